This is an optimization exercise on Yosys and OpenROAD, whose aim is small area, a short achievable clock period and few clock cycles per item, not a production implementation.
Where RTL was checked, it was by simulation tests only, not by an equivalence proof against the original.
Runs are listed by start time; runs that overlapped did not see each other's results, and the first one shown may already differ from the original design.
The series may have gaps, and a smaller design here may also do less where the tests do not look.
Function not checked in runs 3 to 6 and 11 to 15: the RTL went through the layout flow alone.

==> design.v <==
module stripe_recover (
    input  wire         clk,
    input  wire         rst,
    input  wire         cfg_valid,
    output wire         cfg_ready,
    input  wire [4:0]   cfg_k,
    input  wire [1:0]   cfg_m,
    input  wire [18:0]  cfg_avail,
    input  wire         in_valid,
    output wire         in_ready,
    input  wire [151:0] in_data,
    output wire         out_valid,
    input  wire         out_ready,
    output wire         out_ok,
    output wire [127:0] out_data
);
    function [7:0] gf_mul;
        input [7:0] a;
        input [7:0] b;
        reg   [7:0] x, acc;
        integer     t;
        begin
            x   = a;
            acc = 8'h00;
            for (t = 0; t < 8; t = t + 1) begin
                if (b[t])
                    acc = acc ^ x;
                x = {x[6:0], 1'b0} ^ (x[7] ? 8'h1D : 8'h00);
            end
            gf_mul = acc;
        end
    endfunction
    function [7:0] gf_inv;
        input [7:0] a;
        begin
            case (a)
            8'h00: gf_inv = 8'h00;
            8'h01: gf_inv = 8'h01;
            8'h02: gf_inv = 8'h8E;
            8'h03: gf_inv = 8'hF4;
            8'h04: gf_inv = 8'h47;
            8'h05: gf_inv = 8'hA7;
            8'h06: gf_inv = 8'h7A;
            8'h07: gf_inv = 8'hBA;
            8'h08: gf_inv = 8'hAD;
            8'h09: gf_inv = 8'h9D;
            8'h0A: gf_inv = 8'hDD;
            8'h0B: gf_inv = 8'h98;
            8'h0C: gf_inv = 8'h3D;
            8'h0D: gf_inv = 8'hAA;
            8'h0E: gf_inv = 8'h5D;
            8'h0F: gf_inv = 8'h96;
            8'h10: gf_inv = 8'hD8;
            8'h11: gf_inv = 8'h72;
            8'h12: gf_inv = 8'hC0;
            8'h13: gf_inv = 8'h58;
            8'h14: gf_inv = 8'hE0;
            8'h15: gf_inv = 8'h3E;
            8'h16: gf_inv = 8'h4C;
            8'h17: gf_inv = 8'h66;
            8'h18: gf_inv = 8'h90;
            8'h19: gf_inv = 8'hDE;
            8'h1A: gf_inv = 8'h55;
            8'h1B: gf_inv = 8'h80;
            8'h1C: gf_inv = 8'hA0;
            8'h1D: gf_inv = 8'h83;
            8'h1E: gf_inv = 8'h4B;
            8'h1F: gf_inv = 8'h2A;
            8'h20: gf_inv = 8'h6C;
            8'h21: gf_inv = 8'hED;
            8'h22: gf_inv = 8'h39;
            8'h23: gf_inv = 8'h51;
            8'h24: gf_inv = 8'h60;
            8'h25: gf_inv = 8'h56;
            8'h26: gf_inv = 8'h2C;
            8'h27: gf_inv = 8'h8A;
            8'h28: gf_inv = 8'h70;
            8'h29: gf_inv = 8'hD0;
            8'h2A: gf_inv = 8'h1F;
            8'h2B: gf_inv = 8'h4A;
            8'h2C: gf_inv = 8'h26;
            8'h2D: gf_inv = 8'h8B;
            8'h2E: gf_inv = 8'h33;
            8'h2F: gf_inv = 8'h6E;
            8'h30: gf_inv = 8'h48;
            8'h31: gf_inv = 8'h89;
            8'h32: gf_inv = 8'h6F;
            8'h33: gf_inv = 8'h2E;
            8'h34: gf_inv = 8'hA4;
            8'h35: gf_inv = 8'hC3;
            8'h36: gf_inv = 8'h40;
            8'h37: gf_inv = 8'h5E;
            8'h38: gf_inv = 8'h50;
            8'h39: gf_inv = 8'h22;
            8'h3A: gf_inv = 8'hCF;
            8'h3B: gf_inv = 8'hA9;
            8'h3C: gf_inv = 8'hAB;
            8'h3D: gf_inv = 8'h0C;
            8'h3E: gf_inv = 8'h15;
            8'h3F: gf_inv = 8'hE1;
            8'h40: gf_inv = 8'h36;
            8'h41: gf_inv = 8'h5F;
            8'h42: gf_inv = 8'hF8;
            8'h43: gf_inv = 8'hD5;
            8'h44: gf_inv = 8'h92;
            8'h45: gf_inv = 8'h4E;
            8'h46: gf_inv = 8'hA6;
            8'h47: gf_inv = 8'h04;
            8'h48: gf_inv = 8'h30;
            8'h49: gf_inv = 8'h88;
            8'h4A: gf_inv = 8'h2B;
            8'h4B: gf_inv = 8'h1E;
            8'h4C: gf_inv = 8'h16;
            8'h4D: gf_inv = 8'h67;
            8'h4E: gf_inv = 8'h45;
            8'h4F: gf_inv = 8'h93;
            8'h50: gf_inv = 8'h38;
            8'h51: gf_inv = 8'h23;
            8'h52: gf_inv = 8'h68;
            8'h53: gf_inv = 8'h8C;
            8'h54: gf_inv = 8'h81;
            8'h55: gf_inv = 8'h1A;
            8'h56: gf_inv = 8'h25;
            8'h57: gf_inv = 8'h61;
            8'h58: gf_inv = 8'h13;
            8'h59: gf_inv = 8'hC1;
            8'h5A: gf_inv = 8'hCB;
            8'h5B: gf_inv = 8'h63;
            8'h5C: gf_inv = 8'h97;
            8'h5D: gf_inv = 8'h0E;
            8'h5E: gf_inv = 8'h37;
            8'h5F: gf_inv = 8'h41;
            8'h60: gf_inv = 8'h24;
            8'h61: gf_inv = 8'h57;
            8'h62: gf_inv = 8'hCA;
            8'h63: gf_inv = 8'h5B;
            8'h64: gf_inv = 8'hB9;
            8'h65: gf_inv = 8'hC4;
            8'h66: gf_inv = 8'h17;
            8'h67: gf_inv = 8'h4D;
            8'h68: gf_inv = 8'h52;
            8'h69: gf_inv = 8'h8D;
            8'h6A: gf_inv = 8'hEF;
            8'h6B: gf_inv = 8'hB3;
            8'h6C: gf_inv = 8'h20;
            8'h6D: gf_inv = 8'hEC;
            8'h6E: gf_inv = 8'h2F;
            8'h6F: gf_inv = 8'h32;
            8'h70: gf_inv = 8'h28;
            8'h71: gf_inv = 8'hD1;
            8'h72: gf_inv = 8'h11;
            8'h73: gf_inv = 8'hD9;
            8'h74: gf_inv = 8'hE9;
            8'h75: gf_inv = 8'hFB;
            8'h76: gf_inv = 8'hDA;
            8'h77: gf_inv = 8'h79;
            8'h78: gf_inv = 8'hDB;
            8'h79: gf_inv = 8'h77;
            8'h7A: gf_inv = 8'h06;
            8'h7B: gf_inv = 8'hBB;
            8'h7C: gf_inv = 8'h84;
            8'h7D: gf_inv = 8'hCD;
            8'h7E: gf_inv = 8'hFE;
            8'h7F: gf_inv = 8'hFC;
            8'h80: gf_inv = 8'h1B;
            8'h81: gf_inv = 8'h54;
            8'h82: gf_inv = 8'hA1;
            8'h83: gf_inv = 8'h1D;
            8'h84: gf_inv = 8'h7C;
            8'h85: gf_inv = 8'hCC;
            8'h86: gf_inv = 8'hE4;
            8'h87: gf_inv = 8'hB0;
            8'h88: gf_inv = 8'h49;
            8'h89: gf_inv = 8'h31;
            8'h8A: gf_inv = 8'h27;
            8'h8B: gf_inv = 8'h2D;
            8'h8C: gf_inv = 8'h53;
            8'h8D: gf_inv = 8'h69;
            8'h8E: gf_inv = 8'h02;
            8'h8F: gf_inv = 8'hF5;
            8'h90: gf_inv = 8'h18;
            8'h91: gf_inv = 8'hDF;
            8'h92: gf_inv = 8'h44;
            8'h93: gf_inv = 8'h4F;
            8'h94: gf_inv = 8'h9B;
            8'h95: gf_inv = 8'hBC;
            8'h96: gf_inv = 8'h0F;
            8'h97: gf_inv = 8'h5C;
            8'h98: gf_inv = 8'h0B;
            8'h99: gf_inv = 8'hDC;
            8'h9A: gf_inv = 8'hBD;
            8'h9B: gf_inv = 8'h94;
            8'h9C: gf_inv = 8'hAC;
            8'h9D: gf_inv = 8'h09;
            8'h9E: gf_inv = 8'hC7;
            8'h9F: gf_inv = 8'hA2;
            8'hA0: gf_inv = 8'h1C;
            8'hA1: gf_inv = 8'h82;
            8'hA2: gf_inv = 8'h9F;
            8'hA3: gf_inv = 8'hC6;
            8'hA4: gf_inv = 8'h34;
            8'hA5: gf_inv = 8'hC2;
            8'hA6: gf_inv = 8'h46;
            8'hA7: gf_inv = 8'h05;
            8'hA8: gf_inv = 8'hCE;
            8'hA9: gf_inv = 8'h3B;
            8'hAA: gf_inv = 8'h0D;
            8'hAB: gf_inv = 8'h3C;
            8'hAC: gf_inv = 8'h9C;
            8'hAD: gf_inv = 8'h08;
            8'hAE: gf_inv = 8'hBE;
            8'hAF: gf_inv = 8'hB7;
            8'hB0: gf_inv = 8'h87;
            8'hB1: gf_inv = 8'hE5;
            8'hB2: gf_inv = 8'hEE;
            8'hB3: gf_inv = 8'h6B;
            8'hB4: gf_inv = 8'hEB;
            8'hB5: gf_inv = 8'hF2;
            8'hB6: gf_inv = 8'hBF;
            8'hB7: gf_inv = 8'hAF;
            8'hB8: gf_inv = 8'hC5;
            8'hB9: gf_inv = 8'h64;
            8'hBA: gf_inv = 8'h07;
            8'hBB: gf_inv = 8'h7B;
            8'hBC: gf_inv = 8'h95;
            8'hBD: gf_inv = 8'h9A;
            8'hBE: gf_inv = 8'hAE;
            8'hBF: gf_inv = 8'hB6;
            8'hC0: gf_inv = 8'h12;
            8'hC1: gf_inv = 8'h59;
            8'hC2: gf_inv = 8'hA5;
            8'hC3: gf_inv = 8'h35;
            8'hC4: gf_inv = 8'h65;
            8'hC5: gf_inv = 8'hB8;
            8'hC6: gf_inv = 8'hA3;
            8'hC7: gf_inv = 8'h9E;
            8'hC8: gf_inv = 8'hD2;
            8'hC9: gf_inv = 8'hF7;
            8'hCA: gf_inv = 8'h62;
            8'hCB: gf_inv = 8'h5A;
            8'hCC: gf_inv = 8'h85;
            8'hCD: gf_inv = 8'h7D;
            8'hCE: gf_inv = 8'hA8;
            8'hCF: gf_inv = 8'h3A;
            8'hD0: gf_inv = 8'h29;
            8'hD1: gf_inv = 8'h71;
            8'hD2: gf_inv = 8'hC8;
            8'hD3: gf_inv = 8'hF6;
            8'hD4: gf_inv = 8'hF9;
            8'hD5: gf_inv = 8'h43;
            8'hD6: gf_inv = 8'hD7;
            8'hD7: gf_inv = 8'hD6;
            8'hD8: gf_inv = 8'h10;
            8'hD9: gf_inv = 8'h73;
            8'hDA: gf_inv = 8'h76;
            8'hDB: gf_inv = 8'h78;
            8'hDC: gf_inv = 8'h99;
            8'hDD: gf_inv = 8'h0A;
            8'hDE: gf_inv = 8'h19;
            8'hDF: gf_inv = 8'h91;
            8'hE0: gf_inv = 8'h14;
            8'hE1: gf_inv = 8'h3F;
            8'hE2: gf_inv = 8'hE6;
            8'hE3: gf_inv = 8'hF0;
            8'hE4: gf_inv = 8'h86;
            8'hE5: gf_inv = 8'hB1;
            8'hE6: gf_inv = 8'hE2;
            8'hE7: gf_inv = 8'hF1;
            8'hE8: gf_inv = 8'hFA;
            8'hE9: gf_inv = 8'h74;
            8'hEA: gf_inv = 8'hF3;
            8'hEB: gf_inv = 8'hB4;
            8'hEC: gf_inv = 8'h6D;
            8'hED: gf_inv = 8'h21;
            8'hEE: gf_inv = 8'hB2;
            8'hEF: gf_inv = 8'h6A;
            8'hF0: gf_inv = 8'hE3;
            8'hF1: gf_inv = 8'hE7;
            8'hF2: gf_inv = 8'hB5;
            8'hF3: gf_inv = 8'hEA;
            8'hF4: gf_inv = 8'h03;
            8'hF5: gf_inv = 8'h8F;
            8'hF6: gf_inv = 8'hD3;
            8'hF7: gf_inv = 8'hC9;
            8'hF8: gf_inv = 8'h42;
            8'hF9: gf_inv = 8'hD4;
            8'hFA: gf_inv = 8'hE8;
            8'hFB: gf_inv = 8'h75;
            8'hFC: gf_inv = 8'h7F;
            8'hFD: gf_inv = 8'hFF;
            8'hFE: gf_inv = 8'h7E;
            8'hFF: gf_inv = 8'hFD;
            default: gf_inv = 8'h00;
            endcase
        end
    endfunction
    function [7:0] gf_pow;
        input [4:0] e;
        begin
            case (e)
            5'd0: gf_pow = 8'h01;
            5'd1: gf_pow = 8'h02;
            5'd2: gf_pow = 8'h04;
            5'd3: gf_pow = 8'h08;
            5'd4: gf_pow = 8'h10;
            5'd5: gf_pow = 8'h20;
            5'd6: gf_pow = 8'h40;
            5'd7: gf_pow = 8'h80;
            5'd8: gf_pow = 8'h1D;
            5'd9: gf_pow = 8'h3A;
            5'd10: gf_pow = 8'h74;
            5'd11: gf_pow = 8'hE8;
            5'd12: gf_pow = 8'hCD;
            5'd13: gf_pow = 8'h87;
            5'd14: gf_pow = 8'h13;
            5'd15: gf_pow = 8'h26;
            5'd16: gf_pow = 8'h4C;
            5'd17: gf_pow = 8'h98;
            5'd18: gf_pow = 8'h2D;
            5'd19: gf_pow = 8'h5A;
            5'd20: gf_pow = 8'hB4;
            5'd21: gf_pow = 8'h75;
            5'd22: gf_pow = 8'hEA;
            5'd23: gf_pow = 8'hC9;
            5'd24: gf_pow = 8'h8F;
            5'd25: gf_pow = 8'h03;
            5'd26: gf_pow = 8'h06;
            5'd27: gf_pow = 8'h0C;
            5'd28: gf_pow = 8'h18;
            5'd29: gf_pow = 8'h30;
            5'd30: gf_pow = 8'h60;
            5'd31: gf_pow = 8'hC0;
            default: gf_pow = 8'h01;
            endcase
        end
    endfunction
    localparam [2:0] S_IDLE = 3'd0,
                     S_SU1  = 3'd1,    
                     S_SU2  = 3'd2,    
                     S_SU3  = 3'd3,    
                     S_SU4  = 3'd4,    
                     S_CALC = 3'd5,    
                     S_MUL  = 3'd6,    
                     S_OUT  = 3'd7;    
    reg [2:0] state;
    reg [4:0]  r_k;
    reg [1:0]  r_m;
    reg [18:0] r_avail;
    reg [3:0] e_pos [0:2];      
    reg [1:0] r_row [0:2];      
    reg [1:0] ne;               
    reg       fail;             
    reg [7:0] amat [0:8];  
    reg [7:0] adj  [0:8];
    reg [7:0] det;
    reg [7:0] det_inv;
    reg [7:0] minv [0:8];
    reg [3:0] f_epos [0:2];
    reg [1:0] f_row  [0:2];
    reg [2:0] f_ne, f_nr;
    integer   fc, fa, fb;
    always @(*) begin
        f_ne = 3'd0;
        f_nr = 3'd0;
        for (fa = 0; fa < 3; fa = fa + 1) begin
            f_epos[fa] = 4'd0;
            f_row[fa]  = 2'd0;
        end
        for (fc = 0; fc < 16; fc = fc + 1) begin
            if (fc < r_k && !r_avail[fc]) begin
                if (f_ne < 3'd3)
                    f_epos[f_ne[1:0]] = fc[3:0];
                if (f_ne < 3'd4)
                    f_ne = f_ne + 3'd1;
            end
        end
        for (fc = 0; fc < 3; fc = fc + 1) begin
            if (fc < r_m && r_avail[16 + fc]) begin
                f_row[f_nr[1:0]] = fc[1:0];
                f_nr = f_nr + 3'd1;
            end
        end
    end
    reg [151:0] beat;
    reg [7:0]   syn [0:2];      
    reg [127:0] res;
    reg [7:0] s_all [0:2];
    reg [4:0] s_e;
    integer   sj, sc;
    always @(*) begin
        s_e = 5'd0;
        for (sj = 0; sj < 3; sj = sj + 1) begin
            s_all[sj] = beat[(16 + sj)*8 +: 8];
            for (sc = 0; sc < 16; sc = sc + 1)
                if (sc < r_k && r_avail[sc]) begin
                    s_e       = sj * sc;
                    s_all[sj] = s_all[sj] ^ gf_mul(gf_pow(s_e), beat[sc*8 +: 8]);
                end
        end
    end
    reg [7:0] rec [0:2];
    integer   ra, rb;
    always @(*) begin
        for (ra = 0; ra < 3; ra = ra + 1) begin
            rec[ra] = 8'h00;
            for (rb = 0; rb < 3; rb = rb + 1)
                rec[ra] = rec[ra] ^ gf_mul(minv[(ra)*3+(rb)], syn[rb]);
        end
    end
    assign cfg_ready = (state == S_IDLE);
    assign in_ready  = (state == S_IDLE);
    assign out_valid = (state == S_OUT);
    assign out_ok    = !fail;
    assign out_data  = res;
    integer i, j, c;
    always @(posedge clk) begin
        if (rst) begin
            state <= S_IDLE;
        end else begin
            case (state)
            S_IDLE: begin
                if (cfg_valid) begin
                    r_k     <= cfg_k;
                    r_m     <= cfg_m;
                    r_avail <= cfg_avail;
                    state   <= S_SU1;
                end else if (in_valid) begin
                    beat  <= in_data;
                    state <= S_CALC;
                end
            end
            S_SU1: begin
                for (i = 0; i < 3; i = i + 1) begin
                    e_pos[i] <= f_epos[i];
                    r_row[i] <= f_row[i];
                    for (j = 0; j < 3; j = j + 1) begin
                        if (i < f_ne && j < f_ne)
                            amat[(i)*3+(j)] <= gf_pow({3'd0, f_row[i]} * {1'b0, f_epos[j]});
                        else
                            amat[(i)*3+(j)] <= (i == j) ? 8'h01 : 8'h00;
                    end
                end
                ne    <= (f_ne > 3'd3) ? 2'd3 : f_ne[1:0];
                fail  <= (f_ne > f_nr);
                state <= S_SU2;
            end
            S_SU2: begin
                for (i = 0; i < 3; i = i + 1)
                    for (j = 0; j < 3; j = j + 1)
                        adj[(i)*3+(j)] <= gf_mul(amat[((j+1)%3)*3+((i+1)%3)], amat[((j+2)%3)*3+((i+2)%3)]) ^
                                     gf_mul(amat[((j+1)%3)*3+((i+2)%3)], amat[((j+2)%3)*3+((i+1)%3)]);
                det <= gf_mul(amat[(0)*3+(0)], gf_mul(amat[(1)*3+(1)], amat[(2)*3+(2)]) ^ gf_mul(amat[(1)*3+(2)], amat[(2)*3+(1)])) ^
                       gf_mul(amat[(0)*3+(1)], gf_mul(amat[(1)*3+(0)], amat[(2)*3+(2)]) ^ gf_mul(amat[(1)*3+(2)], amat[(2)*3+(0)])) ^
                       gf_mul(amat[(0)*3+(2)], gf_mul(amat[(1)*3+(0)], amat[(2)*3+(1)]) ^ gf_mul(amat[(1)*3+(1)], amat[(2)*3+(0)]));
                state <= S_SU3;
            end
            S_SU3: begin
                det_inv <= gf_inv(det);
                state   <= S_SU4;
            end
            S_SU4: begin
                for (i = 0; i < 3; i = i + 1)
                    for (j = 0; j < 3; j = j + 1)
                        minv[(i)*3+(j)] <= gf_mul(adj[(i)*3+(j)], det_inv);
                state <= S_IDLE;
            end
            S_CALC: begin
                for (i = 0; i < 3; i = i + 1)
                    syn[i] <= (i < ne) ? s_all[r_row[i]] : 8'h00;
                state <= S_MUL;
            end
            S_MUL: begin
                for (c = 0; c < 16; c = c + 1) begin
                    if (c >= r_k)
                        res[c*8 +: 8] <= 8'h00;
                    else if (r_avail[c])
                        res[c*8 +: 8] <= beat[c*8 +: 8];
                    else if (ne > 2'd0 && e_pos[0] == c[3:0])
                        res[c*8 +: 8] <= rec[0];
                    else if (ne > 2'd1 && e_pos[1] == c[3:0])
                        res[c*8 +: 8] <= rec[1];
                    else
                        res[c*8 +: 8] <= rec[2];
                end
                state <= S_OUT;
            end
            S_OUT: begin
                if (out_ready)
                    state <= S_IDLE;
            end
            default: state <= S_IDLE;
            endcase
        end
    end
endmodule
==> run.sh <==
#!/bin/bash
# synth_recipe.tcl (not shown) runs the flow's synth.tcl, then flattens the netlist and writes it again
# the make line also repeats each setting of config.mk as NAME=value (left out here)
make -C /OpenROAD-flow-scripts/flow DESIGN_CONFIG=/design/flow/config.mk WORK_HOME=/design/flow/orfs CLKGATE_MAP_FILE= SYNTH_SCRIPT=/design/flow/synth_recipe.tcl finish
==> config.mk <==
export PLATFORM = sky130hd
export DESIGN_NAME = stripe_recover
export DESIGN_NICKNAME = stripe_recover
export VERILOG_FILES = /design/flow/design.v
export SDC_FILE = /design/flow/constraint.sdc
export NUM_CORES = 4
export LEC_CHECK = 0
export CAP_MARGIN = 20
export CORE_MARGIN = 2
export CORE_UTILIZATION = 40
export SLEW_MARGIN = 20
==> constraint.sdc <==
create_clock -name core_clock -period 14.0 [get_ports {clk}]
set_input_delay 2.8000 -clock core_clock [delete_from_list [all_inputs] [get_ports {clk}]]
set_output_delay 2.8000 -clock core_clock [all_outputs]
set_load 0.01 [all_outputs]
==> results.tsv, run 1 <==
metric	value	unit
outcome	no timing/DRC/antenna violations	
htree_levels	3	
drt_first_iter_violations	9414	
synth_cell_types	116	
grt_pass1_wl	497	mm
io_pins	315	
synth_cells	10935	
final_antenna_net_count	0	
core	207000	um^2
yosysWarnings	11	
cts_max_path_buffers	3	
clockRootBuffer	clkbuf_16	
start_util	0.402	
critPathRequiredTime	14510	ps
cp-end-kind	flop	
tritoncts	built	
clock-skew-final	49.4	ps
worstPathArrival	13820	ps
firstDrtPassIters	6	
final_cell_count_no_fill	13650	
clkTransAtPathRegs	60	ps
ys_top_cells_by_count	2,694 x xnor2_1, 2,663 x nand2_1, 879 x xor2_1, 694 x clkbuf_1, 629 x nor2_1	
slowest_stage	or3b_2	
die_h	460	um
synth_edf_count	578	
syn_area	83200	um^2
critical_path_class	reg2reg	
synthArstFlopShare	0	
grt_usage	0.312	
clkSinkCount	581	
dpl-instance-area	89400	um^2
yosysTopAreaCellShare	0.283	
max_stage_delay	510	ps
crit_top_cell	ha_1	
wirelength	342	mm
min_period_over_period	0.951	
vias	77689	
r2r_cells	64	
dieArea	212000	um^2
gp_congestion	1.04	
finalSetupViolCount	0	
syn-num-nets	11300	
slew_violations	0	
drive_above_1_share	0.0624	
fin_crit	13310	ps
max_slew_margin	0.166	
rows	167	
setup_slack	689	ps
dp_hpwl	248	mm
fmax	75.1	MHz
whs_path_depth	2	
num-nets-final	11174	
finalHoldViolCount	0	
fin_util	0.445	
placed_cells	13510	
final_area	92100	um^2
die_width	460	um
synth.largest_area_cell	xnor2_1	
drv_cap	0	
path_max_fanout	20	
io_buffer_count	314	
fillers	20639	
regArea	17400	um^2
drcViolationCount	0	
start_kind	flop	
antenna_found_initial	13	
avgSynthCellArea	7.61	um^2
vias_per_cell	5.69	
syn2layout_area_growth	10.6	%
hp-class	reg2reg	
synth.most_common_cell	xnor2_1	
grt_max_degree	86	
synth_seq_cells	581	
numCtsBuffers	71	
grt.overflow.total	0	
routedWlPerCell	25.1	um
seq_area_frac_synth	0.209	
dp_slack	-52.1	ps
worstSkewPairLatency	710	ps
grt_pass1_vias	73793	
tightest_slew	1240	ps
ys_top_cells_by_area	xnor2_1 28%, edfxtp_1 21%, nand2_1 12%	
multiInputGateArea	62300	um^2
synth_flop_cell	edfxtp_1	
-- worst max-delay path, delay by kind of cell, from the launching register on --
family / cells / cell delay (ps)
muxes: 1 / 210
xor gates and xnor gates: 4 / 1000
adders and majority gates: 11 / 3110
AOI/OAI and AO/OA: 12 / 2100
DFF: 1 / 490
buffers and inverters: 11 / 1330
and+or+nand+nor: 25 / 4840
-- metal layers --
layer  global-route usage  up-vias  share of wire
met5                    0        -        0.00039
met2                0.488     4247           0.44
met1                0.414    37118           0.41
li1                     -    35338              -
met3               0.0575      974          0.098
met4                0.147       12          0.054
-- final cells by class --
class,instances,area share
Clock buffer,79,0.0199
Clock inverter,45,0.00526
Multi-Input combinational cell,9301,0.677
Tap cell,2788,0.0379
Sequential cell,581,0.189
Antenna cell,2,0.0000544
Inverter,178,0.00726
Timing Repair Buffer,676,0.0637
-- cell families (layout without fill, tap and decap cells) --
logic type	after synthesis	count (layout)	share of synthesized area
AO/OA/AOI/OAI	1524	1524	0.118
XOR/XNOR	3609	3609	0.386
adder cells (fa/ha/maj)	182	182	0.0280
buffers and inverters	1053	978	0.0486
flip-flops	581	581	0.209
multiplexers	154	154	0.0215
other	0	2	0
AND/OR/NAND/NOR	3832	3832	0.189
-- sequential cells by signal (all words and copies together) (netlist names), 8 cells and up --
name / flops
beat: 152
r_avail: 19
minv: 72
det_inv: 8
adj: 72
e_pos: 8
res: 128
amat: 72
syn: 24
det: 8
-- metrics by stage --
stage	TNS, ps	hold slack, ps
6_report	0	581
5_1_grt	-370	631
4_1_cts	0	576
3_5_place_dp	-52.1	567
3_3_place_gp	-0.596	547
2_1_floorplan	0	520
-- cell usage in the layout (no fill, tap or decap), types with 72 or more instances in the layout --
cell | synthesis | final
o21ai_0 | 361 | 356
buf_4 | 10 | 359
nor2b_1 | 89 | 87
xor2_1 | 879 | 870
a22oi_1 | 108 | 108
a21oi_1 | 427 | 420
ha_1 | 175 | 173
clkdlybuf4s50_1 | 0 | 314
clkbuf_16 | 0 | 72
xnor2_1 | 2694 | 2668
nor2_1 | 629 | 625
nand3_1 | 77 | 77
inv_1 | 160 | 158
edfxtp_1 | 578 | 578
nand2_1 | 2663 | 2662
nor3_1 | 91 | 89
a211oi_1 | 143 | 143
mux2i_1 | 89 | 88
-- worst paths after layout --
| check | slack [ps] | start | to |
|---|---|---|---|
| worst max-delay path | 690 | r_k[3] | amat[0][7] |
| worst min-delay path | 580 | state[2] | state[2] |
| worst max register to register | 690 | r_k[3] | amat[0][7] |
| worst min register to register | 580 | state[2] | state[2] |
-- what timing repair did --
action	CTS	global route
cloned	0	1
gates resized for setup	4	45
setup endpoints to repair	9	70
pin swaps	0	10
hold buffers	0	0
setup buffers	0	13
Testbench counts, summed over its fixed seeds: cycles 25,536, items 6,144.
Power of run 1 is left out: the tool's default activity adds up to more than one toggle a clock period on the data nets, which glitch-free logic cannot reach.
==> run 2: changes to the inputs <==
==> design.v (replaced) <==
module stripe_recover (
    input  wire         clk,
    input  wire         rst,
    input  wire         cfg_valid,
    output wire         cfg_ready,
    input  wire [4:0]   cfg_k,
    input  wire [1:0]   cfg_m,
    input  wire [18:0]  cfg_avail,
    input  wire         in_valid,
    output wire         in_ready,
    input  wire [151:0] in_data,
    output wire         out_valid,
    input  wire         out_ready,
    output wire         out_ok,
    output wire [127:0] out_data
);
    function [7:0] gf_mul;
        input [7:0] a;
        input [7:0] b;
        reg   [7:0] x, acc;
        integer     t;
        begin
            x   = a;
            acc = 8'h00;
            for (t = 0; t < 8; t = t + 1) begin
                if (b[t])
                    acc = acc ^ x;
                x = {x[6:0], 1'b0} ^ (x[7] ? 8'h1D : 8'h00);
            end
            gf_mul = acc;
        end
    endfunction
    function [7:0] gf_mulc;
        input [7:0] a;
        input integer e;
        reg   [7:0] x;
        integer     t;
        begin
            x = a;
            for (t = 0; t < e; t = t + 1)
                x = {x[6:0], 1'b0} ^ (x[7] ? 8'h1D : 8'h00);
            gf_mulc = x;
        end
    endfunction
    function [7:0] mod255;
        input [9:0] n;
        reg   [8:0] t;
        begin
            t      = {1'b0, n[7:0]} + {7'd0, n[9:8]};
            mod255 = t[7:0] + {7'd0, t[8]};
        end
    endfunction
    function [7:0] gf_zech;
        input [4:0] n;
        begin
            case (n)
            5'd0: gf_zech = 8'h00;
            5'd1: gf_zech = 8'h19;
            5'd2: gf_zech = 8'h32;
            5'd3: gf_zech = 8'hDF;
            5'd4: gf_zech = 8'h64;
            5'd5: gf_zech = 8'h8A;
            5'd6: gf_zech = 8'hBF;
            5'd7: gf_zech = 8'h70;
            5'd8: gf_zech = 8'hC8;
            5'd9: gf_zech = 8'h78;
            5'd10: gf_zech = 8'h15;
            5'd11: gf_zech = 8'hF5;
            5'd12: gf_zech = 8'h7F;
            5'd13: gf_zech = 8'h63;
            5'd14: gf_zech = 8'hE0;
            5'd15: gf_zech = 8'h21;
            5'd16: gf_zech = 8'h91;
            5'd17: gf_zech = 8'h44;
            5'd18: gf_zech = 8'hF0;
            5'd19: gf_zech = 8'h5C;
            5'd20: gf_zech = 8'h2A;
            5'd21: gf_zech = 8'h0A;
            5'd22: gf_zech = 8'hEB;
            5'd23: gf_zech = 8'hC4;
            5'd24: gf_zech = 8'hFE;
            5'd25: gf_zech = 8'h01;
            5'd26: gf_zech = 8'hC6;
            5'd27: gf_zech = 8'h68;
            5'd28: gf_zech = 8'hC1;
            5'd29: gf_zech = 8'hB5;
            5'd30: gf_zech = 8'h42;
            5'd31: gf_zech = 8'h2D;
            default: gf_zech = 8'h00;
            endcase
        end
    endfunction
    function [7:0] gf_pw;
        input [4:0] n;
        begin
            case (n)
            5'd0: gf_pw = 8'h01;
            5'd1: gf_pw = 8'h02;
            5'd2: gf_pw = 8'h04;
            5'd3: gf_pw = 8'h08;
            5'd4: gf_pw = 8'h10;
            5'd5: gf_pw = 8'h20;
            5'd6: gf_pw = 8'h40;
            5'd7: gf_pw = 8'h80;
            5'd8: gf_pw = 8'h1D;
            5'd9: gf_pw = 8'h3A;
            5'd10: gf_pw = 8'h74;
            5'd11: gf_pw = 8'hE8;
            5'd12: gf_pw = 8'hCD;
            5'd13: gf_pw = 8'h87;
            5'd14: gf_pw = 8'h13;
            5'd15: gf_pw = 8'h26;
            5'd16: gf_pw = 8'h4C;
            5'd17: gf_pw = 8'h98;
            5'd18: gf_pw = 8'h2D;
            5'd19: gf_pw = 8'h5A;
            5'd20: gf_pw = 8'hB4;
            5'd21: gf_pw = 8'h75;
            5'd22: gf_pw = 8'hEA;
            5'd23: gf_pw = 8'hC9;
            5'd24: gf_pw = 8'h8F;
            5'd25: gf_pw = 8'h03;
            5'd26: gf_pw = 8'h06;
            5'd27: gf_pw = 8'h0C;
            5'd28: gf_pw = 8'h18;
            5'd29: gf_pw = 8'h30;
            5'd30: gf_pw = 8'h60;
            5'd31: gf_pw = 8'hC0;
            default: gf_pw = 8'h00;
            endcase
        end
    endfunction
    function [7:0] gf_ipow;
        input [7:0] n;
        begin
            case (n)
            8'd0: gf_ipow = 8'h01;
            8'd1: gf_ipow = 8'h8E;
            8'd2: gf_ipow = 8'h47;
            8'd3: gf_ipow = 8'hAD;
            8'd4: gf_ipow = 8'hD8;
            8'd5: gf_ipow = 8'h6C;
            8'd6: gf_ipow = 8'h36;
            8'd7: gf_ipow = 8'h1B;
            8'd8: gf_ipow = 8'h83;
            8'd9: gf_ipow = 8'hCF;
            8'd10: gf_ipow = 8'hE9;
            8'd11: gf_ipow = 8'hFA;
            8'd12: gf_ipow = 8'h7D;
            8'd13: gf_ipow = 8'hB0;
            8'd14: gf_ipow = 8'h58;
            8'd15: gf_ipow = 8'h2C;
            8'd16: gf_ipow = 8'h16;
            8'd17: gf_ipow = 8'h0B;
            8'd18: gf_ipow = 8'h8B;
            8'd19: gf_ipow = 8'hCB;
            8'd20: gf_ipow = 8'hEB;
            8'd21: gf_ipow = 8'hFB;
            8'd22: gf_ipow = 8'hF3;
            8'd23: gf_ipow = 8'hF7;
            8'd24: gf_ipow = 8'hF5;
            8'd25: gf_ipow = 8'hF4;
            8'd26: gf_ipow = 8'h7A;
            8'd27: gf_ipow = 8'h3D;
            8'd28: gf_ipow = 8'h90;
            8'd29: gf_ipow = 8'h48;
            8'd30: gf_ipow = 8'h24;
            8'd31: gf_ipow = 8'h12;
            8'd32: gf_ipow = 8'h09;
            8'd33: gf_ipow = 8'h8A;
            8'd34: gf_ipow = 8'h45;
            8'd35: gf_ipow = 8'hAC;
            8'd36: gf_ipow = 8'h56;
            8'd37: gf_ipow = 8'h2B;
            8'd38: gf_ipow = 8'h9B;
            8'd39: gf_ipow = 8'hC3;
            8'd40: gf_ipow = 8'hEF;
            8'd41: gf_ipow = 8'hF9;
            8'd42: gf_ipow = 8'hF2;
            8'd43: gf_ipow = 8'h79;
            8'd44: gf_ipow = 8'hB2;
            8'd45: gf_ipow = 8'h59;
            8'd46: gf_ipow = 8'hA2;
            8'd47: gf_ipow = 8'h51;
            8'd48: gf_ipow = 8'hA6;
            8'd49: gf_ipow = 8'h53;
            8'd50: gf_ipow = 8'hA7;
            8'd51: gf_ipow = 8'hDD;
            8'd52: gf_ipow = 8'hE0;
            8'd53: gf_ipow = 8'h70;
            8'd54: gf_ipow = 8'h38;
            8'd55: gf_ipow = 8'h1C;
            8'd56: gf_ipow = 8'h0E;
            8'd57: gf_ipow = 8'h07;
            8'd58: gf_ipow = 8'h8D;
            8'd59: gf_ipow = 8'hC8;
            8'd60: gf_ipow = 8'h64;
            8'd61: gf_ipow = 8'h32;
            8'd62: gf_ipow = 8'h19;
            8'd63: gf_ipow = 8'h82;
            8'd64: gf_ipow = 8'h41;
            8'd65: gf_ipow = 8'hAE;
            8'd66: gf_ipow = 8'h57;
            8'd67: gf_ipow = 8'hA5;
            8'd68: gf_ipow = 8'hDC;
            8'd69: gf_ipow = 8'h6E;
            8'd70: gf_ipow = 8'h37;
            8'd71: gf_ipow = 8'h95;
            8'd72: gf_ipow = 8'hC4;
            8'd73: gf_ipow = 8'h62;
            8'd74: gf_ipow = 8'h31;
            8'd75: gf_ipow = 8'h96;
            8'd76: gf_ipow = 8'h4B;
            8'd77: gf_ipow = 8'hAB;
            8'd78: gf_ipow = 8'hDB;
            8'd79: gf_ipow = 8'hE3;
            8'd80: gf_ipow = 8'hFF;
            8'd81: gf_ipow = 8'hF1;
            8'd82: gf_ipow = 8'hF6;
            8'd83: gf_ipow = 8'h7B;
            8'd84: gf_ipow = 8'hB3;
            8'd85: gf_ipow = 8'hD7;
            8'd86: gf_ipow = 8'hE5;
            8'd87: gf_ipow = 8'hFC;
            8'd88: gf_ipow = 8'h7E;
            8'd89: gf_ipow = 8'h3F;
            8'd90: gf_ipow = 8'h91;
            8'd91: gf_ipow = 8'hC6;
            8'd92: gf_ipow = 8'h63;
            8'd93: gf_ipow = 8'hBF;
            8'd94: gf_ipow = 8'hD1;
            8'd95: gf_ipow = 8'hE6;
            8'd96: gf_ipow = 8'h73;
            8'd97: gf_ipow = 8'hB7;
            8'd98: gf_ipow = 8'hD5;
            8'd99: gf_ipow = 8'hE4;
            8'd100: gf_ipow = 8'h72;
            8'd101: gf_ipow = 8'h39;
            8'd102: gf_ipow = 8'h92;
            8'd103: gf_ipow = 8'h49;
            8'd104: gf_ipow = 8'hAA;
            8'd105: gf_ipow = 8'h55;
            8'd106: gf_ipow = 8'hA4;
            8'd107: gf_ipow = 8'h52;
            8'd108: gf_ipow = 8'h29;
            8'd109: gf_ipow = 8'h9A;
            8'd110: gf_ipow = 8'h4D;
            8'd111: gf_ipow = 8'hA8;
            8'd112: gf_ipow = 8'h54;
            8'd113: gf_ipow = 8'h2A;
            8'd114: gf_ipow = 8'h15;
            8'd115: gf_ipow = 8'h84;
            8'd116: gf_ipow = 8'h42;
            8'd117: gf_ipow = 8'h21;
            8'd118: gf_ipow = 8'h9E;
            8'd119: gf_ipow = 8'h4F;
            8'd120: gf_ipow = 8'hA9;
            8'd121: gf_ipow = 8'hDA;
            8'd122: gf_ipow = 8'h6D;
            8'd123: gf_ipow = 8'hB8;
            8'd124: gf_ipow = 8'h5C;
            8'd125: gf_ipow = 8'h2E;
            8'd126: gf_ipow = 8'h17;
            8'd127: gf_ipow = 8'h85;
            8'd128: gf_ipow = 8'hCC;
            8'd129: gf_ipow = 8'h66;
            8'd130: gf_ipow = 8'h33;
            8'd131: gf_ipow = 8'h97;
            8'd132: gf_ipow = 8'hC5;
            8'd133: gf_ipow = 8'hEC;
            8'd134: gf_ipow = 8'h76;
            8'd135: gf_ipow = 8'h3B;
            8'd136: gf_ipow = 8'h93;
            8'd137: gf_ipow = 8'hC7;
            8'd138: gf_ipow = 8'hED;
            8'd139: gf_ipow = 8'hF8;
            8'd140: gf_ipow = 8'h7C;
            8'd141: gf_ipow = 8'h3E;
            8'd142: gf_ipow = 8'h1F;
            8'd143: gf_ipow = 8'h81;
            8'd144: gf_ipow = 8'hCE;
            8'd145: gf_ipow = 8'h67;
            8'd146: gf_ipow = 8'hBD;
            8'd147: gf_ipow = 8'hD0;
            8'd148: gf_ipow = 8'h68;
            8'd149: gf_ipow = 8'h34;
            8'd150: gf_ipow = 8'h1A;
            8'd151: gf_ipow = 8'h0D;
            8'd152: gf_ipow = 8'h88;
            8'd153: gf_ipow = 8'h44;
            8'd154: gf_ipow = 8'h22;
            8'd155: gf_ipow = 8'h11;
            8'd156: gf_ipow = 8'h86;
            8'd157: gf_ipow = 8'h43;
            8'd158: gf_ipow = 8'hAF;
            8'd159: gf_ipow = 8'hD9;
            8'd160: gf_ipow = 8'hE2;
            8'd161: gf_ipow = 8'h71;
            8'd162: gf_ipow = 8'hB6;
            8'd163: gf_ipow = 8'h5B;
            8'd164: gf_ipow = 8'hA3;
            8'd165: gf_ipow = 8'hDF;
            8'd166: gf_ipow = 8'hE1;
            8'd167: gf_ipow = 8'hFE;
            8'd168: gf_ipow = 8'h7F;
            8'd169: gf_ipow = 8'hB1;
            8'd170: gf_ipow = 8'hD6;
            8'd171: gf_ipow = 8'h6B;
            8'd172: gf_ipow = 8'hBB;
            8'd173: gf_ipow = 8'hD3;
            8'd174: gf_ipow = 8'hE7;
            8'd175: gf_ipow = 8'hFD;
            8'd176: gf_ipow = 8'hF0;
            8'd177: gf_ipow = 8'h78;
            8'd178: gf_ipow = 8'h3C;
            8'd179: gf_ipow = 8'h1E;
            8'd180: gf_ipow = 8'h0F;
            8'd181: gf_ipow = 8'h89;
            8'd182: gf_ipow = 8'hCA;
            8'd183: gf_ipow = 8'h65;
            8'd184: gf_ipow = 8'hBC;
            8'd185: gf_ipow = 8'h5E;
            8'd186: gf_ipow = 8'h2F;
            8'd187: gf_ipow = 8'h99;
            8'd188: gf_ipow = 8'hC2;
            8'd189: gf_ipow = 8'h61;
            8'd190: gf_ipow = 8'hBE;
            8'd191: gf_ipow = 8'h5F;
            8'd192: gf_ipow = 8'hA1;
            8'd193: gf_ipow = 8'hDE;
            8'd194: gf_ipow = 8'h6F;
            8'd195: gf_ipow = 8'hB9;
            8'd196: gf_ipow = 8'hD2;
            8'd197: gf_ipow = 8'h69;
            8'd198: gf_ipow = 8'hBA;
            8'd199: gf_ipow = 8'h5D;
            8'd200: gf_ipow = 8'hA0;
            8'd201: gf_ipow = 8'h50;
            8'd202: gf_ipow = 8'h28;
            8'd203: gf_ipow = 8'h14;
            8'd204: gf_ipow = 8'h0A;
            8'd205: gf_ipow = 8'h05;
            8'd206: gf_ipow = 8'h8C;
            8'd207: gf_ipow = 8'h46;
            8'd208: gf_ipow = 8'h23;
            8'd209: gf_ipow = 8'h9F;
            8'd210: gf_ipow = 8'hC1;
            8'd211: gf_ipow = 8'hEE;
            8'd212: gf_ipow = 8'h77;
            8'd213: gf_ipow = 8'hB5;
            8'd214: gf_ipow = 8'hD4;
            8'd215: gf_ipow = 8'h6A;
            8'd216: gf_ipow = 8'h35;
            8'd217: gf_ipow = 8'h94;
            8'd218: gf_ipow = 8'h4A;
            8'd219: gf_ipow = 8'h25;
            8'd220: gf_ipow = 8'h9C;
            8'd221: gf_ipow = 8'h4E;
            8'd222: gf_ipow = 8'h27;
            8'd223: gf_ipow = 8'h9D;
            8'd224: gf_ipow = 8'hC0;
            8'd225: gf_ipow = 8'h60;
            8'd226: gf_ipow = 8'h30;
            8'd227: gf_ipow = 8'h18;
            8'd228: gf_ipow = 8'h0C;
            8'd229: gf_ipow = 8'h06;
            8'd230: gf_ipow = 8'h03;
            8'd231: gf_ipow = 8'h8F;
            8'd232: gf_ipow = 8'hC9;
            8'd233: gf_ipow = 8'hEA;
            8'd234: gf_ipow = 8'h75;
            8'd235: gf_ipow = 8'hB4;
            8'd236: gf_ipow = 8'h5A;
            8'd237: gf_ipow = 8'h2D;
            8'd238: gf_ipow = 8'h98;
            8'd239: gf_ipow = 8'h4C;
            8'd240: gf_ipow = 8'h26;
            8'd241: gf_ipow = 8'h13;
            8'd242: gf_ipow = 8'h87;
            8'd243: gf_ipow = 8'hCD;
            8'd244: gf_ipow = 8'hE8;
            8'd245: gf_ipow = 8'h74;
            8'd246: gf_ipow = 8'h3A;
            8'd247: gf_ipow = 8'h1D;
            8'd248: gf_ipow = 8'h80;
            8'd249: gf_ipow = 8'h40;
            8'd250: gf_ipow = 8'h20;
            8'd251: gf_ipow = 8'h10;
            8'd252: gf_ipow = 8'h08;
            8'd253: gf_ipow = 8'h04;
            8'd254: gf_ipow = 8'h02;
            8'd255: gf_ipow = 8'h01;
            default: gf_ipow = 8'h00;
            endcase
        end
    endfunction
    reg [15:0] q_pm;            
    reg [3:0]  q_p0, q_p1, q_p2;    
    reg [2:0]  q_ne;            
    reg [2:0]  q_rp;            
    reg [15:0] f_pm;
    reg [3:0]  f_p0, f_p1, f_p2;
    reg [2:0]  f_ne;
    reg [2:0]  f_rp;
    integer    fc;
    always @(*) begin
        f_ne = 3'd0;
        f_p0 = 4'd0;
        f_p1 = 4'd0;
        f_p2 = 4'd0;
        for (fc = 0; fc < 16; fc = fc + 1) begin
            f_pm[fc] = (fc < cfg_k) && cfg_avail[fc];
            if (fc < cfg_k && !cfg_avail[fc]) begin
                if (f_ne == 3'd0) f_p0 = fc[3:0];
                if (f_ne == 3'd1) f_p1 = fc[3:0];
                if (f_ne == 3'd2) f_p2 = fc[3:0];
                if (f_ne != 3'd4) f_ne = f_ne + 3'd1;
            end
        end
        f_rp[0] = (cfg_m >= 2'd1) && cfg_avail[16];
        f_rp[1] = (cfg_m >= 2'd2) && cfg_avail[17];
        f_rp[2] = (cfg_m >= 2'd3) && cfg_avail[18];
    end
    wire ld = !out_valid || out_ready;    
    assign cfg_ready = ld;
    assign in_ready  = ld;
    always @(posedge clk) begin
        if (cfg_valid && ld) begin
            q_pm <= f_pm;
            q_p0 <= f_p0;
            q_p1 <= f_p1;
            q_p2 <= f_p2;
            q_ne <= f_ne;
            q_rp <= f_rp;
        end
    end
    wire [1:0] nr   = {1'b0, q_rp[0]} + {1'b0, q_rp[1]} + {1'b0, q_rp[2]};
    wire       fail = (q_ne > {1'b0, nr});
    wire [1:0] r0   = q_rp[0] ? 2'd0 : (q_rp[1] ? 2'd1 : 2'd2);
    wire [1:0] r1   = (q_rp[0] && q_rp[1]) ? 2'd1 : 2'd2;
    wire [1:0] dd   = r1 - r0;           
    wire       e1   = (q_ne == 3'd1);
    wire       e2   = (q_ne == 3'd2);
    wire       e3   = (q_ne == 3'd3);
    wire [4:0] pa = {1'b0, q_p0};
    wire [4:0] pb = {1'b0, q_p1};
    wire [4:0] pc = {1'b0, q_p2};
    wire [4:0] dba = pb - pa;
    wire [4:0] dca = pc - pa;
    wire [4:0] dcb = pc - pb;
    wire [4:0] zarg2 = (dd == 2'd2) ? {dba[3:0], 1'b0} : dba;
    wire [7:0] z_ba  = gf_zech(e2 ? zarg2 : dba);
    wire [7:0] z_ca  = gf_zech(dca);
    wire [7:0] z_cb  = gf_zech(dcb);
    reg  [9:0] lk0, lk1;
    always @(*) begin
        lk0 = 10'd0;
        lk1 = 10'd0;
        if (e1) begin
            lk0 = (r0 == 2'd0) ? 10'd0 : ((r0 == 2'd1) ? {5'd0, pa} : {4'd0, pa, 1'b0});
        end else if (e2) begin
            lk0 = ((r1 == 2'd1) ? {5'd0, pa} : {4'd0, pa, 1'b0}) + {2'd0, z_ba};
            lk1 = ((r0 == 2'd0) ? 10'd0 : {5'd0, pb}) +
                  ((dd == 2'd1) ? {5'd0, pa} : {4'd0, pa, 1'b0}) + {2'd0, z_ba};
        end else begin
            lk0 = {4'd0, pa, 1'b0} + {2'd0, z_ba} + {2'd0, z_ca};
            lk1 = {5'd0, pa} + {5'd0, pb} + {2'd0, z_ba} + {2'd0, z_cb};
        end
    end
    wire [4:0] db  = (dd == 2'd2) ? {pb[3:0], 1'b0} : pb;
    wire [4:0] da  = (dd == 2'd2) ? {pa[3:0], 1'b0} : pa;
    reg  [7:0] b00, b01, b10, b11;
    reg        b02, b12;
    always @(*) begin
        b00 = 8'h00; b01 = 8'h00; b02 = 1'b0;
        b10 = 8'h00; b11 = 8'h00; b12 = 1'b0;
        if (e1) begin
            b00 = (r0 == 2'd0) ? 8'h01 : 8'h00;
            b01 = (r0 == 2'd1) ? 8'h01 : 8'h00;
            b02 = (r0 == 2'd2);
        end else if (e2) begin
            if (r0 == 2'd0) begin
                b00 = gf_pw(db);
                b10 = gf_pw(da);
            end else begin
                b01 = gf_pw(db);
                b11 = gf_pw(da);
            end
            if (r1 == 2'd1) begin
                b01 = 8'h01;
                b11 = 8'h01;
            end else begin
                b02 = 1'b1;
                b12 = 1'b1;
            end
        end else begin
            b00 = gf_pw(pb + pc);
            b01 = gf_pw(pb) ^ gf_pw(pc);
            b02 = 1'b1;
            b10 = gf_pw(pa + pc);
            b11 = gf_pw(pa) ^ gf_pw(pc);
            b12 = 1'b1;
        end
    end
    reg [7:0] c_b00, c_b01, c_b10, c_b11, c_k0, c_k1;
    reg       c_b02, c_b12;
    always @(posedge clk) begin
        c_b00 <= b00;
        c_b01 <= b01;
        c_b02 <= b02;
        c_b10 <= b10;
        c_b11 <= b11;
        c_b12 <= b12;
        c_k0  <= gf_ipow(mod255(lk0));
        c_k1  <= gf_ipow(mod255(lk1));
    end
    reg         v1;
    reg [127:0] md;             
    reg [7:0]   s0, s1, s2;     
    reg [127:0] f_md;
    reg [7:0]   f_s0, f_s1, f_s2;
    integer     sc;
    always @(*) begin
        for (sc = 0; sc < 16; sc = sc + 1)
            f_md[sc*8 +: 8] = in_data[sc*8 +: 8] & {8{q_pm[sc]}};
        f_s0 = in_data[128 +: 8];
        f_s1 = in_data[136 +: 8];
        f_s2 = in_data[144 +: 8];
        for (sc = 0; sc < 16; sc = sc + 1) begin
            f_s0 = f_s0 ^ f_md[sc*8 +: 8];
            f_s1 = f_s1 ^ gf_mulc(f_md[sc*8 +: 8], sc);
            f_s2 = f_s2 ^ gf_mulc(f_md[sc*8 +: 8], 2 * sc);
        end
    end
    always @(posedge clk) begin
        if (rst)
            v1 <= 1'b0;
        else if (ld)
            v1 <= in_valid;
        if (ld) begin
            md <= f_md;
            s0 <= f_s0;
            s1 <= f_s1;
            s2 <= f_s2;
        end
    end
    wire [7:0] t0 = gf_mul(c_b00, s0) ^ gf_mul(c_b01, s1) ^ (s2 & {8{c_b02}});
    wire [7:0] t1 = gf_mul(c_b10, s0) ^ gf_mul(c_b11, s1) ^ (s2 & {8{c_b12}});
    wire [7:0] x0 = gf_mul(c_k0, t0);
    wire [7:0] x1 = gf_mul(c_k1, t1);
    wire [7:0] x2 = s0 ^ x0 ^ x1;
    reg [127:0] f_out;
    integer     oc;
    always @(*) begin
        for (oc = 0; oc < 16; oc = oc + 1)
            f_out[oc*8 +: 8] = md[oc*8 +: 8] |
                               (x0 & {8{(q_ne != 3'd0) && q_p0 == oc[3:0]}}) |
                               (x1 & {8{(q_ne[2:1] != 2'd0) && q_p1 == oc[3:0]}}) |
                               (x2 & {8{(q_ne == 3'd3) && q_p2 == oc[3:0]}});
    end
    assign out_valid = v1;
    assign out_ok    = !fail;
    assign out_data  = f_out;
endmodule
==> results.tsv, run 2 <==
metric	value	unit
synth.largest_area_cell	xnor2_1	
worstPathArrival	13680	ps
final_common_cell	xnor2_1	
num-nets-final	6201	
final_cell_mix	918 x xnor2_1, 866 x nand2_1, 402 x nor2_1	
fin_crit	13210	ps
die_h	327	um
htree_levels	2	
slowest_stage	fa_1	
io_buffer_count	314	
synth_cells	5591	
finalSetupViolCount	0	
min_period_over_period	0.944	
drive_above_1_share	0.0720	
vias_per_cell	6.05	
crit_buf_inv	11	
whs	621	ps
worstSkewPairLatency	580	ps
critPathRequiredTime	14470	ps
largest_reg_flops	128	
clkSinkCount	261	
critical-path-top-delay-family	adder cells	
outcome	no timing/DRC/antenna violations	
dp_hpwl	147	mm
clkTransAtPathRegs	60	ps
drv_cap	0	
placed_cells	7114	
vias	43476	
die_width	327	um
routedWlPerCell	26.4	um
synth_cell_types	93	
hp-class	reg2reg	
clock-skew-final	39.3	ps
grt_max_degree	79	
path_max_fanout	10	
ys_top_cells_by_count	942 x xnor2_1, 866 x nand2_1, 403 x nor2_1, 389 x a21oi_1, 359 x o21ai_0	
grt.overflow.total	0	
synth.most_common_cell	xnor2_1	
drt_first_iter_violations	5949	
tightest_slew	1160	ps
drcViolationCount	0	
cp-end-kind	flop	
grt_usage	0.338	
max_stage_delay	460	ps
cts_max_path_buffers	3	
wirelength	190	mm
critical_path_class	in2reg	
syn2layout_area_growth	16.1	%
syn-num-nets	6013	
rows	118	
max_slew_margin	0.228	
grt_pass1_vias	40578	
final_antenna_net_count	0	
antenna_found_initial	8	
yosysWarnings	1	
synth_edf_count	186	
io_pins	315	
holdBufCountCts	0	
gp_congestion	1.04	
final_cell_count_no_fill	7185	
fillers	10392	
synthArstFlopShare	0	
firstDrtPassIters	8	
numCtsBuffers	36	
synth_seq_cells	261	
fin_tns_setup	0	ps
fmax	75.7	MHz
crit_top_cell	ha_1	
seq_area_frac_synth	0.170	
ys_top_cells_by_area	xnor2_1 20%, edfxtp_1 13%, nand2_1 7.8%	
largest_register	md	
grt_pass1_wl	273	mm
syn_area	41700	um^2
tritoncts	built	
dieArea	107000	um^2
top_regs	md x128, q_pm x16	
synth_flop_cell	edfxtp_1	
yosysTopAreaCellShare	0.198	
start_kind	input port	
finalHoldViolCount	0	
start_util	0.403	
avgSynthCellArea	7.45	um^2
clockRootBuffer	clkbuf_16	
slew_violations	0	
fin_util	0.468	
core	103000	um^2
-- run 2: changes by cell type after synthesis, sizes merged, moves of 228 or more --
cell	delta
nand2	-1798
xnor2	-1747
xor2	-522
edfxtp	-392
clkbuf	-360
nor2	-228
-- run 2: worst paths after layout --
path / to / startpoint / depth (start not counted) / slack, ps
worst min register to register: c_b11[3] / flop / 2 / 620
worst max register to register: c_k1[3] / q_ne[1] / 37 / 2310
worst max-delay path: flop / cfg_k[1] / 52 / 790
worst min-delay path: c_b11[3] / flop / 2 / 620
-- run 2: per-layer routing --
metal,GRT usage,routed length (um),up-vias
met5,0,38,-
met4,0.159,10900,8
met3,0.0719,20500,507
met2,0.522,82000,2821
met1,0.449,76100,20427
li1,-,-,19713
-- run 2: cells by family after synthesis --
group / share of synthesized area
flip-flops: 0.170
multiplexers: 0.0274
buffers and inverters: 0.0501
XOR/XNOR: 0.281
adder cells (fa/ha/maj): 0.0775
AND/OR/NAND/NOR: 0.182
AO/OA/AOI/OAI: 0.212
-- run 2: area by class of cell --
class | count | area [um^2] | share of cell area
diodes | 1 | 2.50 | 0.0000517
clock buffers | 41 | 930 | 0.0192
clock inverters | 22 | 251 | 0.00520
inverters | 185 | 697 | 0.0144
multi-input cells | 4777 | 33000 | 0.682
flip-flops and latches | 261 | 7090 | 0.146
well taps | 1380 | 1730 | 0.0357
repair buffers | 518 | 4670 | 0.0966
-- run 2: stage by stage --
step / worst slack [ps] / area, um^2
final: 785 / 48400
after global routing: -18.7 / 48400
after CTS: 449 / 48200
after detailed placement: -96.1 / 47000
after global placement: 58.5 / 47000
after floorplan: 18.4 / 41700
-- run 2: tightest hold or removal path: stages, from the launching register on --
cell and delay, ps:
dfxtp_1 340, xnor2_1 110, o21ai_0 140
-- run 2: timing repair --
item,4_1_cts,5_1_grt
setup buffers,0,5
endpoints found under the setup margin,0,29
gates resized for setup,0,17
Testbench counts for the RTL of run 2, summed over its fixed seeds: cycles 6,344, items 6,144.
Power of run 2 is left out for the same reason.
==> run 3: changes to the inputs <==
--- a/design.v
+++ b/design.v
@@ -42,14 +42,6 @@
             gf_mulc = x;
         end
     endfunction
-    function [7:0] mod255;
-        input [9:0] n;
-        reg   [8:0] t;
-        begin
-            t      = {1'b0, n[7:0]} + {7'd0, n[9:8]};
-            mod255 = t[7:0] + {7'd0, t[8]};
-        end
-    endfunction
     function [7:0] gf_zech;
         input [4:0] n;
         begin
@@ -394,79 +386,192 @@
             endcase
         end
     endfunction
-    reg [15:0] q_pm;            
-    reg [3:0]  q_p0, q_p1, q_p2;    
-    reg [2:0]  q_ne;            
-    reg [2:0]  q_rp;            
-    reg [15:0] f_pm;
+    function [3:0] tadd;
+        input [3:0] x;
+        input [3:0] y;
+        begin
+            tadd[0] = x[0] | y[0];
+            tadd[1] = x[1] | y[1] | (x[0] & y[0]);
+            tadd[2] = x[2] | y[2] | (x[1] & y[0]) | (x[0] & y[1]);
+            tadd[3] = x[3] | y[3] | (x[2] & y[0]) | (x[1] & y[1]) | (x[0] & y[2]);
+        end
+    endfunction
+    function [7:0] add255;
+        input [7:0] x;
+        input [7:0] y;
+        reg   [7:0] g, p, g1, p1, g2, p2, g3, p3, cin;
+        integer     t;
+        begin
+            g = x & y;
+            p = x ^ y;
+            for (t = 0; t < 8; t = t + 1) begin
+                g1[t] = (t >= 1) ? (g[t]  | (p[t]  & g[t-1]))  : g[t];
+                p1[t] = (t >= 1) ? (p[t]  & p[t-1])             : p[t];
+            end
+            for (t = 0; t < 8; t = t + 1) begin
+                g2[t] = (t >= 2) ? (g1[t] | (p1[t] & g1[t-2])) : g1[t];
+                p2[t] = (t >= 2) ? (p1[t] & p1[t-2])            : p1[t];
+            end
+            for (t = 0; t < 8; t = t + 1) begin
+                g3[t] = (t >= 4) ? (g2[t] | (p2[t] & g2[t-4])) : g2[t];
+                p3[t] = (t >= 4) ? (p2[t] & p2[t-4])            : p2[t];
+            end
+            cin[0] = g3[7];
+            for (t = 1; t < 8; t = t + 1)
+                cin[t] = g3[t-1] | (p3[t-1] & g3[7]);
+            add255 = p ^ cin;
+        end
+    endfunction
+    function [7:0] add255_3;
+        input [7:0] x;
+        input [7:0] y;
+        input [7:0] z;
+        reg   [7:0] sm, cy;
+        begin
+            sm = x ^ y ^ z;
+            cy = (x & y) | (x & z) | (y & z);
+            add255_3 = add255(sm, {cy[6:0], cy[7]});
+        end
+    endfunction
+    function [15:0] kmask;
+        input [4:0] n;
+        begin
+            case (n)
+            5'd0: kmask = 16'h0000;
+            5'd1: kmask = 16'h0001;
+            5'd2: kmask = 16'h0003;
+            5'd3: kmask = 16'h0007;
+            5'd4: kmask = 16'h000F;
+            5'd5: kmask = 16'h001F;
+            5'd6: kmask = 16'h003F;
+            5'd7: kmask = 16'h007F;
+            5'd8: kmask = 16'h00FF;
+            5'd9: kmask = 16'h01FF;
+            5'd10: kmask = 16'h03FF;
+            5'd11: kmask = 16'h07FF;
+            5'd12: kmask = 16'h0FFF;
+            5'd13: kmask = 16'h1FFF;
+            5'd14: kmask = 16'h3FFF;
+            5'd15: kmask = 16'h7FFF;
+            5'd16: kmask = 16'hFFFF;
+            5'd17: kmask = 16'hFFFF;
+            5'd18: kmask = 16'hFFFF;
+            5'd19: kmask = 16'hFFFF;
+            5'd20: kmask = 16'hFFFF;
+            5'd21: kmask = 16'hFFFF;
+            5'd22: kmask = 16'hFFFF;
+            5'd23: kmask = 16'hFFFF;
+            5'd24: kmask = 16'hFFFF;
+            5'd25: kmask = 16'hFFFF;
+            5'd26: kmask = 16'hFFFF;
+            5'd27: kmask = 16'hFFFF;
+            5'd28: kmask = 16'hFFFF;
+            5'd29: kmask = 16'hFFFF;
+            5'd30: kmask = 16'hFFFF;
+            5'd31: kmask = 16'hFFFF;
+            default: kmask = 16'hFFFF;
+            endcase
+        end
+    endfunction
+    reg [15:0] f_pm, f_er;
+    reg [3:0]  f_pre [0:15];    
     reg [3:0]  f_p0, f_p1, f_p2;
-    reg [2:0]  f_ne;
-    reg [2:0]  f_rp;
-    integer    fc;
+    reg [3:0]  f_ne;
+    reg [2:0]  f_rp, f_nr;
+    reg        f_fail;
+    reg [15:0] f_km;
+    integer    fc, fl;
     always @(*) begin
-        f_ne = 3'd0;
+        f_km = kmask(cfg_k);
+        f_pm = cfg_avail[15:0] & f_km;
+        f_er = ~cfg_avail[15:0] & f_km;
+        for (fc = 0; fc < 16; fc = fc + 1)
+            f_pre[fc] = {3'b000, f_er[fc]};
+        for (fl = 1; fl < 16; fl = fl * 2)
+            for (fc = 15; fc >= 0; fc = fc - 1)
+                if (fc >= fl)
+                    f_pre[fc] = tadd(f_pre[fc], f_pre[fc - fl]);
         f_p0 = 4'd0;
         f_p1 = 4'd0;
         f_p2 = 4'd0;
         for (fc = 0; fc < 16; fc = fc + 1) begin
-            f_pm[fc] = (fc < cfg_k) && cfg_avail[fc];
-            if (fc < cfg_k && !cfg_avail[fc]) begin
-                if (f_ne == 3'd0) f_p0 = fc[3:0];
-                if (f_ne == 3'd1) f_p1 = fc[3:0];
-                if (f_ne == 3'd2) f_p2 = fc[3:0];
-                if (f_ne != 3'd4) f_ne = f_ne + 3'd1;
+            if (fc == 0) begin
+                if (f_er[0]) f_p0 = f_p0 | 4'd0;
+            end else begin
+                if (f_er[fc] && !f_pre[fc-1][0])
+                    f_p0 = f_p0 | fc[3:0];
+                if (f_er[fc] && f_pre[fc-1][0] && !f_pre[fc-1][1])
+                    f_p1 = f_p1 | fc[3:0];
+                if (f_er[fc] && f_pre[fc-1][1] && !f_pre[fc-1][2])
+                    f_p2 = f_p2 | fc[3:0];
             end
         end
-        f_rp[0] = (cfg_m >= 2'd1) && cfg_avail[16];
-        f_rp[1] = (cfg_m >= 2'd2) && cfg_avail[17];
-        f_rp[2] = (cfg_m >= 2'd3) && cfg_avail[18];
+        f_ne = f_pre[15];
+        f_rp[0] = (cfg_m != 2'd0) && cfg_avail[16];
+        f_rp[1] = cfg_m[1] && cfg_avail[17];
+        f_rp[2] = (cfg_m == 2'd3) && cfg_avail[18];
+        f_nr[0] = |f_rp;
+        f_nr[1] = (f_rp[0] & f_rp[1]) | (f_rp[0] & f_rp[2]) | (f_rp[1] & f_rp[2]);
+        f_nr[2] = &f_rp;
+        f_fail = (f_ne[0] & !f_nr[0]) | (f_ne[1] & !f_nr[1]) | (f_ne[2] & !f_nr[2]) | f_ne[3];
     end
+    reg [15:0] q_pm;            
+    reg [3:0]  q_p0, q_p1, q_p2;    
+    reg [2:0]  q_ne;            
+    reg [2:0]  q_rp;            
+    reg        q_fail;
     wire ld = !out_valid || out_ready;    
+    reg  busy;                            
     assign cfg_ready = ld;
-    assign in_ready  = ld;
+    assign in_ready  = ld && !busy;
+    always @(posedge clk) begin
+        if (rst)
+            busy <= 1'b0;
+        else
+            busy <= cfg_valid && ld;
+    end
     always @(posedge clk) begin
         if (cfg_valid && ld) begin
-            q_pm <= f_pm;
-            q_p0 <= f_p0;
-            q_p1 <= f_p1;
-            q_p2 <= f_p2;
-            q_ne <= f_ne;
-            q_rp <= f_rp;
+            q_pm   <= f_pm;
+            q_p0   <= f_p0;
+            q_p1   <= f_p1;
+            q_p2   <= f_p2;
+            q_ne   <= f_ne[2:0];
+            q_rp   <= f_rp;
+            q_fail <= f_fail;
         end
     end
-    wire [1:0] nr   = {1'b0, q_rp[0]} + {1'b0, q_rp[1]} + {1'b0, q_rp[2]};
-    wire       fail = (q_ne > {1'b0, nr});
     wire [1:0] r0   = q_rp[0] ? 2'd0 : (q_rp[1] ? 2'd1 : 2'd2);
     wire [1:0] r1   = (q_rp[0] && q_rp[1]) ? 2'd1 : 2'd2;
-    wire [1:0] dd   = r1 - r0;           
-    wire       e1   = (q_ne == 3'd1);
-    wire       e2   = (q_ne == 3'd2);
-    wire       e3   = (q_ne == 3'd3);
+    wire [1:0] dd   = (q_rp[0] && !q_rp[1]) ? 2'd2 : 2'd1;   
+    wire       e1   = q_ne[0] && !q_ne[1];
+    wire       e2   = q_ne[1] && !q_ne[2];
+    wire       e3   = q_ne[2];
+    wire       fail = q_fail;
     wire [4:0] pa = {1'b0, q_p0};
     wire [4:0] pb = {1'b0, q_p1};
     wire [4:0] pc = {1'b0, q_p2};
-    wire [4:0] dba = pb - pa;
-    wire [4:0] dca = pc - pa;
-    wire [4:0] dcb = pc - pb;
-    wire [4:0] zarg2 = (dd == 2'd2) ? {dba[3:0], 1'b0} : dba;
-    wire [7:0] z_ba  = gf_zech(e2 ? zarg2 : dba);
-    wire [7:0] z_ca  = gf_zech(dca);
-    wire [7:0] z_cb  = gf_zech(dcb);
-    reg  [9:0] lk0, lk1;
-    always @(*) begin
-        lk0 = 10'd0;
-        lk1 = 10'd0;
-        if (e1) begin
-            lk0 = (r0 == 2'd0) ? 10'd0 : ((r0 == 2'd1) ? {5'd0, pa} : {4'd0, pa, 1'b0});
-        end else if (e2) begin
-            lk0 = ((r1 == 2'd1) ? {5'd0, pa} : {4'd0, pa, 1'b0}) + {2'd0, z_ba};
-            lk1 = ((r0 == 2'd0) ? 10'd0 : {5'd0, pb}) +
-                  ((dd == 2'd1) ? {5'd0, pa} : {4'd0, pa, 1'b0}) + {2'd0, z_ba};
-        end else begin
-            lk0 = {4'd0, pa, 1'b0} + {2'd0, z_ba} + {2'd0, z_ca};
-            lk1 = {5'd0, pa} + {5'd0, pb} + {2'd0, z_ba} + {2'd0, z_cb};
-        end
+    wire [3:0] dba = q_p1 - q_p0;
+    wire [3:0] dca = q_p2 - q_p0;
+    wire [3:0] dcb = q_p2 - q_p1;
+    wire [7:0] z_ba = gf_zech((e2 && dd == 2'd2) ? {dba, 1'b0} : {1'b0, dba});
+    wire [7:0] z_ca = e3 ? gf_zech({1'b0, dca}) : 8'h00;
+    wire [7:0] z_cb = e3 ? gf_zech({1'b0, dcb}) : 8'h00;
+    wire [4:0] sab  = pa + pb;
+    wire [1:0] rs0  = e1 ? r0 : (e2 ? r1 : 2'd2);
+    wire [4:0] sm0  = (rs0 == 2'd0) ? 5'd0 : ((rs0 == 2'd1) ? pa : {pa[3:0], 1'b0});
+    wire [4:0] sm1  = (e2 && r0 == 2'd0) ? ((dd == 2'd1) ? pa : {pa[3:0], 1'b0}) : sab;
+    reg  [7:0] a_z0, a_z1, a_z2;
+    reg  [4:0] a_sm0, a_sm1;
+    always @(posedge clk) begin
+        a_z0  <= e1 ? 8'h00 : z_ba;
+        a_z1  <= z_ca;
+        a_z2  <= z_cb;
+        a_sm0 <= sm0;
+        a_sm1 <= sm1;
     end
+    wire [7:0] lk0  = add255_3({3'd0, a_sm0}, a_z0, a_z1);
+    wire [7:0] lk1  = add255_3({3'd0, a_sm1}, a_z0, a_z2);
     wire [4:0] db  = (dd == 2'd2) ? {pb[3:0], 1'b0} : pb;
     wire [4:0] da  = (dd == 2'd2) ? {pa[3:0], 1'b0} : pa;
     reg  [7:0] b00, b01, b10, b11;
@@ -511,32 +616,50 @@
         c_b10 <= b10;
         c_b11 <= b11;
         c_b12 <= b12;
-        c_k0  <= gf_ipow(mod255(lk0));
-        c_k1  <= gf_ipow(mod255(lk1));
+        c_k0  <= gf_ipow(lk0);
+        c_k1  <= gf_ipow(lk1);
     end
     reg         v1;
     reg [127:0] md;             
     reg [7:0]   s0, s1, s2;     
     reg [127:0] f_md;
     reg [7:0]   f_s0, f_s1, f_s2;
+    reg [7:0]   tq [0:15];
+    reg [7:0]   tz [0:15];
     integer     sc;
     always @(*) begin
-        for (sc = 0; sc < 16; sc = sc + 1)
+        for (sc = 0; sc < 16; sc = sc + 1) begin
             f_md[sc*8 +: 8] = in_data[sc*8 +: 8] & {8{q_pm[sc]}};
+            tq[sc] = f_md[sc*8 +: 8];
+            tz[sc] = f_md[sc*8 +: 8];
+        end
         f_s0 = in_data[128 +: 8];
-        f_s1 = in_data[136 +: 8];
-        f_s2 = in_data[144 +: 8];
-        for (sc = 0; sc < 16; sc = sc + 1) begin
+        for (sc = 0; sc < 16; sc = sc + 1)
             f_s0 = f_s0 ^ f_md[sc*8 +: 8];
-            f_s1 = f_s1 ^ gf_mulc(f_md[sc*8 +: 8], sc);
-            f_s2 = f_s2 ^ gf_mulc(f_md[sc*8 +: 8], 2 * sc);
+        for (sc = 0; sc < 16; sc = sc + 2) begin
+            tq[sc] = tq[sc] ^ gf_mulc(tq[sc + 1], 1);
+            tz[sc] = tz[sc] ^ gf_mulc(tz[sc + 1], 2);
+        end
+        for (sc = 0; sc < 16; sc = sc + 4) begin
+            tq[sc] = tq[sc] ^ gf_mulc(tq[sc + 2], 2);
+            tz[sc] = tz[sc] ^ gf_mulc(tz[sc + 2], 4);
+        end
+        for (sc = 0; sc < 16; sc = sc + 8) begin
+            tq[sc] = tq[sc] ^ gf_mulc(tq[sc + 4], 4);
+            tz[sc] = tz[sc] ^ gf_mulc(tz[sc + 4], 8);
+        end
+        for (sc = 0; sc < 16; sc = sc + 16) begin
+            tq[sc] = tq[sc] ^ gf_mulc(tq[sc + 8], 8);
+            tz[sc] = tz[sc] ^ gf_mulc(tz[sc + 8], 16);
         end
+        f_s1 = in_data[136 +: 8] ^ tq[0];
+        f_s2 = in_data[144 +: 8] ^ tz[0];
     end
     always @(posedge clk) begin
         if (rst)
             v1 <= 1'b0;
         else if (ld)
-            v1 <= in_valid;
+            v1 <= in_valid && !busy;
         if (ld) begin
             md <= f_md;
             s0 <= f_s0;
@@ -554,9 +677,9 @@
     always @(*) begin
         for (oc = 0; oc < 16; oc = oc + 1)
             f_out[oc*8 +: 8] = md[oc*8 +: 8] |
-                               (x0 & {8{(q_ne != 3'd0) && q_p0 == oc[3:0]}}) |
-                               (x1 & {8{(q_ne[2:1] != 2'd0) && q_p1 == oc[3:0]}}) |
-                               (x2 & {8{(q_ne == 3'd3) && q_p2 == oc[3:0]}});
+                               (x0 & {8{q_ne[0] && q_p0 == oc[3:0]}}) |
+                               (x1 & {8{q_ne[1] && q_p1 == oc[3:0]}}) |
+                               (x2 & {8{q_ne[2] && q_p2 == oc[3:0]}});
     end
     assign out_valid = v1;
     assign out_ok    = !fail;
==> results.tsv, run 3 <==
metric	value	unit
yosysTopAreaCellShare	0.168	
dpl-instance-area	43400	um^2
final_antenna_net_count	0	
yosysWarnings	4	
fin_util	0.461	
synth.most_common_cell	nand2_1	
rsz0062_at_grt	no	
critical-path-top-delay-family	XOR/XNOR gates	
slew_violations	0	
tightest_slew	1340	ps
grt_pass1_wl	264	mm
r2r-start	a_z0[1]	
clockRootBuffer	clkbuf_16	
gp_congestion	1.09	
grt.overflow.total	0	
whs_path_depth	2	
cts_resized	0	
hp-class	reg2reg	
crit_buf_inv	1	
outcome	no timing/DRC/antenna violations	
hold_path.startpoint	busy	
rrSetupSlack	7580	ps
syn2layout_area_growth	13.7	%
synth_flop_cell	edfxtp_1	
synth_edf_count	186	
num-nets-final	5726	
tritoncts	built	
io_buffer_count	314	
drt_first_iter_violations	6538	
cp_cell_sequence	nand2_1 -> xor2_1 -> xnor2_1 -> xnor2_1 -> xnor3_1 -> xnor2_1 -> xor2_1 -> mux2_1 -> a22oi_1 -> o32ai_1 -> a221o_1 -> xnor2_4 -> xnor3_1 -> o21ai_1 -> clkdlybuf4s50_1	
slowest_stage	xnor3_1	
syn_area	39300	um^2
clkTransAtPathRegs	70	ps
fin_tns_setup	0	ps
critical_path_class	reg2out	
finalHoldViolCount	0	
seq_area_frac_synth	0.186	
wirelength	182	mm
r2r_cells	18	
rows	114	
synthArstFlopShare	0	
grt_max_degree	151	
synth_cell_types	87	
worstSkewPairLatency	600	ps
dp_hpwl	138	mm
drv_cap	0	
fin_crit	9900	ps
rr_endpoint	c_k1[4]	
numCtsBuffers	37	
final_cell_mix	831 x nand2_1, 742 x xnor2_1, 495 x nor2_1	
final_common_cell	nand2_1	
ys_top_cells_by_count	831 x nand2_1, 756 x xnor2_1, 496 x nor2_1, 408 x a21oi_1, 291 x o21ai_0	
fillers	9913	
clkSinkCount	272	
multiInputGateArea	30000	um^2
clock-skew-final	30.5	ps
syn-num-nets	5671	
path_max_fanout	20	
final_area	44700	um^2
io_pins	315	
drive_above_1_share	0.0467	
start_util	0.405	
die_h	317	um
cp-end-kind	output port	
largest_register	md	
synth_seq_cells	272	
avgSynthCellArea	7.37	um^2
fmax	101	MHz
vias_per_cell	6.31	
largest_reg_flops	128	
start_kind	flop	
regArea	7310	um^2
routedWlPerCell	27.2	um
htree_levels	2	
critPathRequiredTime	11200	ps
min_period_over_period	0.707	
drcViolationCount	0	
die_width	317	um
top_regs	md x128, q_pm x16	
grt_usage	0.344	
grt_pass1_vias	38758	
max_stage_delay	1040	ps
post_cts_buffers	0	
dieArea	101000	um^2
firstDrtPassIters	7	
antenna_found_initial	5	
holdPathEnd	v1	
cts_max_path_buffers	3	
crit_top_cell	xnor2_1	
ys_top_cells_by_area	xnor2_1 17%, edfxtp_1 14%, nand2_1 7.9%	
holdBufCountCts	0	
worstPathArrival	7100	ps
vias	42217	
core	97000	um^2
synth.largest_area_cell	xnor2_1	
synth_cells	5333	
max_slew_margin	0.0812	
finalSetupViolCount	0	
## run 3: tightest hold or removal path, cell delays in order, from the launching register on
cell and delay (ps):
dfxtp_1 330, nand2b_1 110, a21oi_1 60
## run 3: worst max path at each step
stage | depth (start not counted) | startpoint | end | slack [ps]
CTS | 15 | c_b01[7] | out_data[30] | 4090
global route | 15 | c_b01[7] | out_data[38] | 3870
global placement | 15 | c_b01[7] | out_data[14] | 4840
detailed placement | 15 | c_b01[7] | out_data[6] | 4760
floorplan | 2 | out_ready | in_ready | 4180
finish | 15 | s0[0] | out_data[111] | 4100
## run 3: kinds of logic (layout without fill, tap and decap cells)
family | count (synthesis) | in the layout | share of synthesized area
compound gates | 1438 | 1438 | 0.239
mux | 51 | 51 | 0.0140
xor+xnor | 1083 | 1083 | 0.260
fa+ha+maj | 157 | 157 | 0.0533
other cells | 0 | 2 | 0
buf+inv | 571 | 654 | 0.0576
flops | 272 | 272 | 0.186
simple gates | 1761 | 1761 | 0.190
## run 3: metrics by stage
stage | setup WS [ps] | instances | hold slack (ps)
6_report | 4100 | 6694 | 526
5_1_grt | 3870 | 6693 | 576
4_1_cts | 4090 | 6690 | 528
3_5_place_dp | 4760 | 6623 | 518
3_3_place_gp | 4840 | 6622 | 520
2_1_floorplan | 4180 | 5333 | 486
## run 3: final cells by class
cell class,instances,area share
Tap cell,1276,0.0357
Clock buffer,40,0.0219
Antenna cell,2,0.000112
Clock inverter,27,0.00663
Timing Repair Buffer,402,0.0858
Sequential cell,272,0.163
Multi-Input combinational cell,4490,0.671
Inverter,185,0.0155
## run 3: per-layer routing
metal | vias to the layer above | part of all wire | GRT usage
li1 | 18801 | - | -
met1 | 19706 | 0.39 | 0.451
met2 | 3099 | 0.43 | 0.522
met3 | 605 | 0.11 | 0.0661
met4 | 6 | 0.075 | 0.212
met5 | - | 0.00022 | 0
Power of run 3 is left out for the same reason.
==> run 4: changes to the inputs <==
--- a/design.v
+++ b/design.v
@@ -520,7 +520,9 @@
     reg [2:0]  q_ne;            
     reg [2:0]  q_rp;            
     reg        q_fail;
-    wire ld = !out_valid || out_ready;    
+    reg  v1, v2;                          
+    wire ld2 = !v2 || out_ready;          
+    wire ld  = !v1 || ld2;                
     reg  busy;                            
     assign cfg_ready = ld;
     assign in_ready  = ld && !busy;
@@ -619,7 +621,6 @@
         c_k0  <= gf_ipow(lk0);
         c_k1  <= gf_ipow(lk1);
     end
-    reg         v1;
     reg [127:0] md;             
     reg [7:0]   s0, s1, s2;     
     reg [127:0] f_md;
@@ -681,7 +682,19 @@
                                (x1 & {8{q_ne[1] && q_p1 == oc[3:0]}}) |
                                (x2 & {8{q_ne[2] && q_p2 == oc[3:0]}});
     end
-    assign out_valid = v1;
-    assign out_ok    = !fail;
-    assign out_data  = f_out;
+    reg [127:0] r_out;
+    reg         r_ok;
+    always @(posedge clk) begin
+        if (rst)
+            v2 <= 1'b0;
+        else if (ld2)
+            v2 <= v1;
+        if (ld2) begin
+            r_out <= f_out;
+            r_ok  <= !fail;
+        end
+    end
+    assign out_valid = v2;
+    assign out_ok    = r_ok;
+    assign out_data  = r_out;
 endmodule
==> results.tsv, run 4 <==
metric	value	unit
start_kind	input port	
num-nets-final	5911	
cts_max_path_buffers	3	
routedWlPerCell	26.8	um
clockRootBuffer	clkbuf_16	
final_cell_count_no_fill	7099	
wirelength	190	mm
worstSkewPairLatency	610	ps
seq_area_frac_synth	0.253	
synthArstFlopShare	0	
worstPathArrival	8380	ps
cts_resized	0	
fillers	11011	
max_slew_margin	0.159	
synth_edf_count	315	
crit_top_cell	a2111oi_0	
avgSynthCellArea	8.03	um^2
synth.largest_area_cell	edfxtp_1	
numCtsBuffers	47	
final_antenna_net_count	0	
clkTransAtPathRegs	60	ps
holdBufCountCts	0	
syn_area	44300	um^2
clkSinkCount	402	
vias_per_cell	6.22	
yosysTopAreaCellShare	0.214	
post_cts_buffers	0	
r2r-start	a_z0[3]	
synth_seq_cells	402	
synth_flop_cell	edfxtp_1	
path_max_fanout	14	
fmax	125	MHz
htree_levels	2	
io_buffer_count	314	
final_cell_mix	847 x nand2_1, 709 x xnor2_1, 488 x a21oi_1	
ys_top_cells_by_count	848 x nand2_1, 724 x xnor2_1, 488 x a21oi_1, 402 x nor2_1, 315 x edfxtp_1	
drt_first_iter_violations	6864	
synth_cell_types	96	
drcViolationCount	0	
syn-num-nets	5853	
core	110000	um^2
drv_cap	0	
rows	122	
die_width	337	um
critPathRequiredTime	14410	ps
r2r_cells	18	
top_regs	md x128, r_out x128, q_pm x16	
hold_path.startpoint	busy	
max_stage_delay	860	ps
min_period_over_period	0.569	
grt_max_degree	74	
grt.overflow.total	0	
final_common_cell	nand2_1	
fin_util	0.455	
grt_usage	0.322	
hp-class	reg2reg	
tightest_slew	1250	ps
critical_path_class	in2reg	
io_pins	315	
gp_congestion	1.01	
cp-startpoint	cfg_k[4]	
whs_path_depth	2	
grt_pass1_vias	40060	
die_h	337	um
fin_crit	7970	ps
cp-end-kind	flop	
finalSetupViolCount	0	
start_util	0.402	
synth_cells	5515	
outcome	no timing/DRC/antenna violations	
rsz0062_at_grt	no	
fin_tns_setup	0	ps
dp_hpwl	142	mm
yosysWarnings	4	
slew_violations	0	
ys_top_cells_by_area	edfxtp_1 21%, xnor2_1 14%, nand2_1 7.2%	
clock-skew-final	30.7	ps
tritoncts	built	
syn2layout_area_growth	13.2	%
cp_cell_sequence	clkdlybuf4s50_1 -> nor3_1 -> a21oi_1 -> nor2_1 -> nand2_1 -> a221o_1 -> a2111oi_0 -> o21ai_0 -> a2111oi_0 -> a31oi_1 -> and3_1 -> o2111ai_1	
grt_pass1_wl	275	mm
drive_above_1_share	0.0571	
firstDrtPassIters	9	
slowest_stage	a2111oi_0	
dieArea	113000	um^2
vias	44162	
finalHoldViolCount	0	
final_area	50100	um^2
dpl-instance-area	48500	um^2
antenna_found_initial	7	
synth.most_common_cell	nand2_1	
placed_cells	7010	
-- run 4: cell count changes after synthesis, moves of 21 or more --
| cell | before | now |
|---|---|---|
| a21oi_1 | 408 | 488 |
| and3_1 | 10 | 31 |
| edfxtp_1 | 186 | 315 |
| nor2_1 | 496 | 402 |
| o211ai_1 | 104 | 82 |
| o221ai_1 | 48 | 105 |
| xnor2_1 | 756 | 724 |
-- run 4: logic make-up after synthesis --
kind of cell / Yosys count / share of synthesized area
multiplexers: 74 / 0.0208
buffers and inverters: 578 / 0.0532
AO/OA/AOI/OAI: 1504 / 0.218
XOR/XNOR: 1081 / 0.239
flip-flops: 402 / 0.253
AND/OR/NAND/NOR: 1719 / 0.168
adder cells (fa/ha/maj): 157 / 0.0473
-- run 4: layout make-up --
cell class / count / area, um^2 / share of cell area
diodes: 2 / 5.00 / 0.0000999
clock buffers: 54 / 1220 / 0.0244
clock inverters: 31 / 355 / 0.00709
inverters: 179 / 674 / 0.0135
multi-input cells: 4535 / 30900 / 0.617
flip-flops and latches: 402 / 11200 / 0.223
well taps: 1488 / 1860 / 0.0371
repair buffers: 408 / 3860 / 0.0769
-- run 4: path summary, 6_finish.rpt --
check	end	slack [ps]
worst max register to register	c_k0[2]	6980
worst min register to register	v1	530
worst max-delay path	q_p2[2]	6030
worst min-delay path	v1	530
-- run 4: per-stage QoR --
step           worst slack (ps)  hold WS [ps]
2_1_floorplan              5060           463
5_1_grt                    5820           551
3_3_place_gp               6040           514
3_5_place_dp               5680           517
6_report                   6030           526
4_1_cts                    6270           528
-- run 4: metal layers --
layer | up-vias | GRT usage | part of all wire
met5 | - | 0 | 0.00044
met4 | 12 | 0.114 | 0.044
met3 | 499 | 0.0644 | 0.11
met2 | 3013 | 0.493 | 0.44
met1 | 21017 | 0.449 | 0.41
li1 | 19621 | - | -
-- run 4: worst max-delay path, delay by kind of cell --
kind | cells | cell delay [ps]
and+or+nand+nor | 4 | 2190
buffers and inverters | 1 | 670
AOI/OAI and AO/OA | 7 | 2700
Power of run 4 is left out for the same reason.
==> run 5: changes to the inputs <==
==> flow/run.sh (new file) <==
#!/bin/bash
set -euo pipefail
bash standard.sh SETUP_SLACK_MARGIN=7.5 finish > flow_make.log 2>&1
==> standard.sh (new file) <==
#!/bin/bash
# synth_recipe.tcl (not shown) runs the flow's synth.tcl, then flattens the netlist and writes it again
# the make line also repeats each setting of config.mk as NAME=value (left out here)
make -C /OpenROAD-flow-scripts/flow DESIGN_CONFIG=/design/flow/config.mk WORK_HOME=/design/flow/orfs CLKGATE_MAP_FILE= SYNTH_SCRIPT=/design/flow/synth_recipe.tcl "${@:-finish}"
removed: run.sh
==> results.tsv, run 5 <==
metric	value	unit
outcome	no timing/DRC/antenna violations	
synthArstFlopShare	0	
final_cell_mix	846 x nand2_1, 709 x xnor2_1, 487 x a21oi_1	
grt_pass1_vias	40123	
clkTransAtPathRegs	60	ps
synth_edf_count	315	
min_period_over_period	0.457	
routedWlPerCell	27.1	um
syn2layout_area_growth	13.8	%
avgSynthCellArea	8.03	um^2
grt_usage	0.329	
synth_cell_types	96	
grt_pass1_wl	278	mm
tritoncts	built	
final_common_cell	nand2_1	
synth_seq_cells	402	
syn-num-nets	5853	
dieArea	113000	um^2
top_regs	md x128, r_out x128, q_pm x16	
rsz0062_at_grt	no	
critical_path_class	in2out	
r2r_cells	13	
htree_levels	2	
clkSinkCount	402	
hp-class	reg2reg	
whs_path_depth	1	
vias_per_cell	6.17	
gp_congestion	1.01	
die_width	337	um
cp-end-kind	output port	
slew_violations	0	
io_buffer_count	314	
vias	43937	
core	110000	um^2
drv_cap	0	
start_util	0.402	
grt_max_degree	74	
fin_crit	6390	ps
worstPathArrival	3590	ps
syn_area	44300	um^2
fin_tns_setup	0	ps
rows	122	
antenna_found_initial	4	
synth.most_common_cell	nand2_1	
io_pins	315	
critPathRequiredTime	11200	ps
wirelength	193	mm
drcViolationCount	0	
clockRootBuffer	clkbuf_16	
holdBufCountCts	0	
start_kind	input port	
synth.largest_area_cell	edfxtp_1	
ys_top_cells_by_area	edfxtp_1 21%, xnor2_1 14%, nand2_1 7.2%	
grt.overflow.total	0	
die_h	337	um
final_antenna_net_count	0	
numCtsBuffers	48	
fin_util	0.457	
antenna_cells	0	
max_slew_margin	0.242	
path_max_fanout	2	
cts_max_path_buffers	3	
dp_hpwl	144	mm
finalSetupViolCount	0	
drt_first_iter_violations	6543	
yosysWarnings	4	
drive_above_1_share	0.0629	
finalHoldViolCount	0	
synth_cells	5515	
firstDrtPassIters	6	
synth_flop_cell	edfxtp_1	
seq_area_frac_synth	0.253	
tightest_slew	1140	ps
yosysTopAreaCellShare	0.214	
fmax	156	MHz
worstSkewPairLatency	630	ps
num-nets-final	5930	
ys_top_cells_by_count	848 x nand2_1, 724 x xnor2_1, 488 x a21oi_1, 402 x nor2_1, 315 x edfxtp_1	
fillers	11021	
clock-skew-final	29.2	ps
-- run 5: cell counts after synthesis --
Identical to the previous run, type by type.
-- run 5: metal layers --
layer | track usage | share of wire | vias up
met5 | 0 | 0.00031 | -
met4 | 0.121 | 0.044 | 8
met3 | 0.0660 | 0.11 | 412
met2 | 0.507 | 0.44 | 2783
met1 | 0.453 | 0.41 | 21062
li1 | - | - | 19672
-- run 5: timing repair --
item                       CTS  global route
setup endpoints to repair   12            25
cloned                       1             0
resized for setup           14            14
setup buffers                3             2
pin swaps                    1             1
-- run 5: path summary, 6_finish.rpt --
check	end	startpoint	slack, ps
worst max register to register	r_out[18]	c_b00[7]	7670
worst max-delay path	in_ready	out_ready	7610
worst min-delay path	r_ok	q_fail	560
worst min register to register	r_ok	q_fail	560
-- run 5: critical path, cell delays in order --
cell,delay [ps]
dlygate4sd2_1,260
nor2b_4,180
buf_4,140
a21oi_1,60
buf_2,160
-- run 5: logic make-up (layout without fill, tap and decap cells) --
logic type                 Yosys count  in the layout  share of synthesized area
AOI/OAI and AO/OA                 1504           1504                      0.218
xor gates and xnor gates          1081           1081                      0.239
adders and majority gates          157            157                     0.0473
buffers and inverters              578            692                     0.0532
DFF                                402            402                      0.253
muxes                               74             74                     0.0208
and+or+nand+nor                   1719           1720                      0.168
-- run 5: layout make-up --
type	instances	area, um^2	share of cell area
clock inverters	33	380	0.00755
inverters	179	683	0.0136
flip-flops and latches	402	11200	0.222
multi-input cells	4536	31000	0.616
well taps	1488	1860	0.0370
clock buffers	55	1260	0.0250
repair buffers	425	3970	0.0787
-- run 5: per-stage QoR --
stage,setup slack (ps),instances,instance area (um^2),hold WS [ps]
floorplan,7600,5515,44300,486
global placement,6490,7023,48600,531
detailed placement,6530,7024,48600,520
CTS,7520,7116,50300,545
global route,7510,7118,50400,582
finish,7610,7118,50400,556
Power of run 5 is left out for the same reason.
==> run 6: changes to the inputs <==
--- a/design.v
+++ b/design.v
@@ -473,53 +473,17 @@
             endcase
         end
     endfunction
-    reg [15:0] f_pm, f_er;
-    reg [3:0]  f_pre [0:15];    
-    reg [3:0]  f_p0, f_p1, f_p2;
-    reg [3:0]  f_ne;
-    reg [2:0]  f_rp, f_nr;
-    reg        f_fail;
     reg [15:0] f_km;
-    integer    fc, fl;
+    reg [2:0]  f_rp;
     always @(*) begin
         f_km = kmask(cfg_k);
-        f_pm = cfg_avail[15:0] & f_km;
-        f_er = ~cfg_avail[15:0] & f_km;
-        for (fc = 0; fc < 16; fc = fc + 1)
-            f_pre[fc] = {3'b000, f_er[fc]};
-        for (fl = 1; fl < 16; fl = fl * 2)
-            for (fc = 15; fc >= 0; fc = fc - 1)
-                if (fc >= fl)
-                    f_pre[fc] = tadd(f_pre[fc], f_pre[fc - fl]);
-        f_p0 = 4'd0;
-        f_p1 = 4'd0;
-        f_p2 = 4'd0;
-        for (fc = 0; fc < 16; fc = fc + 1) begin
-            if (fc == 0) begin
-                if (f_er[0]) f_p0 = f_p0 | 4'd0;
-            end else begin
-                if (f_er[fc] && !f_pre[fc-1][0])
-                    f_p0 = f_p0 | fc[3:0];
-                if (f_er[fc] && f_pre[fc-1][0] && !f_pre[fc-1][1])
-                    f_p1 = f_p1 | fc[3:0];
-                if (f_er[fc] && f_pre[fc-1][1] && !f_pre[fc-1][2])
-                    f_p2 = f_p2 | fc[3:0];
-            end
-        end
-        f_ne = f_pre[15];
         f_rp[0] = (cfg_m != 2'd0) && cfg_avail[16];
         f_rp[1] = cfg_m[1] && cfg_avail[17];
         f_rp[2] = (cfg_m == 2'd3) && cfg_avail[18];
-        f_nr[0] = |f_rp;
-        f_nr[1] = (f_rp[0] & f_rp[1]) | (f_rp[0] & f_rp[2]) | (f_rp[1] & f_rp[2]);
-        f_nr[2] = &f_rp;
-        f_fail = (f_ne[0] & !f_nr[0]) | (f_ne[1] & !f_nr[1]) | (f_ne[2] & !f_nr[2]) | f_ne[3];
     end
     reg [15:0] q_pm;            
-    reg [3:0]  q_p0, q_p1, q_p2;    
-    reg [2:0]  q_ne;            
+    reg [15:0] q_er;            
     reg [2:0]  q_rp;            
-    reg        q_fail;
     reg  v1, v2;                          
     wire ld2 = !v2 || out_ready;          
     wire ld  = !v1 || ld2;                
@@ -534,28 +498,64 @@
     end
     always @(posedge clk) begin
         if (cfg_valid && ld) begin
-            q_pm   <= f_pm;
-            q_p0   <= f_p0;
-            q_p1   <= f_p1;
-            q_p2   <= f_p2;
-            q_ne   <= f_ne[2:0];
-            q_rp   <= f_rp;
-            q_fail <= f_fail;
+            q_pm <= cfg_avail[15:0] & f_km;
+            q_er <= ~cfg_avail[15:0] & f_km;
+            q_rp <= f_rp;
+        end
+    end
+    reg [3:0]  g_pre [0:15];    
+    reg [3:0]  g_p0, g_p1, g_p2;
+    reg [3:0]  g_ne;
+    reg [2:0]  g_nr;
+    reg        g_fail;
+    integer    fc, fl;
+    always @(*) begin
+        for (fc = 0; fc < 16; fc = fc + 1)
+            g_pre[fc] = {3'b000, q_er[fc]};
+        for (fl = 1; fl < 16; fl = fl * 2)
+            for (fc = 15; fc >= 0; fc = fc - 1)
+                if (fc >= fl)
+                    g_pre[fc] = tadd(g_pre[fc], g_pre[fc - fl]);
+        g_p0 = 4'd0;
+        g_p1 = 4'd0;
+        g_p2 = 4'd0;
+        for (fc = 1; fc < 16; fc = fc + 1) begin
+            if (q_er[fc] && !g_pre[fc-1][0])
+                g_p0 = g_p0 | fc[3:0];
+            if (q_er[fc] && g_pre[fc-1][0] && !g_pre[fc-1][1])
+                g_p1 = g_p1 | fc[3:0];
+            if (q_er[fc] && g_pre[fc-1][1] && !g_pre[fc-1][2])
+                g_p2 = g_p2 | fc[3:0];
         end
+        g_ne = g_pre[15];
+        g_nr[0] = |q_rp;
+        g_nr[1] = (q_rp[0] & q_rp[1]) | (q_rp[0] & q_rp[2]) | (q_rp[1] & q_rp[2]);
+        g_nr[2] = &q_rp;
+        g_fail = (g_ne[0] & !g_nr[0]) | (g_ne[1] & !g_nr[1]) | (g_ne[2] & !g_nr[2]) | g_ne[3];
+    end
+    reg [3:0]  q_p0, q_p1, q_p2;
+    reg [2:0]  q_ne;
+    reg        q_fail;
+    always @(posedge clk) begin
+        q_p0   <= g_p0;
+        q_p1   <= g_p1;
+        q_p2   <= g_p2;
+        q_ne   <= g_ne[2:0];
+        q_fail <= g_fail;
     end
     wire [1:0] r0   = q_rp[0] ? 2'd0 : (q_rp[1] ? 2'd1 : 2'd2);
     wire [1:0] r1   = (q_rp[0] && q_rp[1]) ? 2'd1 : 2'd2;
     wire [1:0] dd   = (q_rp[0] && !q_rp[1]) ? 2'd2 : 2'd1;   
-    wire       e1   = q_ne[0] && !q_ne[1];
-    wire       e2   = q_ne[1] && !q_ne[2];
-    wire       e3   = q_ne[2];
+    wire       e1   = g_ne[0] && !g_ne[1];
+    wire       e2   = g_ne[1] && !g_ne[2];
+    wire       e3   = g_ne[2];
     wire       fail = q_fail;
-    wire [4:0] pa = {1'b0, q_p0};
-    wire [4:0] pb = {1'b0, q_p1};
-    wire [4:0] pc = {1'b0, q_p2};
-    wire [3:0] dba = q_p1 - q_p0;
-    wire [3:0] dca = q_p2 - q_p0;
-    wire [3:0] dcb = q_p2 - q_p1;
+    wire [4:0] pa = {1'b0, g_p0};
+    wire [4:0] pb = {1'b0, g_p1};
+    wire [4:0] pc = {1'b0, g_p2};
+    wire [3:0] dba = g_p1 - g_p0;
+    wire [3:0] dca = g_p2 - g_p0;
+    wire [3:0] dcb = g_p2 - g_p1;
     wire [7:0] z_ba = gf_zech((e2 && dd == 2'd2) ? {dba, 1'b0} : {1'b0, dba});
     wire [7:0] z_ca = e3 ? gf_zech({1'b0, dca}) : 8'h00;
     wire [7:0] z_cb = e3 ? gf_zech({1'b0, dcb}) : 8'h00;
==> flow/run.sh (replaced) <==
#!/bin/bash
set -euo pipefail
bash standard.sh SETUP_SLACK_MARGIN=8.0 finish > flow_make.log 2>&1
==> results.tsv, run 6 <==
metric	value	unit
final_cell_mix	737 x xnor2_1, 732 x nand2_1, 447 x a21oi_1	
drive_above_1_share	0.0691	
routedWlPerCell	26.5	um
critical_path_class	in2out	
grt_usage	0.313	
met1Wirelength	79.4	mm
drt_first_iter_violations	6878	
slowest_stage	buf_6	
grt_max_degree	86	
slew_violations	0	
dieArea	112000	um^2
firstDrtPassIters	8	
antenna_found_initial	4	
synth_cell_types	93	
start_kind	input port	
worstSkewPairLatency	660	ps
yosysWarnings	4	
min_period_over_period	0.440	
io_pins	315	
drv_cap	0	
critPathRequiredTime	11200	ps
rsz0062_at_grt	yes	
crit_top_cell	buf_6	
fin_tns_setup	0	ps
seq_area_frac_synth	0.264	
gp_congestion	1.06	
synthArstFlopShare	0	
finalHoldViolCount	0	
whs	427	ps
syn_area	43800	um^2
met2WireLength	75.7	mm
start_util	0.403	
top_regs	md x128, r_out x128	
wirelength	183	mm
max_stage_delay	160	ps
top_layer	met5	
syn-num-nets	5683	
cp-end-kind	output port	
worstPathArrival	3360	ps
synth_flop_cell	edfxtp_1	
final_common_cell	xnor2_1	
clkTransAtPathRegs	70	ps
drcViolationCount	0	
die_h	335	um
yosysTopAreaCellShare	0.217	
clkSinkCount	419	
finalSetupViolCount	0	
avgSynthCellArea	8.20	um^2
ys_top_cells_by_count	763 x xnor2_1, 734 x nand2_1, 450 x a21oi_1, 372 x nor2_1, 316 x edfxtp_1	
synth_cells	5345	
synth.most_common_cell	xnor2_1	
fin_crit	6160	ps
vias_per_cell	6.23	
core	109000	um^2
outcome	no timing/DRC/antenna violations	
syn2layout_area_growth	15.1	%
grt_pass1_vias	38835	
holdBufCountCts	0	
tritoncts	built	
clockRootBuffer	clkbuf_16	
cts_max_path_buffers	3	
path_max_fanout	2	
io_buffer_count	314	
cp_cell_sequence	buf_6 -> nor2b_4 -> buf_12 -> nand2_8 -> buf_6	
max_slew_margin	0.190	
synth.largest_area_cell	edfxtp_1	
dp_hpwl	137	mm
tightest_slew	1210	ps
vias	42999	
rows	121	
hp-class	reg2reg	
clock-skew-final	44.4	ps
ys_top_cells_by_area	edfxtp_1 22%, xnor2_1 15%, nand2_1 6.3%	
num-nets-final	5784	
synth_edf_count	316	
grt.overflow.total	0	
grt_pass1_wl	265	mm
final_antenna_net_count	0	
met3_length	22.6	mm
fmax	162	MHz
die_width	335	um
numCtsBuffers	48	
synth_seq_cells	419	
htree_levels	2	
-- run 6: changes by cell type after synthesis, moves of 19 or more --
cell and delta:
nand2_1 -114, o21ai_0 -46, xnor2_1 +39, a21oi_1 -38, nand3_1 -33, a221oi_1 +31, nor2_1 -30, a211oi_1 +21
inv_1 +21, maj3_1 +19
-- run 6: through the flow --
step / cells / instance area [um^2] / worst slack, ps / utilization
2_1_floorplan: 5345 / 43900 / 7720 / -
3_3_place_gp: 6779 / 48100 / 6650 / 0.443
3_5_place_dp: 6779 / 48100 / 6630 / 0.443
4_1_cts: 6881 / 50100 / 7850 / 0.461
5_1_grt: 6900 / 50400 / 7820 / 0.464
6_report: 6901 / 50400 / 7840 / 0.464
-- run 6: final timing paths --
| kind | from | to | slack (ps) | depth (start not counted) |
|---|---|---|---|---|
| setup / recovery | out_ready | cfg_ready | 7840 | 5 |
| hold / removal | q_fail | r_ok | 430 | 1 |
| setup reg to reg | c_b01[5] | r_out[1] | 8190 | 14 |
| hold reg to reg | q_fail | r_ok | 430 | 1 |
-- run 6: logic make-up (layout without fill, tap and decap cells) --
logic type      count (synthesis)  in the layout  synth area share
flops                         419            419             0.264
simple gates                 1547           1550             0.154
other cells                     0              2                 0
compound gates               1453           1453             0.219
xor+xnor                     1081           1081             0.237
fa+ha+maj                     176            176            0.0521
buf+inv                       587            724            0.0529
mux                            82             82            0.0211
-- run 6: critical path, delay by kind of cell --
kind | cells | cell delay, ps
buffers and inverters | 3 | 380
and+or+nand+nor | 2 | 190
-- run 6: what timing repair did --
action	in CTS	in global routing
gates cloned	4	0
pin swaps	2	0
endpoints found under the setup margin	84	108
setup buffers	9	18
gates resized for setup	41	44
-- run 6: layout make-up --
type / count / area, um^2
antenna: 2 / 5.00
clock buffer: 54 / 1220
clock inverter: 35 / 470
fill: 10675 / 58300
inverter: 196 / 751
multi-input combinational: 4342 / 30600
sequential: 419 / 11600
tap: 1414 / 1770
timing repair buffer: 438 / 4100
timing repair inverter: 1 / 5.00
-- run 6: routing by layer --
layer | track usage | up-vias
li1 | - | 19191
met1 | 0.461 | 20579
met2 | 0.455 | 2837
met3 | 0.0788 | 388
met4 | 0.0704 | 4
met5 | 0.000868 | -
Power of run 6 is left out for the same reason.
==> run 7: changes to the inputs <==
==> design.v (replaced) <==
module stripe_recover (
    input  wire         clk,
    input  wire         rst,
    input  wire         cfg_valid,
    output wire         cfg_ready,
    input  wire [4:0]   cfg_k,
    input  wire [1:0]   cfg_m,
    input  wire [18:0]  cfg_avail,
    input  wire         in_valid,
    output wire         in_ready,
    input  wire [151:0] in_data,
    output wire         out_valid,
    input  wire         out_ready,
    output wire         out_ok,
    output wire [127:0] out_data
);
    function [7:0] gf_mul;
        input [7:0] a;
        input [7:0] b;
        reg   [7:0] x, acc;
        integer     t;
        begin
            x   = a;
            acc = 8'h00;
            for (t = 0; t < 8; t = t + 1) begin
                if (b[t])
                    acc = acc ^ x;
                x = {x[6:0], 1'b0} ^ (x[7] ? 8'h1D : 8'h00);
            end
            gf_mul = acc;
        end
    endfunction
    function [7:0] gf_mulc;
        input [7:0] a;
        input integer e;
        reg   [7:0] x;
        integer     t;
        begin
            x = a;
            for (t = 0; t < e; t = t + 1)
                x = {x[6:0], 1'b0} ^ (x[7] ? 8'h1D : 8'h00);
            gf_mulc = x;
        end
    endfunction
    function [7:0] gf_zech;
        input [3:0] n;
        begin
            case (n)
            4'd0: gf_zech = 8'h00;
            4'd1: gf_zech = 8'h19;
            4'd2: gf_zech = 8'h32;
            4'd3: gf_zech = 8'hDF;
            4'd4: gf_zech = 8'h64;
            4'd5: gf_zech = 8'h8A;
            4'd6: gf_zech = 8'hBF;
            4'd7: gf_zech = 8'h70;
            4'd8: gf_zech = 8'hC8;
            4'd9: gf_zech = 8'h78;
            4'd10: gf_zech = 8'h15;
            4'd11: gf_zech = 8'hF5;
            4'd12: gf_zech = 8'h7F;
            4'd13: gf_zech = 8'h63;
            4'd14: gf_zech = 8'hE0;
            4'd15: gf_zech = 8'h21;
            default: gf_zech = 8'h00;
            endcase
        end
    endfunction
    function [7:0] gf_pw;
        input [4:0] n;
        begin
            case (n)
            5'd0: gf_pw = 8'h01;
            5'd1: gf_pw = 8'h02;
            5'd2: gf_pw = 8'h04;
            5'd3: gf_pw = 8'h08;
            5'd4: gf_pw = 8'h10;
            5'd5: gf_pw = 8'h20;
            5'd6: gf_pw = 8'h40;
            5'd7: gf_pw = 8'h80;
            5'd8: gf_pw = 8'h1D;
            5'd9: gf_pw = 8'h3A;
            5'd10: gf_pw = 8'h74;
            5'd11: gf_pw = 8'hE8;
            5'd12: gf_pw = 8'hCD;
            5'd13: gf_pw = 8'h87;
            5'd14: gf_pw = 8'h13;
            5'd15: gf_pw = 8'h26;
            5'd16: gf_pw = 8'h4C;
            5'd17: gf_pw = 8'h98;
            5'd18: gf_pw = 8'h2D;
            5'd19: gf_pw = 8'h5A;
            5'd20: gf_pw = 8'hB4;
            5'd21: gf_pw = 8'h75;
            5'd22: gf_pw = 8'hEA;
            5'd23: gf_pw = 8'hC9;
            5'd24: gf_pw = 8'h8F;
            5'd25: gf_pw = 8'h03;
            5'd26: gf_pw = 8'h06;
            5'd27: gf_pw = 8'h0C;
            5'd28: gf_pw = 8'h18;
            5'd29: gf_pw = 8'h30;
            5'd30: gf_pw = 8'h60;
            5'd31: gf_pw = 8'hC0;
            default: gf_pw = 8'h00;
            endcase
        end
    endfunction
    function [7:0] gf_p16;
        input [3:0] n;
        begin
            case (n)
            4'd0: gf_p16 = 8'h01;
            4'd1: gf_p16 = 8'h4C;
            4'd2: gf_p16 = 8'h9D;
            4'd3: gf_p16 = 8'h46;
            4'd4: gf_p16 = 8'h5F;
            4'd5: gf_p16 = 8'hFD;
            4'd6: gf_p16 = 8'hD9;
            4'd7: gf_p16 = 8'h81;
            4'd8: gf_p16 = 8'h85;
            4'd9: gf_p16 = 8'hA8;
            4'd10: gf_p16 = 8'hE6;
            4'd11: gf_p16 = 8'hE3;
            4'd12: gf_p16 = 8'h82;
            4'd13: gf_p16 = 8'h51;
            4'd14: gf_p16 = 8'h12;
            4'd15: gf_p16 = 8'h2C;
            default: gf_p16 = 8'h00;
            endcase
        end
    endfunction
    function [3:0] tadd;
        input [3:0] x;
        input [3:0] y;
        begin
            tadd[0] = x[0] | y[0];
            tadd[1] = x[1] | y[1] | (x[0] & y[0]);
            tadd[2] = x[2] | y[2] | (x[1] & y[0]) | (x[0] & y[1]);
            tadd[3] = x[3] | y[3] | (x[2] & y[0]) | (x[1] & y[1]) | (x[0] & y[2]);
        end
    endfunction
    function [7:0] add255;
        input [7:0] x;
        input [7:0] y;
        reg   [7:0] g, p, g1, p1, g2, p2, g3, p3, cin;
        integer     t;
        begin
            g = x & y;
            p = x ^ y;
            for (t = 0; t < 8; t = t + 1) begin
                g1[t] = (t >= 1) ? (g[t]  | (p[t]  & g[t-1]))  : g[t];
                p1[t] = (t >= 1) ? (p[t]  & p[t-1])             : p[t];
            end
            for (t = 0; t < 8; t = t + 1) begin
                g2[t] = (t >= 2) ? (g1[t] | (p1[t] & g1[t-2])) : g1[t];
                p2[t] = (t >= 2) ? (p1[t] & p1[t-2])            : p1[t];
            end
            for (t = 0; t < 8; t = t + 1) begin
                g3[t] = (t >= 4) ? (g2[t] | (p2[t] & g2[t-4])) : g2[t];
                p3[t] = (t >= 4) ? (p2[t] & p2[t-4])            : p2[t];
            end
            cin[0] = g3[7];
            for (t = 1; t < 8; t = t + 1)
                cin[t] = g3[t-1] | (p3[t-1] & g3[7]);
            add255 = p ^ cin;
        end
    endfunction
    function [7:0] add255_3;
        input [7:0] x;
        input [7:0] y;
        input [7:0] z;
        reg   [7:0] sm, cy;
        begin
            sm = x ^ y ^ z;
            cy = (x & y) | (x & z) | (y & z);
            add255_3 = add255(sm, {cy[6:0], cy[7]});
        end
    endfunction
    function [15:0] kmask;
        input [4:0] n;
        begin
            case (n)
            5'd0: kmask = 16'h0000;
            5'd1: kmask = 16'h0001;
            5'd2: kmask = 16'h0003;
            5'd3: kmask = 16'h0007;
            5'd4: kmask = 16'h000F;
            5'd5: kmask = 16'h001F;
            5'd6: kmask = 16'h003F;
            5'd7: kmask = 16'h007F;
            5'd8: kmask = 16'h00FF;
            5'd9: kmask = 16'h01FF;
            5'd10: kmask = 16'h03FF;
            5'd11: kmask = 16'h07FF;
            5'd12: kmask = 16'h0FFF;
            5'd13: kmask = 16'h1FFF;
            5'd14: kmask = 16'h3FFF;
            5'd15: kmask = 16'h7FFF;
            5'd16: kmask = 16'hFFFF;
            5'd17: kmask = 16'hFFFF;
            5'd18: kmask = 16'hFFFF;
            5'd19: kmask = 16'hFFFF;
            5'd20: kmask = 16'hFFFF;
            5'd21: kmask = 16'hFFFF;
            5'd22: kmask = 16'hFFFF;
            5'd23: kmask = 16'hFFFF;
            5'd24: kmask = 16'hFFFF;
            5'd25: kmask = 16'hFFFF;
            5'd26: kmask = 16'hFFFF;
            5'd27: kmask = 16'hFFFF;
            5'd28: kmask = 16'hFFFF;
            5'd29: kmask = 16'hFFFF;
            5'd30: kmask = 16'hFFFF;
            5'd31: kmask = 16'hFFFF;
            default: kmask = 16'hFFFF;
            endcase
        end
    endfunction
    function [7:0] gf_alog;
        input [7:0] n;
        reg   [7:0] x;
        begin
            x = gf_p16(n[7:4]);
            if (n[0]) x = gf_mulc(x, 1);
            if (n[1]) x = gf_mulc(x, 2);
            if (n[2]) x = gf_mulc(x, 4);
            if (n[3]) x = gf_mulc(x, 8);
            gf_alog = x;
        end
    endfunction
    reg [15:0] f_km;
    reg [2:0]  f_rp;
    always @(*) begin
        f_km = kmask(cfg_k);
        f_rp[0] = (cfg_m != 2'd0) && cfg_avail[16];
        f_rp[1] = cfg_m[1] && cfg_avail[17];
        f_rp[2] = (cfg_m == 2'd3) && cfg_avail[18];
    end
    reg [15:0] q_pm;            
    reg [15:0] q_er;            
    reg [2:0]  q_rp;            
    reg  v1, v2;                          
    wire ld2 = !v2 || out_ready;          
    wire ld  = !v1 || ld2;                
    reg  busy;                            
    assign cfg_ready = ld;
    assign in_ready  = ld && !busy;
    always @(posedge clk) begin
        if (rst)
            busy <= 1'b0;
        else
            busy <= cfg_valid && ld;
    end
    always @(posedge clk) begin
        if (cfg_valid && ld) begin
            q_pm <= cfg_avail[15:0] & f_km;
            q_er <= ~cfg_avail[15:0] & f_km;
            q_rp <= f_rp;
        end
    end
    reg [3:0]  g_pre [0:15];    
    reg [3:0]  g_p0, g_p1, g_p2;
    reg [3:0]  g_ne;
    reg [2:0]  g_nr;
    reg        g_fail;
    integer    fc, fl;
    always @(*) begin
        for (fc = 0; fc < 16; fc = fc + 1)
            g_pre[fc] = {3'b000, q_er[fc]};
        for (fl = 1; fl < 16; fl = fl * 2)
            for (fc = 15; fc >= 0; fc = fc - 1)
                if (fc >= fl)
                    g_pre[fc] = tadd(g_pre[fc], g_pre[fc - fl]);
        g_p0 = 4'd0;
        g_p1 = 4'd0;
        g_p2 = 4'd0;
        for (fc = 1; fc < 16; fc = fc + 1) begin
            if (q_er[fc] && !g_pre[fc-1][0])
                g_p0 = g_p0 | fc[3:0];
            if (q_er[fc] && g_pre[fc-1][0] && !g_pre[fc-1][1])
                g_p1 = g_p1 | fc[3:0];
            if (q_er[fc] && g_pre[fc-1][1] && !g_pre[fc-1][2])
                g_p2 = g_p2 | fc[3:0];
        end
        g_ne = g_pre[15];
        g_nr[0] = |q_rp;
        g_nr[1] = (q_rp[0] & q_rp[1]) | (q_rp[0] & q_rp[2]) | (q_rp[1] & q_rp[2]);
        g_nr[2] = &q_rp;
        g_fail = (g_ne[0] & !g_nr[0]) | (g_ne[1] & !g_nr[1]) | (g_ne[2] & !g_nr[2]) | g_ne[3];
    end
    reg [3:0]  q_p0, q_p1, q_p2;
    reg [2:0]  q_ne;
    reg        q_fail;
    always @(posedge clk) begin
        q_p0   <= g_p0;
        q_p1   <= g_p1;
        q_p2   <= g_p2;
        q_ne   <= g_ne[2:0];
        q_fail <= g_fail;
    end
    wire [1:0] r0   = q_rp[0] ? 2'd0 : (q_rp[1] ? 2'd1 : 2'd2);
    wire [1:0] r1   = (q_rp[0] && q_rp[1]) ? 2'd1 : 2'd2;
    wire [1:0] dd   = (q_rp[0] && !q_rp[1]) ? 2'd2 : 2'd1;   
    wire       e1   = g_ne[0] && !g_ne[1];
    wire       e2   = g_ne[1] && !g_ne[2];
    wire       e3   = g_ne[2];
    wire       fail = q_fail;
    wire [4:0] pa = {1'b0, g_p0};
    wire [4:0] pb = {1'b0, g_p1};
    wire [4:0] pc = {1'b0, g_p2};
    wire [3:0] dba = g_p1 - g_p0;
    wire [3:0] dca = g_p2 - g_p0;
    wire [3:0] dcb = g_p2 - g_p1;
    wire [7:0] z_u  = gf_zech(dba);
    wire [7:0] z_ba = (e2 && dd == 2'd2) ? {z_u[6:0], z_u[7]} : z_u;
    wire [7:0] z_ca = e3 ? gf_zech(dca) : 8'h00;
    wire [7:0] z_cb = e3 ? gf_zech(dcb) : 8'h00;
    wire [4:0] sab  = pa + pb;
    wire [1:0] rs0  = e1 ? r0 : (e2 ? r1 : 2'd2);
    wire [4:0] sm0  = (rs0 == 2'd0) ? 5'd0 : ((rs0 == 2'd1) ? pa : {pa[3:0], 1'b0});
    wire [4:0] sm1  = (e2 && r0 == 2'd0) ? ((dd == 2'd1) ? pa : {pa[3:0], 1'b0}) : sab;
    reg  [7:0] a_z0, a_z1, a_z2;
    reg  [4:0] a_sm0, a_sm1;
    always @(posedge clk) begin
        a_z0  <= e1 ? 8'h00 : z_ba;
        a_z1  <= z_ca;
        a_z2  <= z_cb;
        a_sm0 <= sm0;
        a_sm1 <= sm1;
    end
    wire [7:0] lk0  = add255_3({3'd0, a_sm0}, a_z0, a_z1);
    wire [7:0] lk1  = add255_3({3'd0, a_sm1}, a_z0, a_z2);
    wire [4:0] db  = (dd == 2'd2) ? {pb[3:0], 1'b0} : pb;
    wire [4:0] da  = (dd == 2'd2) ? {pa[3:0], 1'b0} : pa;
    wire       on00 = (e1 && r0 == 2'd0) || (e2 && r0 == 2'd0) || e3;
    wire       on10 = (e2 && r0 == 2'd0) || e3;
    wire       on01 = (e1 && r0 == 2'd1) || (e2 && (r0 == 2'd1 || r1 == 2'd1)) || e3;
    wire       on11 = (e2 && (r0 == 2'd1 || r1 == 2'd1)) || e3;
    wire [4:0] x00  = e3 ? (pb + pc) : (e2 ? db : 5'd0);
    wire [4:0] x10  = e3 ? (pa + pc) : da;
    wire [3:0] x01  = (e3 || (e2 && r0 == 2'd1)) ? g_p1 : 4'd0;
    wire [3:0] x11  = (e3 || (e2 && r0 == 2'd1)) ? g_p0 : 4'd0;
    wire [7:0] gcx  = e3 ? gf_pw({1'b0, g_p2}) : 8'h00;
    wire [7:0] b00  = on00 ? gf_pw(x00) : 8'h00;
    wire [7:0] b10  = on10 ? gf_pw(x10) : 8'h00;
    wire [7:0] b01  = on01 ? (gf_pw({1'b0, x01}) ^ gcx) : 8'h00;
    wire [7:0] b11  = on11 ? (gf_pw({1'b0, x11}) ^ gcx) : 8'h00;
    wire       b02  = (e1 && r0 == 2'd2) || (e2 && r1 == 2'd2) || e3;
    wire       b12  = (e2 && r1 == 2'd2) || e3;
    reg [7:0] c_b00, c_b01, c_b10, c_b11, c_k0, c_k1;
    reg       c_b02, c_b12;
    always @(posedge clk) begin
        c_b00 <= b00;
        c_b01 <= b01;
        c_b02 <= b02;
        c_b10 <= b10;
        c_b11 <= b11;
        c_b12 <= b12;
        c_k0  <= gf_alog(~lk0);
        c_k1  <= gf_alog(~lk1);
    end
    reg [127:0] md;             
    reg [7:0]   s0, s1, s2;     
    reg [127:0] f_md;
    reg [7:0]   f_s0, f_s1, f_s2;
    reg [7:0]   tq [0:15];
    reg [7:0]   tz [0:15];
    integer     sc;
    always @(*) begin
        for (sc = 0; sc < 16; sc = sc + 1) begin
            f_md[sc*8 +: 8] = in_data[sc*8 +: 8] & {8{q_pm[sc]}};
            tq[sc] = f_md[sc*8 +: 8];
            tz[sc] = f_md[sc*8 +: 8];
        end
        f_s0 = in_data[128 +: 8];
        for (sc = 0; sc < 16; sc = sc + 1)
            f_s0 = f_s0 ^ f_md[sc*8 +: 8];
        for (sc = 0; sc < 16; sc = sc + 2) begin
            tq[sc] = tq[sc] ^ gf_mulc(tq[sc + 1], 1);
            tz[sc] = tz[sc] ^ gf_mulc(tz[sc + 1], 2);
        end
        for (sc = 0; sc < 16; sc = sc + 4) begin
            tq[sc] = tq[sc] ^ gf_mulc(tq[sc + 2], 2);
            tz[sc] = tz[sc] ^ gf_mulc(tz[sc + 2], 4);
        end
        for (sc = 0; sc < 16; sc = sc + 8) begin
            tq[sc] = tq[sc] ^ gf_mulc(tq[sc + 4], 4);
            tz[sc] = tz[sc] ^ gf_mulc(tz[sc + 4], 8);
        end
        for (sc = 0; sc < 16; sc = sc + 16) begin
            tq[sc] = tq[sc] ^ gf_mulc(tq[sc + 8], 8);
            tz[sc] = tz[sc] ^ gf_mulc(tz[sc + 8], 16);
        end
        f_s1 = in_data[136 +: 8] ^ tq[0];
        f_s2 = in_data[144 +: 8] ^ tz[0];
    end
    always @(posedge clk) begin
        if (rst)
            v1 <= 1'b0;
        else if (ld)
            v1 <= in_valid && !busy;
        if (ld) begin
            md <= f_md;
            s0 <= f_s0;
            s1 <= f_s1;
            s2 <= f_s2;
        end
    end
    wire [7:0] t0 = gf_mul(c_b00, s0) ^ gf_mul(c_b01, s1) ^ (s2 & {8{c_b02}});
    wire [7:0] t1 = gf_mul(c_b10, s0) ^ gf_mul(c_b11, s1) ^ (s2 & {8{c_b12}});
    wire [7:0] x0 = gf_mul(c_k0, t0);
    wire [7:0] x1 = gf_mul(c_k1, t1);
    wire [7:0] x2 = s0 ^ x0 ^ x1;
    reg [127:0] f_out;
    integer     oc;
    always @(*) begin
        for (oc = 0; oc < 16; oc = oc + 1)
            f_out[oc*8 +: 8] = md[oc*8 +: 8] |
                               (x0 & {8{q_ne[0] && q_p0 == oc[3:0]}}) |
                               (x1 & {8{q_ne[1] && q_p1 == oc[3:0]}}) |
                               (x2 & {8{q_ne[2] && q_p2 == oc[3:0]}});
    end
    reg [127:0] r_out;
    reg         r_ok;
    always @(posedge clk) begin
        if (rst)
            v2 <= 1'b0;
        else if (ld2)
            v2 <= v1;
        if (ld2) begin
            r_out <= f_out;
            r_ok  <= !fail;
        end
    end
    assign out_valid = v2;
    assign out_ok    = r_ok;
    assign out_data  = r_out;
endmodule
==> results.tsv, run 7 <==
metric	value	unit
yosys.area_share.simple	0.158	
ys_top_cells_by_area	edfxtp_1 25%, xnor2_1 20%, xor2_1 6.9%	
tightest_slew	1210	ps
synth.largest_area_cell	edfxtp_1	
routedWlPerCell	23.7	um
hold_path.startpoint	q_fail	
grt.overflow.total	0	
clkSinkCount	419	
seq_area_frac_synth	0.304	
fin_crit	6150	ps
synthArstFlopShare	0	
cp.depth	4	
outcome	no timing/DRC/antenna violations	
synth_compound_area_frac	0.156	
synth_cells	4468	
cp_cell_sequence	buf_6 -> nor2b_4 -> nand2_8 -> buf_6	
slowest_stage	nor2b_4	
clkTransAtPathRegs	70	ps
grt_usage	0.277	
ys_top_cells_by_count	851 x xnor2_1, 674 x nand2_1, 356 x nor2_1, 316 x edfxtp_1, 298 x xor2_1	
rsz0062_at_grt	yes	
finalSetupViolCount	0	
start_kind	input port	
core	94600	um^2
hp-class	reg2reg	
final_common_cell	xnor2_1	
grt_pass1_vias	30666	
final_cell_mix	821 x xnor2_1, 668 x nand2_1, 352 x nor2_1	
synth_xor_area_frac	0.278	
top_regs	md x128, r_out x128	
gp_congestion	1.07	
grt_pass1_wl	205	mm
grt_util_met3	0.0467	
synth_comb_area_leader	XOR/XNOR gates	
r2r-start	c_b10[7]	
holdBufCountCts	0	
firstDrtPassIters	6	
worstPathArrival	3350	ps
synth_flop_cell	edfxtp_1	
drv_cap	0	
tritoncts	built	
synthAdderAreaFrac	0.0399	
fin_tns_setup	0	ps
htree_levels	2	
drive_above_1_share	0.0723	
start_util	0.402	
fmax	163	MHz
crit_buf_inv	2	
crit_top_cell	buf_6	
slew_violations	0	
synth_edf_count	316	
yosysTopAreaCellShare	0.250	
antenna_found_initial	3	
met2_usage	0.413	
syn_area	38000	um^2
synth_cell_types	112	
syn-num-nets	4751	
cp-end-kind	output port	
numCtsBuffers	48	
vias	33858	
critPathRequiredTime	11200	ps
avgSynthCellArea	8.51	um^2
clock-skew-final	45.2	ps
cp-startpoint	out_ready	
busiest_layer	met1	
cts_max_path_buffers	3	
syn2layout_area_growth	17.2	%
grt_use_met1	0.414	
max_stage_delay	220	ps
yosysWarnings	4	
min_period_over_period	0.439	
vias_per_cell	5.68	
dp_hpwl	110	mm
rr_endpoint	r_out[4]	
io_buffer_count	314	
io_pins	315	
grt_max_degree	82	
final_antenna_net_count	0	
drcViolationCount	0	
critical_path_class	in2out	
max_slew_margin	0.187	
synth_mux_area_frac	0.0198	
wirelength	141	mm
finalHoldViolCount	0	
num-nets-final	4941	
dieArea	97600	um^2
timing.critical_path.to	cfg_ready	
rrSetupSlack	8160	ps
rows	113	
die_width	312	um
drt_first_iter_violations	4759	
synth_seq_cells	419	
synth.most_common_cell	xnor2_1	
r2r_cells	16	
die_h	312	um
critical-path-top-delay-family	simple AND/OR/NAND/NOR gates	
path_max_fanout	4	
clockRootBuffer	clkbuf_16	
worstSkewPairLatency	630	ps
run 7: changes by cell type after synthesis, sizes merged, moves of 26 or more:
cell and delta:
o21ai -79, a21oi -205, xor2 +55, xnor3 -44, clkbuf -104, nand2 -59
ha -55, a221oi -58, a211oi -38, nand3 -41, xnor2 +96, buf -34
o211ai -38, nor3 -26
run 7: cells by family after synthesis:
logic type / after synthesis
xor gates and xnor gates: 1178
AOI/OAI and AO/OA: 890
buffers and inverters: 434
DFF: 419
and+or+nand+nor: 1368
adders and majority gates: 113
muxes: 66
run 7: how the worst min path moves through the flow:
stage	endpoint	slack (ps)	depth (start not counted)
after floorplan	r_ok	410	1
after global placement	r_ok	420	1
after detailed placement	r_ok	440	1
after CTS	r_ok	480	1
after global routing	r_ok	480	1
final	r_ok	480	1
run 7: final cells by class:
cell class	instances	area, um^2
Antenna cell	1	2.50
Sequential cell	419	11600
Clock buffer	57	1230
Clock inverter	27	289
Tap cell	1265	1580
Fill cell	9144	50000
Inverter	181	686
Timing Repair Buffer	393	3730
Multi-Input combinational cell	3615	25500
run 7: stage by stage:
step	hold WS, ps	area, um^2	instances	setup WS [ps]	utilization
2_1_floorplan	413	38100	4468	7720	-
3_3_place_gp	417	42200	5851	7020	0.446
3_5_place_dp	442	42200	5851	6990	0.446
4_1_cts	476	43900	5940	7880	0.464
5_1_grt	484	44600	5958	7840	0.471
6_report	478	44600	5958	7850	0.471
run 7: repair_timing:
action	in CTS	in global routing
endpoints found under the setup margin	70	98
pin swaps	2	17
resized for setup	41	77
setup buffers	5	17
run 7: per-layer routing:
metal,vias to the layer above,part of all wire
li1,15643,-
met1,16112,0.44
met2,1872,0.43
met3,229,0.11
met4,2,0.028
met5,-,0.000092
run 7: worst reg2reg max path, delay by kind of cell (launching register included):
kind / cells / cell delay (ps)
flip-flops: 1 / 730
XOR/XNOR: 10 / 3520
AND/OR/NAND/NOR: 2 / 520
AO/OA/AOI/OAI: 3 / 560
buffers and inverters: 1 / 250
Testbench counts for the RTL of run 7, summed over its fixed seeds: cycles 6,544, items 6,144.
Power of run 7 is left out for the same reason.
==> run 8: changes to the inputs <==
--- a/config.mk
+++ b/config.mk
@@ -7,5 +7,5 @@
 export LEC_CHECK = 0
 export CAP_MARGIN = 20
 export CORE_MARGIN = 2
-export CORE_UTILIZATION = 40
+export CORE_UTILIZATION = 60
 export SLEW_MARGIN = 20
==> results.tsv, run 8 <==
metric	value	unit
numCtsBuffers	47	
drt_first_iter_violations	5526	
clockRootBuffer	clkbuf_16	
drive_above_1_share	0.0734	
synth_cell_types	112	
synth.largest_area_cell	edfxtp_1	
whs_path_depth	1	
seq_area_frac_synth	0.304	
routedWlPerCell	23.7	um
htree_levels	2	
synth.most_common_cell	xnor2_1	
synthArstFlopShare	0	
start_kind	input port	
drv_cap	0	
top_regs	md x128, r_out x128	
avgSynthCellArea	8.51	um^2
final_common_cell	xnor2_1	
r2r_cells	17	
final_cell_mix	824 x xnor2_1, 670 x nand2_1, 351 x nor2_1	
die_h	256	um
synth_cells	4468	
grt_usage	0.385	
firstDrtPassIters	8	
num-nets-final	4948	
synth_flop_cell	edfxtp_1	
fin_crit	6180	ps
syn-num-nets	4751	
critical_path_class	in2out	
io_pins	315	
synth_edf_count	316	
rows	92	
final_antenna_net_count	0	
dp_hpwl	100	mm
gp_congestion	0.994	
tightest_slew	1160	ps
rsz0062_at_grt	yes	
start_util	0.605	
path_max_fanout	2	
finalSetupViolCount	0	
clkTransAtPathRegs	60	ps
syn2layout_area_growth	16.3	%
hp-class	reg2reg	
outcome	no timing/DRC/antenna violations	
syn_area	38000	um^2
yosysTopAreaCellShare	0.250	
wirelength	131	mm
fmax	162	MHz
core	62900	um^2
ys_top_cells_by_count	851 x xnor2_1, 674 x nand2_1, 356 x nor2_1, 316 x edfxtp_1, 298 x xor2_1	
slew_violations	0	
vias	34276	
yosysWarnings	4	
synth_seq_cells	419	
max_slew_margin	0.221	
ys_top_cells_by_area	edfxtp_1 25%, xnor2_1 20%, xor2_1 6.9%	
fin_tns_setup	0	ps
drcViolationCount	0	
clkSinkCount	419	
grt_pass1_wl	194	mm
critPathRequiredTime	11200	ps
final_area	44200	um^2
worstSkewPairLatency	640	ps
antenna_found_initial	6	
cts_max_path_buffers	3	
cp-end-kind	output port	
finalHoldViolCount	0	
die_width	256	um
grt.overflow.total	0	
min_period_over_period	0.442	
dieArea	65400	um^2
clock-skew-final	68.2	ps
holdBufCountCts	0	
worstPathArrival	3380	ps
vias_per_cell	6.17	
io_buffer_count	314	
tritoncts	built	
grt_max_degree	89	
grt_pass1_vias	31119	
dpl-instance-area	41600	um^2
run 8: cell count changes in the layout (fill, tap and decap cells not counted), sizes merged:
cell	change
clkbuf	-7
buf	+6
bufinv	+6
inv	+3
clkinvlp	+2
nand2	+2
clkinv	-1
diode	+1
run 8: critical path, cell delays in order:
cell and delay, ps:
buf_6 100, nor2b_4 130, buf_6 130, nand2_8 60, buf_6 160
run 8: worst paths after layout:
| kind | start | end | slack [ps] |
|---|---|---|---|
| hold / removal | q_fail | r_ok | 450 |
| setup reg to reg | c_b10[7] | r_out[90] | 8150 |
| setup / recovery | out_ready | cfg_ready | 7820 |
| hold reg to reg | q_fail | r_ok | 450 |
run 8: cell type report:
type / count / area, um^2
sequential: 419 / 11600
multi-input combinational: 3617 / 25400
tap: 846 / 1060
fill: 5107 / 18600
clock buffer: 50 / 1200
inverter: 181 / 686
clock inverter: 37 / 507
antenna: 2 / 5.00
timing repair buffer: 399 / 3790
run 8: repair_timing:
item | in CTS | in global routing
gates cloned | 2 | 0
gates resized for setup | 43 | 66
setup endpoints to repair | 31 | 147
hold endpoints to repair | 0 | 0
setup buffers | 9 | 22
pin swaps | 5 | 11
run 8: per-layer routing:
| layer | part of all wire | vias to the layer above | global-route usage |
|---|---|---|---|
| met5 | 0 | - | 0 |
| met4 | 0.029 | 0 | 0.0975 |
| met3 | 0.14 | 302 | 0.103 |
| met2 | 0.42 | 2214 | 0.565 |
| met1 | 0.41 | 16041 | 0.562 |
| li1 | - | 15719 | - |
run 8: cell families after synthesis:
logic type / after synthesis / share of synthesized area
mux: 66 / 0.0198
flops: 419 / 0.304
simple gates: 1368 / 0.158
xor+xnor: 1178 / 0.278
buf+inv: 434 / 0.0456
fa+ha+maj: 113 / 0.0399
compound gates: 890 / 0.156
run 8: through the flow:
| step | util | hold WS, ps | setup WS (ps) | instances |
|---|---|---|---|---|
| floorplan | - | 413 | 7720 | 4468 |
| global placement | 0.662 | 438 | 6690 | 5427 |
| detailed placement | 0.663 | 447 | 6670 | 5428 |
| CTS | 0.694 | 455 | 7840 | 5526 |
| global route | 0.703 | 457 | 7780 | 5550 |
| finish | 0.704 | 453 | 7820 | 5551 |
Power of run 8 is left out for the same reason.
==> run 9: changes to the inputs <==
==> flow/run.sh (replaced) <==
#!/bin/bash
set -euo pipefail
bash standard.sh SETUP_SLACK_MARGIN=8.0 "BUFFER_PORTS_ARGS=-buffer_cell sky130_fd_sc_hd__buf_1" finish > flow_make.log 2>&1
--- a/config.mk
+++ b/config.mk
@@ -7,5 +7,5 @@
 export LEC_CHECK = 0
 export CAP_MARGIN = 20
 export CORE_MARGIN = 2
-export CORE_UTILIZATION = 60
+export CORE_UTILIZATION = 40
 export SLEW_MARGIN = 20
==> results.tsv, run 9 <==
metric	value	unit
outcome	no timing/DRC/antenna violations	
final_common_cell	xnor2_1	
top_regs	md x128, r_out x128	
synth.largest_area_cell	edfxtp_1	
grt_max_degree	87	
tightest_slew	1160	ps
grt_usage	0.274	
critPathRequiredTime	11200	ps
vias_per_cell	5.65	
worstPathArrival	3410	ps
grt_pass1_vias	31098	
synthAdderAreaFrac	0.0399	
routedWlPerCell	23.3	um
synth_comb_area_leader	XOR/XNOR gates	
cp-startpoint	out_ready	
slew_violations	0	
grt.overflow.total	0	
synth_compound_area_frac	0.156	
clkSinkCount	419	
tritoncts	built	
io_buffer_count	314	
firstDrtPassIters	8	
core	94600	um^2
synth_cell_types	112	
synth_mux_area_frac	0.0198	
start_kind	input port	
clock-skew-final	44.4	ps
die_width	312	um
syn2layout_area_growth	11.8	%
vias	33747	
rrSetupSlack	8220	ps
final_cell_mix	837 x xnor2_1, 671 x nand2_1, 350 x nor2_1	
drt_first_iter_violations	4196	
io_pins	315	
ys_top_cells_by_area	edfxtp_1 25%, xnor2_1 20%, xor2_1 6.9%	
fmax	161	MHz
dp_hpwl	109	mm
path_max_fanout	2	
critical_path_class	in2out	
rsz0062_at_grt	yes	
synth_cells	4468	
final_area	42500	um^2
start_util	0.402	
fillers	9317	
seq_area_frac_synth	0.304	
fin_util	0.450	
timing.critical_path.to	cfg_ready	
syn_area	38000	um^2
grt_pass1_wl	203	mm
worstSkewPairLatency	630	ps
cp-end-kind	output port	
drv_cap	0	
final_antenna_net_count	0	
fin_crit	6210	ps
die_h	312	um
clockRootBuffer	clkbuf_16	
r2r_cells	21	
dpl-instance-area	40200	um^2
finalSetupViolCount	0	
synth_edf_count	316	
finalHoldViolCount	0	
drcViolationCount	0	
syn-num-nets	4751	
cts_max_path_buffers	3	
antenna_found_initial	5	
yosysWarnings	4	
gp_congestion	1.07	
rows	113	
synth.most_common_cell	xnor2_1	
r2r-start	q_er[4]	
synth_seq_cells	419	
numCtsBuffers	47	
clkTransAtPathRegs	60	ps
synth_flop_cell	edfxtp_1	
num-nets-final	4945	
min_period_over_period	0.443	
drive_above_1_share	0.0670	
htree_levels	2	
ys_top_cells_by_count	851 x xnor2_1, 674 x nand2_1, 356 x nor2_1, 316 x edfxtp_1, 298 x xor2_1	
hp-class	reg2reg	
yosysTopAreaCellShare	0.250	
holdBufCountCts	0	
rr_endpoint	c_b00[7]	
synthArstFlopShare	0	
avgSynthCellArea	8.51	um^2
fin_tns_setup	0	ps
max_slew_margin	0.224	
synth_xor_area_frac	0.278	
dieArea	97600	um^2
yosys.area_share.simple	0.158	
wirelength	139	mm
[run 9: changes by cell type in the layout (fill, tap and decap cells not counted), sizes merged]
cell and change:
clkbuf +6, clkinvlp -4, clkinv +1, buf +307, bufinv -1, clkdlybuf4s50 -311
[run 9: cell type report]
type,instances,area (um^2),share of cell area
Antenna cell,2,5.00,0.000118
Clock buffer,55,1220,0.0286
Clock inverter,33,445,0.0105
Inverter,181,686,0.0161
Multi-Input combinational cell,3617,25200,0.592
Sequential cell,419,11600,0.272
Tap cell,1265,1580,0.0372
Timing Repair Buffer,396,1840,0.0434
[run 9: what timing repair did]
action	in CTS	in global routing
setup buffers	11	13
gates cloned	2	0
endpoints found under the setup margin	41	120
resized for setup	19	53
pin swaps	2	5
[run 9: through the flow]
| step | setup slack, ps | std cells | hold WS (ps) |
|---|---|---|---|
| global route | 7770 | 5968 | 457 |
| CTS | 7820 | 5951 | 437 |
| floorplan | 7720 | 4468 | 413 |
| detailed placement | 7400 | 5850 | 433 |
| global placement | 7400 | 5849 | 415 |
| finish | 7790 | 5968 | 439 |
[run 9: how the worst min path moves through the flow]
stage,start,endpoint,slack (ps),depth (start not counted)
3_5_place_dp,q_fail,r_ok,430,1
2_1_floorplan,q_fail,r_ok,410,1
5_1_grt,q_fail,r_ok,460,1
4_1_cts,q_fail,r_ok,440,1
6_report,q_fail,r_ok,440,1
3_3_place_gp,q_fail,r_ok,420,1
[run 9: kinds of logic (layout without fill, tap and decap cells)]
logic type / count (synthesis) / count (layout)
xor+xnor: 1178 / 1178
simple gates: 1368 / 1370
fa+ha+maj: 113 / 113
other cells: 0 / 2
buf+inv: 434 / 665
compound gates: 890 / 890
mux: 66 / 66
flops: 419 / 419
[run 9: critical path: stages]
cell and delay [ps]:
buf_6 100, nor2b_4 150, buf_12 130, nand2_8 60, buf_6 160
[run 9: per-layer routing]
metal | part of all wire | vias up | track usage
li1 | - | 15681 | -
met1 | 0.44 | 15914 | 0.391
met2 | 0.43 | 1886 | 0.412
met3 | 0.11 | 266 | 0.0620
met4 | 0.031 | 0 | 0.0762
met5 | 0 | - | 0
Power of run 9 is left out for the same reason.
==> run 10: changes to the inputs <==
==> flow/run.sh (replaced) <==
#!/bin/bash
set -euo pipefail
bash standard.sh SETUP_SLACK_MARGIN=8.0 "BUFFER_PORTS_ARGS=-buffer_cell sky130_fd_sc_hd__buf_2" finish > flow_make.log 2>&1
==> results.tsv, run 10 <==
metric	value	unit
grt_usage	0.276	
vias_per_cell	5.69	
synth_cells	4468	
clock-skew-final	62.9	ps
r2r-start	q_er[4]	
htree_levels	2	
ys_top_cells_by_area	edfxtp_1 25%, xnor2_1 20%, xor2_1 6.9%	
synth_edf_count	316	
drt_first_iter_violations	4299	
hp-class	reg2reg	
setup_slack	7780	ps
synth.most_common_cell	xnor2_1	
rsz0062_at_grt	yes	
start_util	0.402	
critical-path-top-delay-family	buffers and inverters	
top_regs	md x128, r_out x128	
drive_above_1_share	0.136	
synth_mux_area_frac	0.0198	
die_h	312	um
routedWlPerCell	23.6	um
critPathRequiredTime	11200	ps
yosys.area_share.simple	0.158	
grt_util_met3	0.0603	
final_antenna_net_count	0	
cp-startpoint	out_ready	
drv_cap	0	
final_common_cell	xnor2_1	
fin_crit	6220	ps
fillers	9346	
synthArstFlopShare	0	
critical_path_class	in2out	
rr_endpoint	c_b00[2]	
synth.largest_area_cell	edfxtp_1	
grt_max_degree	90	
met2_usage	0.412	
core	94600	um^2
max_stage_delay	160	ps
syn_area	38000	um^2
path_max_fanout	3	
busiest_layer	met2	
clkSinkCount	419	
dp_hpwl	109	mm
tightest_slew	1210	ps
syn-num-nets	4751	
seq_area_frac_synth	0.304	
min_period_over_period	0.444	
synth_xor_area_frac	0.278	
clkTransAtPathRegs	60	ps
worstSkewPairLatency	650	ps
firstDrtPassIters	7	
grt_pass1_vias	30961	
crit_top_cell	buf_6	
num-nets-final	4958	
max_slew_margin	0.191	
start_kind	input port	
gp_congestion	1.08	
vias	34020	
syn2layout_area_growth	13.1	%
dieArea	97600	um^2
cp.depth	5	
outcome	no timing/DRC/antenna violations	
ys_top_cells_by_count	851 x xnor2_1, 674 x nand2_1, 356 x nor2_1, 316 x edfxtp_1, 298 x xor2_1	
clockRootBuffer	clkbuf_16	
grt_pass1_wl	204	mm
regArea	11600	um^2
slew_violations	0	
dp_slack	7230	ps
synth_seq_cells	419	
synth_cell_types	112	
grt.overflow.total	0	
wirelength	141	mm
slowest_stage	nor2b_4	
rows	113	
synth_compound_area_frac	0.156	
antenna_found_initial	2	
multiInputGateArea	25200	um^2
numCtsBuffers	49	
fin_tns_setup	0	ps
io_buffer_count	314	
dpl-instance-area	40600	um^2
drcViolationCount	0	
cp_cell_sequence	buf_6 -> nor2b_4 -> buf_12 -> nand2_8 -> buf_6	
io_pins	315	
cp-end-kind	output port	
final_area	43000	um^2
crit_buf_inv	3	
finalSetupViolCount	0	
yosysWarnings	4	
fmax	161	MHz
avgSynthCellArea	8.51	um^2
hold_path.startpoint	q_fail	
cts_max_path_buffers	3	
synthAdderAreaFrac	0.0399	
tritoncts	built	
r2r_cells	20	
die_width	312	um
yosysTopAreaCellShare	0.250	
rrSetupSlack	8250	ps
timing.critical_path.to	cfg_ready	
grt_use_met1	0.398	
synth_comb_area_leader	XOR/XNOR gates	
final_cell_mix	839 x xnor2_1, 670 x nand2_1, 350 x nor2_1	
worstPathArrival	3420	ps
synth_flop_cell	edfxtp_1	
finalHoldViolCount	0	
==> run 10: cell counts after synthesis <==
No cell type changed its count.
==> run 10: final cells by class <==
type,count,area share
Multi-Input combinational cell,3617,0.586
Tap cell,1265,0.0368
Sequential cell,419,0.269
Antenna cell,1,0.0000582
Timing Repair Buffer,407,0.0534
Clock inverter,33,0.00972
Inverter,181,0.0160
Clock buffer,58,0.0295
==> run 10: per-stage QoR <==
step / cells / util / hold slack (ps)
floorplan: 4468 / - / 413
global placement: 5848 / 0.429 / 415
detailed placement: 5848 / 0.429 / 428
CTS: 5952 / 0.449 / 434
global route: 5981 / 0.455 / 439
finish: 5981 / 0.455 / 434
==> run 10: cells by family after synthesis <==
kind of cell / count (synthesis)
fa+ha+maj: 113
buf+inv: 434
simple gates: 1368
compound gates: 890
xor+xnor: 1178
mux: 66
flops: 419
==> run 10: metal layers <==
metal	vias to the layer above	share of wire
met3	288	0.11
met2	1848	0.43
met5	-	0.00059
met1	16178	0.43
met4	4	0.032
li1	15702	-
==> run 10: what timing repair did <==
| action | 4_1_cts | 5_1_grt |
|---|---|---|
| cloned | 2 | 0 |
| resized for setup | 17 | 53 |
| hold buffers | 0 | 0 |
| pin swaps | 2 | 7 |
| endpoints found under the setup margin | 37 | 116 |
| setup buffers | 11 | 27 |
==> run 10: how the worst min path moves through the flow <==
stage	to	slack, ps	cells after the start
2_1_floorplan	r_ok	410	1
3_3_place_gp	r_ok	420	1
3_5_place_dp	r_ok	430	1
4_1_cts	r_ok	430	1
5_1_grt	r_ok	440	1
6_report	r_ok	430	1
==> run 10: worst reg2reg max path: cells and delay by family (launching register included) <==
family / cells / cell delay [ps]
and+or+nand+nor: 10 / 2220
AOI/OAI and AO/OA: 6 / 1610
adders and majority gates: 2 / 730
DFF: 1 / 630
xor gates and xnor gates: 1 / 230
buffers and inverters: 1 / 200
Power of run 10 is left out for the same reason.
==> run 11: changes to the inputs <==
--- a/design.v
+++ b/design.v
@@ -244,14 +244,23 @@
     wire ld2 = !v2 || out_ready;          
     wire ld  = !v1 || ld2;                
     reg  busy;                            
-    assign cfg_ready = ld;
-    assign in_ready  = ld && !busy;
     always @(posedge clk) begin
         if (rst)
             busy <= 1'b0;
         else
             busy <= cfg_valid && ld;
     end
+    wire n_v1   = !rst && (ld ? (in_valid && !busy) : v1);
+    wire n_v2   = !rst && (ld2 ? v1 : v2);
+    wire n_busy = !rst && cfg_valid && ld;
+    reg  r_nf, r_nb, r_nfb;
+    always @(posedge clk) begin
+        r_nf  <= !(n_v1 && n_v2);
+        r_nb  <= !n_busy;
+        r_nfb <= !(n_v1 && n_v2) && !n_busy;
+    end
+    assign cfg_ready = r_nf || out_ready;
+    assign in_ready  = r_nfb || (out_ready && r_nb);
     always @(posedge clk) begin
         if (cfg_valid && ld) begin
             q_pm <= cfg_avail[15:0] & f_km;
==> flow/run.sh (replaced) <==
#!/bin/bash
set -euo pipefail
bash standard.sh SETUP_SLACK_MARGIN=8.0 "BUFFER_PORTS_ARGS=-buffer_cell sky130_fd_sc_hd__buf_1" finish > flow_make.log 2>&1
==> results.tsv, run 11 <==
metric	value	unit
outcome	no timing/DRC/antenna violations	
avgSynthCellArea	8.49	um^2
tritoncts	built	
seq_area_frac_synth	0.300	
antenna_found_initial	3	
min_period_over_period	0.432	
rows	114	
max_stage_delay	220	ps
grt_max_degree	87	
clkTransAtPathRegs	60	ps
synth_cells	4555	
core	96300	um^2
rrSetupSlack	8190	ps
drt_first_iter_violations	4484	
drive_above_1_share	0.0696	
syn_area	38700	um^2
finalSetupViolCount	0	
worstPathArrival	3240	ps
syn2layout_area_growth	12.1	%
fillers	9515	
critPathRequiredTime	11200	ps
dp_hpwl	112	mm
worstSkewPairLatency	630	ps
syn-num-nets	4838	
die_h	315	um
crit_top_cell	buf_6	
yosysTopAreaCellShare	0.245	
fin_tns_setup	0	ps
final_common_cell	xnor2_1	
rr_endpoint	c_k0[4]	
holdBufCountCts	0	
htree_levels	2	
max_slew_margin	0.211	
vias	34786	
numCtsBuffers	48	
path_max_fanout	3	
rsz0062_at_grt	yes	
drv_cap	0	
start_util	0.401	
critical_path_class	in2out	
fmax	166	MHz
finalHoldViolCount	0	
dieArea	99100	um^2
clock-skew-final	59.5	ps
synth.most_common_cell	xnor2_1	
r2r_cells	19	
ys_top_cells_by_area	edfxtp_1 25%, xnor2_1 19%, xor2_1 6.7%	
final_area	43300	um^2
vias_per_cell	5.74	
synth_edf_count	316	
gp_congestion	1.00	
grt_pass1_wl	208	mm
firstDrtPassIters	8	
slew_violations	0	
synth_flop_cell	edfxtp_1	
io_buffer_count	314	
multiInputGateArea	25900	um^2
io_pins	315	
synth.largest_area_cell	edfxtp_1	
r2r-start	a_sm0[1]	
regArea	11600	um^2
ys_top_cells_by_count	830 x xnor2_1, 649 x nand2_1, 319 x nor2_1, 316 x edfxtp_1, 294 x xor2_1	
yosysWarnings	4	
cp-end-kind	output port	
synth_seq_cells	422	
grt_usage	0.277	
wirelength	143	mm
final_antenna_net_count	0	
drcViolationCount	0	
top_regs	md x128, r_out x128	
clockRootBuffer	clkbuf_16	
grt.overflow.total	0	
hp-class	reg2reg	
timing.critical_path.to	cfg_ready	
fin_crit	6040	ps
num-nets-final	5027	
cp_cell_sequence	buf_6 -> or2_4 -> buf_6	
fin_util	0.450	
cp-startpoint	out_ready	
final_cell_mix	818 x xnor2_1, 647 x nand2_1, 319 x nor2_1	
synth_cell_types	100	
cts_max_path_buffers	3	
slowest_stage	or2_4	
routedWlPerCell	23.6	um
start_kind	input port	
synthArstFlopShare	0	
tightest_slew	1180	ps
dpl-instance-area	40900	um^2
die_width	315	um
grt_pass1_vias	31911	
clkSinkCount	422	
[run 11: cell types whose count changed after synthesis, moves of 15 or more]
cell and change:
nand2_1 -25, buf_2 -15, clkbuf_1 +38, xnor2_1 -21, xnor3_1 +16, a221oi_1 +43, o21ai_0 +66, o221ai_1 -28
o21ai_1 -30, nor2_1 -37, nand3_1 +24
[run 11: logic make-up (layout without fill, tap and decap cells)]
| group | count (synthesis) | in the layout | share of synthesized area |
|---|---|---|---|
| mux | 79 | 79 | 0.0223 |
| buf+inv | 458 | 685 | 0.0462 |
| fa+ha+maj | 114 | 114 | 0.0395 |
| flops | 422 | 422 | 0.300 |
| simple gates | 1364 | 1364 | 0.156 |
| other cells | 0 | 2 | 0 |
| xor+xnor | 1153 | 1153 | 0.271 |
| compound gates | 965 | 965 | 0.164 |
[run 11: area by class of cell]
cell class,count,area share
Tap cell,1276,0.0369
Timing Repair Buffer,407,0.0441
Sequential cell,422,0.268
Clock buffer,63,0.0297
Inverter,190,0.0165
Antenna cell,2,0.000116
Clock inverter,25,0.00612
Multi-Input combinational cell,3675,0.599
[run 11: worst min-delay path by stage]
stage	endpoint	slack, ps	startpoint	cells after the start
floorplan	r_ok	410	q_fail	1
global placement	r_ok	410	q_fail	1
detailed placement	r_ok	430	q_fail	1
CTS	r_ok	440	q_fail	1
global route	r_ok	440	q_fail	1
finish	r_ok	430	q_fail	1
[run 11: metal layers]
metal,share of wire,global-route usage,up-vias
met5,0.000091,0,-
met4,0.031,0.0767,2
met3,0.11,0.0632,251
met2,0.42,0.409,1811
met1,0.44,0.404,16632
li1,-,-,16090
[run 11: critical path: cells and delay by family]
kind          cells  cell delay (ps)
simple gates      1              220
buf+inv           2              220
[run 11: repair_timing]
action	CTS	global route
setup buffers	5	27
endpoints found under the setup margin	52	105
pin swaps	5	13
resized for setup	23	79
[run 11: per-stage QoR]
step	hold WS (ps)	setup slack (ps)	instances
final	434	7960	6060
after global routing	440	7950	6060
after CTS	437	7840	6030
after detailed placement	434	7150	5937
after global placement	414	7300	5937
after floorplan	413	8090	4555
Power of run 11 is left out for the same reason.
==> run 12: changes to the inputs <==
==> flow/run.sh (replaced) <==
#!/bin/bash
set -euo pipefail
bash standard.sh SETUP_SLACK_MARGIN=8.4 "BUFFER_PORTS_ARGS=-buffer_cell sky130_fd_sc_hd__buf_1" finish > flow_make.log 2>&1
==> results.tsv, run 12 <==
metric	value	unit
core	96300	um^2
worstSkewPairLatency	650	ps
die_h	315	um
path_max_fanout	3	
firstDrtPassIters	6	
start_kind	input port	
io_buffer_count	314	
clkTransAtPathRegs	70	ps
syn-num-nets	4838	
worstPathArrival	3240	ps
synth.largest_area_cell	edfxtp_1	
finalHoldViolCount	0	
max_slew_margin	0.345	
clock-skew-final	63.4	ps
rows	114	
fin_util	0.467	
drive_above_1_share	0.111	
routedWlPerCell	24.1	um
outcome	no timing/DRC/antenna violations	
drt_first_iter_violations	4497	
ys_top_cells_by_area	edfxtp_1 25%, xnor2_1 19%, xor2_1 6.7%	
whs_path_depth	1	
final_cell_mix	782 x xnor2_1, 645 x nand2_1, 316 x nor2_1, 316 x edfxtp_1, 309 x buf_1	
seq_area_frac_synth	0.300	
synth_flop_cell	edfxtp_1	
top_regs	md x128, r_out x128	
drcViolationCount	0	
tritoncts	built	
synth_mux_area_frac	0.0223	
critical_path_class	in2out	
tightest_slew	982	ps
syn2layout_area_growth	16.3	%
gp_congestion	1.06	
numCtsBuffers	47	
synthArstFlopShare	0	
fin_tns_setup	0	ps
fmax	165	MHz
holdPathEnd	r_ok	
cts_max_path_buffers	3	
final_antenna_net_count	0	
yosysTopAreaCellShare	0.245	
synth_xor_area_frac	0.271	
finalSetupViolCount	0	
syn_area	38700	um^2
rrSetupSlack	8340	ps
vias	35367	
dp_hpwl	114	mm
r2r_cells	21	
grt_pass1_vias	32000	
slew_violations	0	
synth_compound_area_frac	0.164	
cp-end-kind	output port	
yosysWarnings	4	
synth_comb_area_leader	XOR/XNOR gates	
grt.overflow.total	0	
hold_path.startpoint	q_fail	
rr_endpoint	c_k0[4]	
final_common_cell	xnor2_1	
dieArea	99100	um^2
fin_crit	6040	ps
synthAdderAreaFrac	0.0395	
start_util	0.401	
drv_cap	0	
die_width	315	um
synth_cell_types	100	
critPathRequiredTime	11200	ps
num-nets-final	5103	
synth.most_common_cell	xnor2_1	
htree_levels	2	
yosys.area_share.simple	0.156	
holdBufCountCts	0	
ys_top_cells_by_count	830 x xnor2_1, 649 x nand2_1, 319 x nor2_1, 316 x edfxtp_1, 294 x xor2_1	
antenna_found_initial	4	
grt_usage	0.282	
vias_per_cell	5.76	
avgSynthCellArea	8.49	um^2
synth_seq_cells	422	
hp-class	reg2reg	
clockRootBuffer	clkbuf_16	
r2r-start	a_z1[1]	
grt_max_degree	101	
min_period_over_period	0.432	
grt_pass1_wl	211	mm
synth_edf_count	316	
wirelength	148	mm
rsz0062_at_grt	yes	
synth_cells	4555	
io_pins	315	
clkSinkCount	422	
## run 12: metrics by stage
stage | worst slack, ps | hold slack (ps) | cells | instance area [um^2]
global placement | 7420 | 433 | 5948 | 41100
detailed placement | 7370 | 443 | 5948 | 41100
floorplan | 8180 | 413 | 4555 | 38800
global route | 7950 | 476 | 6135 | 45000
finish | 7960 | 456 | 6136 | 45000
CTS | 7940 | 457 | 6052 | 43500
## run 12: layout make-up
cell class,instances,area (um^2)
Fill cell,9418,51300
Multi-Input combinational cell,3676,26700
Sequential cell,422,11600
Timing Repair Buffer,483,2560
Tap cell,1276,1600
Clock buffer,51,1190
Inverter,190,719
Clock inverter,37,553
Antenna cell,1,2.50
## run 12: worst max-delay path by stage
stage / startpoint / end / slack [ps] / cells after the start
after floorplan: out_ready / cfg_ready / 8180 / 1
after global placement: a_z0[4] / c_k0[4] / 7420 / 20
after detailed placement: a_z0[4] / c_k0[4] / 7370 / 20
after CTS: out_ready / cfg_ready / 7940 / 3
after global routing: out_ready / cfg_ready / 7950 / 3
final: out_ready / cfg_ready / 7960 / 3
## run 12: worst max-delay path, stage by stage
cell	delay, ps
buf_8	100
or2_4	220
buf_6	120
## run 12: routing by layer
layer  wire length, um  part of all wire  track usage
met1             63500              0.43        0.406
met2             63400              0.43        0.419
met3             16400              0.11       0.0725
met4              4420             0.030       0.0725
met5                13          0.000088            0
## run 12: timing repair
item,in CTS,in global routing
gates resized for setup,94,156
gates cloned,0,1
pin swaps,14,50
endpoints found under the setup margin,111,178
setup buffers,16,82
## run 12: cell families after synthesis
logic type / count (synthesis)
xor+xnor: 1153
simple gates: 1364
compound gates: 965
buf+inv: 458
mux: 79
fa+ha+maj: 114
flops: 422
Power of run 12 is left out for the same reason.
==> run 13: changes to the inputs <==
==> flow/run.sh (replaced) <==
#!/bin/bash
set -euo pipefail
bash standard.sh SETUP_SLACK_MARGIN=8.0 "BUFFER_PORTS_ARGS=-buffer_cell sky130_fd_sc_hd__buf_1" finish > flow_make.log 2>&1
--- a/config.mk
+++ b/config.mk
@@ -8,4 +8,5 @@
 export CAP_MARGIN = 20
 export CORE_MARGIN = 2
 export CORE_UTILIZATION = 40
+export CTS_BUF_LIST = sky130_fd_sc_hd__clkbuf_8
 export SLEW_MARGIN = 20
==> results.tsv, run 13 <==
metric	value	unit
outcome	no timing/DRC/antenna violations	
grt_pass1_vias	32174	
clkSinkCount	422	
finalSetupViolCount	0	
grt.overflow.total	0	
syn_area	38700	um^2
die_width	315	um
max_stage_delay	220	ps
final_common_cell	xnor2_1	
drv_cap	0	
rsz0062_at_grt	yes	
clock-skew-final	48.6	ps
worstSkewPairLatency	710	ps
routedWlPerCell	23.5	um
rows	114	
slew_violations	0	
synth_cells	4555	
final_antenna_net_count	0	
final_area	43400	um^2
firstDrtPassIters	9	
fin_tns_setup	0	ps
tightest_slew	1200	ps
numCtsBuffers	74	
core	96300	um^2
synth_seq_cells	422	
fillers	9528	
start_util	0.401	
grt_pass1_wl	208	mm
synth_cell_types	100	
start_kind	input port	
drive_above_1_share	0.0764	
wirelength	143	mm
fin_crit	6040	ps
grt_usage	0.278	
synth.most_common_cell	xnor2_1	
critical_path_class	in2out	
die_h	315	um
cts_max_path_buffers	3	
dp_hpwl	112	mm
syn-num-nets	4838	
hp-class	reg2reg	
drt_first_iter_violations	4133	
syn2layout_area_growth	12.2	%
synth_edf_count	316	
yosysWarnings	4	
grt_max_degree	87	
ys_top_cells_by_count	830 x xnor2_1, 649 x nand2_1, 319 x nor2_1, 316 x edfxtp_1, 294 x xor2_1	
clockRootBuffer	clkbuf_8	
vias_per_cell	5.74	
crit_top_cell	buf_6	
dpl-instance-area	40900	um^2
fin_util	0.450	
cp-end-kind	output port	
avgSynthCellArea	8.49	um^2
drcViolationCount	0	
final_cell_mix	818 x xnor2_1, 648 x nand2_1, 319 x nor2_1	
fmax	165	MHz
seq_area_frac_synth	0.300	
finalHoldViolCount	0	
worstPathArrival	3240	ps
whs	432	ps
cp_cell_sequence	buf_6 -> or2_4 -> buf_6	
vias	35070	
antenna_found_initial	4	
tritoncts	built	
io_buffer_count	314	
dieArea	99100	um^2
num-nets-final	5057	
gp_congestion	1.00	
synth.largest_area_cell	edfxtp_1	
top_regs	md x128, r_out x128	
synthArstFlopShare	0	
path_max_fanout	3	
clkTransAtPathRegs	50	ps
yosysTopAreaCellShare	0.245	
htree_levels	3	
critPathRequiredTime	11200	ps
ys_top_cells_by_area	edfxtp_1 25%, xnor2_1 19%, xor2_1 6.7%	
io_pins	315	
max_slew_margin	0.198	
slowest_stage	or2_4	
min_period_over_period	0.432	
rrSetupSlack	8180	ps
synth_flop_cell	edfxtp_1	
## run 13: critical path, delay by kind of cell
family | cells | cell delay [ps]
buffers and inverters | 2 | 220
and+or+nand+nor | 1 | 220
## run 13: through the flow
stage	instances	setup WS, ps
6_report	6110	7960
5_1_grt	6110	7950
4_1_cts	6074	7850
3_5_place_dp	5937	7150
3_3_place_gp	5937	7300
2_1_floorplan	4555	8090
## run 13: cell type report
class	instances	area (um^2)	area share
diodes	2	5.00	0.000115
clock inverters	52	405	0.00935
well taps	1276	1600	0.0368
multi-input cells	3675	25900	0.598
repair buffers	411	1950	0.0449
flip-flops and latches	422	11600	0.268
inverters	190	716	0.0165
clock buffers	82	1130	0.0260
## run 13: cells by family (layout without fill, tap and decap cells)
logic type | Yosys count | count (layout) | synth area share
AOI/OAI and AO/OA | 965 | 965 | 0.164
xor gates and xnor gates | 1153 | 1153 | 0.271
adders and majority gates | 114 | 114 | 0.0395
buffers and inverters | 458 | 735 | 0.0462
DFF | 422 | 422 | 0.300
muxes | 79 | 79 | 0.0223
other | 0 | 2 | 0
and+or+nand+nor | 1364 | 1364 | 0.156
## run 13: path summary, 6_finish.rpt
check	startpoint	endpoint	cells after the start
hold / removal	q_fail	r_ok	1
setup reg to reg	a_sm0[1]	c_k0[4]	21
hold reg to reg	q_fail	r_ok	1
setup / recovery	out_ready	cfg_ready	3
## run 13: what timing repair did
item	4_1_cts	5_1_grt
hold buffers	0	0
pin swaps	4	12
endpoints found under the setup margin	53	101
setup buffers	3	34
resized for setup	24	81
## run 13: per-layer routing
layer	up-vias	share of wire	GRT usage
met2	1906	0.42	0.409
met4	4	0.031	0.0824
met3	271	0.11	0.0656
met1	16733	0.44	0.401
met5	-	0.00071	0.00629
li1	16156	-	-
Power of run 13 is left out for the same reason.
==> run 14: changes to the inputs <==
--- a/config.mk
+++ b/config.mk
@@ -8,5 +8,5 @@
 export CAP_MARGIN = 20
 export CORE_MARGIN = 2
 export CORE_UTILIZATION = 40
-export CTS_BUF_LIST = sky130_fd_sc_hd__clkbuf_8
+export CTS_BUF_LIST = sky130_fd_sc_hd__clkbuf_4
 export SLEW_MARGIN = 20
==> results.tsv, run 14 <==
metric	value	unit
drive_above_1_share	0.0872	
synth_seq_cells	422	
max_stage_delay	220	ps
drv_cap	0	
numCtsBuffers	110	
synth_cells	4555	
grt_pass1_vias	32450	
grt_usage	0.278	
path_max_fanout	3	
synth.largest_area_cell	edfxtp_1	
io_pins	315	
rsz0062_at_grt	yes	
htree_levels	3	
start_util	0.401	
critical-path-top-delay-family	buffers and inverters	
vias	35372	
yosysWarnings	4	
tightest_slew	1130	ps
num-nets-final	5090	
tritoncts	built	
synthArstFlopShare	0	
final_antenna_net_count	0	
syn2layout_area_growth	11.6	%
synth.most_common_cell	xnor2_1	
ys_top_cells_by_count	830 x xnor2_1, 649 x nand2_1, 319 x nor2_1, 316 x edfxtp_1, 294 x xor2_1	
critical_path_class	in2out	
dp_hpwl	112	mm
routedWlPerCell	23.3	um
finalSetupViolCount	0	
final_cell_mix	819 x xnor2_1, 647 x nand2_1, 319 x nor2_1	
antenna_found_initial	6	
clkSinkCount	422	
rows	114	
crit_top_cell	buf_6	
grt.overflow.total	0	
final_common_cell	xnor2_1	
cp_cell_sequence	buf_6 -> or2_4 -> buf_6	
final_cell_count_no_fill	6166	
top_layer	met5	
fin_crit	6040	ps
synth_cell_types	100	
clkTransAtPathRegs	60	ps
fillers	9617	
drt_first_iter_violations	4356	
cp-end-kind	output port	
regArea	11600	um^2
ys_top_cells_by_area	edfxtp_1 25%, xnor2_1 19%, xor2_1 6.7%	
die_width	315	um
wirelength	144	mm
hp-class	reg2reg	
whs	436	ps
seq_area_frac_synth	0.300	
die_h	315	um
firstDrtPassIters	6	
worstSkewPairLatency	930	ps
grt_max_degree	87	
synth_edf_count	316	
met2WireLength	61.1	mm
slew_violations	0	
met3_length	16.5	mm
finalHoldViolCount	0	
drcViolationCount	0	
fin_tns_setup	0	ps
gp_congestion	1.00	
critPathRequiredTime	11200	ps
min_period_over_period	0.432	
max_slew_margin	0.240	
avgSynthCellArea	8.49	um^2
start_kind	input port	
top_regs	md x128, r_out x128	
vias_per_cell	5.74	
multiInputGateArea	25900	um^2
dieArea	99100	um^2
clock-skew-final	89.2	ps
core	96300	um^2
fmax	165	MHz
synth_flop_cell	edfxtp_1	
crit_buf_inv	2	
slowest_stage	or2_4	
syn_area	38700	um^2
cts_max_path_buffers	3	
grt_pass1_wl	208	mm
io_buffer_count	314	
syn-num-nets	4838	
yosysTopAreaCellShare	0.245	
placed_cells	5937	
worstPathArrival	3240	ps
outcome	no timing/DRC/antenna violations	
clockRootBuffer	clkbuf_4	
met1Wirelength	61.6	mm
[run 14: per-layer routing]
metal / track usage / up-vias
li1: - / 16283
met1: 0.402 / 16824
met3: 0.0664 / 284
met2: 0.409 / 1975
met5: 0 / -
met4: 0.0830 / 6
[run 14: logic make-up after synthesis]
group	count (synthesis)	synth area share
compound gates	965	0.164
simple gates	1364	0.156
fa+ha+maj	114	0.0395
buf+inv	458	0.0462
flops	422	0.300
mux	79	0.0223
xor+xnor	1153	0.271
[run 14: metrics by stage]
step	instance area, um^2	setup slack (ps)	util
2_1_floorplan	38700	8090	-
3_3_place_gp	40900	7300	0.425
3_5_place_dp	40900	7150	0.425
4_1_cts	42500	7840	0.441
5_1_grt	43100	7870	0.448
6_report	43100	7960	0.448
[run 14: worst paths after layout]
kind                                 from   endpoint  slack, ps  cells after the start
worst min register to register     q_fail       r_ok        440                      1
worst min-delay path               q_fail       r_ok        440                      1
worst max-delay path            out_ready  cfg_ready       7960                      3
worst max register to register    a_z0[1]    c_k0[4]       8110                     21
[run 14: layout make-up]
class	instances	share of cell area
Inverter	190	0.0166
Sequential cell	422	0.269
Timing Repair Buffer	408	0.0445
Clock buffer	148	0.0258
Multi-Input combinational cell	3675	0.601
Tap cell	1276	0.0370
Clock inverter	44	0.00586
Antenna cell	3	0.000174
[run 14: what timing repair did]
action	CTS	global route
setup endpoints to repair	53	99
setup buffers	5	29
hold buffers	0	0
gates resized for setup	32	71
endpoints found under the hold margin	0	0
pin swaps	5	14
Power of run 14 is left out for the same reason.
==> run 15: changes to the inputs <==
--- a/design.v
+++ b/design.v
@@ -416,8 +416,8 @@
             s2 <= f_s2;
         end
     end
-    wire [7:0] t0 = gf_mul(c_b00, s0) ^ gf_mul(c_b01, s1) ^ (s2 & {8{c_b02}});
-    wire [7:0] t1 = gf_mul(c_b10, s0) ^ gf_mul(c_b11, s1) ^ (s2 & {8{c_b12}});
+    wire [7:0] t0 = gf_mul(s0, c_b00) ^ gf_mul(s1, c_b01) ^ (s2 & {8{c_b02}});
+    wire [7:0] t1 = gf_mul(s0, c_b10) ^ gf_mul(s1, c_b11) ^ (s2 & {8{c_b12}});
     wire [7:0] x0 = gf_mul(c_k0, t0);
     wire [7:0] x1 = gf_mul(c_k1, t1);
     wire [7:0] x2 = s0 ^ x0 ^ x1;
==> results.tsv, run 15 <==
metric	value	unit
critPathRequiredTime	11200	ps
num-nets-final	5058	
fillers	9519	
ys_top_cells_by_count	779 x xnor2_1, 696 x nand2_1, 358 x a21oi_1, 316 x edfxtp_1, 289 x nor2_1	
fmax	166	MHz
syn_area	38500	um^2
io_buffer_count	314	
grt_pass1_vias	32724	
dieArea	98700	um^2
tritoncts	built	
worstPathArrival	3240	ps
gp_congestion	0.986	
cts_max_path_buffers	3	
tightest_slew	1090	ps
yosysTopAreaCellShare	0.247	
synthArstFlopShare	0	
grt_pass1_wl	215	mm
syn2layout_area_growth	11.5	%
seq_area_frac_synth	0.302	
rsz0062_at_grt	yes	
synth.most_common_cell	xnor2_1	
rr_endpoint	r_out[11]	
hp-class	reg2reg	
vias	35583	
vias_per_cell	5.80	
fin_tns_setup	0	ps
avgSynthCellArea	8.51	um^2
slew_violations	0	
synth.largest_area_cell	edfxtp_1	
rrSetupSlack	8210	ps
grt_usage	0.290	
final_common_cell	xnor2_1	
final_antenna_net_count	0	
grt.overflow.total	0	
synth_cell_types	105	
numCtsBuffers	112	
r2r_cells	14	
outcome	no timing/DRC/antenna violations	
rows	113	
r2r-start	s0[0]	
final_cell_mix	768 x xnor2_1, 693 x nand2_1, 354 x a21oi_1	
drive_above_1_share	0.0855	
synth_edf_count	316	
die_width	314	um
htree_levels	3	
clkTransAtPathRegs	70	ps
finalHoldViolCount	0	
max_slew_margin	0.267	
critical_path_class	in2out	
io_pins	315	
die_h	314	um
path_max_fanout	3	
cp-end-kind	output port	
yosysWarnings	4	
drt_first_iter_violations	5071	
synth_seq_cells	422	
finalSetupViolCount	0	
clockRootBuffer	clkbuf_4	
clock-skew-final	127	ps
drcViolationCount	0	
dp_hpwl	116	mm
synth_cells	4519	
clkSinkCount	422	
start_kind	input port	
cp-startpoint	out_ready	
min_period_over_period	0.431	
top_regs	md x128, r_out x128	
core	95200	um^2
syn-num-nets	4802	
wirelength	149	mm
timing.critical_path.to	cfg_ready	
fin_crit	6040	ps
start_util	0.404	
grt_max_degree	81	
worstSkewPairLatency	1050	ps
ys_top_cells_by_area	edfxtp_1 25%, xnor2_1 18%, nand2_1 6.8%	
firstDrtPassIters	6	
synth_flop_cell	edfxtp_1	
antenna_found_initial	7	
drv_cap	0	
routedWlPerCell	24.3	um
## run 15: changes by cell type after synthesis, moves of 22 or more
cell	delta
o311ai_0	+22
nand2_1	+47
xor2_1	-37
o22ai_1	-34
nor2_1	-30
a21oi_1	+108
a221oi_1	-29
clkbuf_1	-25
xnor2_1	-51
o221ai_1	+52
o21ai_0	-48
buf_2	+26
## run 15: how the worst min path moves through the flow
stage / start / cells after the start / to
after global placement: q_fail / 1 / r_ok
after CTS: q_fail / 1 / r_ok
final: q_fail / 1 / r_ok
after detailed placement: q_fail / 1 / r_ok
after global routing: q_fail / 1 / r_ok
after floorplan: q_fail / 1 / r_ok
## run 15: cells by family after synthesis
logic type | share of synthesized area
AND/OR/NAND/NOR | 0.155
XOR/XNOR | 0.267
AO/OA/AOI/OAI | 0.173
buffers and inverters | 0.0459
flip-flops | 0.302
adder cells (fa/ha/maj) | 0.0386
multiplexers | 0.0183
## run 15: per-layer routing
layer / GRT usage / part of all wire / vias up
li1: - / - / 16265
met1: 0.426 / 0.43 / 17005
met2: 0.418 / 0.42 / 2057
met3: 0.0785 / 0.12 / 244
met4: 0.0725 / 0.025 / 12
met5: 0 / 0.00076 / -
## run 15: per-stage QoR
stage	setup slack, ps	area [um^2]	hold WS (ps)	instances	util
2_1_floorplan	8090	38500	413	4519	-
3_3_place_gp	7420	40700	425	5895	0.427
3_5_place_dp	7310	40700	448	5895	0.427
4_1_cts	7960	42400	469	6104	0.445
5_1_grt	7930	42900	474	6133	0.451
6_report	7960	42900	466	6134	0.451
## run 15: final cells by class
class / count / area, um^2 / area share
sequential: 422 / 11600 / 0.271
multi-input combinational: 3648 / 25600 / 0.597
antenna: 6 / 15.0 / 0.000350
clock inverter: 43 / 288 / 0.00671
inverter: 190 / 717 / 0.0167
tap: 1265 / 1580 / 0.0369
timing repair buffer: 401 / 1880 / 0.0438
clock buffer: 159 / 1190 / 0.0278
## run 15: critical path, cell delays in order
cell,delay (ps)
buf_6,100
or2_4,220
buf_6,120
## run 15: what timing repair did
| item | 4_1_cts | 5_1_grt |
|---|---|---|
| cloned | 0 | 0 |
| pin swaps | 4 | 7 |
| hold buffers | 0 | 0 |
| hold endpoints to repair | 0 | 0 |
| setup endpoints to repair | 103 | 145 |
| gates resized for setup | 29 | 57 |
| setup buffers | 7 | 23 |
Power of run 15 is left out for the same reason.
==> run 16: changes to the inputs <==
--- a/design.v
+++ b/design.v
@@ -130,6 +130,46 @@
             endcase
         end
     endfunction
+    function [7:0] gf_ipw;
+        input [4:0] n;
+        begin
+            case (n)
+            5'd0: gf_ipw = 8'h01;
+            5'd1: gf_ipw = 8'h8E;
+            5'd2: gf_ipw = 8'h47;
+            5'd3: gf_ipw = 8'hAD;
+            5'd4: gf_ipw = 8'hD8;
+            5'd5: gf_ipw = 8'h6C;
+            5'd6: gf_ipw = 8'h36;
+            5'd7: gf_ipw = 8'h1B;
+            5'd8: gf_ipw = 8'h83;
+            5'd9: gf_ipw = 8'hCF;
+            5'd10: gf_ipw = 8'hE9;
+            5'd11: gf_ipw = 8'hFA;
+            5'd12: gf_ipw = 8'h7D;
+            5'd13: gf_ipw = 8'hB0;
+            5'd14: gf_ipw = 8'h58;
+            5'd15: gf_ipw = 8'h2C;
+            5'd16: gf_ipw = 8'h16;
+            5'd17: gf_ipw = 8'h0B;
+            5'd18: gf_ipw = 8'h8B;
+            5'd19: gf_ipw = 8'hCB;
+            5'd20: gf_ipw = 8'hEB;
+            5'd21: gf_ipw = 8'hFB;
+            5'd22: gf_ipw = 8'hF3;
+            5'd23: gf_ipw = 8'hF7;
+            5'd24: gf_ipw = 8'hF5;
+            5'd25: gf_ipw = 8'hF4;
+            5'd26: gf_ipw = 8'h7A;
+            5'd27: gf_ipw = 8'h3D;
+            5'd28: gf_ipw = 8'h90;
+            5'd29: gf_ipw = 8'h48;
+            5'd30: gf_ipw = 8'h24;
+            5'd31: gf_ipw = 8'h12;
+            default: gf_ipw = 8'h00;
+            endcase
+        end
+    endfunction
     function [3:0] tadd;
         input [3:0] x;
         input [3:0] y;
@@ -229,30 +269,57 @@
             gf_alog = x;
         end
     endfunction
-    reg [15:0] f_km;
+    reg [15:0] f_km, f_er;
     reg [2:0]  f_rp;
+    reg [3:0]  f_pre [0:15];    
+    reg [3:0]  f_p0, f_p1, f_p2;
+    reg [3:0]  f_ne;
+    reg [2:0]  f_nr;
+    reg        f_fail;
+    integer    fc, fl;
     always @(*) begin
         f_km = kmask(cfg_k);
+        f_er = ~cfg_avail[15:0] & f_km;
         f_rp[0] = (cfg_m != 2'd0) && cfg_avail[16];
         f_rp[1] = cfg_m[1] && cfg_avail[17];
         f_rp[2] = (cfg_m == 2'd3) && cfg_avail[18];
+        for (fc = 0; fc < 16; fc = fc + 1)
+            f_pre[fc] = {3'b000, f_er[fc]};
+        for (fl = 1; fl < 16; fl = fl * 2)
+            for (fc = 15; fc >= 0; fc = fc - 1)
+                if (fc >= fl)
+                    f_pre[fc] = tadd(f_pre[fc], f_pre[fc - fl]);
+        f_p0 = 4'd0;
+        f_p1 = 4'd0;
+        f_p2 = 4'd0;
+        for (fc = 1; fc < 16; fc = fc + 1) begin
+            if (f_er[fc] && !f_pre[fc-1][0])
+                f_p0 = f_p0 | fc[3:0];
+            if (f_er[fc] && f_pre[fc-1][0] && !f_pre[fc-1][1])
+                f_p1 = f_p1 | fc[3:0];
+            if (f_er[fc] && f_pre[fc-1][1] && !f_pre[fc-1][2])
+                f_p2 = f_p2 | fc[3:0];
+        end
+        f_ne = f_pre[15];
+        f_nr[0] = |f_rp;
+        f_nr[1] = (f_rp[0] & f_rp[1]) | (f_rp[0] & f_rp[2]) | (f_rp[1] & f_rp[2]);
+        f_nr[2] = &f_rp;
+        f_fail = (f_ne[0] & !f_nr[0]) | (f_ne[1] & !f_nr[1]) | (f_ne[2] & !f_nr[2]) | f_ne[3];
     end
     reg [15:0] q_pm;            
-    reg [15:0] q_er;            
+    reg [3:0]  q_p0, q_p1, q_p2;    
+    reg [2:0]  q_ne;            
     reg [2:0]  q_rp;            
+    reg        q_fail;
     reg  v1, v2;                          
     wire ld2 = !v2 || out_ready;          
     wire ld  = !v1 || ld2;                
-    reg  busy;                            
-    always @(posedge clk) begin
-        if (rst)
-            busy <= 1'b0;
-        else
-            busy <= cfg_valid && ld;
-    end
-    wire n_v1   = !rst && (ld ? (in_valid && !busy) : v1);
-    wire n_v2   = !rst && (ld2 ? v1 : v2);
-    wire n_busy = !rst && cfg_valid && ld;
+    reg  busy;
+    wire n_busy = !rst && cfg_valid && ld && f_ne[1];
+    always @(posedge clk)
+        busy <= n_busy;
+    wire n_v1 = !rst && (ld ? (in_valid && !busy) : v1);
+    wire n_v2 = !rst && (ld2 ? v1 : v2);
     reg  r_nf, r_nb, r_nfb;
     always @(posedge clk) begin
         r_nf  <= !(n_v1 && n_v2);
@@ -263,64 +330,28 @@
     assign in_ready  = r_nfb || (out_ready && r_nb);
     always @(posedge clk) begin
         if (cfg_valid && ld) begin
-            q_pm <= cfg_avail[15:0] & f_km;
-            q_er <= ~cfg_avail[15:0] & f_km;
-            q_rp <= f_rp;
+            q_pm   <= cfg_avail[15:0] & f_km;
+            q_p0   <= f_p0;
+            q_p1   <= f_p1;
+            q_p2   <= f_p2;
+            q_ne   <= f_ne[2:0];
+            q_rp   <= f_rp;
+            q_fail <= f_fail;
         end
     end
-    reg [3:0]  g_pre [0:15];    
-    reg [3:0]  g_p0, g_p1, g_p2;
-    reg [3:0]  g_ne;
-    reg [2:0]  g_nr;
-    reg        g_fail;
-    integer    fc, fl;
-    always @(*) begin
-        for (fc = 0; fc < 16; fc = fc + 1)
-            g_pre[fc] = {3'b000, q_er[fc]};
-        for (fl = 1; fl < 16; fl = fl * 2)
-            for (fc = 15; fc >= 0; fc = fc - 1)
-                if (fc >= fl)
-                    g_pre[fc] = tadd(g_pre[fc], g_pre[fc - fl]);
-        g_p0 = 4'd0;
-        g_p1 = 4'd0;
-        g_p2 = 4'd0;
-        for (fc = 1; fc < 16; fc = fc + 1) begin
-            if (q_er[fc] && !g_pre[fc-1][0])
-                g_p0 = g_p0 | fc[3:0];
-            if (q_er[fc] && g_pre[fc-1][0] && !g_pre[fc-1][1])
-                g_p1 = g_p1 | fc[3:0];
-            if (q_er[fc] && g_pre[fc-1][1] && !g_pre[fc-1][2])
-                g_p2 = g_p2 | fc[3:0];
-        end
-        g_ne = g_pre[15];
-        g_nr[0] = |q_rp;
-        g_nr[1] = (q_rp[0] & q_rp[1]) | (q_rp[0] & q_rp[2]) | (q_rp[1] & q_rp[2]);
-        g_nr[2] = &q_rp;
-        g_fail = (g_ne[0] & !g_nr[0]) | (g_ne[1] & !g_nr[1]) | (g_ne[2] & !g_nr[2]) | g_ne[3];
-    end
-    reg [3:0]  q_p0, q_p1, q_p2;
-    reg [2:0]  q_ne;
-    reg        q_fail;
-    always @(posedge clk) begin
-        q_p0   <= g_p0;
-        q_p1   <= g_p1;
-        q_p2   <= g_p2;
-        q_ne   <= g_ne[2:0];
-        q_fail <= g_fail;
-    end
     wire [1:0] r0   = q_rp[0] ? 2'd0 : (q_rp[1] ? 2'd1 : 2'd2);
     wire [1:0] r1   = (q_rp[0] && q_rp[1]) ? 2'd1 : 2'd2;
     wire [1:0] dd   = (q_rp[0] && !q_rp[1]) ? 2'd2 : 2'd1;   
-    wire       e1   = g_ne[0] && !g_ne[1];
-    wire       e2   = g_ne[1] && !g_ne[2];
-    wire       e3   = g_ne[2];
+    wire       e1   = q_ne[0] && !q_ne[1];
+    wire       e2   = q_ne[1] && !q_ne[2];
+    wire       e3   = q_ne[2];
     wire       fail = q_fail;
-    wire [4:0] pa = {1'b0, g_p0};
-    wire [4:0] pb = {1'b0, g_p1};
-    wire [4:0] pc = {1'b0, g_p2};
-    wire [3:0] dba = g_p1 - g_p0;
-    wire [3:0] dca = g_p2 - g_p0;
-    wire [3:0] dcb = g_p2 - g_p1;
+    wire [4:0] pa = {1'b0, q_p0};
+    wire [4:0] pb = {1'b0, q_p1};
+    wire [4:0] pc = {1'b0, q_p2};
+    wire [3:0] dba = q_p1 - q_p0;
+    wire [3:0] dca = q_p2 - q_p0;
+    wire [3:0] dcb = q_p2 - q_p1;
     wire [7:0] z_u  = gf_zech(dba);
     wire [7:0] z_ba = (e2 && dd == 2'd2) ? {z_u[6:0], z_u[7]} : z_u;
     wire [7:0] z_ca = e3 ? gf_zech(dca) : 8'h00;
@@ -348,9 +379,9 @@
     wire       on11 = (e2 && (r0 == 2'd1 || r1 == 2'd1)) || e3;
     wire [4:0] x00  = e3 ? (pb + pc) : (e2 ? db : 5'd0);
     wire [4:0] x10  = e3 ? (pa + pc) : da;
-    wire [3:0] x01  = (e3 || (e2 && r0 == 2'd1)) ? g_p1 : 4'd0;
-    wire [3:0] x11  = (e3 || (e2 && r0 == 2'd1)) ? g_p0 : 4'd0;
-    wire [7:0] gcx  = e3 ? gf_pw({1'b0, g_p2}) : 8'h00;
+    wire [3:0] x01  = (e3 || (e2 && r0 == 2'd1)) ? q_p1 : 4'd0;
+    wire [3:0] x11  = (e3 || (e2 && r0 == 2'd1)) ? q_p0 : 4'd0;
+    wire [7:0] gcx  = e3 ? gf_pw({1'b0, q_p2}) : 8'h00;
     wire [7:0] b00  = on00 ? gf_pw(x00) : 8'h00;
     wire [7:0] b10  = on10 ? gf_pw(x10) : 8'h00;
     wire [7:0] b01  = on01 ? (gf_pw({1'b0, x01}) ^ gcx) : 8'h00;
@@ -366,7 +397,7 @@
         c_b10 <= b10;
         c_b11 <= b11;
         c_b12 <= b12;
-        c_k0  <= gf_alog(~lk0);
+        c_k0  <= q_ne[1] ? gf_alog(~lk0) : gf_ipw(sm0);
         c_k1  <= gf_alog(~lk1);
     end
     reg [127:0] md;             
==> results.tsv, run 16 <==
metric	value	unit
vias_per_cell	5.87	
grt.overflow.total	0	
grt_max_degree	82	
synth.largest_area_cell	edfxtp_1	
grt_pass1_wl	223	mm
clockRootBuffer	clkbuf_4	
drcViolationCount	0	
tightest_slew	1140	ps
final_antenna_net_count	0	
firstDrtPassIters	8	
antenna_found_initial	3	
drive_above_1_share	0.0908	
core	94700	um^2
clkSinkCount	405	
worstPathArrival	3230	ps
grt_usage	0.305	
final_common_cell	xnor2_1	
fmax	166	MHz
grt_pass1_vias	33292	
fillers	9438	
cp-end-kind	output port	
fin_tns_setup	0	ps
rows	113	
start_kind	input port	
vias	35425	
clock-skew-final	101	ps
yosysTopAreaCellShare	0.248	
io_buffer_count	314	
syn-num-nets	4709	
fin_crit	6030	ps
synth_flop_cell	edfxtp_1	
min_period_over_period	0.431	
die_h	313	um
drt_first_iter_violations	5023	
drv_cap	0	
critPathRequiredTime	11200	ps
wirelength	155	mm
worstSkewPairLatency	1000	ps
numCtsBuffers	111	
slew_violations	0	
top_regs	md x128, r_out x128, q_pm x16	
ys_top_cells_by_area	edfxtp_1 25%, xnor2_1 18%, nand2_1 6.5%	
routedWlPerCell	25.6	um
start_util	0.403	
seq_area_frac_synth	0.295	
path_max_fanout	3	
critical_path_class	in2out	
synthArstFlopShare	0	
final_cell_mix	748 x xnor2_1, 663 x nand2_1, 315 x edfxtp_1	
hp-class	reg2reg	
cts_max_path_buffers	3	
tritoncts	built	
finalHoldViolCount	0	
outcome	no timing/DRC/antenna violations	
clkTransAtPathRegs	70	ps
synth_cells	4417	
synth_edf_count	315	
dp_hpwl	119	mm
syn2layout_area_growth	11.6	%
ys_top_cells_by_count	768 x xnor2_1, 665 x nand2_1, 315 x edfxtp_1, 281 x nor2_1, 278 x a21oi_1	
avgSynthCellArea	8.64	um^2
gp_congestion	1.01	
synth_cell_types	105	
rsz0062_at_grt	yes	
synth_seq_cells	405	
dieArea	97900	um^2
num-nets-final	4980	
io_pins	315	
syn_area	38200	um^2
synth.most_common_cell	xnor2_1	
htree_levels	3	
die_width	313	um
yosysWarnings	4	
finalSetupViolCount	0	
max_slew_margin	0.234	
run 16: changes by cell type after synthesis, sizes merged, moves of 21 or more:
cell	before	now
nand2	697	665
o221ai	109	83
clkbuf	191	165
or3	33	12
o311ai	35	6
a221oi	23	59
a21oi	360	282
run 16: timing repair:
| action | CTS | global route |
|---|---|---|
| hold buffers | 0 | 0 |
| endpoints found under the setup margin | 115 | 101 |
| gates resized for setup | 32 | 45 |
| setup buffers | 10 | 7 |
| pin swaps | 4 | 5 |
run 16: logic make-up after synthesis:
kind of cell,count (synthesis),synth area share
xor+xnor,1065,0.265
simple gates,1307,0.149
mux,75,0.0243
compound gates,1008,0.179
flops,405,0.295
fa+ha+maj,111,0.0398
buf+inv,446,0.0479
run 16: final timing paths:
kind / start / end / slack, ps / cells past startpoint
hold reg to reg: q_fail / r_ok / 530 / 1
hold / removal: q_fail / r_ok / 530 / 1
setup reg to reg: a_z0[4] / c_k0[3] / 8000 / 19
setup / recovery: out_ready / cfg_ready / 7970 / 3
run 16: worst max-delay path, stage by stage:
cell and delay (ps):
buf_6 90, or2_4 220, buf_6 120
run 16: through the flow:
step	cell area [um^2]	setup WS (ps)	hold slack [ps]	utilization	std cells
finish	42600	7970	527	0.450	6040
global route	42600	7740	552	0.450	6040
CTS	42200	7920	533	0.446	6027
detailed placement	40500	7350	520	0.428	5821
global placement	40500	7430	511	0.428	5821
floorplan	38200	8080	487	-	4417
run 16: per-layer routing:
metal	wire length, um	global-route usage
met3	16200	0.0629
met5	0	0
met4	6490	0.119
met2	68000	0.472
met1	63900	0.417
run 16: final cells by class:
class,instances,area [um^2],area share
Antenna cell,4,10.0,0.000235
Multi-Input combinational cell,3566,25600,0.601
Tap cell,1265,1580,0.0372
Timing Repair Buffer,403,1870,0.0439
Clock inverter,43,360,0.00846
Inverter,201,759,0.0178
Clock buffer,153,1150,0.0270
Sequential cell,405,11300,0.264
Testbench counts for the RTL of run 16, summed over its fixed seeds: cycles 6,399, items 6,144.
Power of run 16 is left out for the same reason.
==> run 17: changes to the inputs <==
==> flow/run.sh (replaced) <==
#!/bin/bash
set -euo pipefail
bash standard.sh SETUP_SLACK_MARGIN=7.85 "BUFFER_PORTS_ARGS=-buffer_cell sky130_fd_sc_hd__buf_1" finish > flow_make.log 2>&1
==> results.tsv, run 17 <==
metric	value	unit
whs	509	ps
whs_path_depth	1	
yosysTopAreaCellShare	0.248	
synth.largest_area_cell	edfxtp_1	
cts_max_path_buffers	3	
final_cell_mix	753 x xnor2_1, 663 x nand2_1, 315 x edfxtp_1	
top_regs	md x128, r_out x128, q_pm x16	
synthArstFlopShare	0	
critPathRequiredTime	11200	ps
critical_path_class	in2out	
path_max_fanout	3	
synth.most_common_cell	xnor2_1	
tightest_slew	1160	ps
drcViolationCount	0	
tritoncts	built	
syn_area	38200	um^2
rr_endpoint	c_k0[3]	
start_util	0.403	
grt_usage	0.298	
dieArea	97900	um^2
dp_hpwl	118	mm
clock-skew-final	84.3	ps
grt_pass1_wl	219	mm
avgSynthCellArea	8.64	um^2
rrSetupSlack	8030	ps
antenna_found_initial	8	
grt.overflow.total	0	
holdBufCountCts	0	
htree_levels	3	
fin_crit	6070	ps
wirelength	151	mm
clkSinkCount	405	
vias	35302	
worstSkewPairLatency	950	ps
rsz0062_at_grt	yes	
slew_violations	0	
min_period_over_period	0.433	
clkTransAtPathRegs	60	ps
grt_max_degree	86	
fillers	9399	
routedWlPerCell	25.0	um
final_common_cell	xnor2_1	
io_pins	315	
finalSetupViolCount	0	
rows	113	
syn2layout_area_growth	11.0	%
fin_util	0.447	
hold_path.startpoint	q_fail	
clockRootBuffer	clkbuf_4	
die_h	313	um
synth_edf_count	315	
syn-num-nets	4709	
r2r-start	a_z0[4]	
worstPathArrival	3270	ps
final_antenna_net_count	0	
finalHoldViolCount	0	
num-nets-final	4971	
core	94700	um^2
die_width	313	um
cp-end-kind	output port	
hp-class	reg2reg	
drive_above_1_share	0.0846	
firstDrtPassIters	6	
synth_flop_cell	edfxtp_1	
fmax	165	MHz
drv_cap	0	
synth_cell_types	105	
grt_pass1_vias	32697	
synth_seq_cells	405	
outcome	no timing/DRC/antenna violations	
numCtsBuffers	108	
drt_first_iter_violations	4664	
io_buffer_count	314	
ys_top_cells_by_count	768 x xnor2_1, 665 x nand2_1, 315 x edfxtp_1, 281 x nor2_1, 278 x a21oi_1	
fin_tns_setup	0	ps
r2r_cells	22	
yosysWarnings	4	
ys_top_cells_by_area	edfxtp_1 25%, xnor2_1 18%, nand2_1 6.5%	
synth_cells	4417	
start_kind	input port	
vias_per_cell	5.85	
seq_area_frac_synth	0.295	
holdPathEnd	r_ok	
gp_congestion	1.01	
max_slew_margin	0.220	
## run 17: cell types whose count changed in the layout (fill, tap and decap cells not counted), moves of 3 or more
cell and change:
xnor2_2 -5, xor2_2 -3, nor3_1 +3, clkinv_1 +9
buf_4 -6, bufinv_16 -4, xnor2_1 +5, clkinv_2 -5
## run 17: worst max path at each step
stage | depth (start not counted) | endpoint | slack [ps] | from
finish | 3 | cfg_ready | 7930 | out_ready
CTS | 22 | c_k0[3] | 7860 | a_z0[1]
floorplan | 11 | q_fail | 7900 | cfg_k[2]
global placement | 15 | q_p2[2] | 6770 | cfg_k[4]
global route | 22 | c_k0[3] | 7720 | a_z0[4]
detailed placement | 15 | q_p2[2] | 6590 | cfg_k[4]
## run 17: worst max-delay path, stage by stage
cell and delay [ps]:
clkbuf_2 100, or2_4 250, buf_6 120
## run 17: logic make-up after synthesis
logic type / Yosys count / share of synthesized area
AO/OA/AOI/OAI: 1008 / 0.179
buffers and inverters: 446 / 0.0479
AND/OR/NAND/NOR: 1307 / 0.149
flip-flops: 405 / 0.295
adder cells (fa/ha/maj): 111 / 0.0398
multiplexers: 75 / 0.0243
XOR/XNOR: 1065 / 0.265
## run 17: metal layers
metal  track usage  vias up  part of all wire
met3        0.0585      329              0.10
met4        0.0960        4             0.035
met1         0.421    16908              0.42
met5             0        -           0.00017
met2         0.456     2043              0.44
li1              -    16018                 -
## run 17: cell type report
| type | instances | area, um^2 | share of cell area |
|---|---|---|---|
| Clock buffer | 154 | 1160 | 0.0273 |
| Sequential cell | 405 | 11300 | 0.266 |
| Tap cell | 1265 | 1580 | 0.0374 |
| Timing Repair Buffer | 397 | 1860 | 0.0438 |
| Antenna cell | 5 | 12.5 | 0.000295 |
| Inverter | 201 | 761 | 0.0180 |
| Multi-Input combinational cell | 3566 | 25500 | 0.602 |
| Clock inverter | 42 | 239 | 0.00564 |
## run 17: per-stage QoR
stage,area [um^2],setup slack [ps],std cells
finish,42400,7930,6035
floorplan,38200,7900,4417
global route,42400,7720,6034
detailed placement,40400,6590,5817
CTS,42000,7860,6015
global placement,40400,6770,5817
## run 17: what timing repair did
action	4_1_cts	5_1_grt
setup endpoints to repair	111	89
setup buffers	2	14
resized for setup	27	35
pin swaps	2	5
Power of run 17 is left out for the same reason.
==> run 18: changes to the inputs <==
==> flow/run.sh (replaced) <==
#!/bin/bash
set -euo pipefail
bash standard.sh SETUP_SLACK_MARGIN=8.0 "BUFFER_PORTS_ARGS=-buffer_cell sky130_fd_sc_hd__buf_1" finish > flow_make.log 2>&1
--- a/config.mk
+++ b/config.mk
@@ -9,4 +9,5 @@
 export CORE_MARGIN = 2
 export CORE_UTILIZATION = 40
 export CTS_BUF_LIST = sky130_fd_sc_hd__clkbuf_4
+export GPL_TIMING_DRIVEN = 0
 export SLEW_MARGIN = 20
==> results.tsv, run 18 <==
metric	value	unit
outcome	no timing/DRC/antenna violations	
holdPathEnd	r_ok	
clockRootBuffer	clkbuf_4	
core	94700	um^2
synth_cells	4417	
synthAdderAreaFrac	0.0398	
htree_levels	3	
antenna_found_initial	9	
start_kind	flop	
synthArstFlopShare	0	
yosysWarnings	4	
fmax	164	MHz
path_max_fanout	7	
final_common_cell	xnor2_1	
rsz0062_at_grt	yes	
fin_tns_setup	0	ps
gp_congestion	1.03	
clkTransAtPathRegs	70	ps
rrSetupSlack	7910	ps
synth_xor_area_frac	0.265	
fin_crit	6090	ps
synth_comb_area_leader	XOR/XNOR gates	
worstPathArrival	6920	ps
cts_max_path_buffers	3	
clkSinkCount	405	
synth_cell_types	105	
synth_edf_count	315	
grt_pass1_wl	221	mm
synth_seq_cells	405	
critical_path_class	reg2reg	
grt_max_degree	110	
finalSetupViolCount	0	
seq_area_frac_synth	0.295	
holdBufCountCts	0	
grt_usage	0.302	
grt.overflow.total	0	
ys_top_cells_by_area	edfxtp_1 25%, xnor2_1 18%, nand2_1 6.5%	
drt_first_iter_violations	4809	
final_cell_mix	740 x xnor2_1, 660 x nand2_1, 321 x buf_1	
syn_area	38200	um^2
dpl-instance-area	41100	um^2
top_regs	md x128, r_out x128, q_pm x16	
start_util	0.403	
vias_per_cell	5.82	
dp_hpwl	122	mm
drcViolationCount	0	
routedWlPerCell	24.7	um
synth.largest_area_cell	edfxtp_1	
r2r_cells	24	
rr_endpoint	c_k0[3]	
dieArea	97900	um^2
slew_violations	0	
grt_pass1_vias	33543	
worstSkewPairLatency	980	ps
synth_mux_area_frac	0.0243	
drv_cap	0	
hold_path.startpoint	q_fail	
synth_flop_cell	edfxtp_1	
num-nets-final	5175	
synth.most_common_cell	xnor2_1	
final_antenna_net_count	0	
synth_compound_area_frac	0.179	
hp-class	reg2reg	
clock-skew-final	88.3	ps
io_buffer_count	313	
numCtsBuffers	110	
whs_path_depth	1	
vias	36348	
firstDrtPassIters	6	
critPathRequiredTime	14820	ps
io_pins	315	
min_period_over_period	0.435	
tritoncts	built	
max_slew_margin	0.197	
drive_above_1_share	0.0988	
tightest_slew	1190	ps
syn2layout_area_growth	14.4	%
die_width	313	um
finalHoldViolCount	0	
yosys.area_share.simple	0.149	
final_area	43600	um^2
wirelength	154	mm
yosysTopAreaCellShare	0.248	
rows	113	
syn-num-nets	4709	
fillers	9501	
die_h	313	um
ys_top_cells_by_count	768 x xnor2_1, 665 x nand2_1, 315 x edfxtp_1, 281 x nor2_1, 278 x a21oi_1	
avgSynthCellArea	8.64	um^2
cp-end-kind	flop	
r2r-start	a_z0[4]	
run 18: area by class of cell:
class	instances	area (um^2)	area share
Multi-Input combinational cell	3566	25900	0.593
Timing Repair Buffer	354	1550	0.0355
Clock inverter	49	327	0.00748
Antenna cell	9	22.5	0.000516
Clock buffer	150	1130	0.0258
Buffer	245	1110	0.0256
Inverter	201	772	0.0177
Tap cell	1265	1580	0.0363
Sequential cell	405	11300	0.258
run 18: routing by layer:
layer,part of all wire,up-vias,GRT usage
li1,-,16446,-
met1,0.41,17391,0.414
met2,0.43,2090,0.453
met3,0.11,417,0.0754
met4,0.045,4,0.122
met5,0.00017,-,0
run 18: cells by family (layout without fill, tap and decap cells):
kind of cell	after synthesis	count (layout)
simple gates	1307	1307
xor+xnor	1065	1065
compound gates	1008	1008
buf+inv	446	999
flops	405	405
fa+ha+maj	111	111
mux	75	75
other cells	0	9
run 18: worst max path at each step:
stage / startpoint / end / slack (ps) / cells after the start
finish: a_z0[4] / c_k0[3] / 7910 / 24
global route: a_z0[4] / c_k0[3] / 7720 / 25
CTS: a_z0[4] / c_k0[3] / 7880 / 24
detailed placement: cfg_k[2] / q_p2[2] / 6970 / 16
global placement: out_ready / r_out[14] / 6630 / 3
floorplan: a_z0[4] / c_k0[3] / 8080 / 23
run 18: what timing repair did:
action | in CTS | in global routing
cloned | 0 | 0
pin swaps | 15 | 29
gates resized for setup | 52 | 107
endpoints found under the hold margin | 0 | 0
setup buffers | 11 | 26
endpoints found under the setup margin | 72 | 122
run 18: per-stage QoR:
step / hold WS, ps / setup slack, ps / util / cells
CTS: 513 / 7880 / 0.453 / 6209
finish: 520 / 7910 / 0.461 / 6244
floorplan: 487 / 8080 / - / 4417
detailed placement: 498 / 6970 / 0.433 / 5999
global route: 529 / 7720 / 0.460 / 6241
global placement: 496 / 6630 / 0.432 / 5995
run 18: worst max-delay path, cell delays in order, from the launching register on:
cell and delay [ps]:
dfxtp_4 350, fa_1 520, ha_4 320, buf_8 100, nand4_1 180, o32ai_4 370, a211o_1 170, and3_4 230
buf_8 140, inv_8 30, ha_4 170, nor2b_4 130, nand2_2 80, o221ai_2 120, or2_4 270, o21ai_4 220
a221oi_4 100, a2111o_1 480, a21o_1 260, a31oi_1 320, xnor2_2 180, xor2_1 190, xnor3_1 420, or3_1 320
a31o_1 240
Power of run 18 is left out for the same reason.
==> run 19: changes to the inputs <==
--- a/config.mk
+++ b/config.mk
@@ -8,6 +8,7 @@
 export CAP_MARGIN = 20
 export CORE_MARGIN = 2
 export CORE_UTILIZATION = 40
-export CTS_BUF_LIST = sky130_fd_sc_hd__clkbuf_4
-export GPL_TIMING_DRIVEN = 0
+export CTS_BUF_LIST = sky130_fd_sc_hd__clkbuf_8
+export CTS_CLUSTER_DIAMETER = 60
+export CTS_CLUSTER_SIZE = 14
 export SLEW_MARGIN = 20
==> results.tsv, run 19 <==
metric	value	unit
critical_path_class	in2out	
synthArstFlopShare	0	
io_buffer_count	314	
finalSetupViolCount	0	
die_width	313	um
drcViolationCount	0	
final_cell_mix	750 x xnor2_1, 663 x nand2_1, 315 x edfxtp_1	
start_util	0.403	
crit_buf_inv	2	
max_stage_delay	220	ps
synth_edf_count	315	
cp_cell_sequence	buf_6 -> or2_4 -> buf_6	
critical-path-top-delay-family	simple AND/OR/NAND/NOR gates	
min_period_over_period	0.431	
tritoncts	built	
fmax	166	MHz
grt.overflow.total	0	
ys_top_cells_by_area	edfxtp_1 25%, xnor2_1 18%, nand2_1 6.5%	
top_regs	md x128, r_out x128, q_pm x16	
dp_hpwl	119	mm
htree_levels	2	
gp_congestion	1.01	
finalHoldViolCount	0	
synth.most_common_cell	xnor2_1	
clkSinkCount	405	
routedWlPerCell	25.9	um
dieArea	97900	um^2
rows	113	
grt_usage	0.302	
synth.largest_area_cell	edfxtp_1	
slew_violations	0	
crit_top_cell	buf_6	
syn_area	38200	um^2
grt_pass1_wl	221	mm
drv_cap	0	
worstSkewPairLatency	750	ps
vias_per_cell	5.91	
synth_cells	4417	
path_max_fanout	3	
fin_crit	6030	ps
drive_above_1_share	0.0755	
avgSynthCellArea	8.64	um^2
hp-class	reg2reg	
clkTransAtPathRegs	80	ps
slowest_stage	or2_4	
grt_max_degree	82	
max_slew_margin	0.207	
core	94700	um^2
setup_slack	7970	ps
worstPathArrival	3230	ps
final_common_cell	xnor2_1	
drt_first_iter_violations	4709	
grt_pass1_vias	32684	
wirelength	154	mm
synth_seq_cells	405	
cts_max_path_buffers	3	
num-nets-final	4923	
holdBufCountCts	0	
io_pins	315	
synth_cell_types	105	
start_kind	input port	
firstDrtPassIters	7	
outcome	no timing/DRC/antenna violations	
cp-end-kind	output port	
clock-skew-final	87.6	ps
seq_area_frac_synth	0.295	
yosysTopAreaCellShare	0.248	
die_h	313	um
yosysWarnings	4	
fin_tns_setup	0	ps
syn-num-nets	4709	
syn2layout_area_growth	10.8	%
synth_flop_cell	edfxtp_1	
final_antenna_net_count	0	
antenna_found_initial	3	
clockRootBuffer	clkbuf_8	
ys_top_cells_by_count	768 x xnor2_1, 665 x nand2_1, 315 x edfxtp_1, 281 x nor2_1, 278 x a21oi_1	
critPathRequiredTime	11200	ps
dp_slack	7350	ps
vias	35043	
rrSetupSlack	8200	ps
rsz0062_at_grt	yes	
numCtsBuffers	48	
tightest_slew	1190	ps
## run 19: changes by cell type in the layout (fill, tap and decap cells not counted), sizes merged
| cell | previous run | this run |
|---|---|---|
| clkinv | 54 | 21 |
| buf | 434 | 409 |
| diode | 9 | 1 |
| clkbuf | 315 | 49 |
| clkinvlp | 1 | 3 |
| inv | 191 | 208 |
## run 19: worst register-to-register path: stages (launching register included)
cell and delay [ps]:
edfxtp_1 330, buf_4 310, xor2_1 330, xor2_1 170, buf_4 250, nand2_1 90
xnor3_1 430, xnor3_1 540, xnor2_4 440, nor2_1 90, mux2_2 270, a21oi_1 140
o21bai_1 70, a222oi_1 480, xnor2_2 170, buf_4 330, xnor3_2 700, a221o_1 440
## run 19: stage by stage
step                hold WS [ps]  cells  area, um^2  utilization
floorplan                    487   4417       38200            -
global placement             511   5821       40500        0.428
detailed placement           520   5821       40500        0.428
CTS                          538   5918       41800        0.442
global route                 550   5931       42300        0.446
finish                       538   5931       42300        0.446
## run 19: what timing repair did
item	4_1_cts	5_1_grt
gates resized for setup	32	61
endpoints found under the setup margin	101	106
cloned	0	0
setup buffers	13	11
pin swaps	6	14
## run 19: cell type report
class	instances	area (um^2)
well taps	1265	1580
diodes	1	2.50
inverters	201	759
flip-flops and latches	405	11300
repair buffers	409	1920
clock inverters	35	388
fillers	9449	52500
multi-input cells	3566	25700
clock buffers	49	674
## run 19: worst paths after layout
| check | from | endpoint | cells after the start |
|---|---|---|---|
| max reg2reg | s1[5] | r_out[37] | 17 |
| max | out_ready | cfg_ready | 3 |
| min reg2reg | q_fail | r_ok | 1 |
| min | q_fail | r_ok | 1 |
## run 19: cell families after synthesis
family	synth area share
AND/OR/NAND/NOR	0.149
XOR/XNOR	0.265
AO/OA/AOI/OAI	0.179
buffers and inverters	0.0479
flip-flops	0.295
adder cells (fa/ha/maj)	0.0398
multiplexers	0.0243
## run 19: per-layer routing
layer / vias up / routed length (um) / global-route usage
li1: 15840 / - / -
met1: 16779 / 64300 / 0.418
met2: 2070 / 67600 / 0.468
met3: 352 / 15100 / 0.0565
met4: 2 / 6760 / 0.115
met5: - / 13 / 0
Power of run 19 is left out for the same reason.
==> run 20: changes to the inputs <==
--- a/config.mk
+++ b/config.mk
@@ -11,4 +11,5 @@
 export CTS_BUF_LIST = sky130_fd_sc_hd__clkbuf_8
 export CTS_CLUSTER_DIAMETER = 60
 export CTS_CLUSTER_SIZE = 14
+export PLACE_DENSITY = 0.8
 export SLEW_MARGIN = 20
==> results.tsv, run 20 <==
metric	value	unit
start_util	0.403	
drive_above_1_share	0.0722	
synth_cell_types	105	
outcome	no timing/DRC/antenna violations	
drv_cap	0	
synth_edf_count	315	
wirelength	148	mm
syn_area	38200	um^2
synth_seq_cells	405	
fin_crit	6030	ps
synth_flop_cell	edfxtp_1	
critical_path_class	in2out	
grt.overflow.total	0	
rows	113	
core	94700	um^2
avgSynthCellArea	8.64	um^2
dp_hpwl	114	mm
numCtsBuffers	46	
ys_top_cells_by_area	edfxtp_1 25%, xnor2_1 18%, nand2_1 6.5%	
fin_tns_setup	0	ps
grt_pass1_wl	215	mm
drcViolationCount	0	
top_regs	md x128, r_out x128, q_pm x16	
io_buffer_count	314	
tritoncts	built	
yosysWarnings	4	
dieArea	97900	um^2
gp_congestion	1.02	
fmax	166	MHz
num-nets-final	4920	
fillers	9269	
start_kind	input port	
yosysTopAreaCellShare	0.248	
finalHoldViolCount	0	
die_h	313	um
io_pins	315	
vias	35596	
min_period_over_period	0.431	
tightest_slew	1110	ps
worstPathArrival	3230	ps
drt_first_iter_violations	5057	
hp-class	reg2reg	
ys_top_cells_by_count	768 x xnor2_1, 665 x nand2_1, 315 x edfxtp_1, 281 x nor2_1, 278 x a21oi_1	
firstDrtPassIters	11	
clock-skew-final	59.9	ps
slew_violations	0	
final_common_cell	xnor2_1	
synth.most_common_cell	xnor2_1	
clkTransAtPathRegs	100	ps
die_width	313	um
critPathRequiredTime	11200	ps
syn2layout_area_growth	10.2	%
path_max_fanout	3	
grt_usage	0.291	
routedWlPerCell	25.1	um
rsz0062_at_grt	yes	
clockRootBuffer	clkbuf_8	
grt_max_degree	80	
synth_cells	4417	
grt_pass1_vias	32858	
finalSetupViolCount	0	
synth.largest_area_cell	edfxtp_1	
vias_per_cell	6.01	
seq_area_frac_synth	0.295	
syn-num-nets	4709	
synthArstFlopShare	0	
worstSkewPairLatency	720	ps
antenna_found_initial	6	
htree_levels	2	
max_slew_margin	0.262	
clkSinkCount	405	
final_cell_mix	751 x xnor2_1, 663 x nand2_1, 315 x edfxtp_1	
cts_max_path_buffers	3	
cp-end-kind	output port	
final_antenna_net_count	0	
[run 20: cell counts after synthesis]
Identical to the previous run, type by type.
[run 20: cell families after synthesis]
kind of cell    after synthesis  synth area share
simple gates               1307             0.149
xor+xnor                   1065             0.265
compound gates             1008             0.179
mux                          75            0.0243
flops                       405             0.295
fa+ha+maj                   111            0.0398
buf+inv                     446            0.0479
[run 20: worst max-delay path, stage by stage]
cell,delay [ps]
buf_6,90
or2_4,220
buf_6,120
[run 20: final timing paths]
| kind | startpoint | to | slack (ps) | cells after the start |
|---|---|---|---|---|
| max | out_ready | cfg_ready | 7970 | 3 |
| min | md[51] | r_out[51] | 500 | 2 |
| max reg2reg | s0[7] | r_out[30] | 8150 | 18 |
| min reg2reg | md[51] | r_out[51] | 500 | 2 |
[run 20: routing by layer]
layer  share of wire  global-route usage
met5          0.0013             0.00919
met4           0.048               0.114
met3            0.12              0.0693
met2            0.44               0.446
met1            0.39               0.394
[run 20: final cells by class]
cell class              count  area, um^2  share of cell area
multi-input cells        3566       25600               0.609
flip-flops and latches    405       11300               0.268
repair buffers            408        1920              0.0456
well taps                1265        1580              0.0376
inverters                 201         757              0.0180
clock buffers              47         647              0.0154
clock inverters            25         249             0.00592
diodes                      1        2.50           0.0000595
[run 20: per-stage QoR]
step                hold slack [ps]  std cells  worst slack (ps)  area, um^2  utilization
floorplan                       487       4417              8080       38200            -
global route                    534       5918              7960       42100        0.444
detailed placement              511       5804              7180       40300        0.426
finish                          502       5918              7970       42100        0.444
global placement                500       5804              7160       40300        0.426
CTS                             510       5891              7880       41500        0.438
[run 20: repair_timing]
item,in CTS,in global routing
endpoints found under the setup margin,137,93
hold buffers,0,0
pin swaps,5,18
gates resized for setup,35,55
setup buffers,15,26
hold endpoints to repair,0,0
gates cloned,0,0
Power of run 20 is left out for the same reason.

-- what the ideal ports hide --
In the flow no input, the clock included, has a driving cell. The finished layouts below were timed again as built, in two steps.
Step 1 (the two cells are an assumption about what drives the block):
set clk [get_ports {clk}]
set_driving_cell -lib_cell sky130_fd_sc_hd__clkbuf_16 $clk
set_driving_cell -lib_cell sky130_fd_sc_hd__buf_2 [delete_from_list [all_inputs] $clk]
Step 2 adds t to the input delays and takes it off the output delays; t is the mean of the earliest and latest rising clock arrival at the registers after step 1. Input paths then give back, and output paths get back, about the clock's delay inside the block.
Three values: ideal, step 1, step 2; two values: the first two.
| run | t (ns) | slack for setup (ns) | slew at the worst register clock pin (ns) | cell pins on the clock port's net |
|---|---|---|---|---|
| run 1 | 0.784 | 0.689 / 0.689 / 0.689 | 0.07 / 0.07 | 1 |
| run 2 | 0.627 | 0.785 / 0.819 / 0.191 | 0.07 / 0.07 | 1 |
| run 3 | 0.653 | 4.103 / 4.033 / 4.686 | 0.07 / 0.07 | 1 |
| run 4 | 0.674 | 6.031 / 6.076 / 5.401 | 0.07 / 0.07 | 1 |
| run 5 | 0.697 | 7.606 / 7.589 / 7.095 | 0.07 / 0.07 | 1 |
| run 6 | 0.707 | 7.841 / 7.807 / 7.382 | 0.07 / 0.07 | 1 |
| run 7 | 0.685 | 7.853 / 7.818 / 7.475 | 0.07 / 0.07 | 1 |
| run 8 | 0.680 | 7.815 / 7.780 / 7.446 | 0.07 / 0.07 | 1 |
| run 9 | 0.669 | 7.794 / 7.763 / 7.580 | 0.07 / 0.07 | 1 |
| run 10 | 0.681 | 7.785 / 7.742 / 7.575 | 0.08 / 0.08 | 1 |
| run 11 | 0.672 | 7.958 / 7.925 / 7.573 | 0.07 / 0.07 | 1 |
| run 12 | 0.692 | 7.957 / 7.912 / 7.799 | 0.07 / 0.07 | 1 |
| run 13 | 0.748 | 7.956 / 7.924 / 7.451 | 0.07 / 0.07 | 1 |
| run 14 | 0.954 | 7.958 / 7.925 / 7.385 | 0.08 / 0.08 | 1 |
| run 15 | 1.058 | 7.960 / 7.922 / 7.191 | 0.08 / 0.08 | 1 |
| run 16 | 1.012 | 7.970 / 7.938 / 7.450 | 0.09 / 0.09 | 1 |
| run 17 | 0.984 | 7.931 / 7.910 / 7.149 | 0.09 / 0.09 | 1 |
| run 18 | 1.007 | 7.908 / 7.908 / 7.244 | 0.08 / 0.08 | 1 |
| run 19 | 0.769 | 7.970 / 7.938 / 7.524 | 0.11 / 0.11 | 1 |
| run 20 | 0.756 | 7.970 / 7.931 / 7.563 | 0.10 / 0.10 | 1 |
After both steps every run listed still meets setup and hold. For run 17, which loses most, drivers alone change the setup slack by -0.021 ns; drivers and shift together by -0.782 ns.
